Background: an optimization exercise with open tools, aiming at small area, a short achievable clock period and few clock cycles per item. Do not read the settings as production practice.
Where RTL was checked, it was by simulation tests only, not by an equivalence proof against the original.
The runs stand in the order in which they began. Some may have run side by side, so a run need not build on the results above it, and the first need not be the original design.
Not every run is shown, and edits may drop behaviour that the tests do not exercise.
Function not checked in runs 11, 12, 15 and 17: the RTL went through the layout flow alone.
Power is estimated from default activity; no workload was simulated.

### design/flow/design.v
module edge_xing (
    input  wire               clk,
    input  wire               rst,
    input  wire               in_valid,
    output wire               in_ready,
    input  wire signed [19:0] in_xa,
    input  wire signed [19:0] in_ya,
    input  wire signed [19:0] in_xb,
    input  wire signed [19:0] in_yb,
    input  wire signed [15:0] in_row,
    output wire               out_valid,
    input  wire               out_ready,
    output reg                out_hit,
    output reg                out_last,
    output reg         [7:0]  out_k,
    output reg                out_dir,
    output reg  signed [27:0] out_x
);
    localparam [1:0] S_IDLE = 2'd0, S_SCAN = 2'd1, S_DIV = 2'd2, S_OUT = 2'd3;
    localparam integer NW = 54;   
    reg [1:0] state;
    reg signed [19:0] xa, ya, xb, yb;
    reg signed [15:0] row;
    reg        [7:0]  k;
    wire signed [26:0] row512  = {{2{row[15]}}, row, 9'b0};
    wire signed [26:0] y16     = row512 + $signed({18'b0, k, 1'b1});
    wire signed [26:0] y16_nxt = y16 + 27'sd2;
    wire signed [26:0] ya16    = {{3{ya[19]}}, ya, 4'b0};
    wire signed [26:0] yb16    = {{3{yb[19]}}, yb, 4'b0};
    wire signed [26:0] ylo16   = (ya16 < yb16) ? ya16 : yb16;
    wire signed [26:0] yhi16   = (ya16 < yb16) ? yb16 : ya16;
    wire hit_now     = (y16 > ylo16) && (y16 < yhi16);
    wire hit_nxt = (k != 8'd255) && (y16_nxt > ylo16) && (y16_nxt < yhi16);
    wire signed [20:0] dx   = {xb[19], xb} - {xa[19], xa};
    wire signed [20:0] dy   = {yb[19], yb} - {ya[19], ya};
    wire signed [26:0] t    = y16 - ya16;
    wire signed [47:0] prod = dx * t;
    wire signed [51:0] num0 = {prod, 4'b0};
    wire               dneg = dy[20];
    wire signed [51:0] num  = dneg ? -num0 : num0;
    wire        [20:0] den  = dneg ? -dy : dy;
    wire signed [NW-1:0] nn = {{1{num[51]}}, num, 1'b0} + $signed({{(NW-21){1'b0}}, den});
    wire        [21:0] dd   = {den, 1'b0};
    wire        [NW-1:0] mag = nn[NW-1] ? (-nn + {{(NW-22){1'b0}}, dd} - 1'b1) : nn;
    reg [NW-1:0] dvd;       
    reg [22:0]   rem;       
    reg [21:0]   dvs;       
    reg          qneg;
    reg [5:0]    cnt;
    wire [22:0] rem_sh  = {rem[21:0], dvd[NW-1]};
    wire [23:0] rem_sub = {1'b0, rem_sh} - {2'b0, dvs};
    wire        q_bit   = ~rem_sub[23];
    wire [NW-1:0]       quo_fin = {dvd[NW-2:0], q_bit};
    wire signed [NW-1:0] q      = qneg ? -quo_fin : quo_fin;
    wire signed [27:0]  xa256   = {xa, 8'b0};
    wire signed [27:0]  x_r     = xa256 + q[27:0];
    assign in_ready  = (state == S_IDLE);
    assign out_valid = (state == S_OUT);
    always @(posedge clk) begin
        if (rst) begin
            state    <= S_IDLE;
            k        <= 8'd0;
            cnt      <= 6'd0;
            out_hit  <= 1'b0;
            out_last <= 1'b0;
            out_k    <= 8'd0;
            out_dir  <= 1'b0;
            out_x    <= 28'sd0;
        end else begin
            case (state)
                S_IDLE: begin
                    if (in_valid) begin
                        xa    <= in_xa;
                        ya    <= in_ya;
                        xb    <= in_xb;
                        yb    <= in_yb;
                        row   <= in_row;
                        k     <= 8'd0;
                        state <= S_SCAN;
                    end
                end
                S_SCAN: begin
                    if (hit_now) begin
                        dvd   <= mag;
                        rem   <= 23'd0;
                        dvs   <= dd;
                        qneg  <= nn[NW-1];
                        cnt   <= 6'd0;
                        state <= S_DIV;
                    end else if (k == 8'd255) begin
                        out_hit  <= 1'b0;
                        out_last <= 1'b1;
                        out_k    <= 8'd0;
                        out_dir  <= 1'b0;
                        out_x    <= 28'sd0;
                        state    <= S_OUT;
                    end else begin
                        k <= k + 8'd1;
                    end
                end
                S_DIV: begin
                    rem <= q_bit ? rem_sub[22:0] : rem_sh;
                    dvd <= quo_fin;
                    cnt <= cnt + 6'd1;
                    if (cnt == NW - 1) begin
                        out_hit  <= 1'b1;
                        out_last <= ~hit_nxt;
                        out_k    <= k;
                        out_dir  <= ~dneg;
                        out_x    <= x_r;
                        state    <= S_OUT;
                    end
                end
                S_OUT: begin
                    if (out_ready) begin
                        if (out_last) begin
                            state <= S_IDLE;
                        end else begin
                            k     <= k + 8'd1;
                            state <= S_SCAN;
                        end
                    end
                end
            endcase
        end
    end
endmodule
### design/flow/run.sh
#!/bin/bash
# synth_recipe.tcl (not shown) runs the flow's synth.tcl, then flattens the netlist and writes it again
# the make line also repeats each setting of config.mk as NAME=value (left out here)
make -C /OpenROAD-flow-scripts/flow DESIGN_CONFIG=/design/flow/config.mk WORK_HOME=/design/flow/orfs CLKGATE_MAP_FILE= SYNTH_SCRIPT=/design/flow/synth_recipe.tcl finish
### design/flow/config.mk
export PLATFORM = sky130hd
export DESIGN_NAME = edge_xing
export DESIGN_NICKNAME = edge_xing
export VERILOG_FILES = /design/flow/design.v
export SDC_FILE = /design/flow/constraint.sdc
export NUM_CORES = 4
export LEC_CHECK = 0
export CAP_MARGIN = 20
export CORE_MARGIN = 2
export CORE_UTILIZATION = 40
export SLEW_MARGIN = 20
### design/flow/constraint.sdc
create_clock -name core_clock -period 20.0 [get_ports {clk}]
set_input_delay 4.0000 -clock core_clock [delete_from_list [all_inputs] [get_ports {clk}]]
set_output_delay 4.0000 -clock core_clock [all_outputs]
set_load 0.01 [all_outputs]
==> metrics.md, run 1 <==
| Metric | Value |
|---|---|
| Setup TNS | `0 ps` |
| Crit. End Element | `flip-flop` |
| Total track usage | `22.7%` |
| Vias in the first global route | `35900` |
| CTS Buffer Depth | `3` |
| Worst-Margin Slew | `1060 ps` |
| Total gr overflow | `0` |
| Startpoint Class | `flip-flop` |
| DR DRC count | `0` |
| Slew Viols, Final | `0` |
| DP HPWL | `101000 µm` |
| R2R Path Start | `xa[1]` |
| Fillcell total | `10500` |
| Largest area contributor in the netlist | `fa_1` |
| Worst slew margin | `29.5%` |
| Gpl congestion | `0.905` |
| Clock transition at path regs | `60 ps` |
| EDFF count, synth | `194` |
| Setup CP Type | `flip-flop to flip-flop` |
| Post-synth top cells | `inv_1, nand2_1, fa_1, ha_1, nor2_1` |
| Antenna-violating nets left | `0` |
| CTS resizes | `0` |
| CTS Buf Count | `30` |
| Core area | `107000 µm²` |
| Clock latency on the worst-skew pair | `610 ps` |
| WP data arrival | `16350 ps` |
| Sequential fraction of the synthesis area | `15.9%` |
| Largest cells by area after synthesis | `fa_1, edfxtp_1, ha_1` |
| Max Cap Violations | `0` |
| Count of state elements after synthesis | `249` |
| Root buffer cell | `clkbuf_16` |
| Status | `no timing/DRC/antenna violations` |
| Total Wirelength | `124000 µm` |
| Avg WL per Cell | `19.1 µm` |
| Largest net degree at the start of global routing | `61` |
| RR Endpoint | `dvd[12]` |
| I/O Pins | `141` |
| Global-route wire length before repair | `202000 µm` |
| Worst Path Max Fanout | `53` |
| Syn Inst Count | `5010` |
| Hold Crit Depth | `2` |
| Most frequent cell after synthesis | `inv_1` |
| Syn nets | `6065` |
| Unrepaired setup endpoints after global routing | `false` |
| Die Wd | `334 µm` |
| DRT Pass-1 Iters | `7` |
| Final Cycle Share | `79.6%` |
| Die area | `111000 µm²` |
| Via-to-Cell Ratio | `5.40` |
| Htree depth | `1` |
| Hold Path Sink | `out_k[2]` |
| Number of hold buffers added after cts | `0` |
| Initial DRC Count | `2476` |
| Asr flop ratio synth | `0%` |
| Ys Warns | `1` |
| R2R cell count | `46` |
| Cell with the most instances on the worst path | `fa_1` |
| Nets | `6122` |
| Reg-to-reg setup timing slack | `4080 ps` |
| DR vias | `35100` |
| Mean post-synth cell area | `8.68 µm²` |
| Die H | `334 µm` |
| Area grow syn2layout | `9.87%` |
| Clock skew | `34.8 ps` |
| Slowest-stage cell, CP | `nor4_2` |
| HP Class | `flip-flop to flip-flop` |
| Primary FF master, synth | `edfxtp_1` |
| Synth unique cells | `112` |
| Max stage delay on crit path | `830 ps` |
| Clk sinks | `249` |
| I/O Buffers | `140` |
| Final number of hold-violating endpoints | `0` |
| Post-Syn Area | `43500 µm²` |
| CP Launch Point | `xa[1]` |
| FP Rows | `120` |
| Initial Utilization | `40.5%` |
| Fmax | `62.8 MHz` |
| # Post-CTS Setup Buffers | `0` |
| Antenna violations before repair | `4` |
| Worst endpoint required time | `20440 ps` |
| Final period demand of the worst path | `15920 ps` |
| Final setup fails | `0` |
| CTS tree | `done` |
| Launch point of the worst hold path | `out_k[2]` |
| Fraction of layout cells with a size suffix above 1 | `4.69%` |
| Yosys top cell area share | `26.7%` |
-- critical path: cells and delay by family, from the launching register on --
kind | cells | cell delay, ps
simple gates | 10 | 3600
fa+ha+maj | 9 | 4400
compound gates | 18 | 4760
flops | 1 | 360
xor+xnor | 3 | 1530
buf+inv | 6 | 1040
-- worst max-delay path by stage --
stage,endpoint,slack (ps)
final,dvd[12],4080
after CTS,dvd[44],3780
after global routing,dvd[52],2670
after floorplan,dvd[45],6780
after detailed placement,dvd[44],3870
after global placement,dvd[44],4090
-- stage by stage --
stage	util (%)	instances	cell area [µm²]	hold slack (ps)	setup slack, ps
2_1_floorplan	-	5010	43500	454	6780
3_3_place_gp	43.5	6437	46700	439	4090
3_5_place_dp	43.5	6437	46700	444	3870
4_1_cts	44.5	6493	47700	452	3780
5_1_grt	44.5	6496	47800	473	2670
6_report	44.5	6498	47800	449	4080
-- flip-flops by register name (all words and copies together) (netlist names), 6 cells and up --
register / flops
ya: 20
out_k: 8
xa: 20
dvd: 54
out_x: 28
row: 16
dvs: 21
cnt: 6
k: 8
rem: 22
xb: 20
yb: 20
-- cells by family after synthesis --
| family | synth area share [%] |
|---|---|
| buf+inv | 8.93 |
| fa+ha+maj | 37.5 |
| compound gates | 13.4 |
| simple gates | 16.7 |
| mux | 1.71 |
| flops | 15.9 |
| xor+xnor | 5.84 |
-- area by class of cell --
| cell class | count | area (µm²) | share of cell area (%) |
|---|---|---|---|
| inverters | 830 | 3120 | 6.52 |
| diodes | 4 | 10.0 | 0.0210 |
| multi-input cells | 3737 | 32900 | 69.0 |
| clock buffers | 43 | 926 | 1.94 |
| well taps | 1403 | 1760 | 3.68 |
| repair buffers | 219 | 1990 | 4.17 |
| clock inverters | 13 | 100 | 0.210 |
| flip-flops and latches | 249 | 6930 | 14.5 |
-- routing by layer --
| layer | track usage, % | share of wire [%] |
|---|---|---|
| met1 | 30.5 | 44 |
| met5 | 0 | 0.010 |
| met2 | 38.5 | 47 |
| met4 | 6.85 | 3.3 |
| met3 | 2.41 | 5.4 |
-- cells in the final DEF, fill, tap and decap left out, types with 39 or more instances in the layout --
| master | count |
|---|---|
| clkdlybuf4s50_1 | 139 |
| ha_1 | 375 |
| nor2_1 | 250 |
| and3_1 | 39 |
| dfxtp_1 | 55 |
| inv_1 | 825 |
| nand3_1 | 109 |
| nand4_1 | 44 |
| mux2i_1 | 62 |
| edfxtp_1 | 194 |
| a21oi_1 | 248 |
| fa_1 | 579 |
| a21o_1 | 73 |
| o21ai_0 | 187 |
| xnor2_1 | 197 |
| nor3_1 | 78 |
| nand2_1 | 668 |
| xor2_1 | 69 |
| buf_4 | 79 |
| and2_1 | 114 |
| nand2b_1 | 40 |
Testbench counts, summed over its fixed seeds: cycles 8,842,639, edges 960.
Power of run 1 is left out: the tool's default activity adds up to more than one toggle a clock period on the data nets, which glitch-free logic cannot reach.
==> run 2, diff against run 1 <==
==> design/flow/design.v (replaced) <==
module edge_xing (
    input  wire               clk,
    input  wire               rst,
    input  wire               in_valid,
    output wire               in_ready,
    input  wire signed [19:0] in_xa,
    input  wire signed [19:0] in_ya,
    input  wire signed [19:0] in_xb,
    input  wire signed [19:0] in_yb,
    input  wire signed [15:0] in_row,
    output wire               out_valid,
    input  wire               out_ready,
    output wire               out_hit,
    output wire               out_last,
    output wire        [7:0]  out_k,
    output wire               out_dir,
    output wire signed [27:0] out_x
);
    localparam [2:0] S_IDLE = 3'd0, S_PREP = 3'd1, S_DIV = 3'd2, S_HA = 3'd3,
                     S_HD = 3'd4, S_FIN = 3'd5, S_OUT = 3'd6;
    reg  [2:0]  st;
    reg         rdy, pend;
    reg  signed [19:0] cxa, cya, cxb, cyb;
    reg  signed [15:0] crow;
    wire        [25:0] tr = {cyb[9:0], crow};
    reg         neg, dir, hit, last;
    reg  [25:0] q1;      
    reg  [20:0] r1;      
    reg  [19:0] den;     
    reg  [27:0] x;       
    reg  [20:0] r;       
    reg  [7:0]  k, kmax;
    reg  [4:0]  cnt;
    wire acc = in_valid & rdy;
    wire xfer = (st == S_OUT) & out_ready;
    wire signed [20:0] dy = {cyb[19], cyb} - {cya[19], cya};
    wire               sw = dy[20];                  
    wire        [20:0] dya = sw ? -dy : dy;
    wire signed [20:0] dx = {cxb[19], cxb} - {cxa[19], cxa};
    wire        [20:0] dxa = dx[20] ? -dx : dx;
    wire signed [25:0] r256 = {{2{crow[15]}}, crow, 8'b0};
    wire signed [25:0] na_a = r256 - {{3{cya[19]}}, cya, 3'b0};   
    wire signed [25:0] na_b = r256 - {{3{cyb[19]}}, cyb, 3'b0};   
    wire signed [25:0] na = sw ? na_b : na_a;       
    wire signed [25:0] nb = sw ? na_a : na_b;       
    wire        [25:0] nbn = ~nb;                   
    wire               na_pos = ~na[25] & (na != 26'd0);
    wire               p_hit = (dy != 21'd0) & nb[25] & (na >= -26'sd255);
    wire        [7:0]  na_neg = -na[7:0];
    wire        [7:0]  p_kmin = na_pos ? 8'd0 : na_neg;
    wire        [7:0]  p_kmax = (nbn[25:8] != 18'd0) ? 8'd255 : nbn[7:0];
    wire        [25:0] p_t = na_pos ? {na[23:0], 1'b1, 1'b1} : 26'd3;   
    wire        [19:0] p_xl = sw ? cxb : cxa;
    wire [21:0] ds  = {r1, q1[25]};
    wire [22:0] dsd = {1'b0, ds} - {2'b0, den, 1'b0};
    wire        dq  = ~dsd[22];
    wire [20:0] r1_n = dq ? dsd[20:0] : ds[20:0];
    wire [25:0] q1_n = {q1[24:0], dq};
    wire m_dbl = (st == S_HD);
    wire m_fin = (st == S_FIN);
    wire m_add = (st == S_HA) | (st == S_OUT);
    wire [21:0] sa = m_dbl ? {r, 1'b0} : {1'b0, r};
    wire [21:0] sb = m_fin ? {2'b0, den} : (m_add ? {1'b0, r1} : 22'd0);
    wire [21:0] s  = sa + sb;
    wire [22:0] sd = {1'b0, s} - {2'b0, den, 1'b0};
    wire        c  = ~sd[22] & ~(neg & (sd[21:0] == 22'd0));
    wire [20:0] r_n = c ? sd[20:0] : s[20:0];
    wire [27:0] negm = {28{neg}};
    wire [27:0] xa_ = m_dbl ? {x[26:0], 1'b0} : x;
    wire [27:0] xb_ = m_fin ? {cxa, 8'b0} : (m_add ? ({2'b0, q1} ^ negm) : 28'd0);
    wire [27:0] x_n = xa_ + xb_ + {27'd0, c ^ neg};
    wire        t_done  = (tr[24:0] == {1'b1, 24'd0});
    wire        t_done1 = (tr[23:0] == {1'b1, 23'd0});    
    wire [7:0]  k_inc = k + 8'd1;
    reg [2:0] st_n;
    reg       pend_n;
    always @(*) begin
        st_n   = st;
        pend_n = pend | acc;
        case (st)
            S_IDLE: if (acc) st_n = S_PREP;
            S_PREP: begin
                pend_n = 1'b0;
                st_n   = p_hit ? S_DIV : S_OUT;
            end
            S_DIV:  if (cnt == 5'd24) st_n = S_HA;
            S_HA:   st_n = t_done ? S_FIN : S_HD;
            S_HD:   st_n = tr[24] ? S_HA : (t_done1 ? S_FIN : S_HD);
            S_FIN:  st_n = S_OUT;
            S_OUT:  if (out_ready & last) st_n = (pend | acc) ? S_PREP : S_IDLE;
            default: st_n = S_IDLE;
        endcase
    end
    assign in_ready  = rdy;
    assign out_valid = (st == S_OUT);
    assign out_hit   = hit;
    assign out_last  = last;
    assign out_k     = k;
    assign out_dir   = dir;
    assign out_x     = x;
    always @(posedge clk) begin
        if (rst) begin
            st   <= S_IDLE;
            rdy  <= 1'b1;
            pend <= 1'b0;
        end else begin
            st   <= st_n;
            pend <= pend_n;
            rdy  <= (st_n == S_IDLE) | ((st_n == S_OUT) & ~pend_n);
        end
        if (acc) begin
            cxa  <= in_xa;
            cya  <= in_ya;
            cxb  <= in_xb;
            cyb  <= in_yb;
            crow <= in_row;
        end else if (st == S_PREP) begin
            cxa  <= p_xl;
            {cyb[9:0], crow} <= p_t;
        end else if ((st == S_DIV & ~tr[25]) | (st == S_HD)) begin
            {cyb[9:0], crow} <= {tr[24:0], 1'b0};
        end
        case (st)
            S_PREP: begin
                neg  <= dx[20] ^ sw;
                dir  <= ~sw;
                hit  <= p_hit;
                last <= 1'b1;
                k    <= p_kmin;
                kmax <= p_kmax;
                den  <= dya[19:0];
                q1   <= {dxa[19:0], 6'd0};
                r1   <= 21'd0;
                x    <= {28{dx[20] ^ sw}};
                r    <= 21'd0;
                cnt  <= 5'd0;
            end
            S_DIV: begin
                q1  <= q1_n;
                r1  <= r1_n;
                cnt <= cnt + 5'd1;
            end
            S_HA, S_HD: begin
                x <= x_n;
                r <= r_n;
            end
            S_FIN: begin
                q1   <= q1_n;
                r1   <= r1_n;
                x    <= x_n;
                r    <= r_n;
                last <= (k == kmax);
            end
            S_OUT: begin
                if (out_ready) begin
                    x    <= x_n;
                    r    <= r_n;
                    k    <= k_inc;
                    last <= (k_inc == kmax);
                end
            end
            default: ;
        endcase
    end
endmodule
==> run 2 against run 1 <==
Clock skew decreased by 12 ps. Register-to-register slack gained 5100 ps. Die area shrank 52%. Sequential cell count decreased by 10. Cell count decreased by 52%. Maximum frequency rose by 47%. Critical endpoint is now x[26].
==> metrics.md, run 2 <==
| Metric | Value |
|---|---|
| Antenna-violating nets left | `0 (unchanged)` |
| Die H | `231 µm (-31%)` |
| Yosys top cell area share | `34.1% (+7.4 points)` |
| Vias in the first global route | `17000 (-53%)` |
| Max Cap Violations | `0 (unchanged)` |
| Hold Path Sink | `pend` |
| Unrepaired setup endpoints after global routing | `false` |
| Slowest-stage cell, CP | `dfxtp_1` |
| Avg WL per Cell | `18.9 µm (-1.0%)` |
| Hold Crit Depth | `2 (unchanged)` |
| Most frequent cell after synthesis | `nand2_1` |
| DP Worst Slack | `9160 ps (+5280 ps)` |
| Hold WS | `550 ps (+100 ps)` |
| R2R cell count | `38 (-17%)` |
| Antenna Cells | `0 (-4)` |
| Startpoint Class | `flip-flop` |
| Nets | `2668 (-56%)` |
| HP Class | `flip-flop to flip-flop` |
| Setup CP Type | `flip-flop to flip-flop` |
| Commonest non-fill, non-tap cell in the layout | `nand2_1` |
| Htree depth | `1 (unchanged)` |
| Sequential fraction of the synthesis area | `34.5% (+19 points)` |
| Fmax | `92.3 MHz (+47%)` |
| Largest net degree at the start of global routing | `57 (-6.6%)` |
| Total track usage | `21.6% (-1.1 points)` |
| DR vias | `17500 (-50%)` |
| Ys Warns | `1 (unchanged)` |
| Post-Syn Area | `20600 µm² (-53%)` |
| Largest cells by area after synthesis | `edfxtp_1, ha_1, xnor2_1` |
| DR DRC count | `0 (unchanged)` |
| Clock latency on the worst-skew pair | `610 ps (about the same)` |
| Slew Viols, Final | `0 (unchanged)` |
| FP Rows | `83 (-31%)` |
| Primary FF master, synth | `edfxtp_1` |
| Final Cycle Share | `54.2% (-25 points)` |
| Largest area contributor in the netlist | `edfxtp_1` |
| DRT Pass-1 Iters | `6 (-1)` |
| CTS tree | `done` |
| Final setup fails | `0 (unchanged)` |
| Number of hold buffers added after cts | `0 (unchanged)` |
| Clock transition at path regs | `70 ps (about the same)` |
| Worst slew margin | `27.8% (-1.7 points)` |
| Max reg flops | `28 (-48%)` |
| Total Wirelength | `58700 µm (-53%)` |
| Initial Utilization | `40.3% (-0.19 points)` |
| Worst Slack Setup Final | `9160 ps (+5080 ps)` |
| Worst-Margin Slew | `1070 ps (+11.3 ps)` |
| WP data arrival | `11160 ps (-5190 ps)` |
| Final number of hold-violating endpoints | `0 (unchanged)` |
| Final period demand of the worst path | `10840 ps (-5080 ps)` |
| Launch point of the worst hold path | `pend` |
| Area grow syn2layout | `15.3%` |
| Global-route wire length before repair | `93000 µm (-54%)` |
| Post-synth top cells | `nand2_1, edfxtp_1, ha_1, o21ai_0, nor2_1` |
| Worst Path Max Fanout | `51 (-3.8%)` |
| Setup TNS | `0 ps (unchanged)` |
| Cell with the most instances on the worst path | `a21oi_1` |
| Via-to-Cell Ratio | `5.64 (+4.4%)` |
| R2R Path Start | `st[2]` |
| Fillcell total | `4892 (-53%)` |
| Syn nets | `2555 (-58%)` |
| Die area | `53400 µm² (-52%)` |
| Synth unique cells | `103 (-8.0%)` |
| Count of state elements after synthesis | `239 (-4.0%)` |
| # Post-CTS Setup Buffers | `0 (unchanged)` |
| Syn Inst Count | `2281 (-54%)` |
| Total gr overflow | `0 (unchanged)` |
| Max stage delay on crit path | `740 ps (-90 ps)` |
| Status | `no timing/DRC/antenna violations` |
| I/O Pins | `141 (unchanged)` |
| Mean post-synth cell area | `9.05 µm² (+4.3%)` |
| Worst endpoint required time | `20320 ps (-120 ps)` |
| CTS resizes | `0 (unchanged)` |
| Root buffer cell | `clkbuf_16` |
| Initial DRC Count | `1478 (-40%)` |
| CTS Buf Count | `31 (+3.3%)` |
| Finished Layout Cells | `3097 (-52%)` |
| Antenna violations before repair | `0 (-4)` |
| Clock skew | `22.9 ps (-11.9 ps)` |
| Crit. End Element | `flip-flop` |
| RR Endpoint | `x[26]` |
| Most frequent cells in the layout | `nand2_1, edfxtp_1, ha_1, o21ai_0` |
| DP HPWL | `45100 µm (-56%)` |
| Largest regs | `x: 28 flops, q1: 26 flops` |
| Reg with most FFs | `x` |
| Die Wd | `231 µm (-31%)` |
| Fraction of layout cells with a size suffix above 1 | `7.49% (+2.8 points)` |
| Core area | `51200 µm² (-52%)` |
| I/O Buffers | `140 (unchanged)` |
| EDFF count, synth | `234 (+21%)` |
| # placed instances | `3041 (-53%)` |
| Reg-to-reg setup timing slack | `9160 ps (+5080 ps)` |
| Gpl congestion | `0.945 (+4.4%)` |
| Asr flop ratio synth | `0% (unchanged)` |
| Clk sinks | `239 (-4.0%)` |
| CTS Buffer Depth | `3 (unchanged)` |
run 2: cell types whose count changed in the layout (fill, tap and decap cells not counted), sizes merged, moves of 39 or more:
cell and change:
inv -705, a21oi -97, buf -63, nand3 -67, nor2 -100, nand2 -387, and2 -98, mux2 +39
dfxtp -50, edfxtp +40, fa -572, xnor2 -62, ha -209
run 2: kinds of logic after synthesis:
kind of cell    count (synthesis)  share of synthesized area [%]
compound gates                615                           19.6
xor+xnor                      227                           9.67
fa+ha+maj                     174                           10.8
buf+inv                       204                           3.87
flops                         239                           34.5
mux                            86                           4.48
simple gates                  736                           17.0
run 2: worst max-delay path, delay by kind of cell (launching register included):
| family | cells | cell delay, ps |
|---|---|---|
| compound gates | 19 | 4250 |
| xor+xnor | 3 | 500 |
| fa+ha+maj | 4 | 1370 |
| buf+inv | 2 | 610 |
| flops | 1 | 740 |
| mux | 1 | 440 |
| simple gates | 9 | 2600 |
run 2: how the worst max path moves through the flow:
| stage | to | from | slack (ps) | cells after the start |
|---|---|---|---|---|
| detailed placement | x[26] | st[2] | 9160 | 38 |
| global route | x[26] | st[2] | 8240 | 37 |
| global placement | x[26] | st[2] | 9400 | 38 |
| floorplan | x[26] | st[2] | 10630 | 44 |
| CTS | x[26] | st[2] | 9150 | 38 |
| finish | x[26] | st[2] | 9160 | 38 |
run 2: cell type report:
class                   count  area (µm²)  area share, %
multi-input cells        1838       12800           53.6
flip-flops and latches    239        7130           30.0
repair buffers            157        1530           6.43
well taps                 680         851           3.58
clock buffers              38         802           3.37
inverters                 127         478           2.01
clock inverters            18         238           1.00
run 2: stage by stage:
stage	utilization (%)	area, µm²
floorplan	-	20600
global placement	44.4	22700
detailed placement	44.4	22700
CTS	46.4	23800
global route	46.5	23800
finish	46.5	23800
run 2: metal layers:
layer  global-route usage [%]  part of all wire, %  up-vias
met2                     33.5                   44      489
met3                     3.40                  6.5       90
met4                     5.75                  2.4        0
met5                        0                    0        -
met1                     31.2                   47     8296
li1                         -                    -     8586
Testbench counts for the RTL of run 2, summed over its fixed seeds: cycles 187,166, edges 960.
Power of run 2 is not shown: the default activity estimate is doubtful for this run.
==> run 3, diff against run 2 <==
--- a/design/flow/design.v
+++ b/design/flow/design.v
@@ -18,5 +18,9 @@
 );
-    localparam [2:0] S_IDLE = 3'd0, S_PREP = 3'd1, S_DIV = 3'd2, S_HA = 3'd3,
-                     S_HD = 3'd4, S_FIN = 3'd5, S_OUT = 3'd6;
-    reg  [2:0]  st;
+    localparam integer I_IDLE = 0, I_PREP = 1, I_DIV = 2, I_HA = 3, I_HD = 4,
+                       I_FIN = 5, I_OUT = 6;
+    localparam [6:0] S_IDLE = 7'd1 << I_IDLE, S_PREP = 7'd1 << I_PREP,
+                     S_DIV = 7'd1 << I_DIV, S_HA = 7'd1 << I_HA,
+                     S_HD = 7'd1 << I_HD, S_FIN = 7'd1 << I_FIN,
+                     S_OUT = 7'd1 << I_OUT;
+    reg  [6:0]  st;
     reg         rdy, pend;
@@ -34,3 +38,2 @@
     wire acc = in_valid & rdy;
-    wire xfer = (st == S_OUT) & out_ready;
     wire signed [20:0] dy = {cyb[19], cyb} - {cya[19], cya};
@@ -58,10 +61,14 @@
     wire [25:0] q1_n = {q1[24:0], dq};
-    wire m_dbl = (st == S_HD);
-    wire m_fin = (st == S_FIN);
-    wire m_add = (st == S_HA) | (st == S_OUT);
+    wire m_dbl = st[I_HD];
+    wire m_fin = st[I_FIN];
+    wire m_add = st[I_HA] | st[I_OUT];
     wire [21:0] sa = m_dbl ? {r, 1'b0} : {1'b0, r};
     wire [21:0] sb = m_fin ? {2'b0, den} : (m_add ? {1'b0, r1} : 22'd0);
+    wire [21:0] dD = {1'b0, den, 1'b0};
     wire [21:0] s  = sa + sb;
-    wire [22:0] sd = {1'b0, s} - {2'b0, den, 1'b0};
-    wire        c  = ~sd[22] & ~(neg & (sd[21:0] == 22'd0));
+    wire [22:0] sd = {1'b0, sa} + {1'b0, sb} - {1'b0, dD};
+    wire [21:0] eqx = sa ^ sb ^ ~dD;
+    wire [21:0] eqc = (sa & sb) | ((sa | sb) & ~dD);
+    wire        z  = (eqx == ~{eqc[20:0], 1'b0});
+    wire        c  = ~sd[22] & ~(neg & z);
     wire [20:0] r_n = c ? sd[20:0] : s[20:0];
@@ -70,3 +77,5 @@
     wire [27:0] xb_ = m_fin ? {cxa, 8'b0} : (m_add ? ({2'b0, q1} ^ negm) : 28'd0);
-    wire [27:0] x_n = xa_ + xb_ + {27'd0, c ^ neg};
+    wire [27:0] x0 = xa_ + xb_;
+    wire [27:0] x1 = xa_ + xb_ + 28'd1;
+    wire [27:0] x_n = (c ^ neg) ? x1 : x0;
     wire        t_done  = (tr[24:0] == {1'b1, 24'd0});
@@ -74,23 +83,15 @@
     wire [7:0]  k_inc = k + 8'd1;
-    reg [2:0] st_n;
-    reg       pend_n;
-    always @(*) begin
-        st_n   = st;
-        pend_n = pend | acc;
-        case (st)
-            S_IDLE: if (acc) st_n = S_PREP;
-            S_PREP: begin
-                pend_n = 1'b0;
-                st_n   = p_hit ? S_DIV : S_OUT;
-            end
-            S_DIV:  if (cnt == 5'd24) st_n = S_HA;
-            S_HA:   st_n = t_done ? S_FIN : S_HD;
-            S_HD:   st_n = tr[24] ? S_HA : (t_done1 ? S_FIN : S_HD);
-            S_FIN:  st_n = S_OUT;
-            S_OUT:  if (out_ready & last) st_n = (pend | acc) ? S_PREP : S_IDLE;
-            default: st_n = S_IDLE;
-        endcase
-    end
+    wire       div_end = (cnt == 5'd24);
+    wire       out_end = st[I_OUT] & out_ready & last;
+    wire [6:0] st_n;
+    assign st_n[I_IDLE] = (st[I_IDLE] & ~acc) | (out_end & ~pend & ~acc);
+    assign st_n[I_PREP] = (st[I_IDLE] & acc) | (out_end & (pend | acc));
+    assign st_n[I_DIV]  = (st[I_PREP] & p_hit) | (st[I_DIV] & ~div_end);
+    assign st_n[I_HA]   = (st[I_DIV] & div_end) | (st[I_HD] & tr[24]);
+    assign st_n[I_HD]   = (st[I_HA] & ~t_done) | (st[I_HD] & ~tr[24] & ~t_done1);
+    assign st_n[I_FIN]  = (st[I_HA] & t_done) | (st[I_HD] & ~tr[24] & t_done1);
+    assign st_n[I_OUT]  = (st[I_PREP] & ~p_hit) | st[I_FIN] | (st[I_OUT] & ~out_end);
+    wire       pend_n = ~st[I_PREP] & (pend | acc);
     assign in_ready  = rdy;
-    assign out_valid = (st == S_OUT);
+    assign out_valid = st[I_OUT];
     assign out_hit   = hit;
@@ -108,3 +109,3 @@
             pend <= pend_n;
-            rdy  <= (st_n == S_IDLE) | ((st_n == S_OUT) & ~pend_n);
+            rdy  <= st_n[I_IDLE] | (st_n[I_OUT] & ~pend_n);
         end
@@ -116,10 +117,10 @@
             crow <= in_row;
-        end else if (st == S_PREP) begin
+        end else if (st[I_PREP]) begin
             cxa  <= p_xl;
             {cyb[9:0], crow} <= p_t;
-        end else if ((st == S_DIV & ~tr[25]) | (st == S_HD)) begin
+        end else if ((st[I_DIV] & ~tr[25]) | st[I_HD]) begin
             {cyb[9:0], crow} <= {tr[24:0], 1'b0};
         end
-        case (st)
-            S_PREP: begin
+        case (1'b1)
+            st[I_PREP]: begin
                 neg  <= dx[20] ^ sw;
@@ -137,3 +138,3 @@
             end
-            S_DIV: begin
+            st[I_DIV]: begin
                 q1  <= q1_n;
@@ -142,3 +143,3 @@
             end
-            S_HA, S_HD: begin
+            st[I_HA], st[I_HD]: begin
                 x <= x_n;
@@ -146,3 +147,3 @@
             end
-            S_FIN: begin
+            st[I_FIN]: begin
                 q1   <= q1_n;
@@ -153,3 +154,3 @@
             end
-            S_OUT: begin
+            st[I_OUT]: begin
                 if (out_ready) begin
==> run 3 against run 2 <==
Still clean on timing, DRC and antenna. Clock skew shrank 8.2 ps. Die area grew 9.7%. Hold slack lost 73 ps. Core utilization shrank 0.49 points. Global-route usage grew 1.1 points. Via count grew 16%. Highest routed layer is now met5.
==> metrics.md, run 3 <==
| Metric | Value |
|---|---|
| Global-route wire length before repair | `107000 µm (+15%)` |
| Static Leak | `0.0105 µW` |
| CTS tree | `done` |
| Worst Path Max Fanout | `57 (+12%)` |
| Startpoint Class | `flip-flop` |
| DRT Pass-1 Iters | `6 (unchanged)` |
| Finished Layout Cells | `3547 (+15%)` |
| DR DRC count | `0 (unchanged)` |
| Die Wd | `242 µm (+4.7%)` |
| CTS resizes | `0 (unchanged)` |
| Cell Pwr Density | `106 nW/µm²` |
| Vias in the first global route | `19300 (+14%)` |
| Final period demand of the worst path | `6460 ps (-4380 ps)` |
| DP Area | `24800 µm² (+9.0%)` |
| Reg with most FFs | `x` |
| Setup TNS | `0 ps (unchanged)` |
| Count of state elements after synthesis | `243 (+1.7%)` |
| Syn Inst Count | `2675 (+17%)` |
| Setup CP Type | `flip-flop to flip-flop` |
| Synth unique cells | `104 (+0.97%)` |
| Clock transition at path regs | `60 ps (about the same)` |
| Antenna Cells | `0 (unchanged)` |
| Total track usage | `22.7% (+1.1 points)` |
| Post-Syn Area | `22700 µm² (+9.9%)` |
| Final number of hold-violating endpoints | `0 (unchanged)` |
| # Post-CTS Setup Buffers | `0 (unchanged)` |
| Fillcell total | `5492 (+12%)` |
| Total Wirelength | `68300 µm (+16%)` |
| Unrepaired setup endpoints after global routing | `false` |
| Status | `no timing/DRC/antenna violations` |
| Number of hold buffers added after cts | `0 (unchanged)` |
| Largest area contributor in the netlist | `edfxtp_1` |
| Commonest non-fill, non-tap cell in the layout | `nand2_1` |
| Max Cap Violations | `0 (unchanged)` |
| EDFF count, synth | `180 (-23%)` |
| Die area | `58600 µm² (+9.7%)` |
| Most frequent cell after synthesis | `nand2_1` |
| Core area | `56200 µm² (+9.7%)` |
| Initial Utilization | `40.4% (+0.060 points)` |
| Largest regs | `x: 28 flops, q1: 26 flops` |
| Sequential fraction of the synthesis area | `29.4% (-5.1 points)` |
| Fraction of layout cells with a size suffix above 1 | `5.66% (-1.8 points)` |
| Initial DRC Count | `1595 (+7.9%)` |
| Syn nets | `2990 (+17%)` |
| Root buffer cell | `clkbuf_16` |
| Via-to-Cell Ratio | `5.70 (+1.1%)` |
| Asr flop ratio synth | `0% (unchanged)` |
| Largest cells by area after synthesis | `edfxtp_1, ha_1, xnor2_1` |
| Crit. End Element | `flip-flop` |
| Die H | `242 µm (+4.7%)` |
| Final setup fails | `0 (unchanged)` |
| Clk sinks | `243 (+1.7%)` |
| Gpl congestion | `0.980 (+3.6%)` |
| I/O Buffers | `140 (unchanged)` |
| DR vias | `20200 (+16%)` |
| Total gr overflow | `0 (unchanged)` |
| Worst-Margin Slew | `1070 ps (+0.751 ps)` |
| Clock skew | `14.7 ps (-8.19 ps)` |
| Fmax | `155 MHz (+68%)` |
| Avg WL per Cell | `19.3 µm (+1.7%)` |
| DP HPWL | `53500 µm (+19%)` |
| Mean post-synth cell area | `8.47 µm² (-6.3%)` |
| FP Rows | `87 (+4.8%)` |
| Post-route cell area | `25800 µm² (+8.5%)` |
| Most frequent cells in the layout | `nand2_1, inv_1, a21oi_1, nor2_1, ha_1` |
| Primary FF master, synth | `edfxtp_1` |
| Antenna-violating nets left | `0 (unchanged)` |
| Largest net degree at the start of global routing | `86 (+51%)` |
| Htree depth | `1 (unchanged)` |
| Yosys top cell area share | `23.8% (-10 points)` |
| VDD IR max | `0.0000701 V` |
| Worst endpoint required time | `20310 ps (about the same)` |
| CTS Buf Count | `30 (-3.2%)` |
| Clock latency on the worst-skew pair | `600 ps (about the same)` |
| HP Class | `flip-flop to flip-flop` |
| Worst slew margin | `28.7% (+0.95 points)` |
| Antenna violations before repair | `1 (+1)` |
| Final Cycle Share | `32.3% (-22 points)` |
| # placed instances | `3491 (+15%)` |
| Max reg flops | `28 (unchanged)` |
| Hold WS | `477 ps (-73.2 ps)` |
| WP data arrival | `6770 ps (-4390 ps)` |
| Post-synth top cells | `nand2_1, inv_1, a21oi_1, nor2_1, ha_1` |
| Area grow syn2layout | `13.9%` |
| Slew Viols, Final | `0 (unchanged)` |
| CTS Buffer Depth | `3 (unchanged)` |
| I/O Pins | `141 (unchanged)` |
| Ys Warns | `1 (unchanged)` |
| Nets | `3082 (+16%)` |
run 3: routing by layer:
| layer | global-route usage [%] | share of wire [%] |
|---|---|---|
| met4 | 6.12 | 2.9 |
| met2 | 36.9 | 45 |
| met1 | 32.0 | 47 |
| met3 | 2.23 | 5.4 |
| met5 | 0 | 0.023 |
run 3: area by class of cell:
class	count	area, µm²	area share (%)
clock inverters	25	280	1.09
multi-input cells	2104	14800	57.2
repair buffers	159	1540	5.98
clock buffers	31	754	2.92
inverters	229	862	3.34
well taps	756	946	3.66
flip-flops and latches	243	6670	25.8
run 3: path summary, 6_finish.rpt:
path         startpoint     end  slack (ps)  cells past startpoint
min reg2reg        r[0]    r[0]         480                      2
max              cyb[0]  cyb[1]       13540                     20
max reg2reg      cyb[0]  cyb[1]       13540                     20
min                r[0]    r[0]         480                      2
run 3: per-stage QoR:
step | util (%) | total power, µW | worst slack (ps)
2_1_floorplan | - | 1770 | 13530
3_3_place_gp | 44.1 | 2110 | 13400
3_5_place_dp | 44.1 | 2140 | 13360
4_1_cts | 46.0 | 2730 | 13590
5_1_grt | 46.0 | 2920 | 13090
6_report | 46.0 | 2730 | 13540
run 3: cell families after synthesis:
family	after synthesis	synth area share, %
mux	73	3.46
compound gates	714	20.9
buf+inv	328	5.60
xor+xnor	240	9.27
flops	243	29.4
fa+ha+maj	215	12.7
simple gates	862	18.7
run 3: worst max-delay path, cell delays in order, from the launching register on:
cell	delay, ps
edfxtp_1	480
inv_1	180
ha_1	180
inv_1	50
fa_1	420
a211o_1	320
a21o_1	190
a221o_1	360
a31oi_2	300
o21ai_1	150
mux2i_4	140
buf_4	500
inv_2	420
mux2i_1	310
ha_1	240
nand2b_1	80
or4_1	430
nor4_1	200
o211ai_1	180
o31ai_4	800
o31ai_1	200
run 3: where the power goes:
| part | switching (µW) | total, µW | leakage (µW) | internal (µW) |
|---|---|---|---|---|
| Combinational | 836 | 1400 | 0.00782 | 568 |
| Clock | 235 | 574 | 0.000505 | 339 |
| Sequential | 93.5 | 747 | 0.00222 | 654 |
Testbench counts for the RTL of run 3, summed over its fixed seeds: cycles 187,166, edges 960.
==> run 4, diff against run 3 <==
--- a/design/flow/design.v
+++ b/design/flow/design.v
@@ -18,9 +18,6 @@
 );
-    localparam integer I_IDLE = 0, I_PREP = 1, I_DIV = 2, I_HA = 3, I_HD = 4,
-                       I_FIN = 5, I_OUT = 6;
-    localparam [6:0] S_IDLE = 7'd1 << I_IDLE, S_PREP = 7'd1 << I_PREP,
-                     S_DIV = 7'd1 << I_DIV, S_HA = 7'd1 << I_HA,
-                     S_HD = 7'd1 << I_HD, S_FIN = 7'd1 << I_FIN,
-                     S_OUT = 7'd1 << I_OUT;
-    reg  [6:0]  st;
+    localparam integer I_IDLE = 0, I_PA = 1, I_PB = 2, I_DIV = 3, I_HA = 4,
+                       I_HD = 5, I_FIN = 6, I_OUT = 7;
+    localparam [7:0] S_IDLE = 8'd1 << I_IDLE;
+    reg  [7:0]  st;
     reg         rdy, pend;
@@ -29,2 +26,3 @@
     wire        [25:0] tr = {cyb[9:0], crow};
+    reg         csw, cxs;    
     reg         neg, dir, hit, last;
@@ -38,20 +36,18 @@
     wire acc = in_valid & rdy;
-    wire signed [20:0] dy = {cyb[19], cyb} - {cya[19], cya};
-    wire               sw = dy[20];                  
-    wire        [20:0] dya = sw ? -dy : dy;
-    wire signed [20:0] dx = {cxb[19], cxb} - {cxa[19], cxa};
-    wire        [20:0] dxa = dx[20] ? -dx : dx;
+    wire signed [19:0] ylo = csw ? cyb : cya;
+    wire signed [19:0] yhi = csw ? cya : cyb;
+    wire signed [19:0] xlo = csw ? cxb : cxa;
+    wire signed [19:0] xmn = cxs ? cxb : cxa;
+    wire signed [19:0] xmx = cxs ? cxa : cxb;
+    wire        [20:0] p_den = {yhi[19], yhi} - {ylo[19], ylo};
+    wire        [20:0] p_adx = {xmx[19], xmx} - {xmn[19], xmn};
     wire signed [25:0] r256 = {{2{crow[15]}}, crow, 8'b0};
-    wire signed [25:0] na_a = r256 - {{3{cya[19]}}, cya, 3'b0};   
-    wire signed [25:0] na_b = r256 - {{3{cyb[19]}}, cyb, 3'b0};   
-    wire signed [25:0] na = sw ? na_b : na_a;       
-    wire signed [25:0] nb = sw ? na_a : na_b;       
+    wire signed [25:0] na = r256 - {{3{ylo[19]}}, ylo, 3'b0};    
+    wire signed [25:0] nb = r256 - {{3{yhi[19]}}, yhi, 3'b0};    
     wire        [25:0] nbn = ~nb;                   
-    wire               na_pos = ~na[25] & (na != 26'd0);
-    wire               p_hit = (dy != 21'd0) & nb[25] & (na >= -26'sd255);
-    wire        [7:0]  na_neg = -na[7:0];
-    wire        [7:0]  p_kmin = na_pos ? 8'd0 : na_neg;
+    wire               na_pos = ~na[25];           
+    wire               p_hit = (cya != cyb) & nb[25] & (na >= -26'sd255);
+    wire        [7:0]  p_kmin = na_pos ? 8'd0 : -na[7:0];
     wire        [7:0]  p_kmax = (nbn[25:8] != 18'd0) ? 8'd255 : nbn[7:0];
     wire        [25:0] p_t = na_pos ? {na[23:0], 1'b1, 1'b1} : 26'd3;   
-    wire        [19:0] p_xl = sw ? cxb : cxa;
     wire [21:0] ds  = {r1, q1[25]};
@@ -63,5 +59,4 @@
     wire m_fin = st[I_FIN];
-    wire m_add = st[I_HA] | st[I_OUT];
-    wire [21:0] sa = m_dbl ? {r, 1'b0} : {1'b0, r};
-    wire [21:0] sb = m_fin ? {2'b0, den} : (m_add ? {1'b0, r1} : 22'd0);
+    wire [21:0] sa = {1'b0, r};
+    wire [21:0] sb = m_fin ? {2'b0, den} : (m_dbl ? {1'b0, r} : {1'b0, r1});
     wire [21:0] dD = {1'b0, den, 1'b0};
@@ -75,6 +70,5 @@
     wire [27:0] negm = {28{neg}};
-    wire [27:0] xa_ = m_dbl ? {x[26:0], 1'b0} : x;
-    wire [27:0] xb_ = m_fin ? {cxa, 8'b0} : (m_add ? ({2'b0, q1} ^ negm) : 28'd0);
-    wire [27:0] x0 = xa_ + xb_;
-    wire [27:0] x1 = xa_ + xb_ + 28'd1;
+    wire [27:0] xb_ = m_fin ? {cxa, 8'b0} : (m_dbl ? x : ({2'b0, q1} ^ negm));
+    wire [27:0] x0 = x + xb_;
+    wire [27:0] x1 = x + xb_ + 28'd1;
     wire [27:0] x_n = (c ^ neg) ? x1 : x0;
@@ -85,6 +79,7 @@
     wire       out_end = st[I_OUT] & out_ready & last;
-    wire [6:0] st_n;
+    wire [7:0] st_n;
     assign st_n[I_IDLE] = (st[I_IDLE] & ~acc) | (out_end & ~pend & ~acc);
-    assign st_n[I_PREP] = (st[I_IDLE] & acc) | (out_end & (pend | acc));
-    assign st_n[I_DIV]  = (st[I_PREP] & p_hit) | (st[I_DIV] & ~div_end);
+    assign st_n[I_PA]   = (st[I_IDLE] & acc) | (out_end & ~pend & acc);
+    assign st_n[I_PB]   = st[I_PA] | (out_end & pend);
+    assign st_n[I_DIV]  = (st[I_PB] & p_hit) | (st[I_DIV] & ~div_end);
     assign st_n[I_HA]   = (st[I_DIV] & div_end) | (st[I_HD] & tr[24]);
@@ -92,4 +87,4 @@
     assign st_n[I_FIN]  = (st[I_HA] & t_done) | (st[I_HD] & ~tr[24] & t_done1);
-    assign st_n[I_OUT]  = (st[I_PREP] & ~p_hit) | st[I_FIN] | (st[I_OUT] & ~out_end);
-    wire       pend_n = ~st[I_PREP] & (pend | acc);
+    assign st_n[I_OUT]  = (st[I_PB] & ~p_hit) | st[I_FIN] | (st[I_OUT] & ~out_end);
+    wire       pend_n = ~st[I_PA] & ~st[I_PB] & (pend | acc);
     assign in_ready  = rdy;
@@ -111,3 +106,5 @@
         end
-        if (acc) begin
+        csw <= (cyb < cya);
+        cxs <= (cxb < cxa);
+        if (rdy) begin
             cxa  <= in_xa;
@@ -117,4 +114,4 @@
             crow <= in_row;
-        end else if (st[I_PREP]) begin
-            cxa  <= p_xl;
+        end else if (st[I_PB]) begin
+            cxa  <= xlo;
             {cyb[9:0], crow} <= p_t;
@@ -124,5 +121,5 @@
         case (1'b1)
-            st[I_PREP]: begin
-                neg  <= dx[20] ^ sw;
-                dir  <= ~sw;
+            st[I_PB]: begin
+                neg  <= cxs ^ csw;
+                dir  <= ~csw;
                 hit  <= p_hit;
@@ -131,6 +128,6 @@
                 kmax <= p_kmax;
-                den  <= dya[19:0];
-                q1   <= {dxa[19:0], 6'd0};
+                den  <= p_den[19:0];
+                q1   <= {p_adx[19:0], 6'd0};
                 r1   <= 21'd0;
-                x    <= {28{dx[20] ^ sw}};
+                x    <= {28{cxs ^ csw}};
                 r    <= 21'd0;
==> run 4 against run 3 <==
Total power up 26%. Largest cell class unchanged. Die area shrank 2.1%. Clock power rose by 1%. Still clean. Combinational power increased by 46%. Routed wire length fell by 6.0%. Setup slack improved by 670 ps. First-iteration DRC count down 3.7%. Via count down 5.6%. Highest routed layer is now met4. Synthesized cell count shrank 4.2%. Critical path type is now flip-flop to output pin. Non-clock buffer count shrank 5. Maximum frequency is 12% higher.
==> metrics.md, run 4 <==
| Metric | Value |
|---|---|
| Vias in the first global route | `17900 (-7.4%)` |
| Nets | `2977 (-3.4%)` |
| DR vias | `19100 (-5.6%)` |
| Initial Utilization | `40.3% (about the same)` |
| Status | `no timing/DRC/antenna violations` |
| Most frequent cell after synthesis | `nand2_1` |
| Slew Viols, Final | `0 (unchanged)` |
| Clock transition at path regs | `60 ps (about the same)` |
| Total Wirelength | `64200 µm (-6.0%)` |
| Via-to-Cell Ratio | `5.56 (-2.4%)` |
| Sequential power share | `23.5% (-3.9 points)` |
| DP Worst Slack | `13590 ps (+234 ps)` |
| DRT Pass-1 Iters | `5 (-1)` |
| Total power | `3440 µW (+26%)` |
| CTS Buffer Depth | `3 (unchanged)` |
| Syn nets | `2885 (-3.5%)` |
| CTS Buf Count | `31 (+3.3%)` |
| NetSw | `1570 µW (+35%)` |
| Antenna violations before repair | `0 (-1)` |
| Top Family by Delay on Critical Path | `buffers and inverters` |
| Routed wl met2 | `28200 µm (-8.2%)` |
| Met3 WL | `3620 µm (-2.3%)` |
| Initial DRC Count | `1536 (-3.7%)` |
| Simple-gate area share of the yosys netlist | `17.3% (-1.4 points)` |
| Worst Path Max Fanout | `5 (-91%)` |
| CP Cell Sequence | `clkdlybuf4s50_1` |
| Startpoint Class | `flip-flop` |
| CTS tree | `done` |
| Post-synthesis mux area share | `4.77% (+1.3 points)` |
| Commonest non-fill, non-tap cell in the layout | `nand2_1` |
| Antenna-violating nets left | `0 (unchanged)` |
| Setup CP Type | `flip-flop to output pin` |
| WP data arrival | `1790 ps (-4980 ps)` |
| Largest area contributor in the netlist | `edfxtp_1` |
| DP Area | `24300 µm² (-2.0%)` |
| Largest regs | `x: 28 flops, q1: 26 flops` |
| I/O Pins | `141 (unchanged)` |
| Mean post-synth cell area | `8.65 µm² (+2.1%)` |
| Post-route cell area | `25400 µm² (-1.8%)` |
| Reg with most FFs | `x` |
| FP Rows | `86 (-1.1%)` |
| Fmax | `173 MHz (+12%)` |
| Sequential fraction of the synthesis area | `30.3% (+0.92 points)` |
| Die area | `57400 µm² (-2.1%)` |
| P_int | `1870 µW (+20%)` |
| Adder-cell share of the synthesized area | `13.3% (+0.61 points)` |
| Crit. End Element | `output pin` |
| Ys Warns | `1 (unchanged)` |
| Final Cycle Share | `28.9% (-3.4 points)` |
| Max Used Layer | `met4` |
| Worst-Margin Slew | `1030 ps (-43.4 ps)` |
| Cell Pwr Density | `136 nW/µm² (+29%)` |
| Core area | `55000 µm² (-2.1%)` |
| Combinational Power Share | `59.6% (+8.1 points)` |
| Die H | `239 µm (-1.1%)` |
| Yosys top cell area share | `24.4% (+0.52 points)` |
| Avg WL per Cell | `18.7 µm (-2.8%)` |
| HP Class | `flip-flop to flip-flop` |
| EDFF count, synth | `180 (unchanged)` |
| Total track usage | `21.9% (-0.72 points)` |
| Post-Syn Area | `22200 µm² (-2.2%)` |
| Max Cap Violations | `0 (unchanged)` |
| Met1 Wirelength | `30400 µm (-4.7%)` |
| DP HPWL | `49600 µm (-7.3%)` |
| Max reg flops | `28 (unchanged)` |
| Clock share of power | `16.9% (-4.2 points)` |
| Post-synthesis compound-gate area fraction | `20.7% (-0.14 points)` |
| Final period demand of the worst path | `5790 ps (-671 ps)` |
| Global-route wire length before repair | `99900 µm (-6.8%)` |
| Final setup fails | `0 (unchanged)` |
| VDD IR max | `0.0000801 V (+14%)` |
| Count of state elements after synthesis | `246 (+1.2%)` |
| Die Wd | `239 µm (-1.1%)` |
| Asr flop ratio synth | `0% (unchanged)` |
| Total gr overflow | `0 (unchanged)` |
| Switching share of power | `45.6% (+2.9 points)` |
| Worst Slack Setup Final | `14210 ps (+671 ps)` |
| Unrepaired setup endpoints after global routing | `false` |
| Worst endpoint required time | `16000 ps (-4310 ps)` |
| Final number of hold-violating endpoints | `0 (unchanged)` |
| Static Leak | `0.0103 µW (-2.5%)` |
| Combinational family with the most area after synthesis | `compound AO/OA/AOI/OAI gates` |
| Clk sinks | `246 (+1.2%)` |
| CP bufs+invs | `1 (-3)` |
| XOR/XNOR Fraction of Synth Area | `8.53% (-0.74 points)` |
| Largest net degree at the start of global routing | `84 (-2.3%)` |
| Clock skew | `10.5 ps (-4.23 ps)` |
| Slowest-stage cell, CP | `clkdlybuf4s50_1` |
| Fillcell total | `5293 (-3.6%)` |
| Clock latency on the worst-skew pair | `600 ps (about the same)` |
| Setup TNS | `0 ps (unchanged)` |
| Syn Inst Count | `2563 (-4.2%)` |
| Root buffer cell | `clkbuf_16` |
| Largest cells by area after synthesis | `edfxtp_1, ha_1, dfxtp_1` |
| Synth unique cells | `99 (-4.8%)` |
| # Post-CTS Setup Buffers | `0 (unchanged)` |
| Primary FF master, synth | `edfxtp_1` |
| I/O Buffers | `140 (unchanged)` |
| Gpl congestion | `0.907 (-7.4%)` |
| Worst slew margin | `31.5% (+2.7 points)` |
| Most frequent cells in the layout | `nand2_1, nor2_1, inv_1, ha_1, a21oi_1` |
| Area grow syn2layout | `14.3%` |
| Max stage delay on crit path | `620 ps (-180 ps)` |
| CTS resizes | `0 (unchanged)` |
| DR DRC count | `0 (unchanged)` |
| Post-synth top cells | `nand2_1, inv_1, nor2_1, ha_1, a21oi_1` |
| Fraction of layout cells with a size suffix above 1 | `5.86% (+0.20 points)` |
| Htree depth | `1 (unchanged)` |
| Number of hold buffers added after cts | `0 (unchanged)` |
==> run 4: changes by cell type in the layout (fill, tap and decap cells not counted), sizes merged, moves of 14 or more <==
cell	change
a211oi	+14
a21boi	+20
a21oi	-16
a22oi	-18
inv	-25
mux2i	+26
nand2	-28
nor3	-30
o21a	+28
o31ai	-18
xnor2	-20
==> run 4: through the flow <==
stage               std cells  utilization, %  hold WS (ps)
floorplan                2563               -           425
global placement         3370            44.2           458
detailed placement       3370            44.2           458
CTS                      3428            46.1           469
global route             3428            46.1           498
finish                   3430            46.1           466
==> run 4: cell families after synthesis <==
kind of cell,after synthesis
and+or+nand+nor,787
muxes,101
buffers and inverters,297
AOI/OAI and AO/OA,694
DFF,246
xor gates and xnor gates,216
adders and majority gates,222
==> run 4: worst paths after layout <==
check	start	to	slack, ps	cells after the start
max	k[3]	out_k[3]	14210	1
min	st[1]	pend	470	1
max reg2reg	st[6]	x[22]	14330	18
min reg2reg	st[1]	pend	470	1
==> run 4: power by group through the flow <==
stage          Clock, µW  Sequential (µW)  Combinational, µW
6_report             580              809               2050
5_1_grt              614              820               2290
3_3_place_gp           0              816               1980
3_5_place_dp           0              818               2020
4_1_cts              596              808               2040
2_1_floorplan          0              760               1580
==> run 4: per-layer routing <==
| layer | up-vias | global-route usage, % |
|---|---|---|
| met1 | 8989 | 31.5 |
| met2 | 540 | 34.3 |
| met5 | - | 0 |
| met3 | 101 | 2.58 |
| met4 | 0 | 6.78 |
| li1 | 9446 | - |
==> run 4: layout make-up <==
cell class,instances,area (µm²),share of cell area [%]
antenna,2,5.00,0.0197
clock buffer,35,853,3.37
clock inverter,23,210,0.829
inverter,202,758,2.99
multi-input combinational,2020,14300,56.6
sequential,246,6740,26.6
tap,748,936,3.69
timing repair buffer,154,1510,5.94
Testbench counts for the RTL of run 4, summed over its fixed seeds: cycles 187,349, edges 960.
==> run 5, diff against run 4 <==
--- a/design/flow/design.v
+++ b/design/flow/design.v
@@ -41,3 +41,4 @@
     wire signed [19:0] xmx = cxs ? cxa : cxb;
-    wire        [20:0] p_den = {yhi[19], yhi} - {ylo[19], ylo};
+    wire               p_neg = cxs ^ csw;
+    wire        [20:0] p_den = {yhi[19], yhi} + ~{ylo[19], ylo} + {20'd0, ~p_neg};
     wire        [20:0] p_adx = {xmx[19], xmx} - {xmn[19], xmn};
@@ -52,7 +53,7 @@
     wire        [25:0] p_t = na_pos ? {na[23:0], 1'b1, 1'b1} : 26'd3;   
-    wire [21:0] ds  = {r1, q1[25]};
-    wire [22:0] dsd = {1'b0, ds} - {2'b0, den, 1'b0};
-    wire        dq  = ~dsd[22];
-    wire [20:0] r1_n = dq ? dsd[20:0] : ds[20:0];
-    wire [25:0] q1_n = {q1[24:0], dq};
+    wire [21:0] nden = {2'b11, ~den};                
+    wire [21:0] ds1  = {r1, q1[25]};
+    wire [21:0] dh1  = {1'b0, ds1[21:1]} + nden + {21'd0, ~neg};    
+    wire        dq1  = ~dh1[21];
+    wire [20:0] ra   = dq1 ? {dh1[19:0], ds1[0]} : ds1[20:0];
     wire m_dbl = st[I_HD];
@@ -61,10 +62,10 @@
     wire [21:0] sb = m_fin ? {2'b0, den} : (m_dbl ? {1'b0, r} : {1'b0, r1});
-    wire [21:0] dD = {1'b0, den, 1'b0};
     wire [21:0] s  = sa + sb;
-    wire [22:0] sd = {1'b0, sa} + {1'b0, sb} - {1'b0, dD};
-    wire [21:0] eqx = sa ^ sb ^ ~dD;
-    wire [21:0] eqc = (sa & sb) | ((sa | sb) & ~dD);
-    wire        z  = (eqx == ~{eqc[20:0], 1'b0});
-    wire        c  = ~sd[22] & ~(neg & z);
-    wire [20:0] r_n = c ? sd[20:0] : s[20:0];
+    wire [21:0] ca = {1'b0, sa[21:1]};
+    wire [21:0] cb = {1'b0, sb[21:1]};
+    wire [21:0] cs = ca ^ cb ^ nden;
+    wire [21:0] cc = (ca & cb) | (ca & nden) | (cb & nden);
+    wire [21:0] sh = cs + {cc[20:0], sa[0] & sb[0]} + {21'd0, ~neg};
+    wire        c  = ~sh[21];
+    wire [20:0] r_n = c ? {sh[19:0], s[0]} : s[20:0];
     wire [27:0] negm = {28{neg}};
@@ -122,3 +123,3 @@
             st[I_PB]: begin
-                neg  <= cxs ^ csw;
+                neg  <= p_neg;
                 dir  <= ~csw;
@@ -131,3 +132,3 @@
                 r1   <= 21'd0;
-                x    <= {28{cxs ^ csw}};
+                x    <= {28{p_neg}};
                 r    <= 21'd0;
@@ -136,4 +137,4 @@
             st[I_DIV]: begin
-                q1  <= q1_n;
-                r1  <= r1_n;
+                q1  <= {q1[24:0], dq1};
+                r1  <= ra;
                 cnt <= cnt + 5'd1;
@@ -145,4 +146,4 @@
             st[I_FIN]: begin
-                q1   <= q1_n;
-                r1   <= r1_n;
+                q1   <= {q1[24:0], dq1};
+                r1   <= ra;
                 x    <= x_n;
==> run 5 against run 4 <==
Core utilization rose by 0.30 points. Sequential share of layout area rose by 0.30 points. Sequential power fell by 3.8%. Cell count fell by 1.3%. Clock power rose by 2%. Critical path depth did not move. Clock skew rose by 4.4 ps. Non-clock buffer count rose by 4. First-iteration DRC count rose by 11%. Total power fell by 11%. Global-route usage rose by 0.69 points. Count of clock-buffer cells in the layout rose by 7.
==> metrics.md, run 5 <==
| Metric | Value |
|---|---|
| Status | `no timing/DRC/antenna violations` |
| Area grow syn2layout | `14.3% (about the same)` |
| Slowest-stage cell, CP | `dfxtp_4` |
| Setup TNS | `0 ps (unchanged)` |
| Htree depth | `1 (unchanged)` |
| DP Area | `24000 µm² (-1.3%)` |
| Final setup fails | `0 (unchanged)` |
| Die H | `238 µm (-0.55%)` |
| Max stage delay on crit path | `640 ps (+20 ps)` |
| Final number of hold-violating endpoints | `0 (unchanged)` |
| Crit. End Element | `output pin` |
| Final period demand of the worst path | `5900 ps (+109 ps)` |
| Die area | `56700 µm² (-1.1%)` |
| Gpl congestion | `0.910 (+0.29%)` |
| CTS Buffer Depth | `3 (unchanged)` |
| EDFF count, synth | `180 (unchanged)` |
| Initial Utilization | `40.6% (+0.26 points)` |
| DRT Pass-1 Iters | `5 (unchanged)` |
| Top Family by Delay on Critical Path | `flip-flops` |
| HP Class | `flip-flop to flip-flop` |
| CP Cell Sequence | `clkdlybuf4s50_1` |
| Largest net degree at the start of global routing | `95 (+13%)` |
| CTS resizes | `0 (unchanged)` |
| Slew Viols, Final | `0 (unchanged)` |
| FP Rows | `85 (-1.2%)` |
| Asr flop ratio synth | `0% (unchanged)` |
| Max Cap Violations | `0 (unchanged)` |
| Primary FF master, synth | `edfxtp_1` |
| Finished Layout Cells | `3385 (-1.3%)` |
| Largest regs | `x: 28 flops, q1: 26 flops` |
| Unrepaired setup endpoints after global routing | `false` |
| Worst Path Max Fanout | `34 (+29)` |
| Worst endpoint required time | `16000 ps (about the same)` |
| Largest cells by area after synthesis | `edfxtp_1, ha_1, dfxtp_1` |
| Fraction of layout cells with a size suffix above 1 | `5.43% (-0.43 points)` |
| Mean post-synth cell area | `8.50 µm² (-1.8%)` |
| Syn Inst Count | `2580 (+0.66%)` |
| Post-Syn Area | `21900 µm² (-1.1%)` |
| Avg WL per Cell | `19.4 µm (+3.9%)` |
| Reg area | `6740 µm² (unchanged)` |
| DP Worst Slack | `13770 ps (+176 ps)` |
| # placed instances | `3326 (-1.3%)` |
| Ys Warns | `1 (unchanged)` |
| DP HPWL | `50700 µm (+2.3%)` |
| Clock latency on the worst-skew pair | `600 ps (about the same)` |
| Most frequent cell after synthesis | `nand2_1` |
| Area of the multi-input gates | `14000 µm² (-2.2%)` |
| I/O Buffers | `140 (unchanged)` |
| Count of state elements after synthesis | `246 (unchanged)` |
| Root buffer cell | `clkbuf_16` |
| Commonest non-fill, non-tap cell in the layout | `nand2_1` |
| Initial DRC Count | `1710 (+11%)` |
| WP data arrival | `1900 ps (+110 ps)` |
| # Post-CTS Setup Buffers | `0 (unchanged)` |
| Antenna Cells | `0 (-2)` |
| Fmax | `170 MHz (-1.9%)` |
| Via-to-Cell Ratio | `5.77 (+3.8%)` |
| Setup CP Type | `flip-flop to output pin` |
| Global-route wire length before repair | `103000 µm (+3.1%)` |
| Clock transition at path regs | `60 ps (about the same)` |
| Cell Pwr Density | `123 nW/µm² (-9.5%)` |
| Sequential fraction of the synthesis area | `30.7% (+0.34 points)` |
| Core area | `54000 µm² (-1.7%)` |
| Clk sinks | `246 (unchanged)` |
| Syn nets | `2876 (-0.31%)` |
| VDD IR max | `0.0000704 V (-12%)` |
| Post-synth top cells | `nand2_1, a21oi_1, inv_1, nor2_1, edfxtp_1` |
| CP bufs+invs | `1 (unchanged)` |
| CTS tree | `done` |
| Most frequent cells in the layout | `nand2_1, inv_1, a21oi_1, nor2_1, edfxtp_1` |
| I/O Pins | `141 (unchanged)` |
| DR DRC count | `0 (unchanged)` |
| Vias in the first global route | `18900 (+5.4%)` |
| Antenna violations before repair | `0 (unchanged)` |
| Startpoint Class | `flip-flop` |
| Worst slew margin | `19.1% (-12 points)` |
| Antenna-violating nets left | `0 (unchanged)` |
| Largest area contributor in the netlist | `edfxtp_1` |
| Total Wirelength | `65800 µm (+2.5%)` |
| Reg-to-reg setup timing slack | `14370 ps (+40 ps)` |
| Number of hold buffers added after cts | `0 (unchanged)` |
| Die Wd | `238 µm (-0.55%)` |
| Worst-Margin Slew | `1200 ps (+178 ps)` |
| Synth unique cells | `82 (-17%)` |
| CTS Buf Count | `31 (unchanged)` |
| Nets | `2960 (-0.57%)` |
| Worst Slack Setup Final | `14100 ps (-109 ps)` |
| DR vias | `19500 (+2.5%)` |
| Reg with most FFs | `x` |
| Fillcell total | `5174 (-2.2%)` |
| Total gr overflow | `0 (unchanged)` |
| Total track usage | `22.6% (+0.69 points)` |
| Static Leak | `0.0104 µW (+0.94%)` |
| Max reg flops | `28 (unchanged)` |
| Yosys top cell area share | `24.6% (+0.28 points)` |
| Clock skew | `14.9 ps (+4.41 ps)` |
| Post-route cell area | `25100 µm² (-1.1%)` |
| Final Cycle Share | `29.5% (+0.55 points)` |
[run 5: changes by cell type after synthesis, moves of 18 or more]
cell     before  now
a21o_1       42   61
a21oi_1     185  211
o21ai_0     135  172
ha_1        199  170
nand3_1      51   31
xor2_1       72   54
[run 5: kinds of logic (layout without fill, tap and decap cells)]
family,Yosys count,in the layout,synth area share [%]
mux,102,102,4.89
compound gates,759,759,22.2
fa+ha+maj,196,196,12.1
simple gates,776,776,17.4
buf+inv,318,427,5.50
xor+xnor,183,183,7.31
flops,246,246,30.7
[run 5: layer usage]
| metal | vias to the layer above | wire (µm) | GRT usage (%) |
|---|---|---|---|
| met5 | - | 0 | 0 |
| li1 | 9534 | - | - |
| met3 | 94 | 4150 | 3.18 |
| met4 | 0 | 1490 | 5.47 |
| met2 | 561 | 29700 | 37.0 |
| met1 | 9359 | 30500 | 31.5 |
[run 5: worst paths after layout]
kind / to / depth (start not counted) / from
worst max register to register: x[27] / 16 / st[6]
worst min register to register: q1[2] / 2 / q1[2]
worst max-delay path: in_ready / 1 / rdy
worst min-delay path: q1[2] / 2 / q1[2]
[run 5: worst register-to-register path: cells and delay by family (launching register included)]
| family | cells | cell delay, ps |
|---|---|---|
| flops | 1 | 760 |
| fa+ha+maj | 2 | 610 |
| buf+inv | 2 | 610 |
| compound gates | 7 | 1830 |
| simple gates | 5 | 1660 |
[run 5: final cells by class]
| class | count | share of cell area [%] |
|---|---|---|
| Sequential cell | 246 | 26.9 |
| Inverter | 211 | 3.16 |
| Multi-Input combinational cell | 2016 | 55.9 |
| Clock inverter | 16 | 0.634 |
| Clock buffer | 42 | 3.71 |
| Tap cell | 696 | 3.47 |
| Timing Repair Buffer | 158 | 6.19 |
[run 5: per-stage QoR]
step	util [%]	power, µW	hold WS [ps]
final	46.4	3080	488
after global routing	46.4	3320	521
after CTS	46.4	3060	483
after detailed placement	44.4	2460	482
after global placement	44.3	2420	468
after floorplan	-	2030	433
[run 5: report_power, final]
part           switching (µW)  internal (µW)  total (µW)  leakage [µW]
combinational             985            723        1710       0.00755
clock                     249            343         593      0.000537
sequential                118            661         778       0.00229
Testbench counts for the RTL of run 5, summed over its fixed seeds: cycles 187,349, edges 960.
==> run 6, diff against run 5 <==
==> design/flow/flow/run.sh (new file) <==
#!/bin/bash
# Standard synthesis and layout, with faster port buffers (buf_2 instead of
# the default delay-cell buffers that buffer_ports picks).
set -euo pipefail
export BUFFER_PORTS_ARGS="-buffer_cell sky130_fd_sc_hd__buf_2"
bash standard.sh synth > synth.log 2>&1
bash standard.sh finish > layout.log 2>&1
==> design/flow/standard.sh (new file) <==
#!/bin/bash
# synth_recipe.tcl (not shown) runs the flow's synth.tcl, then flattens the netlist and writes it again
# the make line also repeats each setting of config.mk as NAME=value (left out here)
make -C /OpenROAD-flow-scripts/flow DESIGN_CONFIG=/design/flow/config.mk WORK_HOME=/design/flow/orfs CLKGATE_MAP_FILE= SYNTH_SCRIPT=/design/flow/synth_recipe.tcl "${@:-finish}"
removed: design/flow/run.sh
==> run 6 against run 5 <==
Synthesized cell count did not move. Register-to-register slack worse by 190 ps. Maximum frequency is 1.3% higher. Still clean on timing, DRC and antenna. Largest cell class unchanged.
==> metrics.md, run 6 <==
| Metric | Value |
|---|---|
| Number of hold buffers added after cts | `0 (unchanged)` |
| Final setup fails | `0 (unchanged)` |
| Most frequent cells in the layout | `nand2_1, inv_1, a21oi_1, nor2_1, edfxtp_1` |
| Final number of hold-violating endpoints | `0 (unchanged)` |
| Slew Viols, Final | `0 (unchanged)` |
| Crit. End Element | `flip-flop` |
| HP Class | `flip-flop to flip-flop` |
| Asr flop ratio synth | `0% (unchanged)` |
| Setup TNS | `0 ps (unchanged)` |
| CTS resizes | `0 (unchanged)` |
| Primary FF master, synth | `edfxtp_1` |
| Syn Inst Count | `2580 (unchanged)` |
| Clock transition at path regs | `60 ps (about the same)` |
| Vias in the first global route | `18900 (+0.011%)` |
| Antenna-violating nets left | `0 (unchanged)` |
| Status | `no timing/DRC/antenna violations` |
| Fmax | `172 MHz (+1.3%)` |
| Core area | `54000 µm² (unchanged)` |
| Largest area contributor in the netlist | `edfxtp_1` |
| I/O Buffers | `140 (unchanged)` |
| Worst slew margin | `24.1% (+5.1 points)` |
| DR vias | `19600 (+0.20%)` |
| EDFF count, synth | `180 (unchanged)` |
| Cell Pwr Density | `124 nW/µm² (+1.2%)` |
| CTS Buf Count | `30 (-3.2%)` |
| Largest cells by area after synthesis | `edfxtp_1, ha_1, dfxtp_1` |
| Unrepaired setup endpoints after global routing | `false` |
| Worst Slack Setup Final | `14180 ps (+74.6 ps)` |
| Die Wd | `238 µm (unchanged)` |
| Mean post-synth cell area | `8.50 µm² (unchanged)` |
| Post-Syn Area | `21900 µm² (unchanged)` |
| DRT Pass-1 Iters | `5 (unchanged)` |
| VDD IR max | `0.0000896 V (+27%)` |
| Initial DRC Count | `1322 (-23%)` |
| DR DRC count | `0 (unchanged)` |
| Htree depth | `1 (unchanged)` |
| Avg WL per Cell | `19.2 µm (-1.3%)` |
| Die H | `238 µm (unchanged)` |
| Worst Path Max Fanout | `42 (+24%)` |
| Combinational Power Share | `56.1% (+0.6 points)` |
| WP data arrival | `6150 ps (+4250 ps)` |
| Count of state elements after synthesis | `246 (unchanged)` |
| Clock latency on the worst-skew pair | `590 ps (about the same)` |
| Clk sinks | `246 (unchanged)` |
| Static Leak | `0.0103 µW (-0.68%)` |
| Startpoint Class | `flip-flop` |
| FP Rows | `85 (unchanged)` |
| DP Worst Slack | `14220 ps (+446 ps)` |
| Antenna violations before repair | `1 (+1)` |
| Clock skew | `18.3 ps (+3.44 ps)` |
| Fraction of layout cells with a size suffix above 1 | `10.2% (+4.7 points)` |
| Most frequent cell after synthesis | `nand2_1` |
| Sequential power share | `25.9% (+0.6 points)` |
| Area of the multi-input gates | `14000 µm² (about the same)` |
| Reg-to-reg setup timing slack | `14180 ps (-190 ps)` |
| Worst endpoint required time | `20320 ps (+4320 ps)` |
| Max Cap Violations | `0 (unchanged)` |
| I/O Pins | `141 (unchanged)` |
| P_int | `1680 µW (-2.6%)` |
| Commonest non-fill, non-tap cell in the layout | `nand2_1` |
| Initial Utilization | `40.6% (unchanged)` |
| Final period demand of the worst path | `5820 ps (-74.6 ps)` |
| Largest regs | `x: 28 flops, q1: 26 flops` |
| Total gr overflow | `0 (unchanged)` |
| Max reg flops | `28 (unchanged)` |
| Sequential fraction of the synthesis area | `30.7% (unchanged)` |
| Area grow syn2layout | `10.6%` |
| Reg area | `6740 µm² (unchanged)` |
| DP HPWL | `50300 µm (-0.86%)` |
| Fillcell total | `5269 (+1.8%)` |
| CTS Buffer Depth | `3 (unchanged)` |
| Syn nets | `2876 (unchanged)` |
| Global-route wire length before repair | `103000 µm (-0.18%)` |
| Total track usage | `22.4% (-0.18 points)` |
| Final Util | `44.9% (-1.5 points)` |
| Synth unique cells | `82 (unchanged)` |
| Final Cycle Share | `29.1% (-0.37 points)` |
| Largest net degree at the start of global routing | `97 (+2.1%)` |
| Gpl congestion | `0.939 (+3.3%)` |
| Post-synth top cells | `nand2_1, a21oi_1, inv_1, nor2_1, edfxtp_1` |
| Switching share of power | `44.1% (+0.22 points)` |
| Total Wirelength | `64900 µm (-1.3%)` |
| Worst-Margin Slew | `1130 ps (-75.5 ps)` |
| Nets | `2957 (-0.10%)` |
| Via-to-Cell Ratio | `5.79 (+0.29%)` |
| Die area | `56700 µm² (unchanged)` |
| Root buffer cell | `clkbuf_16` |
| NetSw | `1330 µW (-1.7%)` |
| # Post-CTS Setup Buffers | `0 (unchanged)` |
| Hold WS | `478 ps (-9.75 ps)` |
| Yosys top cell area share | `24.6% (unchanged)` |
| Total power | `3010 µW (-2.2%)` |
| Clock share of power | `18.1% (-1.1 points)` |
| Ys Warns | `1 (unchanged)` |
| Setup CP Type | `flip-flop to flip-flop` |
| Reg with most FFs | `x` |
| CTS tree | `done` |
## run 6: cell counts after synthesis
Identical to the previous run, type by type.
## run 6: worst paths after layout
path,from,depth (start not counted),endpoint
hold reg to reg,q1[1],2,q1[2]
setup / recovery,st[5],16,x[27]
hold / removal,q1[1],2,q1[2]
setup reg to reg,st[5],16,x[27]
## run 6: cell type report
class	instances	area share [%]
antenna	1	0.0103
multi-input combinational	2016	57.9
timing repair buffer	156	3.47
sequential	246	27.8
tap	696	3.59
clock inverter	20	0.764
inverter	211	3.27
clock buffer	36	3.23
## run 6: critical path, stage by stage (launching register included)
cell and delay [ps]:
dfxtp_4 690, buf_4 580, mux2i_1 140, o21a_1 220, fa_1 490, inv_1 70, ha_1 290, nor2b_1 140
o31a_1 280, o41a_1 380, o221ai_2 290, a21oi_1 220, nor4_2 570, and4_1 310, nor4b_2 500, o2111a_1 280
o31ai_1 60
## run 6: metal layers
layer / share of wire (%) / track usage [%]
met5: 0 / 0
met4: 2.6 / 6.97
met2: 45 / 36.2
met1: 46 / 31.2
met3: 7.0 / 3.05
## run 6: per-stage QoR
stage,instances,area (µm²)
6_report,3382,24200
3_3_place_gp,3324,23200
2_1_floorplan,2580,21900
4_1_cts,3380,24200
3_5_place_dp,3324,23300
5_1_grt,3382,24200
## run 6: kinds of logic after synthesis
group | synth area share (%)
DFF | 30.7
buffers and inverters | 5.50
muxes | 4.89
adders and majority gates | 12.1
and+or+nand+nor | 17.4
AOI/OAI and AO/OA | 22.2
xor gates and xnor gates | 7.31
## run 6: power groups by stage
stage / Combinational (µW) / Clock [µW] / Sequential (µW)
4_1_cts: 1660 / 558 / 778
5_1_grt: 1890 / 577 / 791
3_5_place_dp: 1650 / 0 / 788
2_1_floorplan: 1300 / 0 / 739
3_3_place_gp: 1610 / 0 / 785
6_report: 1690 / 544 / 780
==> run 7, diff against run 6 <==
--- a/design/flow/design.v
+++ b/design/flow/design.v
@@ -33,3 +33,4 @@
     reg  [20:0] r;       
-    reg  [7:0]  k, kmax;
+    reg  [7:0]  k;
+    reg  [4:0]  kmax;    
     reg  [4:0]  cnt;
@@ -44,11 +45,12 @@
     wire        [20:0] p_adx = {xmx[19], xmx} - {xmn[19], xmn};
-    wire signed [25:0] r256 = {{2{crow[15]}}, crow, 8'b0};
-    wire signed [25:0] na = r256 - {{3{ylo[19]}}, ylo, 3'b0};    
-    wire signed [25:0] nb = r256 - {{3{yhi[19]}}, yhi, 3'b0};    
-    wire        [25:0] nbn = ~nb;                   
-    wire               na_pos = ~na[25];           
-    wire               p_hit = (cya != cyb) & nb[25] & (na >= -26'sd255);
-    wire        [7:0]  p_kmin = na_pos ? 8'd0 : -na[7:0];
-    wire        [7:0]  p_kmax = (nbn[25:8] != 18'd0) ? 8'd255 : nbn[7:0];
-    wire        [25:0] p_t = na_pos ? {na[23:0], 1'b1, 1'b1} : 26'd3;   
+    wire signed [21:0] r32 = {{1{crow[15]}}, crow, 5'b0};
+    wire signed [21:0] ma = r32 - {{2{ylo[19]}}, ylo};
+    wire signed [21:0] mb = r32 - {{2{yhi[19]}}, yhi};
+    wire        [21:0] mbn = ~mb;                   
+    wire               ma_pos = ~ma[21];           
+    wire               p_hit = (cya != cyb) & mb[21] & (ma >= -22'sd31);
+    wire        [4:0]  p_kmin = ma_pos ? 5'd0 : -ma[4:0];
+    wire        [4:0]  p_kmax = (mbn[21:5] != 17'd0) ? 5'd31 : mbn[4:0];
+    wire        [25:0] p_t = ma_pos ? {ma[20:0], 4'b0001, 1'b1} : {2'b11, 24'd0};   
+    wire               p_small = (p_adx[19:12] == 8'd0);
     wire [21:0] nden = {2'b11, ~den};                
@@ -85,4 +87,5 @@
     assign st_n[I_DIV]  = (st[I_PB] & p_hit) | (st[I_DIV] & ~div_end);
-    assign st_n[I_HA]   = (st[I_DIV] & div_end) | (st[I_HD] & tr[24]);
-    assign st_n[I_HD]   = (st[I_HA] & ~t_done) | (st[I_HD] & ~tr[24] & ~t_done1);
+    assign st_n[I_HA]   = (st[I_DIV] & div_end & (tr[25] | tr[24])) | (st[I_HD] & tr[24]);
+    assign st_n[I_HD]   = (st[I_DIV] & div_end & ~(tr[25] | tr[24])) | (st[I_HA] & ~t_done) |
+                          (st[I_HD] & ~tr[24] & ~t_done1);
     assign st_n[I_FIN]  = (st[I_HA] & t_done) | (st[I_HD] & ~tr[24] & t_done1);
@@ -127,6 +130,6 @@
                 last <= 1'b1;
-                k    <= p_kmin;
+                k    <= {p_kmin, 3'b000};
                 kmax <= p_kmax;
                 den  <= p_den[19:0];
-                q1   <= {p_adx[19:0], 6'd0};
+                q1   <= p_small ? {p_adx[11:0], 14'd0} : {p_adx[19:0], 6'd0};
                 r1   <= 21'd0;
@@ -134,3 +137,3 @@
                 r    <= 21'd0;
-                cnt  <= 5'd0;
+                cnt  <= p_small ? 5'd8 : 5'd0;
             end
@@ -150,3 +153,3 @@
                 r    <= r_n;
-                last <= (k == kmax);
+                last <= 1'b0;    
             end
@@ -157,3 +160,3 @@
                     k    <= k_inc;
-                    last <= (k_inc == kmax);
+                    last <= (k_inc == {kmax, 3'b111});
                 end
==> design/flow/run.sh (new file) <==
#!/bin/bash
# synth_recipe.tcl (not shown) runs the flow's synth.tcl, then flattens the netlist and writes it again
# the make line also repeats each setting of config.mk as NAME=value (left out here)
make -C /OpenROAD-flow-scripts/flow DESIGN_CONFIG=/design/flow/config.mk WORK_HOME=/design/flow/orfs CLKGATE_MAP_FILE= SYNTH_SCRIPT=/design/flow/synth_recipe.tcl finish
removed: design/flow/flow/run.sh
removed: design/flow/standard.sh
==> run 7 against run 6 <==
Setup slack better by 28 ps. Critical path depth is 15 lower. Register-to-register slack improved by 90 ps. Sequential cell count unchanged. Critical path type is now flip-flop to output pin. Highest routed layer is now met5.
==> metrics.md, run 7 <==
| Metric | Value |
|---|---|
| Vias in the first global route | `19000 (+0.78%)` |
| Asr flop ratio synth | `0% (unchanged)` |
| DR vias | `19900 (+1.4%)` |
| DR DRC count | `0 (unchanged)` |
| Fraction of layout cells with a size suffix above 1 | `5.05% (-5.1 points)` |
| Final period demand of the worst path | `5790 ps (-28.3 ps)` |
| Max reg flops | `28 (unchanged)` |
| Initial DRC Count | `1691 (+28%)` |
| Status | `no timing/DRC/antenna violations` |
| Final setup fails | `0 (unchanged)` |
| Max Cap Violations | `0 (unchanged)` |
| EDFF count, synth | `188 (+4.4%)` |
| Hold Path Sink | `pend` |
| Post-synth top cells | `nand2_1, inv_1, a21oi_1, edfxtp_1, o21ai_0` |
| Cell Pwr Density | `128 nW/µm² (+3.1%)` |
| Worst Path Max Fanout | `6 (-86%)` |
| R2R Path Start | `st[6]` |
| Setup TNS | `0 ps (unchanged)` |
| Sequential fraction of the synthesis area | `30.6% (-0.073 points)` |
| Global-route wire length before repair | `105000 µm (+1.9%)` |
| R2R cell count | `17 (+1)` |
| DP HPWL | `51900 µm (+3.2%)` |
| P_int | `1800 µW (+6.9%)` |
| Startpoint Class | `flip-flop` |
| Most frequent cells in the layout | `nand2_1, inv_1, a21oi_1, edfxtp_1, o21ai_0` |
| Via-to-Cell Ratio | `5.80 (+0.21%)` |
| Clock transition at path regs | `60 ps (about the same)` |
| VDD IR max | `0.0000785 V (-12%)` |
| Clock latency on the worst-skew pair | `600 ps (about the same)` |
| Sequential power share | `24.5% (-1.4 points)` |
| Total power | `3250 µW (+7.8%)` |
| Clock share of power | `17.9% (-0.2 points)` |
| Launch point of the worst hold path | `st[1]` |
| Die Wd | `240 µm (+0.70%)` |
| Die area | `57500 µm² (+1.4%)` |
| Number of hold buffers added after cts | `0 (unchanged)` |
| Primary FF master, synth | `edfxtp_1` |
| Count of state elements after synthesis | `246 (unchanged)` |
| I/O Pins | `141 (unchanged)` |
| Antenna violations before repair | `2 (+1)` |
| Area grow syn2layout | `14.0%` |
| Unrepaired setup endpoints after global routing | `false` |
| Yosys top cell area share | `25.4% (+0.73 points)` |
| Antenna-violating nets left | `0 (unchanged)` |
| CTS Buf Count | `31 (+3.3%)` |
| Switching share of power | `44.6% (+0.47 points)` |
| Avg WL per Cell | `19.6 µm (+1.9%)` |
| Worst endpoint required time | `16000 ps (-4320 ps)` |
| HP Class | `flip-flop to flip-flop` |
| Initial Utilization | `40.4% (-0.22 points)` |
| CP Cell Sequence | `clkdlybuf4s50_1` |
| Post-Syn Area | `22200 µm² (+1.4%)` |
| Gpl congestion | `0.911 (-3.1%)` |
| Final number of hold-violating endpoints | `0 (unchanged)` |
| Commonest non-fill, non-tap cell in the layout | `nand2_1` |
| Static Leak | `0.0103 µW (+0.24%)` |
| Largest regs | `x: 28 flops, q1: 26 flops` |
| CTS resizes | `0 (unchanged)` |
| CP bufs+invs | `1 (-1)` |
| WP data arrival | `1790 ps (-4360 ps)` |
| I/O Buffers | `140 (unchanged)` |
| Most frequent cell after synthesis | `nand2_1` |
| Slew Viols, Final | `0 (unchanged)` |
| CTS Buffer Depth | `3 (unchanged)` |
| # Post-CTS Setup Buffers | `0 (unchanged)` |
| Largest area contributor in the netlist | `edfxtp_1` |
| Combinational Power Share | `57.6% (+1.5 points)` |
| Worst-Margin Slew | `1100 ps (-32.0 ps)` |
| Worst slew margin | `25.1% (+0.94 points)` |
| DRT Pass-1 Iters | `6 (+1)` |
| Syn Inst Count | `2555 (-0.97%)` |
| Fmax | `173 MHz (+0.49%)` |
| Synth unique cells | `98 (+20%)` |
| Nets | `2943 (-0.47%)` |
| Final Cycle Share | `29.0% (-0.14 points)` |
| Largest cells by area after synthesis | `edfxtp_1, ha_1, dfxtp_1` |
| NetSw | `1450 µW (+9.0%)` |
| Syn nets | `2850 (-0.90%)` |
| Die H | `240 µm (+0.70%)` |
| Max stage delay on crit path | `720 ps (+30 ps)` |
| Root buffer cell | `clkbuf_16` |
| Top Family by Delay on Critical Path | `buffers and inverters` |
| RR Endpoint | `r[2]` |
| FP Rows | `86 (+1.2%)` |
| Ys Warns | `1 (unchanged)` |
| Hold Crit Depth | `1 (-1)` |
| Total gr overflow | `0 (unchanged)` |
| Setup CP Type | `flip-flop to output pin` |
| Reg with most FFs | `x` |
| Crit. End Element | `output pin` |
| Clock skew | `19.6 ps (+1.27 ps)` |
| Slowest-stage cell, CP | `clkdlybuf4s50_1` |
| CTS tree | `done` |
| Total track usage | `22.9% (+0.44 points)` |
| Clk sinks | `246 (unchanged)` |
| Mean post-synth cell area | `8.71 µm² (+2.4%)` |
| Total Wirelength | `66900 µm (+3.0%)` |
| Reg-to-reg setup timing slack | `14270 ps (+90 ps)` |
| Htree depth | `1 (unchanged)` |
| Core area | `55100 µm² (+2.0%)` |
| Largest net degree at the start of global routing | `84 (-13%)` |
-- run 7: changes by cell type after synthesis, sizes merged, moves of 9 or more --
cell    before  now
nor2       199  156
a21o        61   44
nand3       31   45
xnor2      129  120
buf         20   30
a21boi       9   26
mux2i       70   86
a221o        0   11
a21oi      211  202
nand2      233  212
xor2        54   75
clkbuf      87   66
-- run 7: cell type report --
| cell class | count | area (µm²) |
|---|---|---|
| antenna | 1 | 2.50 |
| clock buffer | 36 | 795 |
| clock inverter | 21 | 243 |
| fill | 5378 | 29700 |
| inverter | 204 | 766 |
| multi-input combinational | 2009 | 14300 |
| sequential | 246 | 6830 |
| tap | 748 | 936 |
| timing repair buffer | 156 | 1520 |
-- run 7: through the flow --
step / worst slack [ps] / util [%] / instance area (µm²) / cells / hold slack (ps)
3_3_place_gp: 13730 / 44.2 / 24300 / 3363 / 440
5_1_grt: 13840 / 46.1 / 25400 / 3421 / 498
6_report: 14210 / 46.1 / 25400 / 3421 / 458
2_1_floorplan: 14500 / - / 22200 / 2555 / 425
3_5_place_dp: 13820 / 44.2 / 24300 / 3363 / 451
4_1_cts: 14170 / 46.0 / 25400 / 3420 / 464
-- run 7: worst max-delay path by stage --
stage,startpoint,to,cells past startpoint
after detailed placement,out_ready,x[20],7
after global routing,st[6],r[2],17
after floorplan,rdy,in_ready,0
after global placement,out_ready,last,7
final,k[2],out_k[2],1
after CTS,k[0],out_k[0],1
-- run 7: power by group through the flow --
stage	Clock (µW)	Combinational, µW	Sequential (µW)
after floorplan	0	1440	747
after detailed placement	0	1840	803
final	583	1870	796
after global placement	0	1800	803
after global routing	616	2090	808
after CTS	595	1860	794
-- run 7: routing by layer --
metal,track usage (%),wire length (µm),vias up
met5,0,10,-
met2,35.3,29100,636
met4,7.87,2140,2
met1,32.8,31200,9500
li1,-,-,9596
met3,3.04,4430,121
-- run 7: kinds of logic after synthesis --
| kind of cell | share of synthesized area, % |
|---|---|
| adders and majority gates | 11.8 |
| muxes | 5.24 |
| buffers and inverters | 5.29 |
| xor gates and xnor gates | 7.68 |
| AOI/OAI and AO/OA | 22.7 |
| DFF | 30.6 |
| and+or+nand+nor | 16.6 |
Testbench counts for the RTL of run 7, summed over its fixed seeds: cycles 181,795, edges 960.
==> run 8, diff against run 7 <==
==> design/flow/flow/run.sh (new file) <==
#!/bin/bash
# Standard synthesis and layout, with faster port buffers (buf_2 instead of
# the default delay-cell buffers that buffer_ports picks) and timing repair
# aimed well below the 20 ns clock.
set -euo pipefail
export BUFFER_PORTS_ARGS="-buffer_cell sky130_fd_sc_hd__buf_2"
export SETUP_SLACK_MARGIN=14.5
bash standard.sh synth > synth.log 2>&1
bash standard.sh finish > layout.log 2>&1
==> design/flow/standard.sh (new file) <==
#!/bin/bash
# synth_recipe.tcl (not shown) runs the flow's synth.tcl, then flattens the netlist and writes it again
# the make line also repeats each setting of config.mk as NAME=value (left out here)
make -C /OpenROAD-flow-scripts/flow DESIGN_CONFIG=/design/flow/config.mk WORK_HOME=/design/flow/orfs CLKGATE_MAP_FILE= SYNTH_SCRIPT=/design/flow/synth_recipe.tcl "${@:-finish}"
removed: design/flow/run.sh
==> run 8 against run 7 <==
Clock power decreased by 1%. Register-to-register slack improved by 550 ps. Still clean on timing, DRC and antenna. Via count decreased by 1.1%. Combinational power hardly changed. Critical path depth is the same. Core utilization is 1.2 points lower. Total power shrank 0.51%. Area after synthesis did not move. Sequential share of layout area grew 0.70 points.
==> metrics.md, run 8 <==
| Metric | Value |
|---|---|
| Status | `no timing/DRC/antenna violations` |
| DRT Pass-1 Iters | `5 (-1)` |
| Largest regs | `x: 28 flops, q1: 26 flops` |
| Largest net degree at the start of global routing | `75 (-11%)` |
| Vias in the first global route | `18600 (-2.3%)` |
| Fmax | `186 MHz (+7.6%)` |
| Setup CP Type | `flip-flop to output pin` |
| CTS tree | `done` |
| CTS Buffer Depth | `3 (unchanged)` |
| Startpoint Class | `flip-flop` |
| Gpl congestion | `0.902 (-0.98%)` |
| Max Cap Violations | `0 (unchanged)` |
| Via-to-Cell Ratio | `5.74 (-1.1%)` |
| Post-synth top cells | `nand2_1, inv_1, a21oi_1, edfxtp_1, o21ai_0` |
| DP HPWL | `50400 µm (-2.9%)` |
| Initial Utilization | `40.4% (unchanged)` |
| Clock latency on the worst-skew pair | `620 ps (+20 ps)` |
| Commonest non-fill, non-tap cell in the layout | `nand2_1` |
| Core area | `55100 µm² (unchanged)` |
| Nets | `2944 (+0.034%)` |
| Count of state elements after synthesis | `246 (unchanged)` |
| Slew Viols, Final | `0 (unchanged)` |
| WP data arrival | `1380 ps (-410 ps)` |
| Worst-Margin Slew | `1050 ps (-46.5 ps)` |
| Asr flop ratio synth | `0% (unchanged)` |
| Worst endpoint required time | `16000 ps (about the same)` |
| Mean post-synth cell area | `8.71 µm² (unchanged)` |
| Total Wirelength | `65200 µm (-2.5%)` |
| FP Rows | `86 (unchanged)` |
| Number of hold buffers added after cts | `0 (unchanged)` |
| Most frequent cell after synthesis | `nand2_1` |
| Unrepaired setup endpoints after global routing | `true` |
| Clk sinks | `246 (unchanged)` |
| I/O Pins | `141 (unchanged)` |
| Final number of hold-violating endpoints | `0 (unchanged)` |
| Finished Layout Cells | `3421 (unchanged)` |
| Reg with most FFs | `x` |
| Die area | `57500 µm² (unchanged)` |
| Slowest-stage cell, CP | `edfxtp_1` |
| Total gr overflow | `0 (unchanged)` |
| Largest cells by area after synthesis | `edfxtp_1, ha_1, dfxtp_1` |
| Ys Warns | `1 (unchanged)` |
| Synth unique cells | `98 (unchanged)` |
| Final Cycle Share | `26.9% (-2.1 points)` |
| Antenna Cells | `0 (-1)` |
| Syn nets | `2850 (unchanged)` |
| Worst slew margin | `29.9% (+4.8 points)` |
| Met2 usage | `35.1% (-0.22 points)` |
| HP Class | `flip-flop to flip-flop` |
| Htree depth | `1 (unchanged)` |
| Die Wd | `240 µm (unchanged)` |
| Yosys top cell area share | `25.4% (unchanged)` |
| Post-Syn Area | `22200 µm² (unchanged)` |
| Static Leak | `0.0104 µW (+0.33%)` |
| Max reg flops | `28 (unchanged)` |
| DP Worst Slack | `14120 ps (+296 ps)` |
| Most frequent cells in the layout | `nand2_1, inv_1, a21oi_1, edfxtp_1, o21ai_0` |
| Primary FF master, synth | `edfxtp_1` |
| Global-route wire length before repair | `102000 µm (-2.4%)` |
| Top Family by Delay on Critical Path | `flip-flops` |
| Sequential fraction of the synthesis area | `30.6% (unchanged)` |
| EDFF count, synth | `188 (unchanged)` |
| GR Util met1 | `31.8% (-1.0 points)` |
| Initial DRC Count | `1574 (-6.9%)` |
| CTS Buf Count | `30 (-3.2%)` |
| Gr busiest metal | `met2` |
| VDD IR max | `0.0000814 V (+3.7%)` |
| Worst Path Max Fanout | `4 (-2)` |
| Clock skew | `32.2 ps (+12.6 ps)` |
| I/O Buffers | `140 (unchanged)` |
| Met3 Use GR | `3.52% (+0.47 points)` |
| DR vias | `19600 (-1.1%)` |
| Root buffer cell | `clkbuf_16` |
| Antenna-violating nets left | `0 (unchanged)` |
| # placed instances | `3363 (unchanged)` |
| Die H | `240 µm (unchanged)` |
| Worst Slack Setup Final | `14620 ps (+411 ps)` |
| Hold WS | `463 ps (+4.96 ps)` |
| CP Cell Sequence | `buf_2` |
| Syn Inst Count | `2555 (unchanged)` |
| DR DRC count | `0 (unchanged)` |
| Final period demand of the worst path | `5380 ps (-411 ps)` |
| Crit. End Element | `output pin` |
| Setup TNS | `0 ps (unchanged)` |
| Antenna violations before repair | `2 (unchanged)` |
| Max stage delay on crit path | `550 ps (-170 ps)` |
| Total track usage | `22.3% (-0.60 points)` |
| Area grow syn2layout | `11.1%` |
| Avg WL per Cell | `19.1 µm (-2.5%)` |
| Cell Pwr Density | `131 nW/µm² (+2.1%)` |
| Largest area contributor in the netlist | `edfxtp_1` |
| Final setup fails | `0 (unchanged)` |
| Clock transition at path regs | `80 ps (+20 ps)` |
| CP bufs+invs | `1 (unchanged)` |
| Fillcell total | `5492 (+2.1%)` |
| Fraction of layout cells with a size suffix above 1 | `10.6% (+5.6 points)` |
[run 8: final timing paths]
kind | start | endpoint | slack (ps) | cells after the start
worst max-delay path | k[3] | out_k[3] | 14620 | 1
worst max register to register | st[5] | x[27] | 14820 | 16
worst min-delay path | st[1] | pend | 460 | 1
worst min register to register | st[1] | pend | 460 | 1
[run 8: cell type report]
type | count | area (µm²) | area share [%]
clock buffers | 34 | 796 | 3.22
clock inverters | 22 | 248 | 1.00
inverters | 204 | 766 | 3.10
multi-input cells | 2009 | 14300 | 57.9
flip-flops and latches | 246 | 6830 | 27.6
well taps | 748 | 936 | 3.78
repair buffers | 158 | 847 | 3.43
[run 8: layer usage]
layer | up-vias | wire length [µm]
met3 | 85 | 4560
met2 | 587 | 28700
li1 | 9580 | -
met4 | 2 | 1490
met1 | 9374 | 30500
met5 | - | 16
[run 8: timing repair]
item	4_1_cts	5_1_grt
endpoints found under the setup margin	1	30
cloned	0	0
gates resized for setup	1	8
setup buffers	0	2
[run 8: metrics by stage]
stage / util [%] / total power [µW] / cell area, µm²
global route: 44.9 / 3500 / 24700
detailed placement: 42.9 / 2610 / 23600
global placement: 42.9 / 2590 / 23600
finish: 44.9 / 3230 / 24700
CTS: 44.8 / 3210 / 24700
floorplan: - / 2190 / 22200
[run 8: kinds of logic (layout without fill, tap and decap cells)]
group,Yosys count,after routing,synth area share [%]
mux,112,112,5.24
compound gates,773,773,22.7
xor+xnor,195,195,7.68
buf+inv,300,418,5.29
simple gates,734,734,16.6
fa+ha+maj,195,195,11.8
flops,246,246,30.6
[run 8: where the power goes]
| part | internal (µW) | leakage (µW) | switching [µW] |
|---|---|---|---|
| Combinational | 774 | 0.00756 | 1090 |
| Sequential | 667 | 0.00231 | 120 |
| Clock | 329 | 0.000499 | 247 |
| Total | 1770 | 0.0104 | 1460 |
==> run 9, diff against run 8 <==
--- a/design/flow/flow/run.sh
+++ b/design/flow/flow/run.sh
@@ -6,3 +6,3 @@
 export BUFFER_PORTS_ARGS="-buffer_cell sky130_fd_sc_hd__buf_2"
-export SETUP_SLACK_MARGIN=14.5
+export SETUP_SLACK_MARGIN=15.0
 bash standard.sh synth > synth.log 2>&1
==> run 9 against run 8 <==
Clock skew shrank 8.7 ps. Area after synthesis unchanged. Setup slack gained 110 ps. Combinational power is 2% higher. Non-clock buffer count rose by 51. Largest cell class unchanged. Count of clock-buffer cells in the layout rose by 1.
==> metrics.md, run 9 <==
| Metric | Value |
|---|---|
| Adder-cell share of the synthesized area | `11.8% (unchanged)` |
| Fmax | `190 MHz (+2.0%)` |
| Reg-to-reg setup timing slack | `15280 ps (+460 ps)` |
| Worst slew margin | `32.7% (+2.8 points)` |
| Simple-gate area share of the yosys netlist | `16.6% (unchanged)` |
| Post-synth top cells | `nand2_1, inv_1, a21oi_1, edfxtp_1, o21ai_0` |
| Most frequent cells in the layout | `nand2_1, inv_1, a21oi_1, edfxtp_1, o21ai_0` |
| Antenna violations before repair | `1 (-1)` |
| FP Rows | `86 (unchanged)` |
| Launch point of the worst hold path | `st[1]` |
| Post-route cell area | `25400 µm² (+2.8%)` |
| Final setup fails | `0 (unchanged)` |
| DP HPWL | `51700 µm (+2.5%)` |
| I/O Pins | `141 (unchanged)` |
| Die H | `240 µm (unchanged)` |
| Max stage delay on crit path | `490 ps (-60 ps)` |
| Combinational family with the most area after synthesis | `compound AO/OA/AOI/OAI gates` |
| Post-synthesis compound-gate area fraction | `22.7% (unchanged)` |
| CTS tree | `done` |
| CP Cell Sequence | `buf_2` |
| Unrepaired setup endpoints after global routing | `true` |
| Largest area contributor in the netlist | `edfxtp_1` |
| Combinational Power Share | `58.1% (+0.3 points)` |
| Area of the multi-input gates | `14400 µm² (+0.70%)` |
| Largest net degree at the start of global routing | `84 (+12%)` |
| Hold Crit Depth | `1 (unchanged)` |
| Clk sinks | `246 (unchanged)` |
| Htree depth | `1 (unchanged)` |
| Worst Path Max Fanout | `2 (-2)` |
| Gr busiest metal | `met2` |
| Largest regs | `x: 28 flops, q1: 26 flops` |
| Gpl congestion | `0.903 (+0.19%)` |
| Cell Pwr Density | `130 nW/µm² (-0.90%)` |
| Clock skew | `23.5 ps (-8.65 ps)` |
| Mean post-synth cell area | `8.71 µm² (unchanged)` |
| Final period demand of the worst path | `5280 ps (-107 ps)` |
| Max reg flops | `28 (unchanged)` |
| Final Cycle Share | `26.4% (-0.53 points)` |
| Slew Viols, Final | `0 (unchanged)` |
| Nets | `2997 (+1.8%)` |
| Initial Utilization | `40.4% (unchanged)` |
| Reg with most FFs | `x` |
| Hold Path Sink | `pend` |
| R2R cell count | `17 (+1)` |
| Post-synthesis mux area share | `5.24% (unchanged)` |
| Primary FF master, synth | `edfxtp_1` |
| WP data arrival | `1280 ps (-100 ps)` |
| Static Leak | `0.0107 µW (+3.2%)` |
| Post-Syn Area | `22200 µm² (unchanged)` |
| VDD IR max | `0.0000780 V (-4.2%)` |
| HP Class | `flip-flop to flip-flop` |
| I/O Buffers | `140 (unchanged)` |
| Clock transition at path regs | `60 ps (-20 ps)` |
| Synth unique cells | `98 (unchanged)` |
| Reg area | `6840 µm² (+0.24%)` |
| CTS Buffer Depth | `3 (unchanged)` |
| Via-to-Cell Ratio | `5.74 (about the same)` |
| Die Wd | `240 µm (unchanged)` |
| Setup TNS | `0 ps (unchanged)` |
| Total track usage | `23.0% (+0.74 points)` |
| Clock share of power | `17.9% (about the same)` |
| Largest cells by area after synthesis | `edfxtp_1, ha_1, dfxtp_1` |
| Top Family by Delay on Critical Path | `flip-flops` |
| Met2 usage | `36.6% (+1.5 points)` |
| Fillcell total | `5384 (-2.0%)` |
| Worst-Margin Slew | `1010 ps (-39.1 ps)` |
| Met3 Use GR | `2.86% (-0.66 points)` |
| Avg WL per Cell | `19.5 µm (+2.3%)` |
| Die area | `57500 µm² (unchanged)` |
| GR Util met1 | `32.8% (+1.0 points)` |
| Antenna Cells | `0 (unchanged)` |
| Total Wirelength | `67700 µm (+3.8%)` |
| Global-route wire length before repair | `105000 µm (+2.8%)` |
| Commonest non-fill, non-tap cell in the layout | `nand2_1` |
| Worst endpoint required time | `16000 ps (about the same)` |
| Yosys top cell area share | `25.4% (unchanged)` |
| Max Cap Violations | `0 (unchanged)` |
| Core area | `55100 µm² (unchanged)` |
| Sequential fraction of the synthesis area | `30.6% (unchanged)` |
| Vias in the first global route | `18900 (+1.5%)` |
| Count of state elements after synthesis | `246 (unchanged)` |
| Startpoint Class | `flip-flop` |
| Ys Warns | `1 (unchanged)` |
| Most frequent cell after synthesis | `nand2_1` |
| DR vias | `19900 (+1.5%)` |
| CP bufs+invs | `1 (unchanged)` |
| P_int | `1820 µW (+3.0%)` |
| Initial DRC Count | `1594 (+1.3%)` |
| Syn Inst Count | `2555 (unchanged)` |
| Switching share of power | `44.6% (-0.60 points)` |
| NetSw | `1470 µW (+0.47%)` |
| Final number of hold-violating endpoints | `0 (unchanged)` |
| XOR/XNOR Fraction of Synth Area | `7.68% (unchanged)` |
| Status | `no timing/DRC/antenna violations` |
| Crit. End Element | `output pin` |
| Slowest-stage cell, CP | `edfxtp_1` |
| Syn nets | `2850 (unchanged)` |
| Antenna-violating nets left | `0 (unchanged)` |
| DR DRC count | `0 (unchanged)` |
| Root buffer cell | `clkbuf_16` |
| Setup CP Type | `flip-flop to output pin` |
| Clock latency on the worst-skew pair | `600 ps (-20 ps)` |
| DRT Pass-1 Iters | `6 (+1)` |
| DP Area | `23600 µm² (+0.11%)` |
| Fraction of layout cells with a size suffix above 1 | `12.9% (+2.3 points)` |
| Asr flop ratio synth | `0% (unchanged)` |
| Sequential power share | `23.9% (-0.5 points)` |
| Area grow syn2layout | `14.2%` |
| CTS Buf Count | `31 (+3.3%)` |
| Total gr overflow | `0 (unchanged)` |
| RR Endpoint | `r[2]` |
| R2R Path Start | `st[5]` |
| EDFF count, synth | `188 (unchanged)` |
run 9: kinds of logic after synthesis:
group           count (synthesis)
buf+inv                       300
mux                           112
fa+ha+maj                     195
compound gates                773
simple gates                  734
xor+xnor                      195
flops                         246
run 9: routing by layer:
metal / share of wire, % / wire (µm) / vias to the layer above
met5: 0.019 / 13 / -
met4: 2.5 / 1700 / 2
met3: 6.1 / 4150 / 93
met2: 45 / 30200 / 608
met1: 47 / 31700 / 9524
li1: - / - / 9694
run 9: how the worst max path moves through the flow:
stage              start       end  slack [ps]  cells after the start
2_1_floorplan  out_ready      x[0]       14730                      4
3_3_place_gp   out_ready     x[21]       14010                      6
3_5_place_dp   out_ready     x[19]       13980                      6
4_1_cts             k[6]  out_k[6]       14670                      1
5_1_grt             k[6]  out_k[6]       14670                      1
6_report            k[6]  out_k[6]       14720                      1
run 9: per-stage QoR:
stage / util (%) / hold WS [ps] / cells / setup slack (ps) / total power, µW
after floorplan: - / 425 / 2555 / 14730 / 2190
after global placement: 42.9 / 442 / 3362 / 14010 / 2590
after detailed placement: 42.9 / 452 / 3362 / 13980 / 2620
after CTS: 45.8 / 461 / 3463 / 14670 / 3260
after global routing: 46.1 / 484 / 3473 / 14670 / 3540
final: 46.1 / 469 / 3473 / 14720 / 3290
run 9: power by group through the flow:
stage	clock network (µW)	registers [µW]	logic, µW
after floorplan	0	747	1440
final	590	788	1910
after global routing	621	798	2120
after detailed placement	0	801	1820
after CTS	602	786	1870
after global placement	0	800	1790
run 9: what timing repair did:
item / CTS / global route
resized for setup: 38 / 19
cloned: 1 / 0
hold buffers: 0 / 0
endpoints found under the setup margin: 118 / 74
endpoints found under the hold margin: 0 / 0
pin swaps: 1 / 2
setup buffers: 44 / 10
run 9: layout make-up:
cell class	instances	share of cell area (%)
clock buffer	35	3.19
clock inverter	21	1.00
inverter	204	3.03
multi-input combinational	2009	56.7
sequential	246	26.9
tap	748	3.68
timing repair buffer	209	5.42
timing repair inverter	1	0.0295
==> run 10, diff against run 9 <==
==> design/flow/flow/run.sh (replaced) <==
#!/bin/bash
# Standard synthesis and layout, with faster port buffers (buf_2 instead of
# the default delay-cell buffers that buffer_ports picks), timing repair
# aimed well below the 20 ns clock, and no dummy loads in the clock tree.
set -euo pipefail
export BUFFER_PORTS_ARGS="-buffer_cell sky130_fd_sc_hd__buf_2"
export SETUP_SLACK_MARGIN=14.5
export CTS_ARGS="-sink_clustering_enable -repair_clock_nets -dont_use_dummy_load"
bash standard.sh synth > synth.log 2>&1
bash standard.sh finish > layout.log 2>&1
--- a/design/flow/config.mk
+++ b/design/flow/config.mk
@@ -9,3 +9,3 @@
 export CORE_MARGIN = 2
-export CORE_UTILIZATION = 40
+export CORE_UTILIZATION = 60
 export SLEW_MARGIN = 20
==> run 10 against run 9 <==
Via count down 0.57%. Sequential share of layout area grew 1.5 points. Area after synthesis unchanged. Still clean. Die area down 33%. Cell area shrank 5.4%. Sequential cell count stayed put. Cell count fell by 10%. Largest power group unchanged.
==> metrics.md, run 10 <==
| Metric | Value |
|---|---|
| Status | `no timing/DRC/antenna violations` |
| Mean post-synth cell area | `8.71 µm² (unchanged)` |
| Die Wd | `197 µm (-18%)` |
| Worst slew margin | `24.5% (-8.2 points)` |
| Final setup fails | `0 (unchanged)` |
| Startpoint Class | `flip-flop` |
| Synth unique cells | `98 (unchanged)` |
| Nets | `2941 (-1.9%)` |
| Slew Viols, Final | `0 (unchanged)` |
| Via-to-Cell Ratio | `6.36 (+11%)` |
| Global-route wire length before repair | `99200 µm (-5.7%)` |
| CP bufs+invs | `1 (unchanged)` |
| Sequential fraction of the synthesis area | `30.6% (unchanged)` |
| P_int | `1690 µW (-7.4%)` |
| Largest cells by area after synthesis | `edfxtp_1, ha_1, dfxtp_1` |
| DP HPWL | `48000 µm (-7.0%)` |
| Setup CP Type | `flip-flop to output pin` |
| Max reg flops | `28 (unchanged)` |
| CP Cell Sequence | `buf_2` |
| R2R Path Start | `csw` |
| DP Area | `23300 µm² (-1.6%)` |
| Vias in the first global route | `18700 (-0.86%)` |
| Final Cycle Share | `27.1% (+0.72 points)` |
| Crit. End Element | `output pin` |
| DRT Pass-1 Iters | `6 (unchanged)` |
| VDD IR max | `0.0000792 V (+1.5%)` |
| Ys Warns | `1 (unchanged)` |
| Die area | `38600 µm² (-33%)` |
| Unrepaired setup endpoints after global routing | `false` |
| Area grow syn2layout | `8.06%` |
| Gpl congestion | `0.934 (+3.3%)` |
| Clock latency on the worst-skew pair | `570 ps (-30 ps)` |
| DR DRC count | `0 (unchanged)` |
| Total track usage | `32.1% (+9.1 points)` |
| Syn Inst Count | `2555 (unchanged)` |
| Initial DRC Count | `1408 (-12%)` |
| Fillcell total | `3115 (-42%)` |
| Largest regs | `x: 28 flops, q1: 26 flops` |
| I/O Pins | `141 (unchanged)` |
| Cell Pwr Density | `129 nW/µm² (-0.57%)` |
| Final Util | `65.8% (+20 points)` |
| I/O Buffers | `140 (unchanged)` |
| Post-synth top cells | `nand2_1, inv_1, a21oi_1, edfxtp_1, o21ai_0` |
| Max stage delay on crit path | `630 ps (+140 ps)` |
| Total power | `3100 µW (-5.9%)` |
| Max Cap Violations | `0 (unchanged)` |
| Clock share of power | `14.4% (-3.5 points)` |
| CP Launch Point | `rdy` |
| Initial Utilization | `60.9% (+21 points)` |
| Most frequent cell after synthesis | `nand2_1` |
| Reg with most FFs | `x` |
| Sequential power share | `25.4% (+1.5 points)` |
| HP Class | `flip-flop to flip-flop` |
| DR vias | `19800 (-0.57%)` |
| Asr flop ratio synth | `0% (unchanged)` |
| Post-route cell area | `24000 µm² (-5.4%)` |
| CTS Buf Count | `29 (-6.5%)` |
| Core area | `36500 µm² (-34%)` |
| Most frequent cells in the layout | `nand2_1, inv_1, a21oi_1, edfxtp_1, o21ai_0` |
| CTS tree | `done` |
| Finished Layout Cells | `3113 (-10%)` |
| EDFF count, synth | `188 (unchanged)` |
| Largest net degree at the start of global routing | `84 (unchanged)` |
| Final number of hold-violating endpoints | `0 (unchanged)` |
| Fmax | `184 MHz (-2.7%)` |
| Post-Syn Area | `22200 µm² (unchanged)` |
| Htree depth | `1 (unchanged)` |
| Count of state elements after synthesis | `246 (unchanged)` |
| Worst endpoint required time | `16000 ps (about the same)` |
| Total Wirelength | `62300 µm (-7.9%)` |
| WP data arrival | `1420 ps (+140 ps)` |
| Top Family by Delay on Critical Path | `flip-flops` |
| Syn nets | `2850 (unchanged)` |
| CTS Buffer Depth | `3 (unchanged)` |
| Worst Path Max Fanout | `31 (+29)` |
| Yosys top cell area share | `25.4% (unchanged)` |
| Launch point of the worst hold path | `st[1]` |
| Fraction of layout cells with a size suffix above 1 | `9.76% (-3.1 points)` |
| Primary FF master, synth | `edfxtp_1` |
| Total gr overflow | `0 (unchanged)` |
| Worst-Margin Slew | `1100 ps (+94.1 ps)` |
| Antenna violations before repair | `1 (unchanged)` |
| Clock skew | `21.3 ps (-2.18 ps)` |
| Static Leak | `0.0102 µW (-4.5%)` |
| Number of hold buffers added after cts | `0 (unchanged)` |
| Largest area contributor in the netlist | `edfxtp_1` |
| Combinational Power Share | `60.1% (+2.0 points)` |
| Avg WL per Cell | `20.0 µm (+2.7%)` |
| # placed instances | `3082 (-8.3%)` |
| Clk sinks | `246 (unchanged)` |
| Final period demand of the worst path | `5420 ps (+145 ps)` |
| Commonest non-fill, non-tap cell in the layout | `nand2_1` |
| NetSw | `1410 µW (-4.1%)` |
| FP Rows | `70 (-19%)` |
| Switching share of power | `45.5% (+0.86 points)` |
| Root buffer cell | `clkbuf_16` |
| Slowest-stage cell, CP | `dfxtp_4` |
| Setup TNS | `0 ps (unchanged)` |
| Clock transition at path regs | `60 ps (about the same)` |
| Antenna-violating nets left | `0 (unchanged)` |
| Die H | `197 µm (-18%)` |
[run 10: cell counts after synthesis]
No cell type changed its count.
[run 10: final timing paths]
kind	slack (ps)	depth (start not counted)	end
setup / recovery	14580	1	in_ready
setup reg to reg	14950	14	den[18]
hold / removal	460	1	pend
hold reg to reg	460	1	pend
[run 10: area by class of cell]
class / instances / area [µm²] / share of cell area, %
antenna: 1 / 2.50 / 0.0104
inverter: 204 / 766 / 3.19
timing repair buffer: 156 / 841 / 3.50
multi-input combinational: 2009 / 14300 / 59.5
sequential: 246 / 6820 / 28.4
tap: 468 / 586 / 2.44
clock buffer: 29 / 726 / 3.02
[run 10: logic make-up after synthesis]
group | after synthesis | share of synthesized area, %
muxes | 112 | 5.24
buffers and inverters | 300 | 5.29
xor gates and xnor gates | 195 | 7.68
and+or+nand+nor | 734 | 16.6
AOI/OAI and AO/OA | 773 | 22.7
adders and majority gates | 195 | 11.8
DFF | 246 | 30.6
[run 10: power by group through the flow]
stage / Combinational (µW) / Clock (µW) / Sequential (µW)
floorplan: 1440 / 0 / 747
global placement: 1770 / 0 / 792
detailed placement: 1810 / 0 / 795
CTS: 1830 / 456 / 785
global route: 2080 / 475 / 798
finish: 1860 / 447 / 788
[run 10: metal layers]
| metal | wire length, µm | up-vias | GRT usage, % |
|---|---|---|---|
| met1 | 27600 | 9384 | 45.6 |
| met3 | 5320 | 114 | 4.83 |
| met2 | 27500 | 746 | 51.0 |
| met5 | 0 | - | 0 |
| li1 | - | 9563 | - |
| met4 | 1880 | 0 | 9.34 |
[run 10: per-stage QoR]
stage | hold slack [ps] | setup slack, ps
floorplan | 425 | 14500
global placement | 440 | 14250
detailed placement | 451 | 14150
CTS | 457 | 14560
global route | 480 | 14520
finish | 459 | 14580
[run 10: what timing repair did]
item / in CTS / in global routing
setup buffers: 0 / 1
hold endpoints to repair: 0 / 0
gates resized for setup: 0 / 9
setup endpoints to repair: 0 / 27
==> run 11, diff against run 10 <==
--- a/design/flow/design.v
+++ b/design/flow/design.v
@@ -18,6 +18,6 @@
 );
-    localparam integer I_IDLE = 0, I_PA = 1, I_PB = 2, I_DIV = 3, I_HA = 4,
-                       I_HD = 5, I_FIN = 6, I_OUT = 7;
-    localparam [7:0] S_IDLE = 8'd1 << I_IDLE;
-    reg  [7:0]  st;
+    localparam integer I_IDLE = 0, I_PA = 1, I_PB = 2, I_DIV = 3, I_LP = 4,
+                       I_OUT = 5;
+    localparam [5:0] S_IDLE = 6'd1 << I_IDLE;
+    reg  [5:0]  st;
     reg         rdy, pend;
@@ -25,6 +25,8 @@
     reg  signed [15:0] crow;
-    wire        [25:0] tr = {cyb[9:0], crow};
+    wire        [24:0] tr   = {cyb[8:0], crow};
+    wire        [24:0] ss_q = {cya[4:0], cxa};
+    wire        [20:0] ss_r = {cxb[5:0], cya[19:5]};
     reg         csw, cxs;    
-    reg         neg, dir, hit, last;
-    reg  [25:0] q1;      
+    reg         neg, dir, hit, last, saved;
+    reg  [27:0] q1;      
     reg  [20:0] r1;      
@@ -53,6 +55,6 @@
     wire        [4:0]  p_kmax = (mbn[21:5] != 17'd0) ? 5'd31 : mbn[4:0];
-    wire        [25:0] p_t = ma_pos ? {ma[20:0], 4'b0001, 1'b1} : {2'b11, 24'd0};   
+    wire        [24:0] p_t = ma_pos ? {ma[20:0], 4'b0001} : 25'd1;
     wire               p_small = (p_adx[19:12] == 8'd0);
     wire [21:0] nden = {2'b11, ~den};                
-    wire [21:0] ds1  = {r1, q1[25]};
+    wire [21:0] ds1  = {r1, q1[27] & st[I_DIV]};
     wire [21:0] dh1  = {1'b0, ds1[21:1]} + nden + {21'd0, ~neg};    
@@ -60,6 +62,5 @@
     wire [20:0] ra   = dq1 ? {dh1[19:0], ds1[0]} : ds1[20:0];
-    wire m_dbl = st[I_HD];
-    wire m_fin = st[I_FIN];
+    wire [27:0] q1_n = {q1[26:0], dq1};
     wire [21:0] sa = {1'b0, r};
-    wire [21:0] sb = m_fin ? {2'b0, den} : (m_dbl ? {1'b0, r} : {1'b0, r1});
+    wire [21:0] sb = {1'b0, r1};
     wire [21:0] s  = sa + sb;
@@ -72,4 +73,3 @@
     wire [20:0] r_n = c ? {sh[19:0], s[0]} : s[20:0];
-    wire [27:0] negm = {28{neg}};
-    wire [27:0] xb_ = m_fin ? {cxa, 8'b0} : (m_dbl ? x : ({2'b0, q1} ^ negm));
+    wire [27:0] xb_ = q1 ^ {28{neg}};
     wire [27:0] x0 = x + xb_;
@@ -77,4 +77,3 @@
     wire [27:0] x_n = (c ^ neg) ? x1 : x0;
-    wire        t_done  = (tr[24:0] == {1'b1, 24'd0});
-    wire        t_done1 = (tr[23:0] == {1'b1, 23'd0});    
+    wire        t_last = (tr[24:1] == 24'd0);       
     wire [7:0]  k_inc = k + 8'd1;
@@ -82,3 +81,3 @@
     wire       out_end = st[I_OUT] & out_ready & last;
-    wire [7:0] st_n;
+    wire [5:0] st_n;
     assign st_n[I_IDLE] = (st[I_IDLE] & ~acc) | (out_end & ~pend & ~acc);
@@ -87,7 +86,4 @@
     assign st_n[I_DIV]  = (st[I_PB] & p_hit) | (st[I_DIV] & ~div_end);
-    assign st_n[I_HA]   = (st[I_DIV] & div_end & (tr[25] | tr[24])) | (st[I_HD] & tr[24]);
-    assign st_n[I_HD]   = (st[I_DIV] & div_end & ~(tr[25] | tr[24])) | (st[I_HA] & ~t_done) |
-                          (st[I_HD] & ~tr[24] & ~t_done1);
-    assign st_n[I_FIN]  = (st[I_HA] & t_done) | (st[I_HD] & ~tr[24] & t_done1);
-    assign st_n[I_OUT]  = (st[I_PB] & ~p_hit) | st[I_FIN] | (st[I_OUT] & ~out_end);
+    assign st_n[I_LP]   = (st[I_DIV] & div_end) | (st[I_LP] & ~t_last);
+    assign st_n[I_OUT]  = (st[I_PB] & ~p_hit) | (st[I_LP] & t_last) | (st[I_OUT] & ~out_end);
     wire       pend_n = ~st[I_PA] & ~st[I_PB] & (pend | acc);
@@ -118,7 +114,9 @@
             crow <= in_row;
-        end else if (st[I_PB]) begin
-            cxa  <= xlo;
-            {cyb[9:0], crow} <= p_t;
-        end else if ((st[I_DIV] & ~tr[25]) | st[I_HD]) begin
-            {cyb[9:0], crow} <= {tr[24:0], 1'b0};
+        end else begin
+            if (st[I_PB])
+                {cyb[8:0], crow} <= p_t;
+            else if (st[I_LP])
+                {cyb[8:0], crow} <= {1'b0, tr[24:1]};
+            if (st[I_LP] & ~saved)
+                {cxb[5:0], cya, cxa} <= {ra, q1_n[24:0]};    
         end
@@ -126,17 +124,18 @@
             st[I_PB]: begin
-                neg  <= p_neg;
-                dir  <= ~csw;
-                hit  <= p_hit;
-                last <= 1'b1;
-                k    <= {p_kmin, 3'b000};
-                kmax <= p_kmax;
-                den  <= p_den[19:0];
-                q1   <= p_small ? {p_adx[11:0], 14'd0} : {p_adx[19:0], 6'd0};
-                r1   <= 21'd0;
-                x    <= {28{p_neg}};
-                r    <= 21'd0;
-                cnt  <= p_small ? 5'd8 : 5'd0;
+                neg   <= p_neg;
+                dir   <= ~csw;
+                hit   <= p_hit;
+                last  <= 1'b1;
+                saved <= 1'b0;
+                k     <= {p_kmin, 3'b000};
+                kmax  <= p_kmax;
+                den   <= p_den[19:0];
+                q1    <= p_small ? {p_adx[11:0], 16'd0} : {p_adx[19:0], 8'd0};
+                r1    <= 21'd0;
+                x     <= {xlo, 8'd0};
+                r     <= p_den[20:0];
+                cnt   <= p_small ? 5'd8 : 5'd0;
             end
             st[I_DIV]: begin
-                q1  <= {q1[24:0], dq1};
+                q1  <= q1_n;
                 r1  <= ra;
@@ -144,11 +143,15 @@
             end
-            st[I_HA], st[I_HD]: begin
-                x <= x_n;
-                r <= r_n;
-            end
-            st[I_FIN]: begin
-                q1   <= {q1[24:0], dq1};
-                r1   <= ra;
-                x    <= x_n;
-                r    <= r_n;
+            st[I_LP]: begin
+                if (tr[0]) begin
+                    x <= x_n;
+                    r <= r_n;
+                end
+                saved <= 1'b1;
+                if (t_last & saved) begin
+                    q1 <= {3'b000, ss_q};
+                    r1 <= ss_r;
+                end else begin
+                    q1 <= q1_n;
+                    r1 <= ra;
+                end
                 last <= 1'b0;    
==> design/flow/flow/run.sh (replaced) <==
#!/bin/bash
# Standard synthesis and layout, with faster port buffers (buf_2 instead of
# the default delay-cell buffers that buffer_ports picks) and timing repair
# aimed well below the 20 ns clock.
set -euo pipefail
export BUFFER_PORTS_ARGS="-buffer_cell sky130_fd_sc_hd__buf_2"
export SETUP_SLACK_MARGIN=14.5
bash standard.sh synth > synth.log 2>&1
bash standard.sh finish > layout.log 2>&1
--- a/design/flow/config.mk
+++ b/design/flow/config.mk
@@ -9,3 +9,3 @@
 export CORE_MARGIN = 2
-export CORE_UTILIZATION = 60
+export CORE_UTILIZATION = 40
 export SLEW_MARGIN = 20
==> run 11 against run 10 <==
Still clean. Area after synthesis up 1.5%. Die area up 51%. Total power rose by 30%. Synthesized cell count is 0.27% higher. Cell area up 4.7%. First-iteration DRC count rose by 15%. Clock skew up 3.5 ps. Hold slack better by 11 ps. Global-route usage decreased by 7.8 points. Non-clock buffer count grew 5. Clock power is 36% higher. Critical endpoint unchanged. Largest power group unchanged. Highest routed layer unchanged.
==> metrics.md, run 11 <==
| Metric | Value |
|---|---|
| Largest net degree at the start of global routing | `71 (-15%)` |
| FP Rows | `87 (+24%)` |
| Largest regs | `q1: 28 flops, x: 28 flops` |
| Setup CP Type | `flip-flop to output pin` |
| DP HPWL | `56900 µm (+18%)` |
| Nets | `2949 (+0.27%)` |
| Static Leak | `0.0106 µW (+3.6%)` |
| HP Class | `flip-flop to flip-flop` |
| Most frequent cell after synthesis | `inv_1` |
| Die area | `58400 µm² (+51%)` |
| Post-synth top cells | `inv_1, edfxtp_1, nand2_1, a21oi_1, ha_1` |
| Area grow syn2layout | `11.5%` |
| Largest cells by area after synthesis | `edfxtp_1, ha_1, dfxtp_1` |
| Clock transition at path regs | `60 ps (about the same)` |
| Count of state elements after synthesis | `247 (+0.41%)` |
| DP Area | `24000 µm² (+3.0%)` |
| Total Wirelength | `73700 µm (+18%)` |
| CTS tree | `done` |
| Post-route cell area | `25200 µm² (+4.7%)` |
| Slowest-stage cell, CP | `dfxtp_4` |
| Cell Pwr Density | `159 nW/µm² (+24%)` |
| Gpl congestion | `0.958 (+2.6%)` |
| Via-to-Cell Ratio | `5.89 (-7.5%)` |
| Top Family by Delay on Critical Path | `flip-flops` |
| Final number of hold-violating endpoints | `0 (unchanged)` |
| Total power | `4010 µW (+30%)` |
| Fraction of layout cells with a size suffix above 1 | `11.1% (+1.4 points)` |
| CP bufs+invs | `1 (unchanged)` |
| Slew Viols, Final | `0 (unchanged)` |
| DR vias | `20200 (+2.0%)` |
| Syn Inst Count | `2562 (+0.27%)` |
| Antenna violations before repair | `0 (-1)` |
| Yosys top cell area share | `27.0% (+1.6 points)` |
| Avg WL per Cell | `21.5 µm (+7.2%)` |
| Worst endpoint required time | `16000 ps (about the same)` |
| Total gr overflow | `0 (unchanged)` |
| Hold WS | `470 ps (+11.3 ps)` |
| I/O Buffers | `140 (unchanged)` |
| Root buffer cell | `clkbuf_16` |
| Sequential fraction of the synthesis area | `30.9% (+0.31 points)` |
| Clk sinks | `247 (+0.41%)` |
| Clock latency on the worst-skew pair | `610 ps (+40 ps)` |
| Initial Utilization | `40.3% (-21 points)` |
| Max Cap Violations | `0 (unchanged)` |
| Fmax | `183 MHz (-0.53%)` |
| Final period demand of the worst path | `5450 ps (+29.0 ps)` |
| Worst-Margin Slew | `1140 ps (+32.2 ps)` |
| DRT Pass-1 Iters | `5 (-1)` |
| Antenna-violating nets left | `0 (unchanged)` |
| Final setup fails | `0 (unchanged)` |
| Vias in the first global route | `19400 (+3.7%)` |
| Htree depth | `1 (unchanged)` |
| Synth unique cells | `89 (-9.2%)` |
| EDFF count, synth | `203 (+8.0%)` |
| Initial DRC Count | `1613 (+15%)` |
| Worst slew margin | `22.3% (-2.2 points)` |
| VDD IR max | `0.0000868 V (+9.7%)` |
| Unrepaired setup endpoints after global routing | `false` |
| Largest area contributor in the netlist | `edfxtp_1` |
| CTS Buf Count | `31 (+6.9%)` |
| Worst Path Max Fanout | `12 (-61%)` |
| Max stage delay on crit path | `590 ps (-40 ps)` |
| Startpoint Class | `flip-flop` |
| Setup TNS | `0 ps (unchanged)` |
| CTS Buffer Depth | `3 (unchanged)` |
| I/O Pins | `141 (unchanged)` |
| Global-route wire length before repair | `113000 µm (+14%)` |
| Die H | `242 µm (+23%)` |
| Syn nets | `2861 (+0.39%)` |
| Primary FF master, synth | `edfxtp_1` |
| Crit. End Element | `output pin` |
| WP data arrival | `1450 ps (+30 ps)` |
| Total track usage | `24.4% (-7.8 points)` |
| Core area | `56100 µm² (+53%)` |
| Ys Warns | `1 (unchanged)` |
| Die Wd | `242 µm (+23%)` |
| Most frequent cells in the layout | `inv_1, edfxtp_1, nand2_1, ha_1, a21oi_1` |
| CP Cell Sequence | `buf_2` |
| Asr flop ratio synth | `0% (unchanged)` |
| Clock skew | `24.9 ps (+3.54 ps)` |
| Post-Syn Area | `22600 µm² (+1.5%)` |
| DR DRC count | `0 (unchanged)` |
| Commonest non-fill, non-tap cell in the layout | `inv_1` |
| Mean post-synth cell area | `8.81 µm² (+1.2%)` |
| Final Cycle Share | `27.3% (+0.15 points)` |
| Status | `no timing/DRC/antenna violations` |
run 11: cell count changes after synthesis, moves of 21 or more:
cell     change
xor2_1      +22
a22oi_1     +22
o22ai_1     +21
o21ai_0     -28
xnor2_1     -23
a21oi_1     -29
run 11: area by class of cell:
class | count | area, µm²
timing repair inverter | 1 | 7.51
clock buffer | 46 | 978
antenna | 2 | 5.00
inverter | 218 | 822
tap | 756 | 946
clock inverter | 12 | 133
fill | 5503 | 30900
sequential | 247 | 6990
timing repair buffer | 161 | 902
multi-input combinational | 1990 | 14400
run 11: stage by stage:
stage / std cells / utilization (%) / worst slack (ps)
CTS: 3430 / 44.8 / 14420
detailed placement: 3369 / 42.8 / 13700
floorplan: 2562 / - / 14530
finish: 3433 / 44.9 / 14550
global route: 3431 / 44.9 / 14510
global placement: 3369 / 42.8 / 13710
run 11: worst reg2reg max path, stage by stage, from the launching register on:
cell	delay, ps
dfxtp_4	580
buf_6	560
nand2b_1	240
a21boi_0	190
ha_1	320
a21o_1	220
nor2_1	200
a211oi_1	120
a21oi_1	290
or4b_1	480
or4_1	560
a211oi_2	170
nand4_1	130
nor4b_2	740
nand2_1	140
run 11: repair_timing:
item	in CTS	in global routing
resized for setup	1	2
setup buffers	2	1
cloned	1	0
endpoints found under the setup margin	43	10
hold buffers	0	0
run 11: path summary, 6_finish.rpt:
path	startpoint	endpoint	slack, ps	cells past startpoint
setup reg to reg	csw	kmax[1]	14810	14
hold / removal	st[1]	pend	470	1
hold reg to reg	st[1]	pend	470	1
setup / recovery	rdy	in_ready	14550	1
run 11: logic make-up (layout without fill, tap and decap cells):
group / Yosys count / after routing / share of synthesized area, %
mux: 115 / 115 / 5.34
flops: 247 / 247 / 30.9
compound gates: 751 / 751 / 22.2
buf+inv: 325 / 438 / 5.54
other cells: 0 / 2 / 0
xor+xnor: 194 / 194 / 7.53
fa+ha+maj: 199 / 199 / 11.9
simple gates: 731 / 731 / 16.6
run 11: layer usage:
metal / wire [µm] / GRT usage (%) / up-vias
met3: 4160 / 2.77 / 94
met2: 34500 / 41.1 / 644
met1: 32800 / 33.0 / 9818
li1: - / - / 9648
met4: 2260 / 6.69 / 0
met5: 0 / 0 / -
run 11: report_power, final:
group	switching [µW]	internal, µW	total, µW
sequential	153	727	880
clock	242	366	608
combinational	1510	1010	2530
==> run 12, diff against run 11 <==
==> design/flow/flow/run.sh (replaced) <==
#!/bin/bash
# Standard synthesis and layout, with small port buffers (buf_1 instead of
# the delay-cell buffers that buffer_ports picks by default), timing repair
# aimed well below the 20 ns clock, and no dummy loads in the clock tree.
set -euo pipefail
export BUFFER_PORTS_ARGS="-buffer_cell sky130_fd_sc_hd__buf_1"
export SETUP_SLACK_MARGIN=14.5
export CTS_ARGS="-sink_clustering_enable -repair_clock_nets -dont_use_dummy_load"
bash standard.sh synth > synth.log 2>&1
bash standard.sh finish > layout.log 2>&1
--- a/design/flow/config.mk
+++ b/design/flow/config.mk
@@ -9,3 +9,3 @@
 export CORE_MARGIN = 2
-export CORE_UTILIZATION = 40
+export CORE_UTILIZATION = 60
 export SLEW_MARGIN = 20
==> run 12 against run 11 <==
Still clean on timing, DRC and antenna. Core utilization grew 20 points. Total power down 3.8%. Via count rose by 0.55%. Critical path type is now input port to flip-flop.
==> metrics.md, run 12 <==
| Metric | Value |
|---|---|
| Worst Path Max Fanout | `10 (-2)` |
| CTS Buf Count | `31 (unchanged)` |
| Max Cap Violations | `0 (unchanged)` |
| Largest area contributor in the netlist | `edfxtp_1` |
| Antenna Cells | `0 (-2)` |
| R2R Path Start | `csw` |
| Clock latency on the worst-skew pair | `590 ps (-20 ps)` |
| Core area | `37400 µm² (-33%)` |
| Slew Viols, Final | `0 (unchanged)` |
| CTS tree | `done` |
| Largest regs | `q1: 28 flops, x: 28 flops` |
| CTS Buffer Depth | `3 (unchanged)` |
| Top Family by Delay on Critical Path | `buffers and inverters` |
| Total gr overflow | `0 (unchanged)` |
| Via-to-Cell Ratio | `6.43 (+9.3%)` |
| Startpoint Class | `input port` |
| Status | `no timing/DRC/antenna violations` |
| Final period demand of the worst path | `5520 ps (+71.3 ps)` |
| Max stage delay on crit path | `690 ps (+100 ps)` |
| Unrepaired setup endpoints after global routing | `true` |
| Final setup fails | `0 (unchanged)` |
| Ys Warns | `1 (unchanged)` |
| Count of state elements after synthesis | `247 (unchanged)` |
| WP data arrival | `5670 ps (+4220 ps)` |
| Syn nets | `2861 (unchanged)` |
| Worst endpoint required time | `20150 ps (+4150 ps)` |
| Clk sinks | `247 (unchanged)` |
| Syn Inst Count | `2562 (unchanged)` |
| I/O Buffers | `140 (unchanged)` |
| Crit. End Element | `flip-flop` |
| Primary FF master, synth | `edfxtp_1` |
| Number of hold buffers added after cts | `0 (unchanged)` |
| Launch point of the worst hold path | `st[1]` |
| Cell Pwr Density | `159 nW/µm² (-0.47%)` |
| FP Rows | `71 (-18%)` |
| Clock skew | `32.5 ps (+7.58 ps)` |
| HP Class | `flip-flop to flip-flop` |
| Antenna-violating nets left | `0 (unchanged)` |
| Synth unique cells | `89 (unchanged)` |
| DRT Pass-1 Iters | `6 (+1)` |
| Largest net degree at the start of global routing | `74 (+4.2%)` |
| Global-route wire length before repair | `107000 µm (-5.6%)` |
| Sequential fraction of the synthesis area | `30.9% (unchanged)` |
| DP Worst Slack | `13570 ps (-132 ps)` |
| Post-Syn Area | `22600 µm² (unchanged)` |
| DP HPWL | `52400 µm (-7.9%)` |
| Final Cycle Share | `27.6% (+0.36 points)` |
| Setup CP Type | `input port to flip-flop` |
| Final Util | `65.0% (+20 points)` |
| Setup TNS | `0 ps (unchanged)` |
| Gpl congestion | `0.937 (-2.2%)` |
| Most frequent cells in the layout | `inv_1, edfxtp_1, nand2_1, ha_1, a21oi_1` |
| Nets | `2948 (-0.034%)` |
| I/O Pins | `141 (unchanged)` |
| Total track usage | `35.2% (+11 points)` |
| Worst-Margin Slew | `1130 ps (-7.00 ps)` |
| Yosys top cell area share | `27.0% (unchanged)` |
| Initial Utilization | `60.4% (+20 points)` |
| Slowest-stage cell, CP | `clkinvlp_2` |
| Post-synth top cells | `inv_1, edfxtp_1, nand2_1, a21oi_1, ha_1` |
| DR DRC count | `0 (unchanged)` |
| Total Wirelength | `69500 µm (-5.7%)` |
| Hold Crit Depth | `1 (unchanged)` |
| DR vias | `20300 (+0.55%)` |
| Die area | `39200 µm² (-33%)` |
| Commonest non-fill, non-tap cell in the layout | `inv_1` |
| Hold Path Sink | `pend` |
| Largest cells by area after synthesis | `edfxtp_1, ha_1, dfxtp_1` |
| Htree depth | `1 (unchanged)` |
| Antenna violations before repair | `2 (+2)` |
| Worst Slack Setup Final | `14480 ps (-71.3 ps)` |
| Critical path depth | `5 (+4)` |
| Fraction of layout cells with a size suffix above 1 | `5.14% (-6.0 points)` |
| Mean post-synth cell area | `8.81 µm² (unchanged)` |
| Reg-to-reg setup timing slack | `14990 ps (+180 ps)` |
| CP Cell Sequence | `buf_1 > nand3_1 > nand2_2 > a21oi_4 > clkinvlp_2` |
| Most frequent cell after synthesis | `inv_1` |
| Die Wd | `198 µm (-18%)` |
| CP bufs+invs | `2 (+1)` |
| Area grow syn2layout | `7.72%` |
| Initial DRC Count | `1836 (+14%)` |
| Root buffer cell | `clkbuf_16` |
| Vias in the first global route | `19200 (-0.82%)` |
| Worst slew margin | `24.7% (+2.4 points)` |
| Asr flop ratio synth | `0% (unchanged)` |
| R2R cell count | `14 (unchanged)` |
| Die H | `198 µm (-18%)` |
| Static Leak | `0.00999 µW (-5.5%)` |
| Avg WL per Cell | `22.0 µm (+2.5%)` |
| VDD IR max | `0.0000958 V (+10%)` |
| Clock transition at path regs | `60 ps (about the same)` |
| Final number of hold-violating endpoints | `0 (unchanged)` |
| Fmax | `181 MHz (-1.3%)` |
| EDFF count, synth | `203 (unchanged)` |
| RR Endpoint | `kmax[4]` |
## run 12: cell counts after synthesis
No cell type changed its count.
## run 12: final cells by class
type                    count  area (µm²)
flip-flops and latches    247        6990
clock buffers              31         776
repair buffers            159         697
fillers                  3166       13100
multi-input cells        1990       14400
inverters                 218         822
repair inverters            2        12.5
well taps                 511         639
## run 12: kinds of logic after synthesis
group / Yosys count / share of synthesized area [%]
compound gates: 751 / 22.2
xor+xnor: 194 / 7.53
fa+ha+maj: 199 / 11.9
buf+inv: 325 / 5.54
flops: 247 / 30.9
mux: 115 / 5.34
simple gates: 731 / 16.6
## run 12: repair_timing
item,CTS,global route
hold endpoints to repair,0,0
resized for setup,1,2
setup buffers,2,1
setup endpoints to repair,43,48
cloned,1,1
## run 12: stage by stage
stage | cells | area (µm²) | total power (µW) | hold slack, ps
after CTS | 3156 | 24300 | 3820 | 461
after global placement | 3122 | 23500 | 3270 | 453
after floorplan | 2562 | 22600 | 2700 | 420
final | 3158 | 24300 | 3860 | 478
after detailed placement | 3122 | 23500 | 3320 | 452
after global routing | 3158 | 24300 | 4150 | 504
## run 12: how the worst max path moves through the flow
stage,start,end,slack (ps)
2_1_floorplan,out_ready,r[0],14530
3_3_place_gp,out_ready,r[11],13630
3_5_place_dp,out_ready,r[11],13570
4_1_cts,rdy,in_ready,14520
5_1_grt,out_ready,x[13],14330
6_report,out_ready,x[24],14480
## run 12: power breakdown
part	switching, µW	internal (µW)	total (µW)	leakage (µW)
Clock	210	268	478	0.000382
Sequential	153	727	880	0.00233
Combinational	1490	1010	2500	0.00728
## run 12: layer usage
metal  global-route usage [%]  vias to the layer above  routed length (µm)
li1                         -                     9624                   -
met1                     49.5                     9685               30800
met2                     53.3                      859               29800
met3                     7.99                      143                6530
met4                     12.2                        4                2380
met5                        0                        -                  27
==> run 13, diff against run 12 <==
--- a/design/flow/design.v
+++ b/design/flow/design.v
@@ -19,5 +19,5 @@
     localparam integer I_IDLE = 0, I_PA = 1, I_PB = 2, I_DIV = 3, I_LP = 4,
-                       I_OUT = 5;
-    localparam [5:0] S_IDLE = 6'd1 << I_IDLE;
-    reg  [5:0]  st;
+                       I_FL = 5, I_OUT = 6;
+    localparam [6:0] S_IDLE = 7'd1 << I_IDLE;
+    reg  [6:0]  st;
     reg         rdy, pend;
@@ -29,3 +29,3 @@
     reg         csw, cxs;    
-    reg         neg, dir, hit, last, saved;
+    reg         neg, dir, hit, last, saved, cp;
     reg  [27:0] q1;      
@@ -73,6 +73,4 @@
     wire [20:0] r_n = c ? {sh[19:0], s[0]} : s[20:0];
-    wire [27:0] xb_ = q1 ^ {28{neg}};
-    wire [27:0] x0 = x + xb_;
-    wire [27:0] x1 = x + xb_ + 28'd1;
-    wire [27:0] x_n = (c ^ neg) ? x1 : x0;
+    wire [27:0] xb_ = (q1 & {28{~st[I_FL]}}) ^ {28{neg}};
+    wire [27:0] x_n = x + xb_ + {27'd0, cp ^ neg};
     wire        t_last = (tr[24:1] == 24'd0);       
@@ -81,3 +79,3 @@
     wire       out_end = st[I_OUT] & out_ready & last;
-    wire [5:0] st_n;
+    wire [6:0] st_n;
     assign st_n[I_IDLE] = (st[I_IDLE] & ~acc) | (out_end & ~pend & ~acc);
@@ -87,3 +85,4 @@
     assign st_n[I_LP]   = (st[I_DIV] & div_end) | (st[I_LP] & ~t_last);
-    assign st_n[I_OUT]  = (st[I_PB] & ~p_hit) | (st[I_LP] & t_last) | (st[I_OUT] & ~out_end);
+    assign st_n[I_FL]   = st[I_LP] & t_last;
+    assign st_n[I_OUT]  = (st[I_PB] & ~p_hit) | st[I_FL] | (st[I_OUT] & ~out_end);
     wire       pend_n = ~st[I_PA] & ~st[I_PB] & (pend | acc);
@@ -136,2 +135,3 @@
                 r     <= p_den[20:0];
+                cp    <= 1'b0;
                 cnt   <= p_small ? 5'd8 : 5'd0;
@@ -145,4 +145,5 @@
                 if (tr[0]) begin
-                    x <= x_n;
-                    r <= r_n;
+                    x  <= x_n;
+                    r  <= r_n;
+                    cp <= c;
                 end
@@ -158,2 +159,7 @@
             end
+            st[I_FL]: begin
+                x  <= x_n;
+                r  <= r_n;
+                cp <= c;
+            end
             st[I_OUT]: begin
@@ -162,2 +168,3 @@
                     r    <= r_n;
+                    cp   <= c;
                     k    <= k_inc;
==> design/flow/flow/run.sh (replaced) <==
#!/bin/bash
# Standard synthesis and layout, with faster port buffers (buf_2 instead of
# the default delay-cell buffers that buffer_ports picks) and timing repair
# aimed well below the 20 ns clock.
set -euo pipefail
export BUFFER_PORTS_ARGS="-buffer_cell sky130_fd_sc_hd__buf_2"
export SETUP_SLACK_MARGIN=14.5
bash standard.sh synth > synth.log 2>&1
bash standard.sh finish > layout.log 2>&1
--- a/design/flow/config.mk
+++ b/design/flow/config.mk
@@ -9,3 +9,3 @@
 export CORE_MARGIN = 2
-export CORE_UTILIZATION = 60
+export CORE_UTILIZATION = 40
 export SLEW_MARGIN = 20
==> run 13 against run 12 <==
Sequential share of layout area grew 0.29 points. Area after synthesis shrank 3.4%. Register-to-register slack about the same. Clock power grew 19%. Sequential cell count up 2. Critical path type is now flip-flop to output pin. Global-route usage decreased by 11 points. First-iteration DRC count shrank 15%.
==> metrics.md, run 13 <==
| Metric | Value |
|---|---|
| Final period demand of the worst path | `5390 ps (-132 ps)` |
| Nets | `2806 (-4.8%)` |
| Fraction of layout cells with a size suffix above 1 | `12.4% (+7.3 points)` |
| Crit. End Element | `output pin` |
| Primary FF master, synth | `edfxtp_1` |
| Vias in the first global route | `18500 (-4.1%)` |
| Post-synth top cells | `inv_1, edfxtp_1, nand2_1, ha_1` |
| FP Rows | `85 (+20%)` |
| Gpl congestion | `0.916 (-2.2%)` |
| CTS resizes | `0 (-1)` |
| Worst-Margin Slew | `1080 ps (-51.1 ps)` |
| Htree depth | `1 (unchanged)` |
| DR vias | `18900 (-7.1%)` |
| Antenna-violating nets left | `0 (unchanged)` |
| Final setup fails | `0 (unchanged)` |
| Worst slew margin | `28.1% (+3.4 points)` |
| DP HPWL | `52700 µm (+0.66%)` |
| Largest cells by area after synthesis | `edfxtp_1, ha_1, mux2i_1` |
| Largest area contributor in the netlist | `edfxtp_1` |
| CP Cell Sequence | `buf_2` |
| Startpoint Class | `flip-flop` |
| CP bufs+invs | `1 (-1)` |
| CTS Buf Count | `30 (-3.2%)` |
| Final Cycle Share | `26.9% (-0.66 points)` |
| Avg WL per Cell | `21.3 µm (-3.4%)` |
| Die area | `56400 µm² (+44%)` |
| Hold Crit Depth | `1 (unchanged)` |
| WP data arrival | `1390 ps (-4280 ps)` |
| Slowest-stage cell, CP | `dfxtp_4` |
| Worst endpoint required time | `16000 ps (-4150 ps)` |
| Status | `no timing/DRC/antenna violations` |
| Root buffer cell | `clkbuf_16` |
| VDD IR max | `0.0000774 V (-19%)` |
| Clock latency on the worst-skew pair | `600 ps (about the same)` |
| DR DRC count | `0 (unchanged)` |
| Antenna violations before repair | `1 (-1)` |
| Clock skew | `22.9 ps (-9.57 ps)` |
| Die H | `237 µm (+20%)` |
| Top Family by Delay on Critical Path | `flip-flops` |
| Final Util | `45.0% (-20 points)` |
| Core area | `53800 µm² (+44%)` |
| DRT Pass-1 Iters | `5 (-1)` |
| Die Wd | `237 µm (+20%)` |
| R2R cell count | `13 (-1)` |
| Static Leak | `0.0104 µW (+4.1%)` |
| Ys Warns | `1 (unchanged)` |
| Slew Viols, Final | `0 (unchanged)` |
| DP Worst Slack | `14000 ps (+434 ps)` |
| Cell Pwr Density | `155 nW/µm² (-2.3%)` |
| Clk sinks | `249 (+0.81%)` |
| Fmax | `186 MHz (+2.4%)` |
| Max Cap Violations | `0 (unchanged)` |
| Asr flop ratio synth | `0% (unchanged)` |
| R2R Path Start | `csw` |
| Total gr overflow | `0 (unchanged)` |
| Count of state elements after synthesis | `249 (+0.81%)` |
| Launch point of the worst hold path | `st[1]` |
| Global-route wire length before repair | `106000 µm (-0.92%)` |
| RR Endpoint | `rdy` |
| Finished Layout Cells | `3229 (+2.2%)` |
| Clock transition at path regs | `60 ps (about the same)` |
| Initial DRC Count | `1554 (-15%)` |
| I/O Pins | `141 (unchanged)` |
| Worst Path Max Fanout | `18 (+8)` |
| Yosys top cell area share | `28.0% (+0.96 points)` |
| I/O Buffers | `140 (unchanged)` |
| Syn Inst Count | `2406 (-6.1%)` |
| Initial Utilization | `40.5% (-20 points)` |
| Setup TNS | `0 ps (unchanged)` |
| Hold Path Sink | `pend` |
| Sequential fraction of the synthesis area | `32.2% (+1.3 points)` |
| Reg-to-reg setup timing slack | `14980 ps (about the same)` |
| CTS tree | `done` |
| Synth unique cells | `95 (+6.7%)` |
| Mean post-synth cell area | `9.06 µm² (+2.8%)` |
| Post-Syn Area | `21800 µm² (-3.4%)` |
| Total track usage | `23.8% (-11 points)` |
| Unrepaired setup endpoints after global routing | `false` |
| # placed instances | `3170 (+1.5%)` |
| HP Class | `flip-flop to flip-flop` |
| Setup CP Type | `flip-flop to output pin` |
| Via-to-Cell Ratio | `5.84 (-9.2%)` |
| Syn nets | `2703 (-5.5%)` |
| Largest regs | `q1: 28 flops, x: 28 flops` |
| Area grow syn2layout | `11.1%` |
| Max stage delay on crit path | `560 ps (-130 ps)` |
| Largest net degree at the start of global routing | `65 (-12%)` |
| EDFF count, synth | `203 (unchanged)` |
| Total Wirelength | `68600 µm (-1.3%)` |
| Antenna Cells | `0 (unchanged)` |
| Most frequent cell after synthesis | `inv_1` |
| Total power | `3760 µW (-2.7%)` |
| CTS Buffer Depth | `3 (unchanged)` |
| Final number of hold-violating endpoints | `0 (unchanged)` |
| Commonest non-fill, non-tap cell in the layout | `inv_1` |
| Worst Slack Setup Final | `14610 ps (+132 ps)` |
| Most frequent cells in the layout | `inv_1, edfxtp_1, nand2_1, ha_1, a21oi_1` |
==> run 13: changes by cell type after synthesis, moves of 15 or more <==
| cell | change |
|---|---|
| xnor2_1 | +15 |
| o211ai_1 | -20 |
| mux2_2 | +21 |
| a22oi_1 | -21 |
| nand2_1 | -20 |
| nand2b_1 | +30 |
| mux2i_1 | +25 |
| xor2_1 | -32 |
| a21oi_1 | -20 |
==> run 13: cell type report <==
type / count / area (µm²)
Timing Repair Buffer: 163 / 888
Sequential cell: 249 / 7030
Clock inverter: 17 / 173
Tap cell: 696 / 871
Multi-Input combinational cell: 1855 / 13600
Fill cell: 5233 / 29600
Inverter: 210 / 788
Clock buffer: 39 / 825
==> run 13: how the worst max path moves through the flow <==
stage,startpoint,to,slack (ps),cells past startpoint
global placement,out_ready,r[9],14050,6
finish,rdy,in_ready,14610,1
detailed placement,out_ready,r[9],14000,6
floorplan,out_ready,r[0],14670,4
global route,out_ready,r[3],14520,6
CTS,rdy,in_ready,14560,1
==> run 13: cells by family after synthesis <==
group | count (synthesis) | synth area share, %
flip-flops | 249 | 32.2
XOR/XNOR | 178 | 7.19
AND/OR/NAND/NOR | 656 | 15.3
adder cells (fa/ha/maj) | 197 | 12.2
multiplexers | 160 | 7.66
AO/OA/AOI/OAI | 664 | 20.1
buffers and inverters | 302 | 5.33
==> run 13: per-layer routing <==
metal  up-vias  wire length [µm]  part of all wire [%]  global-route usage (%)
li1       9021                 -                     -                       -
met1      9179             31800                    46                    33.4
met2       569             30900                    45                    38.9
met3        95              4100                   6.0                    2.60
met4         0              1810                   2.6                    6.88
met5         -                 0                     0                       0
==> run 13: through the flow <==
stage	hold slack (ps)	instance area, µm²
after CTS	467	24200
after floorplan	425	21800
after global placement	443	23200
after detailed placement	456	23200
final	462	24200
after global routing	488	24200
==> run 13: repair_timing <==
action | CTS | global route
hold buffers | 0 | 0
setup buffers | 1 | 0
setup endpoints to repair | 1 | 0
==> run 13: report_power, final <==
group	total [µW]	switching, µW	internal [µW]
logic	2320	1360	961
registers	864	138	726
clock network	570	242	328
total	3760	1740	2020
Testbench counts for the RTL of run 13, summed over its fixed seeds: cycles 179,324, edges 960.
==> run 14, diff against run 13 <==
==> design/flow/flow/run.sh (replaced) <==
#!/bin/bash
# Standard synthesis and layout, with faster port buffers (buf_2 instead of
# the delay-cell buffers that buffer_ports picks by default), timing repair
# aimed well below the 20 ns clock, and no dummy loads in the clock tree.
set -euo pipefail
export BUFFER_PORTS_ARGS="-buffer_cell sky130_fd_sc_hd__buf_2"
export SETUP_SLACK_MARGIN=14.5
export CTS_ARGS="-sink_clustering_enable -repair_clock_nets -dont_use_dummy_load"
bash standard.sh synth > synth.log 2>&1
bash standard.sh finish > layout.log 2>&1
--- a/design/flow/config.mk
+++ b/design/flow/config.mk
@@ -9,3 +9,3 @@
 export CORE_MARGIN = 2
-export CORE_UTILIZATION = 40
+export CORE_UTILIZATION = 60
 export SLEW_MARGIN = 20
==> run 14 against run 13 <==
Still clean on timing, DRC and antenna. Clock power shrank 17%. Routed wire length shrank 6.5%. Critical path depth grew 5. Global-route usage grew 9.5 points. Maximum frequency shrank 0.54%. Cell area shrank 2.3%. Via count grew 0.75%. Largest power group unchanged.
==> metrics.md, run 14 <==
| Metric | Value |
|---|---|
| Status | `no timing/DRC/antenna violations` |
| CTS Buf Count | `31 (+3.3%)` |
| Initial DRC Count | `1561 (+0.45%)` |
| Slew Viols, Final | `0 (unchanged)` |
| Clock transition at path regs | `60 ps (about the same)` |
| Clock latency on the worst-skew pair | `590 ps (about the same)` |
| Gr busiest metal | `met2` |
| Initial Utilization | `61.1% (+21 points)` |
| Via-to-Cell Ratio | `6.41 (+9.7%)` |
| Final Cycle Share | `27.1% (+0.15 points)` |
| WP data arrival | `5660 ps (+4270 ps)` |
| Met3 Use GR | `6.58% (+4.0 points)` |
| Worst slew margin | `24.6% (-3.5 points)` |
| Final setup fails | `0 (unchanged)` |
| Cell with the most instances on the worst path | `a21oi_1` |
| Launch point of the worst hold path | `st[1]` |
| Total Wirelength | `64200 µm (-6.5%)` |
| Die Wd | `195 µm (-18%)` |
| Primary FF master, synth | `edfxtp_1` |
| Die H | `195 µm (-18%)` |
| Core area | `35700 µm² (-34%)` |
| CTS resizes | `0 (unchanged)` |
| Reg-to-reg setup timing slack | `14960 ps (-20 ps)` |
| Setup TNS | `0 ps (unchanged)` |
| Hold Crit Depth | `1 (unchanged)` |
| DR vias | `19000 (+0.75%)` |
| Antenna-violating nets left | `0 (unchanged)` |
| DRT Pass-1 Iters | `6 (+1)` |
| Commonest non-fill, non-tap cell in the layout | `inv_1` |
| Most frequent cells in the layout | `inv_1, edfxtp_1, nand2_1, ha_1, a21oi_1` |
| Startpoint Class | `input port` |
| HP Class | `flip-flop to flip-flop` |
| Post-synthesis compound-gate area fraction | `20.1% (unchanged)` |
| Ys Warns | `1 (unchanged)` |
| Post-synth top cells | `inv_1, edfxtp_1, nand2_1, ha_1` |
| Sequential fraction of the synthesis area | `32.2% (unchanged)` |
| Worst endpoint required time | `20250 ps (+4250 ps)` |
| Slowest-stage cell, CP | `o21ai_4` |
| Worst Path Max Fanout | `21 (+3)` |
| VDD IR max | `0.0000983 V (+27%)` |
| Antenna Cells | `0 (unchanged)` |
| Met2 usage | `53.6% (+15 points)` |
| Max stage delay on crit path | `770 ps (+210 ps)` |
| Hold WS | `482 ps (+20.4 ps)` |
| Cell Pwr Density | `154 nW/µm² (-0.39%)` |
| Global-route wire length before repair | `100000 µm (-5.3%)` |
| FP Rows | `69 (-19%)` |
| Worst-Margin Slew | `1120 ps (+37.8 ps)` |
| Clk sinks | `249 (unchanged)` |
| EDFF count, synth | `203 (unchanged)` |
| Area of the multi-input gates | `13700 µm² (about the same)` |
| DR DRC count | `0 (unchanged)` |
| Asr flop ratio synth | `0% (unchanged)` |
| Post-Syn Area | `21800 µm² (unchanged)` |
| Count of state elements after synthesis | `249 (unchanged)` |
| Largest net degree at the start of global routing | `76 (+17%)` |
| Vias in the first global route | `18500 (+0.21%)` |
| RR Endpoint | `rdy` |
| Nets | `2803 (-0.11%)` |
| Total power | `3660 µW (-2.7%)` |
| Final number of hold-violating endpoints | `0 (unchanged)` |
| I/O Buffers | `140 (unchanged)` |
| Finished Layout Cells | `2965 (-8.2%)` |
| Mean post-synth cell area | `9.06 µm² (unchanged)` |
| I/O Pins | `141 (unchanged)` |
| Largest cells by area after synthesis | `edfxtp_1, ha_1, mux2i_1` |
| Crit. End Element | `flip-flop` |
| # Post-CTS Setup Buffers | `0 (-1)` |
| Total track usage | `33.4% (+9.5 points)` |
| Syn nets | `2703 (unchanged)` |
| CP Cell Sequence | `buf_2 > a21oi_1 > nor2_1 > a21oi_1 > o21ai_4 > buf_4` |
| Antenna violations before repair | `0 (-1)` |
| GR Util met1 | `45.4% (+12 points)` |
| Unrepaired setup endpoints after global routing | `false` |
| Htree depth | `1 (unchanged)` |
| # placed instances | `2934 (-7.4%)` |
| XOR/XNOR Fraction of Synth Area | `7.19% (unchanged)` |
| R2R cell count | `13 (unchanged)` |
| Number of hold buffers added after cts | `0 (unchanged)` |
| Synth unique cells | `95 (unchanged)` |
| Final period demand of the worst path | `5420 ps (+29.2 ps)` |
| Root buffer cell | `clkbuf_16` |
| Static Leak | `0.0103 µW (-1.2%)` |
| Setup CP Type | `input port to flip-flop` |
| Largest regs | `q1: 28 flops, x: 28 flops` |
| Simple-gate area share of the yosys netlist | `15.3% (unchanged)` |
| Die area | `37900 µm² (-33%)` |
| R2R Path Start | `csw` |
| DP HPWL | `48800 µm (-7.4%)` |
| Combinational family with the most area after synthesis | `compound AO/OA/AOI/OAI gates` |
| Reg area | `7030 µm² (unchanged)` |
| CTS Buffer Depth | `3 (unchanged)` |
| CTS tree | `done` |
| Top Family by Delay on Critical Path | `compound AO/OA/AOI/OAI gates` |
| Area grow syn2layout | `8.56%` |
| Gpl congestion | `0.983 (+7.4%)` |
| Largest area contributor in the netlist | `edfxtp_1` |
| Clock skew | `14.5 ps (-8.38 ps)` |
| Max Cap Violations | `0 (unchanged)` |
| Fmax | `185 MHz (-0.54%)` |
| Fillcell total | `2993 (-43%)` |
| Post-synthesis mux area share | `7.66% (unchanged)` |
| Yosys top cell area share | `28.0% (unchanged)` |
| Fraction of layout cells with a size suffix above 1 | `11.9% (-0.50 points)` |
| Adder-cell share of the synthesized area | `12.2% (unchanged)` |
| Avg WL per Cell | `21.7 µm (+1.9%)` |
| Total gr overflow | `0 (unchanged)` |
| Most frequent cell after synthesis | `inv_1` |
| Syn Inst Count | `2406 (unchanged)` |
| CP bufs+invs | `2 (+1)` |
| Hold Path Sink | `pend` |
## run 14: cell counts after synthesis
No cell type changed its count.
## run 14: logic make-up after synthesis
group | after synthesis
buffers and inverters | 302
xor gates and xnor gates | 178
adders and majority gates | 197
and+or+nand+nor | 656
AOI/OAI and AO/OA | 664
muxes | 160
DFF | 249
## run 14: per-stage QoR
step	cell area, µm²	setup slack, ps	util [%]
6_report	23700	14580	66.4
3_3_place_gp	22900	14070	64.2
3_5_place_dp	22900	14050	64.2
2_1_floorplan	21800	14670	-
4_1_cts	23700	14630	66.3
5_1_grt	23700	14530	66.4
## run 14: area by class of cell
cell class,instances,share of cell area [%]
clock buffers,31,3.28
inverters,210,3.33
multi-input cells,1855,57.7
flip-flops and latches,249,29.7
well taps,461,2.44
repair buffers,159,3.56
## run 14: worst max path at each step
stage,startpoint,end,slack [ps],depth (start not counted)
after global routing,out_ready,r[15],14530,6
after floorplan,out_ready,r[0],14670,4
after CTS,out_ready,r[14],14630,6
after detailed placement,out_ready,r[10],14050,6
after global placement,out_ready,x[3],14070,7
final,out_ready,r[14],14580,6
## run 14: metal layers
metal	routed length, µm	vias up
li1	-	9019
met1	27700	9084
met5	0	-
met3	5710	123
met2	28700	780
met4	2100	0
## run 14: report_power, final
group	leakage (µW)	internal (µW)	switching, µW	total (µW)
combinational	0.00755	960	1360	2320
clock	0.000382	268	208	475
sequential	0.00234	727	133	860
==> run 15, diff against run 14 <==
--- a/design/flow/design.v
+++ b/design/flow/design.v
@@ -30,2 +30,3 @@
     reg         neg, dir, hit, last, saved, cp;
+    reg         xr_pre;   
     reg  [27:0] q1;      
@@ -88,2 +89,5 @@
     wire       pend_n = ~st[I_PA] & ~st[I_PB] & (pend | acc);
+    wire       xr_pre_n = st_n[I_PB] | st_n[I_FL] |
+                          (st_n[I_LP] & (st[I_LP] ? tr[1] : 1'b1));
+    wire       xr_en = xr_pre | (st[I_OUT] & out_ready);
     assign in_ready  = rdy;
@@ -104,2 +108,8 @@
             rdy  <= st_n[I_IDLE] | (st_n[I_OUT] & ~pend_n);
+        end
+        xr_pre <= xr_pre_n;
+        if (xr_en) begin
+            x  <= st[I_PB] ? {xlo, 8'd0} : x_n;
+            r  <= st[I_PB] ? p_den[20:0] : r_n;
+            cp <= ~st[I_PB] & c;
         end
@@ -133,5 +143,2 @@
                 r1    <= 21'd0;
-                x     <= {xlo, 8'd0};
-                r     <= p_den[20:0];
-                cp    <= 1'b0;
                 cnt   <= p_small ? 5'd8 : 5'd0;
@@ -144,7 +151,2 @@
             st[I_LP]: begin
-                if (tr[0]) begin
-                    x  <= x_n;
-                    r  <= r_n;
-                    cp <= c;
-                end
                 saved <= 1'b1;
@@ -159,12 +161,4 @@
             end
-            st[I_FL]: begin
-                x  <= x_n;
-                r  <= r_n;
-                cp <= c;
-            end
             st[I_OUT]: begin
                 if (out_ready) begin
-                    x    <= x_n;
-                    r    <= r_n;
-                    cp   <= c;
                     k    <= k_inc;
==> run 15 against run 14 <==
Clock skew grew 9.8 ps. Maximum frequency is 0.14% lower. Cell area fell by 0.11%. Total power is 4.6% lower. Hold slack got worse by 13 ps. Critical endpoint is now in_ready. Routed wire length grew 1.7%. Cell count rose by 0.91%. Synthesized cell count rose by 1.5%. Still clean on timing, DRC and antenna. Core utilization shrank 0.070 points. Setup slack got worse by 7.6 ps. Die area unchanged. Largest power group unchanged. Non-clock buffer count is 1 lower.
==> metrics.md, run 15 <==
| Metric | Value |
|---|---|
| Status | `no timing/DRC/antenna violations` |
| Antenna violations before repair | `2 (+2)` |
| DP Worst Slack | `14370 ps (+313 ps)` |
| Worst Path Max Fanout | `17 (-19%)` |
| Crit. End Element | `output pin` |
| Final setup fails | `0 (unchanged)` |
| Largest area contributor in the netlist | `edfxtp_1` |
| Mean post-synth cell area | `8.92 µm² (-1.5%)` |
| Global-route wire length before repair | `101000 µm (+1.4%)` |
| Syn Inst Count | `2443 (+1.5%)` |
| Die Wd | `195 µm (unchanged)` |
| Worst slew margin | `19.6% (-5.1 points)` |
| Count of state elements after synthesis | `250 (+0.40%)` |
| DP HPWL | `48900 µm (about the same)` |
| CP Cell Sequence | `buf_2` |
| Total track usage | `34.0% (+0.60 points)` |
| Final number of hold-violating endpoints | `0 (unchanged)` |
| Cell Pwr Density | `148 nW/µm² (-4.5%)` |
| Largest net degree at the start of global routing | `96 (+26%)` |
| Sequential fraction of the synthesis area | `32.7% (+0.51 points)` |
| Fraction of layout cells with a size suffix above 1 | `11.2% (-0.67 points)` |
| Clock skew | `24.3 ps (+9.81 ps)` |
| Max stage delay on crit path | `620 ps (-150 ps)` |
| Commonest non-fill, non-tap cell in the layout | `nand2_1` |
| DR vias | `19000 (-0.23%)` |
| Clock latency on the worst-skew pair | `580 ps (about the same)` |
| Worst-Margin Slew | `1180 ps (+60.0 ps)` |
| HP Class | `flip-flop to flip-flop` |
| Total gr overflow | `0 (unchanged)` |
| Primary FF master, synth | `edfxtp_1` |
| Met1 Wirelength | `29200 µm (+5.5%)` |
| FP Rows | `69 (unchanged)` |
| Final period demand of the worst path | `5430 ps (+7.60 ps)` |
| Antenna-violating nets left | `0 (unchanged)` |
| Gpl congestion | `0.943 (-4.1%)` |
| Post-Syn Area | `21800 µm² (unchanged)` |
| Reg area | `7140 µm² (+1.6%)` |
| Ys Warns | `1 (unchanged)` |
| Synth unique cells | `94 (-1.1%)` |
| Htree depth | `1 (unchanged)` |
| Worst Slack Setup Final | `14570 ps (-7.60 ps)` |
| Initial Utilization | `61.1% (unchanged)` |
| Largest regs | `q1: 28 flops, x: 28 flops` |
| Area grow syn2layout | `8.45%` |
| I/O Buffers | `140 (unchanged)` |
| Slowest-stage cell, CP | `dfxtp_4` |
| Fillcell total | `3041 (+1.6%)` |
| Worst endpoint required time | `16000 ps (-4250 ps)` |
| Routed wl met2 | `29100 µm (+1.3%)` |
| Clk sinks | `250 (+0.40%)` |
| Most frequent cells in the layout | `nand2_1, edfxtp_1, inv_1, a21oi_1, ha_1` |
| VDD IR max | `0.0000864 V (-12%)` |
| CTS Buffer Depth | `3 (unchanged)` |
| Die H | `195 µm (unchanged)` |
| Area of the multi-input gates | `13500 µm² (-1.1%)` |
| Finished Layout Cells | `2992 (+0.91%)` |
| Fmax | `184 MHz (-0.14%)` |
| Root buffer cell | `clkbuf_16` |
| EDFF count, synth | `212 (+4.4%)` |
| Total Wirelength | `65300 µm (+1.7%)` |
| Vias in the first global route | `18300 (-0.79%)` |
| Clock transition at path regs | `60 ps (about the same)` |
| Die area | `37900 µm² (unchanged)` |
| Yosys top cell area share | `29.2% (+1.2 points)` |
| WP data arrival | `1430 ps (-4230 ps)` |
| Final Cycle Share | `27.1% (+0.038 points)` |
| Final Util | `66.3% (-0.070 points)` |
| CTS resizes | `0 (unchanged)` |
| Max Cap Violations | `0 (unchanged)` |
| I/O Pins | `141 (unchanged)` |
| Top Family by Delay on Critical Path | `flip-flops` |
| Avg WL per Cell | `21.8 µm (+0.76%)` |
| Slew Viols, Final | `0 (unchanged)` |
| Core area | `35700 µm² (unchanged)` |
| Initial DRC Count | `1615 (+3.5%)` |
| CP bufs+invs | `1 (-1)` |
| Total power | `3490 µW (-4.6%)` |
| Setup TNS | `0 ps (unchanged)` |
| Static Leak | `0.0101 µW (-1.5%)` |
| Syn nets | `2741 (+1.4%)` |
| Most frequent cell after synthesis | `nand2_1` |
| Post-synth top cells | `nand2_1, edfxtp_1, inv_1, a21oi_1, ha_1` |
| Startpoint Class | `flip-flop` |
| Met3 WL | `4830 µm (-15%)` |
| Largest cells by area after synthesis | `edfxtp_1, ha_1, xnor2_1` |
| Asr flop ratio synth | `0% (unchanged)` |
| Via-to-Cell Ratio | `6.34 (-1.1%)` |
| Nets | `2829 (+0.93%)` |
| CTS tree | `done` |
| CTS Buf Count | `31 (unchanged)` |
| DR DRC count | `0 (unchanged)` |
| Setup CP Type | `flip-flop to output pin` |
| DRT Pass-1 Iters | `6 (unchanged)` |
| Unrepaired setup endpoints after global routing | `false` |
| # placed instances | `2957 (+0.78%)` |
| Number of hold buffers added after cts | `0 (unchanged)` |
| Max Used Layer | `met4` |
run 15: cell types whose count changed in the layout (fill, tap and decap cells not counted), sizes merged, moves of 11 or more:
cell / before / now
nand2: 177 / 222
xor2: 65 / 53
nor3: 37 / 61
o22ai: 50 / 16
mux2: 54 / 42
o21a: 27 / 41
mux2i: 106 / 71
a21oi: 154 / 173
a311oi: 14 / 3
o211ai: 10 / 22
run 15: layout make-up:
type / instances / area share [%]
Sequential cell: 250 / 30.2
Multi-Input combinational cell: 1885 / 57.1
Tap cell: 461 / 2.44
Timing Repair Buffer: 158 / 3.67
Antenna cell: 2 / 0.0212
Inverter: 205 / 3.26
Clock buffer: 31 / 3.28
run 15: worst paths after layout:
check / from / end / slack, ps / cells after the start
setup reg to reg: csw / r[20] / 15200 / 15
hold reg to reg: st[1] / pend / 470 / 1
setup / recovery: rdy / in_ready / 14570 / 1
hold / removal: st[1] / pend / 470 / 1
run 15: kinds of logic after synthesis:
| family | synth area share (%) |
|---|---|
| XOR/XNOR | 6.79 |
| AND/OR/NAND/NOR | 17.0 |
| adder cells (fa/ha/maj) | 12.3 |
| flip-flops | 32.7 |
| AO/OA/AOI/OAI | 20.3 |
| multiplexers | 5.45 |
| buffers and inverters | 5.51 |
run 15: where the power goes:
part | internal [µW] | leakage [µW] | switching (µW)
Sequential | 730 | 0.00236 | 129
Combinational | 874 | 0.00738 | 1270
Clock | 268 | 0.000382 | 212
Total | 1870 | 0.0101 | 1610
run 15: per-stage QoR:
stage / area, µm² / hold slack, ps
4_1_cts: 23600 / 457
3_5_place_dp: 22800 / 450
6_report: 23600 / 469
2_1_floorplan: 21800 / 421
5_1_grt: 23600 / 516
3_3_place_gp: 22800 / 451
run 15: per-layer routing:
metal / up-vias / global-route usage, %
met4: 0 / 11.3
met1: 9058 / 48.3
li1: 9037 / -
met3: 136 / 4.27
met5: - / 0
met2: 732 / 53.9
run 15: repair_timing:
action,4_1_cts,5_1_grt
setup endpoints to repair,1,0
setup buffers,2,0
endpoints found under the hold margin,0,0
==> run 16, diff against run 15 <==
--- a/design/flow/design.v
+++ b/design/flow/design.v
@@ -30,3 +30,2 @@
     reg         neg, dir, hit, last, saved, cp;
-    reg         xr_pre;   
     reg  [27:0] q1;      
@@ -89,5 +88,2 @@
     wire       pend_n = ~st[I_PA] & ~st[I_PB] & (pend | acc);
-    wire       xr_pre_n = st_n[I_PB] | st_n[I_FL] |
-                          (st_n[I_LP] & (st[I_LP] ? tr[1] : 1'b1));
-    wire       xr_en = xr_pre | (st[I_OUT] & out_ready);
     assign in_ready  = rdy;
@@ -108,8 +104,2 @@
             rdy  <= st_n[I_IDLE] | (st_n[I_OUT] & ~pend_n);
-        end
-        xr_pre <= xr_pre_n;
-        if (xr_en) begin
-            x  <= st[I_PB] ? {xlo, 8'd0} : x_n;
-            r  <= st[I_PB] ? p_den[20:0] : r_n;
-            cp <= ~st[I_PB] & c;
         end
@@ -143,2 +133,5 @@
                 r1    <= 21'd0;
+                x     <= {xlo, 8'd0};
+                r     <= p_den[20:0];
+                cp    <= 1'b0;
                 cnt   <= p_small ? 5'd8 : 5'd0;
@@ -151,2 +144,7 @@
             st[I_LP]: begin
+                if (tr[0]) begin
+                    x  <= x_n;
+                    r  <= r_n;
+                    cp <= c;
+                end
                 saved <= 1'b1;
@@ -161,4 +159,12 @@
             end
+            st[I_FL]: begin
+                x  <= x_n;
+                r  <= r_n;
+                cp <= c;
+            end
             st[I_OUT]: begin
                 if (out_ready) begin
+                    x    <= x_n;
+                    r    <= r_n;
+                    cp   <= c;
                     k    <= k_inc;
--- a/design/flow/flow/run.sh
+++ b/design/flow/flow/run.sh
@@ -6,3 +6,3 @@
 export BUFFER_PORTS_ARGS="-buffer_cell sky130_fd_sc_hd__buf_2"
-export SETUP_SLACK_MARGIN=14.5
+export SETUP_SLACK_MARGIN=14.7
 export CTS_ARGS="-sink_clustering_enable -repair_clock_nets -dont_use_dummy_load"
--- a/design/flow/config.mk
+++ b/design/flow/config.mk
@@ -9,3 +9,3 @@
 export CORE_MARGIN = 2
-export CORE_UTILIZATION = 60
+export CORE_UTILIZATION = 75
 export SLEW_MARGIN = 20
==> run 16 against run 15 <==
Sequential cell count shrank 1. First-iteration DRC count grew 60%. Core utilization grew 16 points. Count of clock-buffer cells in the layout shrank 3. Setup slack gained 160 ps. Total power grew 5.7%. Global-route usage grew 8.9 points. Critical path depth grew 5. Maximum frequency grew 3.1%. Largest power group unchanged.
==> metrics.md, run 16 <==
| Metric | Value |
|---|---|
| Count of state elements after synthesis | `249 (-0.40%)` |
| Setup CP Type | `input port to flip-flop` |
| Core area | `28600 µm² (-20%)` |
| Combinational Power Share | `64.4% (+2.8 points)` |
| Via-to-Cell Ratio | `6.98 (+10%)` |
| Die H | `174 µm (-10%)` |
| Antenna violations before repair | `1 (-1)` |
| Total gr overflow | `0 (unchanged)` |
| Finished Layout Cells | `2886 (-3.5%)` |
| CTS tree | `done` |
| Mean post-synth cell area | `9.06 µm² (+1.5%)` |
| Final number of hold-violating endpoints | `0 (unchanged)` |
| DR vias | `20100 (+6.2%)` |
| Root buffer cell | `clkbuf_16` |
| Global-route wire length before repair | `104000 µm (+2.1%)` |
| Area of the multi-input gates | `13700 µm² (+1.2%)` |
| Fraction of layout cells with a size suffix above 1 | `11.9% (+0.65 points)` |
| Nets | `2800 (-1.0%)` |
| Clock skew | `21.5 ps (-2.82 ps)` |
| Gpl congestion | `1.02 (+8.6%)` |
| Avg WL per Cell | `23.1 µm (+5.7%)` |
| Area grow syn2layout | `7.82%` |
| Die area | `30400 µm² (-20%)` |
| Yosys top cell area share | `28.0% (-1.2 points)` |
| VDD IR max | `0.0000971 V (+12%)` |
| Vias in the first global route | `19800 (+8.1%)` |
| Ys Warns | `1 (unchanged)` |
| Clock transition at path regs | `60 ps (about the same)` |
| Most frequent cells in the layout | `inv_1, edfxtp_1, nand2_1, ha_1, o21ai_0` |
| Total track usage | `42.9% (+8.9 points)` |
| Clk sinks | `249 (-0.40%)` |
| Most frequent cell after synthesis | `inv_1` |
| Final period demand of the worst path | `5260 ps (-163 ps)` |
| Fillcell total | `1681 (-45%)` |
| Crit. End Element | `flip-flop` |
| DR DRC count | `0 (unchanged)` |
| FP Rows | `62 (-10%)` |
| Status | `no timing/DRC/antenna violations` |
| Die Wd | `174 µm (-10%)` |
| Max Cap Violations | `0 (unchanged)` |
| P_int | `1940 µW (+3.4%)` |
| Slew Viols, Final | `0 (unchanged)` |
| I/O Buffers | `140 (unchanged)` |
| Syn nets | `2703 (-1.4%)` |
| Largest regs | `q1: 28 flops, x: 28 flops` |
| Worst-Margin Slew | `1120 ps (-51.9 ps)` |
| Unrepaired setup endpoints after global routing | `false` |
| Largest cells by area after synthesis | `edfxtp_1, ha_1, mux2i_1` |
| Clock latency on the worst-skew pair | `560 ps (-20 ps)` |
| DRT Pass-1 Iters | `6 (unchanged)` |
| Worst slew margin | `24.8% (+5.2 points)` |
| Number of hold buffers added after cts | `0 (unchanged)` |
| Largest area contributor in the netlist | `edfxtp_1` |
| NetSw | `1750 µW (+8.2%)` |
| Initial Utilization | `76.1% (+15 points)` |
| Post-Syn Area | `21800 µm² (unchanged)` |
| Sequential fraction of the synthesis area | `32.2% (-0.51 points)` |
| I/O Pins | `141 (unchanged)` |
| Syn Inst Count | `2406 (-1.5%)` |
| Worst endpoint required time | `20220 ps (+4220 ps)` |
| Post-synth top cells | `inv_1, edfxtp_1, nand2_1, ha_1` |
| Sequential power share | `23.4% (-1.2 points)` |
| CTS Buffer Depth | `3 (unchanged)` |
| CTS Buf Count | `28 (-9.7%)` |
| Primary FF master, synth | `edfxtp_1` |
| Startpoint Class | `input port` |
| Antenna-violating nets left | `0 (unchanged)` |
| Commonest non-fill, non-tap cell in the layout | `inv_1` |
| EDFF count, synth | `203 (-4.2%)` |
| # placed instances | `2855 (-3.4%)` |
| Cell Pwr Density | `157 nW/µm² (+6.3%)` |
| Clock share of power | `12.2% (-1.6 points)` |
| Htree depth | `1 (unchanged)` |
| Fmax | `190 MHz (+3.1%)` |
| Static Leak | `0.0102 µW (+1.2%)` |
| Largest net degree at the start of global routing | `87 (-9.4%)` |
| Switching share of power | `47.4% (+1.1 points)` |
| Setup TNS | `0 ps (unchanged)` |
| WP data arrival | `5480 ps (+4050 ps)` |
| Synth unique cells | `95 (+1.1%)` |
| Final Cycle Share | `26.3% (-0.82 points)` |
| HP Class | `flip-flop to flip-flop` |
| DP HPWL | `49200 µm (+0.74%)` |
| Total Wirelength | `66600 µm (+2.0%)` |
| Final setup fails | `0 (unchanged)` |
| Reg area | `7030 µm² (-1.5%)` |
| Worst Path Max Fanout | `21 (+4)` |
| Initial DRC Count | `2579 (+60%)` |
| Asr flop ratio synth | `0% (unchanged)` |
-- run 16: changes by cell type after synthesis, moves of 14 or more --
cell,before,now
a21oi_1,173,153
mux2i_1,70,106
nand2_1,220,177
nor3_1,60,36
o21a_1,41,27
o22ai_1,16,50
-- run 16: layout make-up --
class	count	area share (%)
Antenna cell	1	0.0106
Clock buffer	28	2.98
Inverter	210	3.35
Multi-Input combinational cell	1856	58.1
Sequential cell	249	29.9
Tap cell	384	2.04
Timing Repair Buffer	158	3.57
-- run 16: final timing paths --
check,slack [ps],depth (start not counted),endpoint,from
max,14740,6,r[6],out_ready
min,500,1,pend,st[1]
max reg2reg,15150,13,rdy,csw
min reg2reg,500,1,pend,st[1]
-- run 16: worst max-delay path, cell delays in order --
cell,delay [ps]
buf_2,140
a21oi_2,70
nor2_1,140
a21oi_2,120
o21ai_4,560
buf_4,430
-- run 16: cell families after synthesis --
logic type	share of synthesized area (%)
flops	32.2
compound gates	20.1
mux	7.66
simple gates	15.3
buf+inv	5.33
fa+ha+maj	12.2
xor+xnor	7.19
-- run 16: metal layers --
metal | GRT usage (%) | vias to the layer above | routed length [µm]
met2 | 69.7 | 1378 | 30300
met1 | 55.9 | 9511 | 25000
li1 | - | 8979 | -
met4 | 19.4 | 2 | 3270
met5 | 0 | - | 13
met3 | 8.07 | 272 | 8010
-- run 16: power groups by stage --
stage | clock (µW) | sequential, µW | combinational [µW]
4_1_cts | 445 | 853 | 2300
6_report | 449 | 861 | 2370
3_5_place_dp | 0 | 860 | 2270
2_1_floorplan | 0 | 811 | 1740
3_3_place_gp | 0 | 855 | 2180
5_1_grt | 463 | 870 | 2560
-- run 16: what timing repair did --
item                       in CTS  in global routing
pin swaps                       1                  0
cloned                          1                  0
setup buffers                   0                  0
setup endpoints to repair      21                  4
resized for setup               0                  2
-- run 16: per-stage QoR --
step / utilization [%] / power (µW) / hold WS [ps] / setup WS (ps) / area (µm²)
final: 82.1 / 3680 / 496 / 14740 / 23500
after global routing: 82.1 / 3890 / 505 / 14700 / 23500
after CTS: 82.0 / 3600 / 481 / 14770 / 23500
after detailed placement: 79.6 / 3130 / 465 / 14020 / 22800
after global placement: 79.6 / 3040 / 442 / 14050 / 22800
after floorplan: - / 2550 / 425 / 14680 / 21800
Testbench counts for the RTL of run 16, summed over its fixed seeds: cycles 179,324, edges 960.
==> run 17, diff against run 16 <==
--- a/design/flow/design.v
+++ b/design/flow/design.v
@@ -23,2 +23,3 @@
     reg         rdy, pend;
+    reg         cen;     
     reg  signed [19:0] cxa, cya, cxb, cyb;
@@ -30,2 +31,3 @@
     reg         neg, dir, hit, last, saved, cp;
+    reg         xr_pre;   
     reg  [27:0] q1;      
@@ -88,2 +90,5 @@
     wire       pend_n = ~st[I_PA] & ~st[I_PB] & (pend | acc);
+    wire       xr_pre_n = st_n[I_PB] | st_n[I_FL] |
+                          (st_n[I_LP] & (st[I_LP] ? tr[1] : 1'b1));
+    wire       xr_en = xr_pre | (st[I_OUT] & out_ready);
     assign in_ready  = rdy;
@@ -105,5 +110,13 @@
         end
+        cen <= rst | ~(pend_n | st_n[I_PA] | st_n[I_PB] | st_n[I_DIV] |
+                       st_n[I_LP] | st_n[I_FL]);
+        xr_pre <= xr_pre_n;
+        if (xr_en) begin
+            x  <= st[I_PB] ? {xlo, 8'd0} : x_n;
+            r  <= st[I_PB] ? p_den[20:0] : r_n;
+            cp <= ~st[I_PB] & c;
+        end
         csw <= (cyb < cya);
         cxs <= (cxb < cxa);
-        if (rdy) begin
+        if (cen) begin
             cxa  <= in_xa;
@@ -133,5 +146,2 @@
                 r1    <= 21'd0;
-                x     <= {xlo, 8'd0};
-                r     <= p_den[20:0];
-                cp    <= 1'b0;
                 cnt   <= p_small ? 5'd8 : 5'd0;
@@ -144,7 +154,2 @@
             st[I_LP]: begin
-                if (tr[0]) begin
-                    x  <= x_n;
-                    r  <= r_n;
-                    cp <= c;
-                end
                 saved <= 1'b1;
@@ -159,12 +164,4 @@
             end
-            st[I_FL]: begin
-                x  <= x_n;
-                r  <= r_n;
-                cp <= c;
-            end
             st[I_OUT]: begin
                 if (out_ready) begin
-                    x    <= x_n;
-                    r    <= r_n;
-                    cp   <= c;
                     k    <= k_inc;
--- a/design/flow/flow/run.sh
+++ b/design/flow/flow/run.sh
@@ -6,3 +6,3 @@
 export BUFFER_PORTS_ARGS="-buffer_cell sky130_fd_sc_hd__buf_2"
-export SETUP_SLACK_MARGIN=14.7
+export SETUP_SLACK_MARGIN=14.8
 export CTS_ARGS="-sink_clustering_enable -repair_clock_nets -dont_use_dummy_load"
==> run 17 against run 16 <==
Largest power group unchanged. Highest routed layer is now met4. Critical path depth fell by 5. Still clean on timing, DRC and antenna. Die area is 0.32% higher. Global-route usage grew 1.2 points. Sequential share of layout area rose by 0.51 points.
==> metrics.md, run 17 <==
| Metric | Value |
|---|---|
| Status | `no timing/DRC/antenna violations` |
| DRT Pass-1 Iters | `8 (+2)` |
| RR Endpoint | `rdy` |
| Syn nets | `2769 (+2.4%)` |
| VDD IR max | `0.0000996 V (+2.6%)` |
| Post-Syn Area | `21900 µm² (+0.33%)` |
| Static Leak | `0.0101 µW (-1.4%)` |
| Simple-gate area share of the yosys netlist | `16.1% (+0.78 points)` |
| Vias in the first global route | `20100 (+1.5%)` |
| Fmax | `192 MHz (+0.95%)` |
| Finished Layout Cells | `2940 (+1.9%)` |
| Most frequent cells in the layout | `nand2_1, edfxtp_1, inv_1, a21oi_1, ha_1` |
| Clock latency on the worst-skew pair | `560 ps (about the same)` |
| Synth unique cells | `90 (-5.3%)` |
| Avg WL per Cell | `23.3 µm (+0.79%)` |
| # placed instances | `2909 (+1.9%)` |
| Asr flop ratio synth | `0% (unchanged)` |
| R2R cell count | `14 (+1)` |
| Mean post-synth cell area | `8.85 µm² (-2.3%)` |
| CTS Buf Count | `28 (unchanged)` |
| Final number of hold-violating endpoints | `0 (unchanged)` |
| CTS Buffer Depth | `3 (unchanged)` |
| Fraction of layout cells with a size suffix above 1 | `10.8% (-1.1 points)` |
| DR DRC count | `0 (unchanged)` |
| Total gr overflow | `0 (unchanged)` |
| I/O Pins | `141 (unchanged)` |
| DP HPWL | `50700 µm (+3.0%)` |
| R2R Path Start | `csw` |
| Worst Path Max Fanout | `5 (-76%)` |
| Post-synth top cells | `nand2_1, edfxtp_1, inv_1, a21oi_1, ha_1` |
| Yosys top cell area share | `29.1% (+1.1 points)` |
| Total power | `3930 µW (+6.8%)` |
| Initial DRC Count | `2838 (+10%)` |
| Die Wd | `175 µm (+0.16%)` |
| Startpoint Class | `flip-flop` |
| Clock transition at path regs | `60 ps (about the same)` |
| Worst endpoint required time | `16000 ps (-4220 ps)` |
| Final setup fails | `0 (unchanged)` |
| Primary FF master, synth | `edfxtp_1` |
| CP Cell Sequence | `buf_2` |
| Total track usage | `44.1% (+1.2 points)` |
| Syn Inst Count | `2471 (+2.7%)` |
| Most frequent cell after synthesis | `nand2_1` |
| Final period demand of the worst path | `5210 ps (-49.7 ps)` |
| Total Wirelength | `68400 µm (+2.7%)` |
| Routed wl met2 | `30400 µm (+0.18%)` |
| Met3 WL | `8770 µm (+9.4%)` |
| EDFF count, synth | `212 (+4.4%)` |
| Slowest-stage cell, CP | `dfxtp_1` |
| Die H | `175 µm (+0.16%)` |
| Critical Path End | `out_last` |
| I/O Buffers | `140 (unchanged)` |
| Ys Warns | `1 (unchanged)` |
| Met1 Wirelength | `25800 µm (+3.5%)` |
| FP Rows | `62 (unchanged)` |
| Worst slew margin | `28.0% (+3.2 points)` |
| Global-route wire length before repair | `107000 µm (+3.4%)` |
| Sequential fraction of the synthesis area | `32.7% (+0.49 points)` |
| Setup CP Type | `flip-flop to output pin` |
| CP Launch Point | `last` |
| Antenna-violating nets left | `0 (unchanged)` |
| Top Family by Delay on Critical Path | `flip-flops` |
| Nets | `2855 (+2.0%)` |
| Gpl congestion | `1.05 (+2.0%)` |
| Combinational family with the most area after synthesis | `compound AO/OA/AOI/OAI gates` |
| CP bufs+invs | `1 (-1)` |
| Die area | `30500 µm² (+0.32%)` |
| Slew Viols, Final | `0 (unchanged)` |
| Post-synthesis mux area share | `5.27% (-2.4 points)` |
| Largest cells by area after synthesis | `edfxtp_1, ha_1, a21oi_1` |
| DR vias | `20700 (+2.8%)` |
| Largest area contributor in the netlist | `edfxtp_1` |
| Reg-to-reg setup timing slack | `15090 ps (-60 ps)` |
| Cell Pwr Density | `167 nW/µm² (+6.6%)` |
| Via-to-Cell Ratio | `7.04 (+0.92%)` |
| Htree depth | `1 (unchanged)` |
| Crit. End Element | `output pin` |
| Worst-Margin Slew | `1080 ps (-46.7 ps)` |
| Antenna violations before repair | `0 (-1)` |
| WP data arrival | `1210 ps (-4270 ps)` |
| Max Used Layer | `met4` |
| Core area | `28700 µm² (+0.27%)` |
| Final Cycle Share | `26.1% (-0.25 points)` |
| Area grow syn2layout | `7.60%` |
| Root buffer cell | `clkbuf_16` |
| XOR/XNOR Fraction of Synth Area | `6.53% (-0.66 points)` |
| Max stage delay on crit path | `480 ps (-80 ps)` |
| Final Util | `82.0% (-0.12 points)` |
| Unrepaired setup endpoints after global routing | `false` |
| HP Class | `flip-flop to flip-flop` |
| Critical path depth | `1 (-5)` |
| Clk sinks | `251 (+0.80%)` |
| Hold WS | `509 ps (+13.5 ps)` |
| Post-synthesis compound-gate area fraction | `21.6% (+1.5 points)` |
| Adder-cell share of the synthesized area | `12.3% (+0.017 points)` |
| Setup TNS | `0 ps (unchanged)` |
| Largest regs | `q1: 28 flops, x: 28 flops` |
| Max Cap Violations | `0 (unchanged)` |
| Count of state elements after synthesis | `251 (+0.80%)` |
| CTS tree | `done` |
| Initial Utilization | `76.2% (about the same)` |
| Clock skew | `26.5 ps (+5.03 ps)` |
| Commonest non-fill, non-tap cell in the layout | `nand2_1` |
| Largest net degree at the start of global routing | `78 (-10%)` |
| Fillcell total | `1794 (+6.7%)` |
run 17: changes by cell type after synthesis, sizes merged, moves of 10 or more:
cell and change:
xnor2 -12, nand2 +66, mux2i -46, o21ai -13, o22ai -23, a21oi +32, o211ai +21, nor2 +26
nor4 -10
run 17: logic make-up after synthesis:
logic type	Yosys count
DFF	251
and+or+nand+nor	723
adders and majority gates	198
buffers and inverters	315
xor gates and xnor gates	163
muxes	109
AOI/OAI and AO/OA	712
run 17: through the flow:
step | cell area (µm²) | setup WS (ps)
floorplan | 21900 | 14880
finish | 23500 | 14790
global placement | 22800 | 14560
CTS | 23500 | 14800
detailed placement | 22800 | 14550
global route | 23500 | 14800
run 17: how the worst min path moves through the flow:
| stage | startpoint | to | slack [ps] | depth (start not counted) |
|---|---|---|---|---|
| final | r1[11] | r1[11] | 510 | 2 |
| after global routing | st[1] | pend | 540 | 1 |
| after CTS | r1[11] | r1[11] | 510 | 2 |
| after detailed placement | st[1] | pend | 490 | 1 |
| after global placement | st[1] | pend | 450 | 1 |
| after floorplan | st[1] | pend | 430 | 1 |
run 17: what timing repair did:
item                                    4_1_cts  5_1_grt
cloned                                        0        0
endpoints found under the setup margin        9       15
setup buffers                                 0        2
gates resized for setup                       1        5
hold buffers                                  0        0
run 17: final cells by class:
class                           instances  area (µm²)  share of cell area (%)
Antenna cell                            1        2.50                  0.0106
Tap cell                              384         480                    2.04
Sequential cell                       251        7160                    30.4
Inverter                              211         792                    3.37
Timing Repair Buffer                  160         858                    3.65
Multi-Input combinational cell       1905       13500                    57.5
Clock buffer                           28         701                    2.98
run 17: per-layer routing:
metal	global-route usage, %	vias up
met3	8.42	299
met4	19.6	0
met1	59.6	9753
li1	-	9150
met2	69.3	1505
met5	0	-
run 17: power breakdown:
group | internal (µW) | switching [µW]
clock | 243 | 201
combinational | 1020 | 1550
sequential | 763 | 163
total | 2020 | 1910
==> run 18, diff against run 17 <==
--- a/design/flow/design.v
+++ b/design/flow/design.v
@@ -144,5 +144,5 @@
                 den   <= p_den[19:0];
-                q1    <= p_small ? {p_adx[11:0], 16'd0} : {p_adx[19:0], 8'd0};
-                r1    <= 21'd0;
-                cnt   <= p_small ? 5'd8 : 5'd0;
+                q1    <= p_small ? {p_adx[10:0], 17'd0} : {p_adx[18:0], 9'd0};
+                r1    <= {20'd0, p_small ? p_adx[11] : p_adx[19]};
+                cnt   <= p_small ? 5'd9 : 5'd1;
             end
==> run 18 against run 17 <==
Still clean on timing, DRC and antenna. Core utilization increased by 0.43 points. Routed wire length rose by 1.3%. Synthesized cell count grew 0.73%. First-iteration DRC count shrank 1.7%. Combinational power hardly changed. Clock power rose by 5.9%. Count of clock-buffer cells in the layout rose by 2. Register-to-register slack hardly changed. Sequential share of layout area decreased by 0.33 points. Cell count grew 0.58%. Setup slack got worse by 13 ps. Critical path type unchanged.
==> metrics.md, run 18 <==
| Metric | Value |
|---|---|
| EDFF count, synth | `213 (+0.47%)` |
| Fmax | `191 MHz (-0.25%)` |
| CTS tree | `done` |
| Slew Viols, Final | `0 (unchanged)` |
| Die area | `30900 µm² (+1.3%)` |
| Clock skew | `34.4 ps (+7.88 ps)` |
| Worst endpoint required time | `16000 ps (about the same)` |
| Initial Utilization | `76.6% (+0.41 points)` |
| Core area | `28900 µm² (+0.81%)` |
| CP bufs+invs | `1 (unchanged)` |
| Global-route wire length before repair | `108000 µm (+0.78%)` |
| Most frequent cells in the layout | `edfxtp_1, nand2_1, inv_1, a21oi_1, ha_1` |
| Number of hold buffers added after cts | `0 (unchanged)` |
| Max stage delay on crit path | `470 ps (about the same)` |
| Final period demand of the worst path | `5230 ps (+13.0 ps)` |
| Final number of hold-violating endpoints | `0 (unchanged)` |
| Total power | `3970 µW (+0.96%)` |
| FP Rows | `62 (unchanged)` |
| Count of state elements after synthesis | `251 (unchanged)` |
| WP data arrival | `1230 ps (+20 ps)` |
| Unrepaired setup endpoints after global routing | `true` |
| CTS Buffer Depth | `3 (unchanged)` |
| Total track usage | `44.0% (-0.068 points)` |
| CP Cell Sequence | `buf_2` |
| I/O Pins | `141 (unchanged)` |
| Crit. End Element | `output pin` |
| Synth unique cells | `101 (+12%)` |
| Fillcell total | `1772 (-1.2%)` |
| Antenna Cells | `0 (-1)` |
| Largest area contributor in the netlist | `edfxtp_1` |
| Die H | `176 µm (+0.66%)` |
| Max Cap Violations | `0 (unchanged)` |
| Syn Inst Count | `2489 (+0.73%)` |
| Worst-Margin Slew | `1080 ps (+5.69 ps)` |
| Fraction of layout cells with a size suffix above 1 | `11.5% (+0.70 points)` |
| Total gr overflow | `0 (unchanged)` |
| Final Util | `82.4% (+0.43 points)` |
| Final setup fails | `0 (unchanged)` |
| DRT Pass-1 Iters | `8 (unchanged)` |
| Status | `no timing/DRC/antenna violations` |
| Commonest non-fill, non-tap cell in the layout | `edfxtp_1` |
| Primary FF master, synth | `edfxtp_1` |
| Worst Path Max Fanout | `1 (-4)` |
| Initial DRC Count | `2790 (-1.7%)` |
| Clk sinks | `251 (unchanged)` |
| Top Family by Delay on Critical Path | `flip-flops` |
| DR DRC count | `0 (unchanged)` |
| Avg WL per Cell | `23.4 µm (+0.75%)` |
| Antenna-violating nets left | `0 (unchanged)` |
| Largest regs | `q1: 28 flops, x: 28 flops` |
| Clock latency on the worst-skew pair | `580 ps (+20 ps)` |
| Post-Syn Area | `22200 µm² (+1.4%)` |
| Vias in the first global route | `20300 (+1.0%)` |
| Setup TNS | `0 ps (unchanged)` |
| Clock transition at path regs | `60 ps (about the same)` |
| Htree depth | `1 (unchanged)` |
| Syn nets | `2787 (+0.65%)` |
| Setup CP Type | `flip-flop to output pin` |
| VDD IR max | `0.000107 V (+7.1%)` |
| Final Cycle Share | `26.1% (+0.065 points)` |
| DP HPWL | `50400 µm (-0.57%)` |
| Via-to-Cell Ratio | `7.09 (+0.63%)` |
| Startpoint Class | `flip-flop` |
| CTS Buf Count | `30 (+7.1%)` |
| Reg area | `7170 µm² (+0.23%)` |
| Slowest-stage cell, CP | `edfxtp_1` |
| Ys Warns | `1 (unchanged)` |
| Total Wirelength | `69300 µm (+1.3%)` |
| Largest net degree at the start of global routing | `92 (+18%)` |
| Antenna violations before repair | `2 (+2)` |
| Sequential fraction of the synthesis area | `32.3% (-0.39 points)` |
| Largest cells by area after synthesis | `edfxtp_1, ha_1, xnor2_1` |
| Static Leak | `0.0102 µW (+1.2%)` |
| Area of the multi-input gates | `13800 µm² (+2.0%)` |
| I/O Buffers | `140 (unchanged)` |
| Post-synth top cells | `edfxtp_1, nand2_1, inv_1, a21oi_1, ha_1` |
| Mean post-synth cell area | `8.90 µm² (+0.62%)` |
| Nets | `2873 (+0.63%)` |
| Asr flop ratio synth | `0% (unchanged)` |
| Area grow syn2layout | `7.59% (about the same)` |
| Gpl congestion | `1.03 (-1.9%)` |
| Root buffer cell | `clkbuf_16` |
| Most frequent cell after synthesis | `edfxtp_1` |
| DR vias | `21000 (+1.2%)` |
| HP Class | `flip-flop to flip-flop` |
| Die Wd | `176 µm (+0.66%)` |
| Worst slew margin | `27.8% (-0.21 points)` |
| Cell Pwr Density | `167 nW/µm² (-0.37%)` |
| Yosys top cell area share | `28.9% (-0.25 points)` |
-- run 18: cell count changes after synthesis, moves of 7 or more --
cell and change:
a2111oi_0 +7, a21o_1 -7, mux2i_1 +17, nand2_1 -34, nand2b_1 +12, nand3_1 +13
nor3_1 +13, nor4_1 +9, o211ai_1 -10, o221ai_1 -7, or2_2 +8, xor2_1 -7
-- run 18: power breakdown --
part / internal [µW] / switching [µW]
registers: 759 / 159
clock network: 260 / 210
logic: 1020 / 1570
-- run 18: area by class of cell --
type                            count  share of cell area, %
Clock buffer                       30                   3.15
Inverter                          208                   3.27
Multi-Input combinational cell   1925                   57.9
Sequential cell                   251                   30.1
Tap cell                          384                   2.01
Timing Repair Buffer              159                   3.55
-- run 18: path summary, 6_finish.rpt --
| path | cells past startpoint | endpoint | slack (ps) | startpoint |
|---|---|---|---|---|
| hold / removal | 1 | pend | 480 | st[1] |
| setup reg to reg | 13 | cen | 15080 | csw |
| hold reg to reg | 1 | pend | 480 | st[1] |
| setup / recovery | 1 | out_dir | 14770 | dir |
-- run 18: through the flow --
stage | setup slack, ps | cell area (µm²) | hold WS, ps | std cells
after floorplan | 14890 | 22200 | 425 | 2489
after global placement | 14660 | 23100 | 440 | 2923
after detailed placement | 14610 | 23100 | 446 | 2923
after CTS | 14790 | 23800 | 473 | 2955
after global routing | 14770 | 23800 | 491 | 2957
final | 14770 | 23800 | 477 | 2957
-- run 18: what timing repair did --
item                       in CTS  in global routing
setup endpoints to repair       8                 15
pin swaps                       0                  0
resized for setup               4                  2
setup buffers                   2                  2
-- run 18: kinds of logic (layout without fill, tap and decap cells) --
logic type / after synthesis / in the layout / share of synthesized area, %
muxes: 126 / 126 / 5.97
AOI/OAI and AO/OA: 683 / 683 / 20.4
and+or+nand+nor: 758 / 758 / 17.4
adders and majority gates: 198 / 198 / 12.1
xor gates and xnor gates: 160 / 160 / 6.32
DFF: 251 / 251 / 32.3
buffers and inverters: 313 / 397 / 5.50
-- run 18: routing by layer --
layer / share of wire (%) / up-vias / track usage (%)
li1: - / 9258 / -
met1: 36 / 9784 / 56.5
met2: 45 / 1590 / 70.4
met5: 0.019 / - / 0
met4: 5.6 / 2 / 21.3
met3: 13 / 324 / 10.2
Testbench counts for the RTL of run 18, summed over its fixed seeds: cycles 178,539, edges 960.
==> run 19, diff against run 18 <==
--- a/design/flow/config.mk
+++ b/design/flow/config.mk
@@ -10,2 +10,4 @@
 export CORE_UTILIZATION = 75
+export CTS_CLUSTER_DIAMETER = 80
+export CTS_CLUSTER_SIZE = 40
 export SLEW_MARGIN = 20
==> run 19 against run 18 <==
Sequential power about the same. Routed wire length unchanged. Area after synthesis unchanged. Maximum frequency unchanged. Die area unchanged. Combinational power about the same. First-iteration DRC count unchanged. Hold slack unchanged. Synthesized cell count unchanged. Critical path type unchanged. Clock skew unchanged. Core utilization unchanged. Via count unchanged.
==> metrics.md, run 19 <==
| Metric | Value |
|---|---|
| Clock skew | `34.4 ps (unchanged)` |
| Fmax | `191 MHz (unchanged)` |
| Post-synth top cells | `edfxtp_1, nand2_1, inv_1, a21oi_1, ha_1` |
| Die Wd | `176 µm (unchanged)` |
| Asr flop ratio synth | `0% (unchanged)` |
| DRT Pass-1 Iters | `8 (unchanged)` |
| Initial Utilization | `76.6% (unchanged)` |
| Worst Path Max Fanout | `1 (unchanged)` |
| Avg WL per Cell | `23.4 µm (unchanged)` |
| DP Area | `23100 µm² (unchanged)` |
| Unrepaired setup endpoints after global routing | `true` |
| Die area | `30900 µm² (unchanged)` |
| R2R Path Start | `csw` |
| Nets | `2873 (unchanged)` |
| Ys Warns | `1 (unchanged)` |
| Hold Crit Depth | `1 (unchanged)` |
| Clk sinks | `251 (unchanged)` |
| Global-route wire length before repair | `108000 µm (unchanged)` |
| Final Cycle Share | `26.1% (unchanged)` |
| Final setup fails | `0 (unchanged)` |
| Critical path depth | `1 (unchanged)` |
| Static Leak | `0.0102 µW (unchanged)` |
| Core area | `28900 µm² (unchanged)` |
| Syn nets | `2787 (unchanged)` |
| Setup TNS | `0 ps (unchanged)` |
| Status | `no timing/DRC/antenna violations` |
| Max stage delay on crit path | `470 ps (about the same)` |
| Antenna Cells | `0 (unchanged)` |
| CTS Buffer Depth | `3 (unchanged)` |
| Post-route cell area | `23800 µm² (unchanged)` |
| Syn Inst Count | `2489 (unchanged)` |
| Startpoint Class | `flip-flop` |
| I/O Buffers | `140 (unchanged)` |
| Mean post-synth cell area | `8.90 µm² (unchanged)` |
| Slowest-stage cell, CP | `edfxtp_1` |
| WP data arrival | `1230 ps (about the same)` |
| Commonest non-fill, non-tap cell in the layout | `edfxtp_1` |
| Clock transition at path regs | `60 ps (about the same)` |
| Via-to-Cell Ratio | `7.09 (unchanged)` |
| Largest regs | `q1: 28 flops, x: 28 flops` |
| R2R cell count | `13 (unchanged)` |
| Primary FF master, synth | `edfxtp_1` |
| CP Cell Sequence | `buf_2` |
| DP HPWL | `50400 µm (unchanged)` |
| Count of state elements after synthesis | `251 (unchanged)` |
| CTS tree | `done` |
| VDD IR max | `0.000107 V (unchanged)` |
| Total gr overflow | `0 (unchanged)` |
| Clock share of power | `11.8% (about the same)` |
| Clock latency on the worst-skew pair | `580 ps (about the same)` |
| CP Launch Point | `dir` |
| Switching share of power | `48.7% (unchanged)` |
| Worst-Margin Slew | `1080 ps (unchanged)` |
| Sequential fraction of the synthesis area | `32.3% (unchanged)` |
| NetSw | `1930 µW (unchanged)` |
| Sequential power share | `23.1% (about the same)` |
| DR vias | `21000 (unchanged)` |
| EDFF count, synth | `213 (unchanged)` |
| Finished Layout Cells | `2957 (unchanged)` |
| Gpl congestion | `1.03 (unchanged)` |
| HP Class | `flip-flop to flip-flop` |
| Max Cap Violations | `0 (unchanged)` |
| Largest area contributor in the netlist | `edfxtp_1` |
| Hold WS | `477 ps (unchanged)` |
| Combinational Power Share | `65.1% (about the same)` |
| I/O Pins | `141 (unchanged)` |
| Antenna-violating nets left | `0 (unchanged)` |
| Total track usage | `44.0% (unchanged)` |
| Initial DRC Count | `2790 (unchanged)` |
| P_int | `2040 µW (unchanged)` |
| Final period demand of the worst path | `5230 ps (unchanged)` |
| Fraction of layout cells with a size suffix above 1 | `11.5% (unchanged)` |
| Root buffer cell | `clkbuf_16` |
| Antenna violations before repair | `2 (unchanged)` |
| Setup CP Type | `flip-flop to output pin` |
| FP Rows | `62 (unchanged)` |
| Final Util | `82.4% (unchanged)` |
| Area grow syn2layout | `7.59% (unchanged)` |
| CP bufs+invs | `1 (unchanged)` |
| Final number of hold-violating endpoints | `0 (unchanged)` |
| Vias in the first global route | `20300 (unchanged)` |
| Most frequent cell after synthesis | `edfxtp_1` |
| Worst endpoint required time | `16000 ps (about the same)` |
| Slew Viols, Final | `0 (unchanged)` |
| Die H | `176 µm (unchanged)` |
| Largest cells by area after synthesis | `edfxtp_1, ha_1, xnor2_1` |
| Htree depth | `1 (unchanged)` |
| Crit. End Element | `output pin` |
| Post-Syn Area | `22200 µm² (unchanged)` |
| Cell Pwr Density | `167 nW/µm² (unchanged)` |
| CTS Buf Count | `30 (unchanged)` |
| Most frequent cells in the layout | `edfxtp_1, nand2_1, inv_1, a21oi_1, ha_1` |
| Top Family by Delay on Critical Path | `flip-flops` |
| Launch point of the worst hold path | `st[1]` |
| Synth unique cells | `101 (unchanged)` |
| # placed instances | `2923 (unchanged)` |
| Worst slew margin | `27.8% (unchanged)` |
| DR DRC count | `0 (unchanged)` |
| Total Wirelength | `69300 µm (unchanged)` |
| Largest net degree at the start of global routing | `92 (unchanged)` |
| Yosys top cell area share | `28.9% (unchanged)` |
-- run 19: cells by family after synthesis --
group                    share of synthesized area, %
AO/OA/AOI/OAI                                    20.4
XOR/XNOR                                         6.32
adder cells (fa/ha/maj)                          12.1
buffers and inverters                            5.50
flip-flops                                       32.3
multiplexers                                     5.97
AND/OR/NAND/NOR                                  17.4
-- run 19: per-stage QoR --
stage | power (µW) | worst slack (ps)
3_5_place_dp | 3370 | 14610
3_3_place_gp | 3260 | 14660
2_1_floorplan | 2730 | 14890
4_1_cts | 3860 | 14790
6_report | 3970 | 14770
5_1_grt | 4190 | 14770
-- run 19: final timing paths --
kind | to | slack [ps]
setup / recovery | out_dir | 14770
hold / removal | pend | 480
setup reg to reg | cen | 15080
hold reg to reg | pend | 480
-- run 19: power by group through the flow --
stage | registers [µW] | clock network, µW | logic [µW]
floorplan | 844 | 0 | 1890
global placement | 908 | 0 | 2350
detailed placement | 914 | 0 | 2460
CTS | 907 | 465 | 2490
global route | 927 | 480 | 2780
finish | 918 | 470 | 2580
-- run 19: layer usage --
| layer | global-route usage (%) | up-vias | part of all wire [%] |
|---|---|---|---|
| met5 | 0 | - | 0.019 |
| met4 | 21.3 | 2 | 5.6 |
| met3 | 10.2 | 324 | 13 |
| met2 | 70.4 | 1590 | 45 |
| met1 | 56.5 | 9784 | 36 |
| li1 | - | 9258 | - |
-- run 19: cell type report --
class | instances | area, µm²
Multi-Input combinational cell | 1925 | 13800
Tap cell | 384 | 480
Sequential cell | 251 | 7170
Clock buffer | 30 | 751
Inverter | 208 | 781
Timing Repair Buffer | 159 | 847
Fill cell | 1772 | 5090
-- run 19: timing repair --
item                       CTS  global route
resized for setup            4             2
setup endpoints to repair    8            15
setup buffers                2             2
gates cloned                 0             0
hold buffers                 0             0
==> run 20, diff against run 19 <==
--- a/design/flow/config.mk
+++ b/design/flow/config.mk
@@ -10,4 +10,3 @@
 export CORE_UTILIZATION = 75
-export CTS_CLUSTER_DIAMETER = 80
-export CTS_CLUSTER_SIZE = 40
+export CTS_BUF_LIST = sky130_fd_sc_hd__clkbuf_4
 export SLEW_MARGIN = 20
==> run 20 against run 19 <==
Register-to-register slack about the same. Setup slack did not move. Hold slack stayed put.
==> metrics.md, run 20 <==
| Metric | Value |
|---|---|
| DP HPWL | `50400 µm (unchanged)` |
| Clock share of power | `11.8% (about the same)` |
| Final setup fails | `0 (unchanged)` |
| CP Launch Point | `dir` |
| CTS Buf Count | `30 (unchanged)` |
| Avg WL per Cell | `23.4 µm (unchanged)` |
| WP data arrival | `1230 ps (about the same)` |
| Mean post-synth cell area | `8.90 µm² (unchanged)` |
| Sequential fraction of the synthesis area | `32.3% (unchanged)` |
| Initial DRC Count | `2790 (unchanged)` |
| Die area | `30900 µm² (unchanged)` |
| Root buffer cell | `clkbuf_16` |
| Largest cells by area after synthesis | `edfxtp_1, ha_1, xnor2_1` |
| EDFF count, synth | `213 (unchanged)` |
| NetSw | `1930 µW (unchanged)` |
| Most frequent cells in the layout | `edfxtp_1, nand2_1, inv_1, a21oi_1, ha_1` |
| Switching share of power | `48.7% (unchanged)` |
| Total track usage | `44.0% (unchanged)` |
| Final number of hold-violating endpoints | `0 (unchanged)` |
| Nets | `2873 (unchanged)` |
| CTS Buffer Depth | `3 (unchanged)` |
| Asr flop ratio synth | `0% (unchanged)` |
| Finished Layout Cells | `2957 (unchanged)` |
| Yosys top cell area share | `28.9% (unchanged)` |
| Area grow syn2layout | `7.59% (unchanged)` |
| Worst slew margin | `27.8% (unchanged)` |
| Most frequent cell after synthesis | `edfxtp_1` |
| I/O Buffers | `140 (unchanged)` |
| Critical Path End | `out_dir` |
| Total gr overflow | `0 (unchanged)` |
| Combinational Power Share | `65.1% (about the same)` |
| HP Class | `flip-flop to flip-flop` |
| Count of state elements after synthesis | `251 (unchanged)` |
| Critical path depth | `1 (unchanged)` |
| Largest net degree at the start of global routing | `92 (unchanged)` |
| Clk sinks | `251 (unchanged)` |
| Clock skew | `34.4 ps (unchanged)` |
| DRT Pass-1 Iters | `8 (unchanged)` |
| Die H | `176 µm (unchanged)` |
| Final period demand of the worst path | `5230 ps (unchanged)` |
| Synth unique cells | `101 (unchanged)` |
| Post-synth top cells | `edfxtp_1, nand2_1, inv_1, a21oi_1, ha_1` |
| Static Leak | `0.0102 µW (unchanged)` |
| Reg-to-reg setup timing slack | `15080 ps (about the same)` |
| Global-route wire length before repair | `108000 µm (unchanged)` |
| Primary FF master, synth | `edfxtp_1` |
| Die Wd | `176 µm (unchanged)` |
| DR DRC count | `0 (unchanged)` |
| Top Family by Delay on Critical Path | `flip-flops` |
| FP Rows | `62 (unchanged)` |
| Clock transition at path regs | `60 ps (about the same)` |
| DR vias | `21000 (unchanged)` |
| Setup CP Type | `flip-flop to output pin` |
| CP bufs+invs | `1 (unchanged)` |
| Final Cycle Share | `26.1% (unchanged)` |
| Setup TNS | `0 ps (unchanged)` |
| Total Wirelength | `69300 µm (unchanged)` |
| Max stage delay on crit path | `470 ps (about the same)` |
| R2R cell count | `13 (unchanged)` |
| Worst Path Max Fanout | `1 (unchanged)` |
| Total power | `3970 µW (unchanged)` |
| # placed instances | `2923 (unchanged)` |
| Initial Utilization | `76.6% (unchanged)` |
| Slew Viols, Final | `0 (unchanged)` |
| Ys Warns | `1 (unchanged)` |
| Cell Pwr Density | `167 nW/µm² (unchanged)` |
| Post-Syn Area | `22200 µm² (unchanged)` |
| Antenna-violating nets left | `0 (unchanged)` |
| Max Cap Violations | `0 (unchanged)` |
| Syn Inst Count | `2489 (unchanged)` |
| P_int | `2040 µW (unchanged)` |
| Antenna violations before repair | `2 (unchanged)` |
| Htree depth | `1 (unchanged)` |
| Crit. End Element | `output pin` |
| Syn nets | `2787 (unchanged)` |
| RR Endpoint | `cen` |
| Gpl congestion | `1.03 (unchanged)` |
| Status | `no timing/DRC/antenna violations` |
| Sequential power share | `23.1% (about the same)` |
| Worst endpoint required time | `16000 ps (about the same)` |
| Fmax | `191 MHz (unchanged)` |
| Largest area contributor in the netlist | `edfxtp_1` |
| Commonest non-fill, non-tap cell in the layout | `edfxtp_1` |
| Unrepaired setup endpoints after global routing | `true` |
| Number of hold buffers added after cts | `0 (unchanged)` |
| Antenna Cells | `0 (unchanged)` |
| Startpoint Class | `flip-flop` |
| CTS tree | `done` |
| Hold Crit Depth | `1 (unchanged)` |
| R2R Path Start | `csw` |
| Via-to-Cell Ratio | `7.09 (unchanged)` |
| Worst-Margin Slew | `1080 ps (unchanged)` |
| CP Cell Sequence | `buf_2` |
| VDD IR max | `0.000107 V (unchanged)` |
| Fraction of layout cells with a size suffix above 1 | `11.5% (unchanged)` |
| I/O Pins | `141 (unchanged)` |
| Core area | `28900 µm² (unchanged)` |
| Slowest-stage cell, CP | `edfxtp_1` |
| Largest regs | `q1: 28 flops, x: 28 flops` |
| Clock latency on the worst-skew pair | `580 ps (about the same)` |
| Vias in the first global route | `20300 (unchanged)` |
[run 20: cell counts after synthesis]
Identical to the previous run, type by type.
[run 20: how the worst min path moves through the flow]
| stage | startpoint | end | slack [ps] |
|---|---|---|---|
| 2_1_floorplan | st[1] | pend | 430 |
| 3_3_place_gp | st[1] | pend | 440 |
| 3_5_place_dp | st[1] | pend | 450 |
| 4_1_cts | st[1] | pend | 470 |
| 5_1_grt | st[1] | pend | 490 |
| 6_report | st[1] | pend | 480 |
[run 20: layer usage]
metal  up-vias  share of wire [%]  global-route usage [%]
met5         -              0.019                       0
met4         2                5.6                    21.3
met3       324                 13                    10.2
met2      1590                 45                    70.4
met1      9784                 36                    56.5
li1       9258                  -                       -
[run 20: per-stage QoR]
stage | setup WS, ps | hold WS, ps | instance area [µm²] | utilization, %
floorplan | 14890 | 425 | 22200 | -
finish | 14770 | 477 | 23800 | 82.4
global route | 14770 | 491 | 23800 | 82.4
CTS | 14790 | 473 | 23800 | 82.3
global placement | 14660 | 440 | 23100 | 79.7
detailed placement | 14610 | 446 | 23100 | 79.7
[run 20: final cells by class]
class	count	area, µm²
Multi-Input combinational cell	1925	13800
Clock buffer	30	751
Inverter	208	781
Timing Repair Buffer	159	847
Tap cell	384	480
Fill cell	1772	5090
Sequential cell	251	7170
[run 20: cell families after synthesis]
logic type,Yosys count,synth area share [%]
xor+xnor,160,6.32
buf+inv,313,5.50
simple gates,758,17.4
fa+ha+maj,198,12.1
compound gates,683,20.4
flops,251,32.3
mux,126,5.97
[run 20: timing repair]
| action | CTS | global route |
|---|---|---|
| setup endpoints to repair | 8 | 15 |
| endpoints found under the hold margin | 0 | 0 |
| setup buffers | 2 | 2 |
| cloned | 0 | 0 |
| resized for setup | 4 | 2 |
[run 20: power by group through the flow]
stage / clock, µW / sequential [µW] / combinational, µW
2_1_floorplan: 0 / 844 / 1890
3_3_place_gp: 0 / 908 / 2350
3_5_place_dp: 0 / 914 / 2460
4_1_cts: 465 / 907 / 2490
5_1_grt: 480 / 927 / 2780
6_report: 470 / 918 / 2580
==> run 21, diff against run 20 <==
--- a/design/flow/config.mk
+++ b/design/flow/config.mk
@@ -10,3 +10,3 @@
 export CORE_UTILIZATION = 75
-export CTS_BUF_LIST = sky130_fd_sc_hd__clkbuf_4
+export CTS_BUF_LIST = sky130_fd_sc_hd__clkbuf_8
 export SLEW_MARGIN = 20
==> run 21 against run 20 <==
Sequential cell count did not move. Die area stayed put. Synthesized cell count did not move. Sequential power about the same. Area after synthesis unchanged. Highest routed layer unchanged. Critical endpoint unchanged. Global-route usage unchanged. Core utilization stayed put. Largest power group unchanged.
==> metrics.md, run 21 <==
| Metric | Value |
|---|---|
| Total track usage | `44.0% (unchanged)` |
| Vias in the first global route | `20300 (unchanged)` |
| Top Family by Delay on Critical Path | `flip-flops` |
| Primary FF master, synth | `edfxtp_1` |
| Simple-gate area share of the yosys netlist | `17.4% (unchanged)` |
| Max Cap Violations | `0 (unchanged)` |
| XOR/XNOR Fraction of Synth Area | `6.32% (unchanged)` |
| Worst Slack Setup Final | `14770 ps (unchanged)` |
| Status | `no timing/DRC/antenna violations` |
| DR vias | `21000 (unchanged)` |
| Final number of hold-violating endpoints | `0 (unchanged)` |
| EDFF count, synth | `213 (unchanged)` |
| Max stage delay on crit path | `470 ps (about the same)` |
| Global-route wire length before repair | `108000 µm (unchanged)` |
| Crit. End Element | `output pin` |
| WP data arrival | `1230 ps (about the same)` |
| Clock skew | `34.4 ps (unchanged)` |
| Largest cells by area after synthesis | `edfxtp_1, ha_1, xnor2_1` |
| Hold WS | `477 ps (unchanged)` |
| Root buffer cell | `clkbuf_16` |
| Worst slew margin | `27.8% (unchanged)` |
| Largest area contributor in the netlist | `edfxtp_1` |
| Initial Utilization | `76.6% (unchanged)` |
| Htree depth | `1 (unchanged)` |
| Nets | `2873 (unchanged)` |
| Antenna violations before repair | `2 (unchanged)` |
| I/O Buffers | `140 (unchanged)` |
| Startpoint Class | `flip-flop` |
| Clk sinks | `251 (unchanged)` |
| CTS tree | `done` |
| Static Leak | `0.0102 µW (unchanged)` |
| Count of state elements after synthesis | `251 (unchanged)` |
| Reg area | `7170 µm² (unchanged)` |
| Post-synthesis compound-gate area fraction | `20.4% (unchanged)` |
| Asr flop ratio synth | `0% (unchanged)` |
| Post-Syn Area | `22200 µm² (unchanged)` |
| DR DRC count | `0 (unchanged)` |
| Final Cycle Share | `26.1% (unchanged)` |
| Die area | `30900 µm² (unchanged)` |
| HP Class | `flip-flop to flip-flop` |
| Unrepaired setup endpoints after global routing | `true` |
| Core area | `28900 µm² (unchanged)` |
| CP bufs+invs | `1 (unchanged)` |
| CP Cell Sequence | `buf_2` |
| Worst Path Max Fanout | `1 (unchanged)` |
| Total Wirelength | `69300 µm (unchanged)` |
| Sequential fraction of the synthesis area | `32.3% (unchanged)` |
| DRT Pass-1 Iters | `8 (unchanged)` |
| Gpl congestion | `1.03 (unchanged)` |
| DP HPWL | `50400 µm (unchanged)` |
| Cell Pwr Density | `167 nW/µm² (unchanged)` |
| Slowest-stage cell, CP | `edfxtp_1` |
| Worst-Margin Slew | `1080 ps (unchanged)` |
| Final period demand of the worst path | `5230 ps (unchanged)` |
| Combinational family with the most area after synthesis | `compound AO/OA/AOI/OAI gates` |
| Slew Viols, Final | `0 (unchanged)` |
| Area of the multi-input gates | `13800 µm² (unchanged)` |
| Die H | `176 µm (unchanged)` |
| Avg WL per Cell | `23.4 µm (unchanged)` |
| Adder-cell share of the synthesized area | `12.1% (unchanged)` |
| Syn Inst Count | `2489 (unchanged)` |
| Fraction of layout cells with a size suffix above 1 | `11.5% (unchanged)` |
| CTS Buffer Depth | `3 (unchanged)` |
| Area grow syn2layout | `7.59% (unchanged)` |
| # placed instances | `2923 (unchanged)` |
| Initial DRC Count | `2790 (unchanged)` |
| Post-synthesis mux area share | `5.97% (unchanged)` |
| Largest regs | `q1: 28 flops, x: 28 flops` |
| Fillcell total | `1772 (unchanged)` |
| Clock latency on the worst-skew pair | `580 ps (about the same)` |
| Most frequent cell after synthesis | `edfxtp_1` |
| Syn nets | `2787 (unchanged)` |
| Total gr overflow | `0 (unchanged)` |
| CTS Buf Count | `30 (unchanged)` |
| Finished Layout Cells | `2957 (unchanged)` |
| Synth unique cells | `101 (unchanged)` |
| DP Worst Slack | `14610 ps (unchanged)` |
| Most frequent cells in the layout | `edfxtp_1, nand2_1, inv_1, a21oi_1, ha_1` |
| Antenna Cells | `0 (unchanged)` |
| Setup TNS | `0 ps (unchanged)` |
| Commonest non-fill, non-tap cell in the layout | `edfxtp_1` |
| Worst endpoint required time | `16000 ps (about the same)` |
| Setup CP Type | `flip-flop to output pin` |
| Total power | `3970 µW (unchanged)` |
| Fmax | `191 MHz (unchanged)` |
| Post-synth top cells | `edfxtp_1, nand2_1, inv_1, a21oi_1, ha_1` |
| Clock transition at path regs | `60 ps (about the same)` |
| Antenna-violating nets left | `0 (unchanged)` |
| FP Rows | `62 (unchanged)` |
| VDD IR max | `0.000107 V (unchanged)` |
| Final setup fails | `0 (unchanged)` |
| Mean post-synth cell area | `8.90 µm² (unchanged)` |
| Die Wd | `176 µm (unchanged)` |
| Largest net degree at the start of global routing | `92 (unchanged)` |
| Yosys top cell area share | `28.9% (unchanged)` |
| Ys Warns | `1 (unchanged)` |
| I/O Pins | `141 (unchanged)` |
| Via-to-Cell Ratio | `7.09 (unchanged)` |
==> run 21: cell counts after synthesis <==
Identical to the previous run, type by type.
==> run 21: final cells by class <==
| cell class | instances | area share, % |
|---|---|---|
| tap | 384 | 2.01 |
| multi-input combinational | 1925 | 57.9 |
| inverter | 208 | 3.27 |
| timing repair buffer | 159 | 3.55 |
| sequential | 251 | 30.1 |
| clock buffer | 30 | 3.15 |
==> run 21: kinds of logic (layout without fill, tap and decap cells) <==
logic type,count (synthesis),count (layout)
adder cells (fa/ha/maj),198,198
AND/OR/NAND/NOR,758,758
buffers and inverters,313,397
XOR/XNOR,160,160
AO/OA/AOI/OAI,683,683
multiplexers,126,126
flip-flops,251,251
==> run 21: metrics by stage <==
step	cell area, µm²	util (%)
detailed placement	23100	79.7
CTS	23800	82.3
global route	23800	82.4
global placement	23100	79.7
floorplan	22200	-
finish	23800	82.4
==> run 21: power by group <==
part | total [µW] | switching (µW) | internal (µW)
clock | 470 | 210 | 260
combinational | 2580 | 1570 | 1020
sequential | 918 | 159 | 759
==> run 21: worst paths after layout <==
kind / from / end / slack, ps / cells after the start
worst min-delay path: st[1] / pend / 480 / 1
worst max-delay path: dir / out_dir / 14770 / 1
worst min register to register: st[1] / pend / 480 / 1
worst max register to register: csw / cen / 15080 / 13
==> run 21: layer usage <==
metal	routed length (µm)	track usage (%)	share of wire [%]	vias to the layer above
met4	3850	21.3	5.6	2
met5	13	0	0.019	-
met3	9220	10.2	13	324
met2	31100	70.4	45	1590
li1	-	-	-	9258
met1	25100	56.5	36	9784
==> run 21: repair_timing <==
action | CTS | global route
hold buffers | 0 | 0
endpoints found under the setup margin | 8 | 15
setup buffers | 2 | 2
resized for setup | 4 | 2
==> run 22, diff against run 21 <==
==> design/flow/flow/run.sh (replaced) <==
#!/bin/bash
# Standard synthesis and layout, with faster port buffers (buf_2 instead of
# the delay-cell buffers that buffer_ports picks by default), timing repair
# aimed well below the 20 ns clock, and a clock tree of clkbuf_4 cells
# without dummy loads.
set -euo pipefail
export BUFFER_PORTS_ARGS="-buffer_cell sky130_fd_sc_hd__buf_2"
export SETUP_SLACK_MARGIN=14.8
export CTS_ARGS="-sink_clustering_enable -repair_clock_nets -dont_use_dummy_load -buf_list sky130_fd_sc_hd__clkbuf_4"
bash standard.sh synth > synth.log 2>&1
bash standard.sh finish > layout.log 2>&1
--- a/design/flow/config.mk
+++ b/design/flow/config.mk
@@ -10,3 +10,2 @@
 export CORE_UTILIZATION = 75
-export CTS_BUF_LIST = sky130_fd_sc_hd__clkbuf_8
 export SLEW_MARGIN = 20
==> run 22 against run 21 <==
First-iteration DRC count up 11%. Critical path type unchanged. Global-route usage up 1.4 points. Area after synthesis unchanged. Hold slack worse by 2.3 ps. Cell count up 2.8%. Total power down 1.9%. Sequential cell count unchanged. Still clean on timing, DRC and antenna. Core utilization up 0.48 points.
==> metrics.md, run 22 <==
| Metric | Value |
|---|---|
| Worst Slack Setup Final | `14600 ps (-178 ps)` |
| Avg WL per Cell | `23.3 µm (-0.37%)` |
| I/O Buffers | `140 (unchanged)` |
| Syn Inst Count | `2489 (unchanged)` |
| Commonest non-fill, non-tap cell in the layout | `edfxtp_1` |
| Antenna-violating nets left | `0 (unchanged)` |
| DRT Pass-1 Iters | `8 (unchanged)` |
| Largest cells by area after synthesis | `edfxtp_1, ha_1, xnor2_1` |
| Vias in the first global route | `20900 (+2.7%)` |
| Core area | `28900 µm² (unchanged)` |
| Final period demand of the worst path | `5400 ps (+178 ps)` |
| Total track usage | `45.4% (+1.4 points)` |
| Final number of hold-violating endpoints | `0 (unchanged)` |
| Via-to-Cell Ratio | `7.04 (-0.64%)` |
| Worst endpoint required time | `16000 ps (about the same)` |
| Clock skew | `99.6 ps (+65.2 ps)` |
| Fraction of layout cells with a size suffix above 1 | `14.3% (+2.8 points)` |
| Die Wd | `176 µm (unchanged)` |
| FP Rows | `62 (unchanged)` |
| Nets | `2954 (+2.8%)` |
| Crit. End Element | `output pin` |
| Unrepaired setup endpoints after global routing | `true` |
| DR DRC count | `0 (unchanged)` |
| Sequential power share | `23.5% (+0.4 points)` |
| Combinational Power Share | `66.9% (+1.8 points)` |
| Final Cycle Share | `27.0% (+0.89 points)` |
| HP Class | `flip-flop to flip-flop` |
| NetSw | `1940 µW (+0.19%)` |
| Number of hold buffers added after cts | `0 (unchanged)` |
| # placed instances | `2923 (unchanged)` |
| Worst slew margin | `27.3% (-0.51 points)` |
| P_int | `1960 µW (-3.9%)` |
| Switching share of power | `49.7% (+1.0 points)` |
| GR Util met1 | `57.8% (+1.2 points)` |
| Status | `no timing/DRC/antenna violations` |
| Max stage delay on crit path | `470 ps (about the same)` |
| I/O Pins | `141 (unchanged)` |
| Gr busiest metal | `met2` |
| Most frequent cells in the layout | `edfxtp_1, nand2_1, inv_1, a21oi_1, ha_1` |
| Total Wirelength | `71000 µm (+2.4%)` |
| Worst Path Max Fanout | `1 (unchanged)` |
| EDFF count, synth | `213 (unchanged)` |
| Setup CP Type | `flip-flop to output pin` |
| CP Cell Sequence | `buf_2` |
| Post-Syn Area | `22200 µm² (unchanged)` |
| Met2 usage | `70.8% (+0.44 points)` |
| Clock transition at path regs | `60 ps (about the same)` |
| Syn nets | `2787 (unchanged)` |
| Cell Pwr Density | `162 nW/µm² (-2.5%)` |
| Initial Utilization | `76.6% (unchanged)` |
| Root buffer cell | `clkbuf_4` |
| CTS Buf Count | `72 (+140%)` |
| Largest regs | `q1: 28 flops, x: 28 flops` |
| Largest net degree at the start of global routing | `92 (unchanged)` |
| Clk sinks | `251 (unchanged)` |
| Sequential fraction of the synthesis area | `32.3% (unchanged)` |
| Asr flop ratio synth | `0% (unchanged)` |
| Global-route wire length before repair | `110000 µm (+1.8%)` |
| VDD IR max | `0.0000934 V (-12%)` |
| Worst-Margin Slew | `1090 ps (+7.66 ps)` |
| Top Family by Delay on Critical Path | `flip-flops` |
| Most frequent cell after synthesis | `edfxtp_1` |
| Initial DRC Count | `3092 (+11%)` |
| Largest area contributor in the netlist | `edfxtp_1` |
| Post-synth top cells | `edfxtp_1, nand2_1, inv_1, a21oi_1, ha_1` |
| Antenna violations before repair | `3 (+1)` |
| DR vias | `21400 (+2.2%)` |
| CTS tree | `done` |
| Mean post-synth cell area | `8.90 µm² (unchanged)` |
| Gpl congestion | `1.03 (unchanged)` |
| Final Util | `82.9% (+0.48 points)` |
| Finished Layout Cells | `3040 (+2.8%)` |
| Static Leak | `0.0104 µW (+1.6%)` |
| Count of state elements after synthesis | `251 (unchanged)` |
| Die H | `176 µm (unchanged)` |
| Clock share of power | `9.6% (-2.2 points)` |
| Hold WS | `474 ps (-2.33 ps)` |
| Total gr overflow | `0 (unchanged)` |
| DP HPWL | `50400 µm (unchanged)` |
| Fmax | `185 MHz (-3.3%)` |
| Slew Viols, Final | `0 (unchanged)` |
| WP data arrival | `1400 ps (+170 ps)` |
| Die area | `30900 µm² (unchanged)` |
| Htree depth | `3 (+2)` |
| Slowest-stage cell, CP | `edfxtp_1` |
| Primary FF master, synth | `edfxtp_1` |
| Startpoint Class | `flip-flop` |
| DP Worst Slack | `14610 ps (unchanged)` |
| Setup TNS | `0 ps (unchanged)` |
| Area grow syn2layout | `8.22%` |
| Met3 Use GR | `11.9% (+1.7 points)` |
| Final setup fails | `0 (unchanged)` |
| Synth unique cells | `101 (unchanged)` |
| Ys Warns | `1 (unchanged)` |
| CP bufs+invs | `1 (unchanged)` |
| Yosys top cell area share | `28.9% (unchanged)` |
| Clock latency on the worst-skew pair | `770 ps (+190 ps)` |
| CTS Buffer Depth | `3 (unchanged)` |
| Max Cap Violations | `0 (unchanged)` |
run 22: cell counts after synthesis:
No cell type changed its count.
run 22: cell type report:
class                      instances  area [µm²]
tap                              384         480
sequential                       251        7190
fill                            1733        4950
timing repair buffer             198        1170
clock buffer                      72         541
antenna                            2        5.00
multi-input combinational       1925       13800
inverter                         208         781
run 22: per-stage QoR:
| step | power (µW) | cell area (µm²) |
|---|---|---|
| after floorplan | 2730 | 22200 |
| after global placement | 3260 | 23100 |
| after detailed placement | 3370 | 23100 |
| after CTS | 3770 | 23900 |
| after global routing | 4130 | 24000 |
| final | 3900 | 24000 |
run 22: path summary, 6_finish.rpt:
path | start | end | slack (ps) | cells after the start
setup / recovery | dir | out_dir | 14600 | 1
hold / removal | st[1] | pend | 470 | 1
setup reg to reg | csw | cen | 15080 | 13
hold reg to reg | st[1] | pend | 470 | 1
run 22: routing by layer:
metal	vias to the layer above	wire (µm)
met5	-	11
met4	2	4310
met3	396	9490
met2	1681	31500
met1	9905	25700
li1	9425	-
run 22: worst reg2reg max path, delay by kind of cell (launching register included):
| family | cells | cell delay (ps) |
|---|---|---|
| multiplexers | 2 | 770 |
| AO/OA/AOI/OAI | 3 | 920 |
| flip-flops | 1 | 560 |
| buffers and inverters | 1 | 610 |
| AND/OR/NAND/NOR | 6 | 1580 |
| adder cells (fa/ha/maj) | 1 | 310 |
run 22: power groups by stage:
stage	Sequential (µW)	Combinational, µW	Clock, µW
floorplan	844	1890	0
global placement	908	2350	0
detailed placement	914	2460	0
CTS	903	2500	370
global route	923	2820	393
finish	915	2610	375
run 22: what timing repair did:
action	in CTS	in global routing
setup buffers	29	14
resized for setup	14	4
endpoints found under the setup margin	41	47
run 22: cell families after synthesis:
family / share of synthesized area [%]
AND/OR/NAND/NOR: 17.4
AO/OA/AOI/OAI: 20.4
buffers and inverters: 5.50
flip-flops: 32.3
adder cells (fa/ha/maj): 12.1
XOR/XNOR: 6.32
multiplexers: 5.97
==> run 23, diff against run 22 <==
==> design/flow/flow/run.sh (replaced) <==
#!/bin/bash
# Standard synthesis and layout, with faster port buffers (buf_2 instead of
# the delay-cell buffers that buffer_ports picks by default), timing repair
# aimed well below the 20 ns clock, and a clock tree of clkbuf_8 cells
# without dummy loads.
set -euo pipefail
export BUFFER_PORTS_ARGS="-buffer_cell sky130_fd_sc_hd__buf_2"
export SETUP_SLACK_MARGIN=14.8
export CTS_ARGS="-sink_clustering_enable -repair_clock_nets -dont_use_dummy_load -buf_list sky130_fd_sc_hd__clkbuf_8"
bash standard.sh synth > synth.log 2>&1
bash standard.sh finish > layout.log 2>&1
==> run 23 against run 22 <==
Still clean on timing, DRC and antenna. Combinational power decreased by 2%. Global-route usage decreased by 1.2 points. Clock power increased by 8.8%. Core utilization decreased by 0.89 points. Cell area decreased by 1.1%. Critical path depth unchanged. Register-to-register slack improved by 50 ps. Setup slack improved by 200 ps. Critical path type unchanged. Critical endpoint is now out_k[6].
==> metrics.md, run 23 <==
| Metric | Value |
|---|---|
| HP Class | `flip-flop to flip-flop` |
| Total gr overflow | `0 (unchanged)` |
| R2R cell count | `13 (unchanged)` |
| Final setup fails | `0 (unchanged)` |
| Number of hold buffers added after cts | `0 (unchanged)` |
| Commonest non-fill, non-tap cell in the layout | `edfxtp_1` |
| R2R Path Start | `csw` |
| DR DRC count | `0 (unchanged)` |
| Max Cap Violations | `0 (unchanged)` |
| Fmax | `192 MHz (+3.8%)` |
| Fillcell total | `1843 (+6.3%)` |
| Worst-Margin Slew | `1130 ps (+40.2 ps)` |
| Largest area contributor in the netlist | `edfxtp_1` |
| Slew Viols, Final | `0 (unchanged)` |
| I/O Pins | `141 (unchanged)` |
| CP Cell Sequence | `buf_2` |
| Gpl congestion | `1.03 (unchanged)` |
| Post-Syn Area | `22200 µm² (unchanged)` |
| Fraction of layout cells with a size suffix above 1 | `12.0% (-2.3 points)` |
| Most frequent cell after synthesis | `edfxtp_1` |
| Max stage delay on crit path | `450 ps (-20 ps)` |
| Avg WL per Cell | `23.1 µm (-0.85%)` |
| Largest cells by area after synthesis | `edfxtp_1, ha_1, xnor2_1` |
| Critical path depth | `1 (unchanged)` |
| Nets | `2888 (-2.2%)` |
| Die Wd | `176 µm (unchanged)` |
| Cell Pwr Density | `164 nW/µm² (+1.1%)` |
| Total track usage | `44.1% (-1.2 points)` |
| Global-route wire length before repair | `108000 µm (-2.1%)` |
| Clock transition at path regs | `60 ps (about the same)` |
| Reg-to-reg setup timing slack | `15130 ps (+50 ps)` |
| Crit. End Element | `output pin` |
| Via-to-Cell Ratio | `7.04 (about the same)` |
| FP Rows | `62 (unchanged)` |
| Htree depth | `2 (-1)` |
| Static Leak | `0.0102 µW (-1.9%)` |
| CTS tree | `done` |
| Die H | `176 µm (unchanged)` |
| DR vias | `20900 (-2.3%)` |
| I/O Buffers | `140 (unchanged)` |
| Area of the multi-input gates | `13800 µm² (unchanged)` |
| Antenna-violating nets left | `0 (unchanged)` |
| Setup CP Type | `flip-flop to output pin` |
| Clock skew | `46.6 ps (-53.0 ps)` |
| Final period demand of the worst path | `5210 ps (-197 ps)` |
| Worst slew margin | `24.6% (-2.7 points)` |
| Ys Warns | `1 (unchanged)` |
| Critical Path End | `out_k[6]` |
| Synth unique cells | `101 (unchanged)` |
| Status | `no timing/DRC/antenna violations` |
| Area grow syn2layout | `7.06%` |
| Worst endpoint required time | `16000 ps (about the same)` |
| Mean post-synth cell area | `8.90 µm² (unchanged)` |
| Most frequent cells in the layout | `edfxtp_1, nand2_1, inv_1, a21oi_1, ha_1` |
| Final Util | `82.0% (-0.89 points)` |
| Yosys top cell area share | `28.9% (unchanged)` |
| DRT Pass-1 Iters | `6 (-2)` |
| Initial DRC Count | `2793 (-9.7%)` |
| Largest regs | `q1: 28 flops, x: 28 flops` |
| Reg area | `7170 µm² (-0.21%)` |
| Asr flop ratio synth | `0% (unchanged)` |
| Count of state elements after synthesis | `251 (unchanged)` |
| Clk sinks | `251 (unchanged)` |
| Core area | `28900 µm² (unchanged)` |
| Worst Path Max Fanout | `3 (+2)` |
| CTS Buf Count | `46 (-36%)` |
| VDD IR max | `0.0000928 V (-0.63%)` |
| WP data arrival | `1210 ps (-190 ps)` |
| Startpoint Class | `flip-flop` |
| Die area | `30900 µm² (unchanged)` |
| Primary FF master, synth | `edfxtp_1` |
| Top Family by Delay on Critical Path | `flip-flops` |
| CTS Buffer Depth | `3 (unchanged)` |
| Largest net degree at the start of global routing | `92 (unchanged)` |
| Root buffer cell | `clkbuf_8` |
| EDFF count, synth | `213 (unchanged)` |
| Setup TNS | `0 ps (unchanged)` |
| Post-route cell area | `23700 µm² (-1.1%)` |
| Final Cycle Share | `26.0% (-0.98 points)` |
| Syn nets | `2787 (unchanged)` |
| Vias in the first global route | `20300 (-2.8%)` |
| DP Area | `23100 µm² (unchanged)` |
| Total Wirelength | `68800 µm (-3.0%)` |
| Syn Inst Count | `2489 (unchanged)` |
| Antenna violations before repair | `4 (+1)` |
| Slowest-stage cell, CP | `edfxtp_1` |
| CP bufs+invs | `1 (unchanged)` |
| Clock latency on the worst-skew pair | `580 ps (-190 ps)` |
| RR Endpoint | `cen` |
| Unrepaired setup endpoints after global routing | `true` |
| DP HPWL | `50400 µm (unchanged)` |
| Final number of hold-violating endpoints | `0 (unchanged)` |
| Post-synth top cells | `edfxtp_1, nand2_1, inv_1, a21oi_1, ha_1` |
| Initial Utilization | `76.6% (unchanged)` |
| Sequential fraction of the synthesis area | `32.3% (unchanged)` |
| CP Launch Point | `k[6]` |
run 23: cell counts after synthesis:
No cell type changed its count.
run 23: metal layers:
layer,share of wire [%],track usage [%],up-vias
met5,0.055,0,-
met4,6.0,22.4,6
met3,13,10.2,351
met2,44,69.3,1583
met1,36,57.4,9709
li1,-,-,9275
run 23: timing repair:
item	in CTS	in global routing
endpoints found under the setup margin	6	15
setup buffers	2	1
gates resized for setup	3	3
run 23: report_power, final:
part | internal, µW | switching (µW)
Combinational | 1020 | 1550
Sequential | 759 | 157
Clock | 202 | 207
run 23: layout make-up:
type                    count  area share (%)
well taps                 384            2.02
diodes                      1          0.0105
multi-input cells        1925            58.2
flip-flops and latches    251            30.2
repair buffers            158            3.54
inverters                 208            3.29
clock buffers              46            2.67
run 23: worst min-delay path by stage:
stage,from,endpoint,slack [ps],cells past startpoint
after floorplan,st[1],pend,430,1
after global placement,st[1],pend,440,1
after detailed placement,st[1],pend,450,1
after CTS,st[1],pend,460,1
after global routing,st[1],pend,500,1
final,st[1],pend,470,1
run 23: cells by family (layout without fill, tap and decap cells):
logic type	after synthesis	in the layout	synth area share, %
AND/OR/NAND/NOR	758	758	17.4
AO/OA/AOI/OAI	683	683	20.4
buffers and inverters	313	412	5.50
flip-flops	251	251	32.3
adder cells (fa/ha/maj)	198	198	12.1
XOR/XNOR	160	160	6.32
multiplexers	126	126	5.97
other	0	1	0
run 23: per-stage QoR:
stage	power [µW]	hold slack [ps]	setup slack (ps)	cells
floorplan	2730	425	14890	2489
global placement	3260	440	14660	2923
detailed placement	3370	446	14610	2923
CTS	3800	464	14790	2971
global route	4130	498	14760	2972
finish	3900	467	14790	2973
==> run 24, diff against run 23 <==
==> design/flow/run.sh (new file) <==
#!/bin/bash
# synth_recipe.tcl (not shown) runs the flow's synth.tcl, then flattens the netlist and writes it again
# the make line also repeats each setting of config.mk as NAME=value (left out here)
make -C /OpenROAD-flow-scripts/flow DESIGN_CONFIG=/design/flow/config.mk WORK_HOME=/design/flow/orfs CLKGATE_MAP_FILE= SYNTH_SCRIPT=/design/flow/synth_recipe.tcl finish
removed: design/flow/flow/run.sh
removed: design/flow/standard.sh
==> run 24 against run 23 <==
Still clean. First-iteration DRC count is 16% higher. Die area unchanged. Sequential cell count is the same. Register-to-register slack got worse by 410 ps. Hold slack improved by 6.7 ps. Setup slack worse by 500 ps. Core utilization is 3.1 points higher. Non-clock buffer count down 3. Critical path depth unchanged. Maximum frequency fell by 8.8%. Cell count is 0.17% higher. Critical endpoint is now out_k[2]. Largest cell class unchanged.
==> metrics.md, run 24 <==
| Metric | Value |
|---|---|
| Status | `no timing/DRC/antenna violations` |
| Largest net degree at the start of global routing | `101 (+9.8%)` |
| Gpl congestion | `0.983 (-4.1%)` |
| EDFF count, synth | `213 (unchanged)` |
| Setup TNS | `0 ps (unchanged)` |
| Most frequent cell after synthesis | `edfxtp_1` |
| Clock transition at path regs | `60 ps (about the same)` |
| Antenna violations before repair | `1 (-3)` |
| Critical path depth | `1 (unchanged)` |
| # Post-CTS Setup Buffers | `0 (-2)` |
| Commonest non-fill, non-tap cell in the layout | `edfxtp_1` |
| Cell Pwr Density | `165 nW/µm² (+0.70%)` |
| Worst-Margin Slew | `1140 ps (+11.4 ps)` |
| Sequential fraction of the synthesis area | `32.3% (unchanged)` |
| Via-to-Cell Ratio | `7.09 (+0.76%)` |
| DP HPWL | `51000 µm (+1.2%)` |
| Area grow syn2layout | `11.1%` |
| FP Rows | `62 (unchanged)` |
| DRT Pass-1 Iters | `10 (+4)` |
| Syn nets | `2787 (unchanged)` |
| Worst endpoint required time | `16000 ps (about the same)` |
| Ys Warns | `1 (unchanged)` |
| Asr flop ratio synth | `0% (unchanged)` |
| # placed instances | `2923 (unchanged)` |
| Post-synth top cells | `edfxtp_1, nand2_1, inv_1, a21oi_1, ha_1` |
| R2R cell count | `13 (unchanged)` |
| CTS Buffer Depth | `3 (unchanged)` |
| Total gr overflow | `0 (unchanged)` |
| Largest cells by area after synthesis | `edfxtp_1, ha_1, xnor2_1` |
| Setup CP Type | `flip-flop to output pin` |
| Primary FF master, synth | `edfxtp_1` |
| Slew Viols, Final | `0 (unchanged)` |
| DP Area | `23800 µm² (+3.0%)` |
| Die area | `30900 µm² (unchanged)` |
| CP Cell Sequence | `clkdlybuf4s50_1` |
| Final Cycle Share | `28.6% (+2.5 points)` |
| Root buffer cell | `clkbuf_16` |
| Max Cap Violations | `0 (unchanged)` |
| CP bufs+invs | `1 (unchanged)` |
| Antenna-violating nets left | `0 (unchanged)` |
| Core area | `28900 µm² (unchanged)` |
| Global-route wire length before repair | `110000 µm (+2.2%)` |
| DP Worst Slack | `14170 ps (-440 ps)` |
| CTS Buf Count | `29 (-37%)` |
| Total power | `4070 µW (+4.5%)` |
| DR vias | `21100 (+0.93%)` |
| Static Leak | `0.0103 µW (+0.65%)` |
| Worst Slack Setup Final | `14290 ps (-502 ps)` |
| Clock skew | `11.3 ps (-35.3 ps)` |
| Most frequent cells in the layout | `edfxtp_1, nand2_1, inv_1, a21oi_1, ha_1` |
| Max stage delay on crit path | `620 ps (+170 ps)` |
| VDD IR max | `0.0000933 V (+0.55%)` |
| Mean post-synth cell area | `8.90 µm² (unchanged)` |
| Initial Utilization | `76.6% (unchanged)` |
| HP Class | `flip-flop to flip-flop` |
| Die Wd | `176 µm (unchanged)` |
| Nets | `2868 (-0.69%)` |
| CTS tree | `done` |
| Total Wirelength | `70600 µm (+2.6%)` |
| Worst slew margin | `23.8% (-0.76 points)` |
| Vias in the first global route | `20700 (+1.9%)` |
| Total track usage | `44.9% (+0.78 points)` |
| Number of hold buffers added after cts | `0 (unchanged)` |
| I/O Pins | `141 (unchanged)` |
| Yosys top cell area share | `28.9% (unchanged)` |
| Final period demand of the worst path | `5710 ps (+502 ps)` |
| Startpoint Class | `flip-flop` |
| DR DRC count | `0 (unchanged)` |
| Top Family by Delay on Critical Path | `buffers and inverters` |
| Synth unique cells | `101 (unchanged)` |
| I/O Buffers | `140 (unchanged)` |
| Post-Syn Area | `22200 µm² (unchanged)` |
| Syn Inst Count | `2489 (unchanged)` |
| Post-route cell area | `24600 µm² (+3.7%)` |
| Final number of hold-violating endpoints | `0 (unchanged)` |
| Largest regs | `q1: 28 flops, x: 28 flops` |
| Fraction of layout cells with a size suffix above 1 | `6.02% (-6.0 points)` |
| Final setup fails | `0 (unchanged)` |
| CTS resizes | `0 (-3)` |
| Finished Layout Cells | `2978 (+0.17%)` |
| Initial DRC Count | `3230 (+16%)` |
| Clk sinks | `251 (unchanged)` |
| Avg WL per Cell | `23.7 µm (+2.4%)` |
| Crit. End Element | `output pin` |
| Unrepaired setup endpoints after global routing | `false` |
| Clock latency on the worst-skew pair | `580 ps (about the same)` |
| Count of state elements after synthesis | `251 (unchanged)` |
| Hold Crit Depth | `1 (unchanged)` |
| Die H | `176 µm (unchanged)` |
| Worst Path Max Fanout | `7 (+4)` |
| Fmax | `175 MHz (-8.8%)` |
| Largest area contributor in the netlist | `edfxtp_1` |
| WP data arrival | `1710 ps (+500 ps)` |
| Slowest-stage cell, CP | `clkdlybuf4s50_1` |
| Htree depth | `1 (-1)` |
## run 24: cell counts after synthesis
No cell type changed its count.
## run 24: cells by family after synthesis
family	after synthesis	share of synthesized area [%]
AND/OR/NAND/NOR	758	17.4
AO/OA/AOI/OAI	683	20.4
buffers and inverters	313	5.50
flip-flops	251	32.3
adder cells (fa/ha/maj)	198	12.1
XOR/XNOR	160	6.32
multiplexers	126	5.97
## run 24: layer usage
metal	GRT usage (%)	vias up	part of all wire, %
li1	-	9268	-
met1	57.7	9735	36
met2	70.6	1732	44
met3	10.6	382	13
met4	24.0	2	6.1
met5	0	-	0.020
## run 24: worst paths after layout
| path | start | end | slack [ps] |
|---|---|---|---|
| max | k[2] | out_k[2] | 14290 |
| min | st[1] | pend | 470 |
| max reg2reg | csw | cen | 14720 |
| min reg2reg | st[1] | pend | 470 |
## run 24: final cells by class
cell class | instances | area [µm²]
antenna | 1 | 2.50
clock buffer | 40 | 787
clock inverter | 14 | 70.1
fill | 1586 | 4320
inverter | 208 | 781
multi-input combinational | 1925 | 13800
sequential | 251 | 7170
tap | 384 | 480
timing repair buffer | 155 | 1510
## run 24: per-stage QoR
step / hold WS [ps] / utilization [%]
after detailed placement: 467 / 82.1
final: 474 / 85.1
after global routing: 495 / 85.1
after global placement: 453 / 82.1
after CTS: 475 / 85.1
after floorplan: 425 / -
## run 24: report_power, final
group | switching, µW | leakage [µW] | internal (µW) | total (µW)
clock network | 228 | 0.000424 | 274 | 501
logic | 1610 | 0.00746 | 1040 | 2640
registers | 165 | 0.00237 | 758 | 923

[re-timing with driven ports]
No port has a modelled driver above. Below, the same layouts with a new extraction and two added sets of constraints. Step 1 sets driving cells, clkbuf_16 on the clock port and buf_2 on the other inputs (assumed; they add their load-dependent delay and slew). Step 2 moves the port delays by t, midway between the first and last clock arrival at a register: inputs arrive t later, outputs are due t later. That takes back most of the time a late clock gives input paths. Three values: ideal, step 1, step 2; two values: the first two.
| run | shift t [ns] | setup slack, ns | worst setup path after step 2 | slew at the worst register clock pin (ns) |
|---|---|---|---|---|
| run 1 | 0.643 | 4.085 / 4.085 / 4.085 | register to register | 0.07 / 0.07 |
| run 2 | 0.653 | 9.162 / 9.162 / 9.162 | register to register | 0.07 / 0.07 |
| run 3 | 0.648 | 13.541 / 13.541 / 13.372 | input to register | 0.07 / 0.07 |
| run 4 | 0.659 | 14.213 / 14.153 / 13.508 | input to register | 0.06 / 0.06 |
| run 5 | 0.651 | 14.104 / 14.048 / 13.695 | input to register | 0.07 / 0.07 |
| run 6 | 0.631 | 14.178 / 14.178 / 14.152 | input to register | 0.06 / 0.06 |
| run 7 | 0.643 | 14.206 / 14.150 / 13.740 | input to register | 0.06 / 0.06 |
| run 8 | 0.660 | 14.617 / 14.562 / 14.124 | input to register | 0.08 / 0.08 |
| run 9 | 0.652 | 14.724 / 14.665 / 14.469 | input to register | 0.07 / 0.07 |
| run 10 | 0.612 | 14.579 / 14.525 / 14.141 | input to register | 0.06 / 0.06 |
| run 11 | 0.657 | 14.550 / 14.495 / 14.026 | input to register | 0.07 / 0.07 |
| run 12 | 0.639 | 14.479 / 14.477 / 13.878 | input to register | 0.06 / 0.06 |
| run 13 | 0.654 | 14.610 / 14.551 / 14.013 | input to register | 0.07 / 0.07 |
| run 14 | 0.636 | 14.581 / 14.616 / 13.980 | input to register | 0.06 / 0.06 |
| run 15 | 0.629 | 14.574 / 14.515 / 14.282 | input to register | 0.06 / 0.06 |
| run 16 | 0.603 | 14.737 / 14.723 / 14.169 | input to register | 0.06 / 0.06 |
| run 17 | 0.604 | 14.786 / 14.731 / 14.490 | input to register | 0.07 / 0.07 |
| run 18 | 0.615 | 14.774 / 14.719 / 14.531 | input to register | 0.07 / 0.07 |
| run 19 | 0.615 | 14.774 / 14.719 / 14.531 | input to register | 0.07 / 0.07 |
| run 20 | 0.615 | 14.774 / 14.719 / 14.531 | input to register | 0.07 / 0.07 |
| run 21 | 0.615 | 14.774 / 14.719 / 14.531 | input to register | 0.07 / 0.07 |
| run 22 | 0.772 | 14.595 / 14.540 / 14.471 | input to register | 0.07 / 0.07 |
| run 23 | 0.607 | 14.792 / 14.740 / 14.556 | input to register | 0.06 / 0.06 |
| run 24 | 0.626 | 14.290 / 14.237 / 14.112 | input to register | 0.07 / 0.07 |
After both steps every run listed still meets setup and hold. For run 4, which loses most, drivers alone change the setup slack by -0.060 ns; drivers and shift together by -0.705 ns.
